This is an optimization exercise on Yosys and OpenROAD, whose aim is small area, not a production implementation.
At most, simulation tests tie the RTL to the original design; equivalence was not proved.
The runs stand in the order in which they began. Some may have run side by side, so a run need not build on the results above it, and the first need not be the original design.
The series may have gaps, and a smaller design here may also do less where the tests do not look.
The RTL of runs 3 to 6 was laid out without a check of its function.
Power is estimated from default activity; no workload was simulated. The clock port is modelled as an ideal driver; clocking choices that lean on that would not hold on a real chip.

`design.v`:
```
module hb_stage #(
  parameter IW = 24,    
  parameter OW = 28     
) (
  input  wire                 clk,
  input  wire                 rst,
  input  wire                 in_valid,
  input  wire signed [IW-1:0] in_re,
  input  wire signed [IW-1:0] in_im,
  output reg                  out_valid,
  output reg  signed [OW-1:0] out_re,
  output reg  signed [OW-1:0] out_im
);
  localparam AW = IW + 24;    
  reg signed [IW-1:0] dl_re [0:30];
  reg signed [IW-1:0] dl_im [0:30];
  reg                 phase;    
  reg                 busy;
  reg        [4:0]    k;
  reg signed [AW-1:0] acc_re;
  reg signed [AW-1:0] acc_im;
  reg signed [18:0] coef;
  always @* begin
    case (k)
      5'd0 : coef = -734;
      5'd1 : coef = 0;
      5'd2 : coef = 1678;
      5'd3 : coef = 0;
      5'd4 : coef = -3067;
      5'd5 : coef = 0;
      5'd6 : coef = 5138;
      5'd7 : coef = 0;
      5'd8 : coef = -8415;
      5'd9 : coef = 0;
      5'd10: coef = 14103;
      5'd11: coef = 0;
      5'd12: coef = -26529;
      5'd13: coef = 0;
      5'd14: coef = 83362;
      5'd15: coef = 131072;
      5'd16: coef = 83362;
      5'd17: coef = 0;
      5'd18: coef = -26529;
      5'd19: coef = 0;
      5'd20: coef = 14103;
      5'd21: coef = 0;
      5'd22: coef = -8415;
      5'd23: coef = 0;
      5'd24: coef = 5138;
      5'd25: coef = 0;
      5'd26: coef = -3067;
      5'd27: coef = 0;
      5'd28: coef = 1678;
      5'd29: coef = 0;
      5'd30: coef = -734;
      default: coef = 0;
    endcase
  end
  wire signed [AW-1:0] sum_re = acc_re + coef * dl_re[k];
  wire signed [AW-1:0] sum_im = acc_im + coef * dl_im[k];
  integer i;
  always @(posedge clk) begin
    if (rst) begin
      phase     <= 1'b0;
      busy      <= 1'b0;
      k         <= 5'd0;
      out_valid <= 1'b0;
      for (i = 0; i < 31; i = i + 1) begin
        dl_re[i] <= {IW{1'b0}};
        dl_im[i] <= {IW{1'b0}};
      end
    end else begin
      out_valid <= 1'b0;
      if (in_valid) begin
        phase    <= ~phase;
        dl_re[0] <= in_re;
        dl_im[0] <= in_im;
        for (i = 1; i < 31; i = i + 1) begin
          dl_re[i] <= dl_re[i-1];
          dl_im[i] <= dl_im[i-1];
        end
        if (phase) begin
          busy   <= 1'b1;
          k      <= 5'd0;
          acc_re <= 1 <<< 17;     
          acc_im <= 1 <<< 17;
        end
      end else if (busy) begin
        acc_re <= sum_re;
        acc_im <= sum_im;
        k      <= k + 5'd1;
        if (k == 5'd30) begin
          busy      <= 1'b0;
          out_valid <= 1'b1;
          out_re    <= sum_re[OW+17:18];
          out_im    <= sum_im[OW+17:18];
        end
      end
    end
  end
endmodule
module zoom_hb (
  input  wire               clk,
  input  wire               rst,         
  input  wire [1:0]         n_hb,        
  input  wire               in_valid,
  input  wire signed [23:0] in_re,
  input  wire signed [23:0] in_im,
  output reg                out_valid,
  output reg  signed [27:0] out_re,
  output reg  signed [27:0] out_im
);
  wire               s1_valid, s2_valid;
  wire signed [27:0] s1_re, s1_im, s2_re, s2_im;
  hb_stage #(.IW(24), .OW(28)) u_stage1 (
    .clk(clk), .rst(rst),
    .in_valid(in_valid), .in_re(in_re), .in_im(in_im),
    .out_valid(s1_valid), .out_re(s1_re), .out_im(s1_im)
  );
  hb_stage #(.IW(28), .OW(28)) u_stage2 (
    .clk(clk), .rst(rst),
    .in_valid(s1_valid), .in_re(s1_re), .in_im(s1_im),
    .out_valid(s2_valid), .out_re(s2_re), .out_im(s2_im)
  );
  always @(posedge clk) begin
    if (rst) begin
      out_valid <= 1'b0;
    end else begin
      case (n_hb)
        2'd0: begin
          out_valid <= in_valid;
          out_re    <= {{4{in_re[23]}}, in_re};
          out_im    <= {{4{in_im[23]}}, in_im};
        end
        2'd1: begin
          out_valid <= s1_valid;
          out_re    <= s1_re;
          out_im    <= s1_im;
        end
        default: begin
          out_valid <= s2_valid;
          out_re    <= s2_re;
          out_im    <= s2_im;
        end
      endcase
    end
  end
endmodule
```
`run.sh`:
```
#!/bin/bash
# synth_recipe.tcl (not shown) runs the flow's synth.tcl, then flattens the netlist and writes it again
# the make line also repeats each setting of config.mk as NAME=value (left out here)
make -C /OpenROAD-flow-scripts/flow DESIGN_CONFIG=/design/flow/config.mk WORK_HOME=/design/flow/orfs CLKGATE_MAP_FILE= SYNTH_SCRIPT=/design/flow/synth_recipe.tcl finish
```
`config.mk`:
```
export PLATFORM = sky130hd
export DESIGN_NAME = zoom_hb
export DESIGN_NICKNAME = zoom_hb
export VERILOG_FILES = /design/flow/design.v
export SDC_FILE = /design/flow/constraint.sdc
export NUM_CORES = 4
export LEC_CHECK = 0
export CAP_MARGIN = 20
export CORE_MARGIN = 2
export CORE_UTILIZATION = 40
export SLEW_MARGIN = 20
```
`constraint.sdc`:
```
create_clock -name core_clock -period 20.0 [get_ports {clk}]
set_input_delay 4.0000 -clock core_clock [delete_from_list [all_inputs] [get_ports {clk}]]
set_output_delay 4.0000 -clock core_clock [all_outputs]
set_load 0.01 [all_outputs]
```
==> reports/results.ini, run 1 <==
[floorplan]
fp.dieH_um=752
io-pin-count=110
die_w_um=752
die-area_sq_mm=0.565
core_sq_mm=0.557
initial_core_util_pct=40.2
row_count=274

[worst_setup_path]
critical_path.max_fanout=28
critical_path_class=reg2reg
critPathArrivalTime_ns=14.53
worst_path_most_repeated_cell=fa_1
crit_required_ns=20.71
endpoint_kind=register
slowest_stage=dfxtp_1
max_stage_delay_ns=0.88
startpoint_type=register

[sta]
fin_skew_ns=0.135
fin_tns_setup_ns=0
worst_slew_pin_slew_ns=1.22
fin_crit_sh_pct=69.1
worst_slew_margin_rel_pct=18.1
fmax_mhz=72.3
rsz0062_at_grt=false
drv_slew=0
finalHoldViolCount=0
period_needed_ns=13.82
finalSetupViolations=0

[cells_and_area]
final_common_cell=nor2_1
syn2layout_area_growth_pct=9.71
final_cell_mix=nor2_1 (3607), mux2i_1 (3279), dfxtp_1 (3247)
drive_above_1_share_pct=5.49
fin_util_pct=44.1
nets=25127
finalNonFillerCells=30215
final_area_sq_mm=0.245

[yosys]
synth_edf_count=352
synth_xor_area_share_pct=1.44
synthAdderAreaFrac_pct=21.4
synth-compound-area-share_pct=9.20
muxShareOfSynthArea_pct=14.7
synth_top_area_cell=dfxtp_1
yosys-top-cells-area=dfxtp_1 (29%), fa_1 (17%), mux2i_1 (15%), nor2_1 (6.1%), edfxtp_1 (4.7%)
yosys.area_share.simple_pct=13.1
syn_area_sq_mm=0.224
synth_top_area_share_pct=29.3
postSynthCellCount=23025
synth_cell_types=99
ys_ff_latch=3629
synthFlopType=dfxtp_1
ys_seq_area_share_pct=34.1
synth_comb_area_leader=adder cells
ys_warn_count=7
synth-async-reset-ratio_pct=0
synth.avg_cell_area_sq_um=9.71

[detailed_routing]
routed_wl_mm=699
ant_nets=0
viasPerCell=5.52
drtPass1Iterations=8
routedWlPerCell_um=23.1
drtIter0Drc=15222
drc=0
num_vias=166704

[global_routing]
antenna_found_initial=26
grt_pass1_wl_mm=1050
grt_pass1_vias=164598
gr-total-overflow=0
grt_usage_pct=24.1
grt_max_degree=227

[cts]
cts_hold_buf=0
htree_levels=5
postCtsSetupRepairBufs=0
cts_tree=built
clock_sinks=3629
numCtsBuffers=383
cts_resized=0
insertion_delay_ns=1.08
clkTransAtPathRegs_ns=0.06
root_buffer=clkbuf_16
cts_buffer_depth=4

[placed_design]
placed_cells_incl_taps=29488
dpl.hpwl_mm=465
port_buffers=109
place.gp.congestion=0.882
placed_area_sq_mm=0.232

[flow_run]
cap_violations=0

[run_status]
status=timing/DRC/antenna clean

[hold_path]
min_path_type=reg2reg

cell type report:
cell class / instances / area [sq um]
antenna: 17 / 42.5
clock buffer: 554 / 11200
clock inverter: 155 / 1910
fill: 53479 / 311000
inverter: 2097 / 7870
multi-input combinational: 15828 / 135000
sequential: 3629 / 76200
tap: 7452 / 9320
timing repair buffer: 483 / 4120
critical path: cells and delay by family, from the launching register on:
kind,cells,cell delay (ns)
buffers and inverters,5,1.48
AND/OR/NAND/NOR,11,2.88
XOR/XNOR,3,0.46
AO/OA/AOI/OAI,12,3.51
flip-flops,1,0.88
adder cells (fa/ha/maj),9,4.21
cell usage after synthesis, types with 15 or more instances:
cell type  count
nor2_1      3659
mux2i_1     3280
dfxtp_1     3277
inv_1       2094
fa_1        1944
nand2_1     1382
clkbuf_1     951
and2_1       845
ha_1         708
a22oi_1      529
a221oi_1     519
a22o_1       513
a21oi_1      397
edfxtp_1     352
buf_1        344
nand3_1      274
o21ai_0      256
xnor2_1      246
nor3_1       156
buf_2        154
a21o_1       148
nor2b_1      143
nand4_1      128
xor2_1       116
nand2b_1      78
o21a_1        60
a21oi_2       50
a211oi_1      44
and3_1        37
o21bai_1      36
a31oi_1       33
o211ai_1      22
buf_4         20
o31ai_1       15
metrics by stage:
stage	hold WS [ns]	setup slack, ns
after global routing	0.419	5.61
after floorplan	0.436	9.03
after global placement	0.474	6.37
after detailed placement	0.482	6.28
after CTS	0.387	6.20
final	0.404	6.18
cell families (layout without fill, tap and decap cells):
group | after synthesis | after routing
compound gates | 2747 | 2747
fa+ha+maj | 2652 | 2652
mux | 3284 | 3284
buf+inv | 3568 | 3289
xor+xnor | 364 | 364
other cells | 0 | 17
simple gates | 6781 | 6781
flops | 3629 | 3629
path summary, 6_finish.rpt:
kind,start,endpoint,slack [ns],cells past startpoint
worst max-delay path,u_stage2.k[2],u_stage2.acc_im[45],6.18,40
worst min-delay path,u_stage2.dl_re[13][3],u_stage2.dl_re[14][3],0.40,2
worst max register to register,u_stage2.k[2],u_stage2.acc_im[45],6.18,40
worst min register to register,u_stage2.dl_re[13][3],u_stage2.dl_re[14][3],0.40,2
routing by layer:
layer  up-vias  share of wire [%]  track usage, %
met3      1170                7.0            3.89
met5         -              0.010               0
met4        10                3.9            8.56
li1      75698                  -               -
met1     84243                 43            32.6
met2      5583                 46            39.1
flip-flops by register name, summed over array words and instances (netlist names), 46 cells and up:
register and cells:
u_stage1.acc_im 46, u_stage1.acc_re 46, u_stage2.acc_im 46, u_stage2.acc_re 46, u_stage2.dl_im 868, u_stage1.dl_re 744
u_stage2.dl_re 868, u_stage1.dl_im 744
Power of run 1 is left out: the tool's default activity adds up to more than one toggle a clock period on the data nets, which glitch-free logic cannot reach.
==> run 2: changes to the inputs <==
==> design.v (replaced) <==
module hb_stage (
  input  wire        clk,
  input  wire        g,       
  input  wire        cf,      
  input  wire        init,    
  input  wire [15:0] t,       
  input  wire        c,       
  output reg         e        
);
  reg        [7:0]  cy;       
  reg signed [18:0] r;
  wire [15:0] tg = t & {16{g}};
  wire [7:0]  pa = tg[7:0];
  wire [7:0]  pb = {tg[8], tg[9], tg[10], tg[11], tg[12], tg[13], tg[14], tg[15]};
  wire [7:0]  s  = pa ^ pb ^ cy;
  wire [7:0]  cn = (pa & pb) | (pa & cy) | (pb & cy);
  wire        cg = (c & g) | cf;
  reg signed [13:0] la;
  reg signed [17:0] lb;
  always @* begin
    case (s[3:0])
      4'd0: la = 14'sd0;
      4'd1: la = -14'sd734;
      4'd2: la = 14'sd1678;
      4'd3: la = 14'sd944;
      4'd4: la = -14'sd3067;
      4'd5: la = -14'sd3801;
      4'd6: la = -14'sd1389;
      4'd7: la = -14'sd2123;
      4'd8: la = 14'sd5138;
      4'd9: la = 14'sd4404;
      4'd10: la = 14'sd6816;
      4'd11: la = 14'sd6082;
      4'd12: la = 14'sd2071;
      4'd13: la = 14'sd1337;
      4'd14: la = 14'sd3749;
      4'd15: la = 14'sd3015;
      default: la = 14'sd0;
    endcase
  end
  always @* begin
    case (s[7:4])
      4'd0: lb = 18'sd0;
      4'd1: lb = -18'sd8415;
      4'd2: lb = 18'sd14103;
      4'd3: lb = 18'sd5688;
      4'd4: lb = -18'sd26529;
      4'd5: lb = -18'sd34944;
      4'd6: lb = -18'sd12426;
      4'd7: lb = -18'sd20841;
      4'd8: lb = 18'sd83362;
      4'd9: lb = 18'sd74947;
      4'd10: lb = 18'sd97465;
      4'd11: lb = 18'sd89050;
      4'd12: lb = 18'sd56833;
      4'd13: lb = 18'sd48418;
      4'd14: lb = 18'sd70936;
      4'd15: lb = 18'sd62521;
      default: lb = 18'sd0;
    endcase
  end
  wire signed [19:0] cw  = {2'b00, cg, 17'd0};
  wire signed [19:0] sum = r + la + lb + cw;
  always @(posedge clk) begin
    cy <= cn;
    e  <= sum[0];
    r  <= init ? 19'sd131072 : sum[19:1];
  end
endmodule
module zoom_hb (
  input  wire               clk,
  input  wire               rst,         
  input  wire [1:0]         n_hb,        
  input  wire               in_valid,
  input  wire signed [23:0] in_re,
  input  wire signed [23:0] in_im,
  output reg                out_valid,
  output wire signed [27:0] out_re,
  output wire signed [27:0] out_im
);
  reg  [4:0] ph;           
  reg        fill;         
  reg        par1;         
  reg        pend_e, pend_o;
  reg        run_e, run_o;  
  reg        em1;          
  reg        prun;         
  reg        par2;         
  reg        run2e, run2o;
  reg        em2;
  wire ph24 = (ph == 5'd24);
  wire ph18 = (ph == 5'd18);
  wire n0 = (n_hb == 2'd0);
  wire n1 = (n_hb == 2'd1);
  always @(posedge clk) begin
    if (rst) begin
      ph <= 5'd0; fill <= 1'b1; par1 <= 1'b0;
      pend_e <= 1'b0; pend_o <= 1'b0; run_e <= 1'b0; run_o <= 1'b0;
      em1 <= 1'b0; prun <= 1'b0;
      par2 <= 1'b0; run2e <= 1'b0; run2o <= 1'b0; em2 <= 1'b0;
      out_valid <= 1'b0;
    end else begin
      ph <= ph24 ? 5'd0 : ph + 5'd1;
      if (in_valid) par1 <= ~par1;
      if (ph24) begin
        fill   <= 1'b0;
        run_e  <= pend_e | (in_valid & ~par1);
        run_o  <= pend_o | (in_valid & par1);
        pend_e <= 1'b0;
        pend_o <= 1'b0;
        em1    <= run_o;
        prun   <= run_e | run_o;
      end else begin
        if (in_valid & ~par1) pend_e <= 1'b1;
        if (in_valid & par1)  pend_o <= 1'b1;
      end
      if (ph18) begin
        em2   <= run2o;
        run2e <= run_o & ~par2;
        run2o <= run_o & par2;
        if (run_o) par2 <= ~par2;
      end
      out_valid <= n0 ? (prun & (ph == 5'd0)) :
                   n1 ? (em1 & (ph == 5'd19)) :
                        (em2 & (ph == 5'd13));
    end
  end
  wire pat1  = fill & (ph == 5'd23);    
  wire pat2  = fill & ph18;             
  wire ld_e  = in_valid & ~par1;
  wire ld_o  = in_valid & par1;
  wire init1 = ph24 & ~run_o;
  wire init2 = ph18 & ~run2o;
  wire cf1   = run_o & ph24;
  wire cf2   = em2 & (ph == 5'd19);
  wire fl1   = (ph == 5'd18) & em1;     
  wire fl2   = (ph == 5'd13) & em2;     
  genvar pi, k;
  generate
    for (pi = 0; pi < 2; pi = pi + 1) begin : part
      wire [23:0] din = (pi == 0) ? in_re : in_im;
      reg  [23:0] h_e, h_o;
      always @(posedge clk) begin
        if (ld_e) h_e <= din;
        if (ld_o) h_o <= din;
      end
      wire [31:0] hxe = {8'd0, ~h_e[23], h_e[22:0]};
      wire [31:0] hxo = {8'd0, ~h_o[23], h_o[22:0]};
      wire xe = hxe[ph];
      wire xo = hxo[ph];
      reg [25*8-1:0]  l1e;
      reg [25*15-1:0] l1o;
      reg [25*8-1:0]  l2e;
      reg [25*15-1:0] l2o;
      wire [7:0]  q1e, q2e;
      wire [14:0] q1o, q2o;
      wire        s1, s2;      
      for (k = 0; k < 8; k = k + 1) begin : le
        assign q1e[k] = l1e[25*k];
        assign q2e[k] = l2e[25*k];
        wire i1 = fill ? pat1 : run_e ? ((k == 0) ? xe : q1e[(k == 0) ? 0 : k-1]) : q1e[k];
        wire i2 = fill ? pat2 : run2e ? ((k == 0) ? s1 : q2e[(k == 0) ? 0 : k-1]) : q2e[k];
        always @(posedge clk) begin
          l1e[25*k +: 25] <= {i1, l1e[25*k+1 +: 24]};
          l2e[25*k +: 25] <= {i2, l2e[25*k+1 +: 24]};
        end
      end
      for (k = 0; k < 15; k = k + 1) begin : lo
        assign q1o[k] = l1o[25*k];
        assign q2o[k] = l2o[25*k];
        wire i1 = fill ? pat1 : run_o ? ((k == 0) ? xo : q1o[(k == 0) ? 0 : k-1]) : q1o[k];
        wire i2 = fill ? pat2 : run2o ? ((k == 0) ? s1 : q2o[(k == 0) ? 0 : k-1]) : q2o[k];
        always @(posedge clk) begin
          l1o[25*k +: 25] <= {i1, l1o[25*k+1 +: 24]};
          l2o[25*k +: 25] <= {i2, l2o[25*k+1 +: 24]};
        end
      end
      hb_stage u_s1 (.clk(clk), .g(run_o), .cf(cf1), .init(init1),
                     .t({q1o, xo}), .c(q1e[7]), .e(s1));
      hb_stage u_s2 (.clk(clk), .g(run2o), .cf(cf2), .init(init2),
                     .t({q2o, s1}), .c(q2e[7]), .e(s2));
      reg  [25:0] ob;
      wire raw = run_o ? (xo ^ (ph == 5'd23)) : (xe ^ (ph == 5'd23));
      wire oin = n0 ? raw : n1 ? (s1 ^ fl1) : (s2 ^ fl2);
      always @(posedge clk) ob <= {oin, ob[25:1]};
      wire b24 = n0 ? ob[23] : ob[24];
      wire b25 = n0 ? ob[23] : n1 ? ob[24] : ob[25];
      if (pi == 0) begin : o_re
        assign out_re = {b25, b25, b25, b24, ob[23:0]};
      end else begin : o_im
        assign out_im = {b25, b25, b25, b24, ob[23:0]};
      end
    end
  endgenerate
endmodule
==> run 2 against run 1 <==
Compared with the run above: still clean; final cell count down 77%; register-to-register slack better by 7.1 ns; critical path type is now in2out; die area down 70%; design area down 69%.
==> reports/results.ini, run 2 <==
[yosys]
synth_top_area_share_pct=76.0  ; +47 points
synth.most_common_cell=dfxtp_1
synthTopCellsByCount=dfxtp_1 (2482), inv_1 (232), a21oi_1 (204), ha_1 (188), nor2_1 (157)
postSynthCellCount=4317  ; -81%
syn_area_sq_mm=0.0654  ; -71%
synth-async-reset-ratio_pct=0  ; unchanged
synth.avg_cell_area_sq_um=15.1  ; +56%
ys_warn_count=2  ; -5
yosys-top-cells-area=dfxtp_1 (76%), edfxtp_1 (4.4%), ha_1 (3.6%), fa_1 (3.6%), a21oi_1 (1.6%)
synth_top_area_cell=dfxtp_1
ys_ff_latch=2578  ; -29%
synthFlopType=dfxtp_1
synth_edf_count=96  ; -73%
synth_cell_types=62  ; -37%
ys_seq_area_share_pct=80.4  ; +46 points

[detailed_routing]
drtPass1Iterations=6  ; -2
drc=0  ; unchanged
routed_wl_mm=95.1  ; -86%
routedWlPerCell_um=13.8  ; -40%
highest-signal-layer=met5
wl_met3_mm=5.52  ; -89%
wl_met1_mm=48.3  ; -84%
viasPerCell=4.15  ; -25%
drtIter0Drc=1308  ; -91%
routed-wl-met2_mm=39.1  ; -88%
ant_nets=0  ; unchanged
num_vias=28658  ; -83%

[worst_setup_path]
critPathArrivalTime_ns=5.77  ; -8.76 ns
slowest_stage=clkdlybuf4s50_1
endpoint_kind=output pin
critical_path_class=in2out
max_stage_delay_ns=0.55  ; -0.33 ns
r2r_cells=22  ; -45%
startpoint_type=input port
crit_required_ns=16.00  ; -4.71 ns
critical_path.max_fanout=6  ; -79%
worst_path_most_repeated_cell=clkdlybuf4s50_1
crit_path_cell_trace=clkdlybuf4s50_1, nor2_1, mux2_2, clkdlybuf4s50_1

[sta]
fin_skew_ns=0.0633  ; -0.0722 ns
rsz0062_at_grt=false
finalSetupViolations=0  ; unchanged
worst_slew_pin_slew_ns=1.12  ; -0.102 ns
finalHoldViolCount=0  ; unchanged
fin_tns_setup_ns=0  ; unchanged
fin_crit_sh_pct=48.9  ; -20 points
drv_slew=0  ; unchanged
worst_slew_margin_rel_pct=24.5  ; +6.4 points
period_needed_ns=9.77  ; -4.05 ns
worst_slack_ns=10.23  ; +4.05 ns
hold_slack_ns=0.273  ; -0.131 ns
fmax_mhz=102  ; +41%

[cells_and_area]
fillers=14105  ; -74%
drive_above_1_share_pct=8.88  ; +3.4 points
nets=4885  ; -81%
finalNonFillerCells=6899  ; -77%
reg_top3=part.l1o (750), part.l2o (750)
final_cell_mix=dfxtp_1 (2479), inv_1 (232), clkbuf_16 (223)
syn2layout_area_growth_pct=16.7
final_common_cell=dfxtp_1

[cts]
clkTransAtPathRegs_ns=0.06  ; about the same
clock_sinks=2578  ; -29%
postCtsSetupRepairBufs=0  ; unchanged
cts_hold_buf=0  ; unchanged
insertion_delay_ns=0.83  ; -0.25 ns
cts_buffer_depth=3  ; -1
cts_resized=0  ; unchanged
cts_tree=built
root_buffer=clkbuf_16
numCtsBuffers=221  ; -42%
htree_levels=4  ; -1

[floorplan]
initial_core_util_pct=40.2  ; +0.046 points
io-pin-count=110  ; unchanged
core_sq_mm=0.163  ; -71%
row_count=148  ; -46%
fp.dieH_um=408  ; -46%
die_w_um=408  ; -46%
die-area_sq_mm=0.167  ; -70%

[power]
p_per_area_mw_per_mm2=132
p_leak_nw=31.7
ir_drop_v=0.0000996

[hold_path]
min_delay_path_depth=0  ; -2
min_path_type=reg2reg

[global_routing]
antenna_found_initial=6  ; -77%
grt_pass1_wl_mm=154  ; -85%
grt_pass1_vias=28985  ; -82%
grt_usage_pct=11.5  ; -13 points
grt_max_degree=62  ; -73%
gr-total-overflow=0  ; unchanged

[placed_design]
dpl.hpwl_mm=58.7  ; -87%
placed_cells_incl_taps=6480  ; -78%
place_ws_ns=10.27  ; +3.99 ns
place.gp.congestion=0.794  ; -10%
port_buffers=109  ; unchanged

[flow_run]
cap_violations=0  ; unchanged

[run_status]
status=timing/DRC/antenna clean

run 2: cell count changes after synthesis, sizes merged, moves of 513 or more:
cell,before,now
and2,845,33
fa,1944,116
nand2,1383,156
inv,2095,232
a22oi,529,1
ha,708,188
a22o,513,0
clkbuf,952,59
dfxtp,3277,2482
mux2i,3280,33
nor2,3661,157
a221oi,520,2
run 2: path summary, 6_finish.rpt:
check	slack, ns	end	startpoint
setup / recovery	10.23	out_re[24]	n_hb[0]
hold / removal	0.27	part[1].l1e[1]	part[1].l1e[2]
setup reg to reg	13.30	part[0].u_s1.r[15]	ph[0]
hold reg to reg	0.27	part[1].l1e[1]	part[1].l1e[2]
run 2: metal layers:
layer | vias to the layer above | track usage (%)
met2 | 519 | 16.7
met1 | 13646 | 16.4
li1 | 14306 | -
met3 | 185 | 3.37
met4 | 2 | 3.76
met5 | - | 0
run 2: stage by stage:
step / utilization (%) / cell area (sq um) / total power, mW
floorplan: - / 65400 / 5.70
global route: 46.9 / 76300 / 10.5
finish: 47.0 / 76300 / 10.0
global placement: 42.2 / 68600 / 5.81
detailed placement: 42.2 / 68600 / 5.82
CTS: 46.9 / 76300 / 10.2
run 2: power breakdown:
part	total, mW	internal, mW	switching (mW)
Sequential	5.31	5.26	0.0484
Clock	4.35	2.52	1.83
Combinational	0.389	0.185	0.204
Total	10.0	7.97	2.08
run 2: cell families after synthesis:
kind of cell	share of synthesized area [%]
muxes	1.54
and+or+nand+nor	3.34
DFF	80.4
buffers and inverters	2.50
AOI/OAI and AO/OA	3.75
adders and majority gates	7.15
xor gates and xnor gates	1.33
run 2: worst max-delay path: cells and delay by family:
family / cells / cell delay [ns]
buffers and inverters: 2 / 1.02
multiplexers: 1 / 0.38
AND/OR/NAND/NOR: 1 / 0.36
run 2: final cells by class:
cell class / instances / area [sq um] / area share (%)
flip-flops and latches: 2578 / 52600 / 68.9
multi-input cells: 1368 / 11200 / 14.7
clock buffers: 314 / 6330 / 8.29
well taps: 2175 / 2720 / 3.56
clock inverters: 101 / 1390 / 1.82
repair buffers: 126 / 1220 / 1.60
inverters: 233 / 875 / 1.15
diodes: 4 / 10.0 / 0.0131
==> run 3: changes to the inputs <==
--- a/design.v
+++ b/design.v
@@ -8,63 +8,93 @@
   output reg         e        
 );
   reg        [7:0]  cy;       
-  reg signed [18:0] r;
+  reg        [18:0] r;        
   wire [15:0] tg = t & {16{g}};
   wire [7:0]  pa = tg[7:0];
   wire [7:0]  pb = {tg[8], tg[9], tg[10], tg[11], tg[12], tg[13], tg[14], tg[15]};
   wire [7:0]  s  = pa ^ pb ^ cy;
   wire [7:0]  cn = (pa & pb) | (pa & cy) | (pb & cy);
   wire        cg = (c & g) | cf;
-  reg signed [13:0] la;
-  reg signed [17:0] lb;
+  reg [13:0] la;
+  reg [18:0] lb;
   always @* begin
     case (s[3:0])
-      4'd0: la = 14'sd0;
-      4'd1: la = -14'sd734;
-      4'd2: la = 14'sd1678;
-      4'd3: la = 14'sd944;
-      4'd4: la = -14'sd3067;
-      4'd5: la = -14'sd3801;
-      4'd6: la = -14'sd1389;
-      4'd7: la = -14'sd2123;
-      4'd8: la = 14'sd5138;
-      4'd9: la = 14'sd4404;
-      4'd10: la = 14'sd6816;
-      4'd11: la = 14'sd6082;
-      4'd12: la = 14'sd2071;
-      4'd13: la = 14'sd1337;
-      4'd14: la = 14'sd3749;
-      4'd15: la = 14'sd3015;
-      default: la = 14'sd0;
+      4'd0: la = 14'd3802;
+      4'd1: la = 14'd3068;
+      4'd2: la = 14'd5480;
+      4'd3: la = 14'd4746;
+      4'd4: la = 14'd735;
+      4'd5: la = 14'd1;
+      4'd6: la = 14'd2413;
+      4'd7: la = 14'd1679;
+      4'd8: la = 14'd8940;
+      4'd9: la = 14'd8206;
+      4'd10: la = 14'd10618;
+      4'd11: la = 14'd9884;
+      4'd12: la = 14'd5873;
+      4'd13: la = 14'd5139;
+      4'd14: la = 14'd7551;
+      4'd15: la = 14'd6817;
+      default: la = 14'd0;
     endcase
   end
   always @* begin
-    case (s[7:4])
-      4'd0: lb = 18'sd0;
-      4'd1: lb = -18'sd8415;
-      4'd2: lb = 18'sd14103;
-      4'd3: lb = 18'sd5688;
-      4'd4: lb = -18'sd26529;
-      4'd5: lb = -18'sd34944;
-      4'd6: lb = -18'sd12426;
-      4'd7: lb = -18'sd20841;
-      4'd8: lb = 18'sd83362;
-      4'd9: lb = 18'sd74947;
-      4'd10: lb = 18'sd97465;
-      4'd11: lb = 18'sd89050;
-      4'd12: lb = 18'sd56833;
-      4'd13: lb = 18'sd48418;
-      4'd14: lb = 18'sd70936;
-      4'd15: lb = 18'sd62521;
-      default: lb = 18'sd0;
+    case ({cg, s[7:4]})
+      5'd0: lb = 19'd34944;
+      5'd1: lb = 19'd26529;
+      5'd2: lb = 19'd49047;
+      5'd3: lb = 19'd40632;
+      5'd4: lb = 19'd8415;
+      5'd5: lb = 19'd0;
+      5'd6: lb = 19'd22518;
+      5'd7: lb = 19'd14103;
+      5'd8: lb = 19'd118306;
+      5'd9: lb = 19'd109891;
+      5'd10: lb = 19'd132409;
+      5'd11: lb = 19'd123994;
+      5'd12: lb = 19'd91777;
+      5'd13: lb = 19'd83362;
+      5'd14: lb = 19'd105880;
+      5'd15: lb = 19'd97465;
+      5'd16: lb = 19'd166016;
+      5'd17: lb = 19'd157601;
+      5'd18: lb = 19'd180119;
+      5'd19: lb = 19'd171704;
+      5'd20: lb = 19'd139487;
+      5'd21: lb = 19'd131072;
+      5'd22: lb = 19'd153590;
+      5'd23: lb = 19'd145175;
+      5'd24: lb = 19'd249378;
+      5'd25: lb = 19'd240963;
+      5'd26: lb = 19'd263481;
+      5'd27: lb = 19'd255066;
+      5'd28: lb = 19'd222849;
+      5'd29: lb = 19'd214434;
+      5'd30: lb = 19'd236952;
+      5'd31: lb = 19'd228537;
+      default: lb = 19'd0;
     endcase
   end
-  wire signed [19:0] cw  = {2'b00, cg, 17'd0};
-  wire signed [19:0] sum = r + la + lb + cw;
+  wire [19:0] xr = {1'b0, r};
+  wire [19:0] xa = {6'd0, la};
+  wire [19:0] xb = {1'b0, lb};
+  wire [19:0] cs = xr ^ xa ^ xb;
+  wire [19:0] cc = (xr & xa) | (xr & xb) | (xa & xb);
+  wire [19:0] y2 = {cc[18:0], 1'b0};
+  wire [20:0] k;
+  wire [19:0] sum;
+  assign k[0] = 1'b0;
+  genvar i;
+  generate
+    for (i = 0; i < 20; i = i + 1) begin : rc
+      assign sum[i] = cs[i] ^ y2[i] ^ k[i];
+      assign k[i+1] = (cs[i] & y2[i]) | (cs[i] & k[i]) | (y2[i] & k[i]);
+    end
+  endgenerate
   always @(posedge clk) begin
     cy <= cn;
     e  <= sum[0];
-    r  <= init ? 19'sd131072 : sum[19:1];
+    r  <= init ? 19'd169818 : sum[19:1];
   end
 endmodule
 module zoom_hb (
--- a/config.mk
+++ b/config.mk
@@ -8,4 +8,5 @@
 export CAP_MARGIN = 20
 export CORE_MARGIN = 2
 export CORE_UTILIZATION = 40
+export CTS_BUF_LIST = sky130_fd_sc_hd__clkbuf_4
 export SLEW_MARGIN = 20
==> run 3 against run 2 <==
Compared with the run above: still clean; clock skew increased by 0.033 ns; global-route usage increased by 0.22 points; clock power decreased by 8.7%; sequential power increased by 0.8%; die area decreased by 2.9%; fmax decreased by 14%; wire length decreased by 2.7%; hold slack got worse by 0.0065 ns; first-iteration DRC count decreased by 9.1%; power decreased by 2.5%; critical path type is now reg2reg.
==> reports/results.ini, run 3 <==
[global_routing]
grt_pass1_vias=30563  ; +5.4%
gr-total-overflow=0  ; unchanged
grt_usage_pct=11.7  ; +0.22 points
grt_pass1_wl_mm=152  ; -1.2%
grt_max_degree=52  ; -16%
antenna_found_initial=8  ; +2

[yosys]
synth_top_area_cell=dfxtp_1
syn_area_sq_mm=0.0635  ; -2.9%
synth_top_area_share_pct=78.2  ; +2.3 points
synth-async-reset-ratio_pct=0  ; unchanged
synth_edf_count=96  ; unchanged
ys_warn_count=2  ; unchanged
synth.most_common_cell=dfxtp_1
ys_seq_area_share_pct=82.8  ; +2.4 points
ys_ff_latch=2578  ; unchanged
synthFlopType=dfxtp_1
yosys-top-cells-area=dfxtp_1 (78%), fa_1 (4.9%), edfxtp_1 (4.5%), ha_1 (1.7%), a21oi_1 (1.5%)
synth.avg_cell_area_sq_um=15.7  ; +3.9%
synth_cell_types=61  ; -1.6%
synthTopCellsByCount=dfxtp_1 (2482), inv_1 (206), a21oi_1 (190), fa_1 (156), nand2_1 (139)
postSynthCellCount=4036  ; -6.5%

[cells_and_area]
layout.area.seq_sq_mm=0.0526  ; about the same
final_cell_mix=dfxtp_1 (2480), clkbuf_4 (856), inv_1 (206)
final_common_cell=dfxtp_1
fillers=13868  ; -1.7%
nets=4914  ; +0.59%
reg_top3=part.l1o (750), part.l2o (750)
multiInputGateArea_sq_mm=0.00934  ; -17%
syn2layout_area_growth_pct=16.4
finalNonFillerCells=7107  ; +3.0%
drive_above_1_share_pct=19.4  ; +10 points

[sta]
fin_skew_ns=0.0966  ; +0.0333 ns
finalHoldViolCount=0  ; unchanged
fin_crit_sh_pct=57.0  ; +8.1 points
drv_slew=0  ; unchanged
worst_slack_ns=8.60  ; -1.63 ns
rsz0062_at_grt=false
finalSetupViolations=0  ; unchanged
worst_slew_pin_slew_ns=1.01  ; -0.105 ns
fin_tns_setup_ns=0  ; unchanged
period_needed_ns=11.40  ; +1.63 ns
worst_slew_margin_rel_pct=32.3  ; +7.7 points
fmax_mhz=87.7  ; -14%

[detailed_routing]
ant_nets=0  ; unchanged
num_vias=28806  ; +0.52%
drtPass1Iterations=5  ; -1
routed_wl_mm=92.4  ; -2.7%
viasPerCell=4.05  ; -2.4%
drc=0  ; unchanged
drtIter0Drc=1189  ; -9.1%
routedWlPerCell_um=13.0  ; -5.6%

[cts]
cts_tree=built
insertion_delay_ns=1.27  ; +0.44 ns
htree_levels=6  ; +2
cts_buffer_depth=4  ; +1
clkTransAtPathRegs_ns=0.07  ; about the same
cts_resized=0  ; unchanged
numCtsBuffers=599  ; +170%
postCtsSetupRepairBufs=0  ; unchanged
root_buffer=clkbuf_4
cts_hold_buf=0  ; unchanged
clock_sinks=2578  ; unchanged

[worst_setup_path]
endpoint_kind=register
critical_path_class=reg2reg
slowest_stage=fa_1
startpoint_type=register
crit_required_ns=21.15  ; +5.15 ns
critical_path.max_fanout=26  ; +20
worst_path_most_repeated_cell=fa_1
critPathArrivalTime_ns=12.55  ; +6.78 ns
crit_buf_inv=8  ; +6
max_stage_delay_ns=0.63  ; +0.08 ns
path_delay_family=adder cells

[placed_design]
place_ws_ns=8.39  ; -1.88 ns
dpl.hpwl_mm=53.4  ; -9.0%
port_buffers=109  ; unchanged
placed_cells_incl_taps=6088  ; -6.0%
place.gp.congestion=0.771  ; -2.8%

[flow_run]
cap_violations=0  ; unchanged

[floorplan]
die_w_um=402  ; -1.4%
row_count=146  ; -1.4%
die-area_sq_mm=0.162  ; -2.9%
initial_core_util_pct=40.2  ; about the same
fp.dieH_um=402  ; -1.4%
core_sq_mm=0.158  ; -2.8%
io-pin-count=110  ; unchanged

[hold_path]
min_path_type=reg2reg

[power]
ir_drop_v=0.0000605  ; -39%
p_per_area_mw_per_mm2=132  ; +0.61%
p_leak_nw=30.7  ; -3.2%

[run_status]
status=timing/DRC/antenna clean

run 3: cell count changes in the layout (fill, tap and decap cells not counted), sizes merged, moves of 26 or more:
cell	before	now
o21ai	78	52
ha	188	88
clkbuf	314	856
xnor2	60	10
clkinv	56	125
fa	116	156
run 3: path summary, 6_finish.rpt:
kind         slack [ns]             start  cells past startpoint                  to
max                8.60             ph[0]                     36  part[1].u_s1.r[18]
min reg2reg        0.27  part[1].l2o[154]                      0    part[1].l2o[153]
min                0.27  part[1].l2o[154]                      0    part[1].l2o[153]
max reg2reg        8.60             ph[0]                     36  part[1].u_s1.r[18]
run 3: final cells by class:
type	count	area share, %
tap	2072	3.51
clock buffer	856	8.69
sequential	2578	71.1
multi-input combinational	1101	12.6
timing repair buffer	131	1.70
antenna	8	0.0271
inverter	206	1.05
clock inverter	155	1.31
run 3: per-stage QoR:
step | hold WS [ns] | cell area (sq um) | util (%) | power (mW)
6_report | 0.266 | 74000 | 46.8 | 9.80
5_1_grt | 0.262 | 73900 | 46.8 | 10.4
4_1_cts | 0.259 | 73900 | 46.8 | 9.98
3_5_place_dp | 0.312 | 66500 | 42.1 | 5.96
3_3_place_gp | 0.310 | 66500 | 42.1 | 5.94
2_1_floorplan | 0.310 | 63500 | - | 5.82
run 3: cell families (layout without fill, tap and decap cells):
kind of cell               after synthesis  in the layout  synth area share, %
other                                    0              8                    0
DFF                                   2578           2578                 82.8
AOI/OAI and AO/OA                      329            329                 3.01
and+or+nand+nor                        444            444                 3.29
adders and majority gates              246            246                 6.68
muxes                                   58             58                 1.35
buffers and inverters                  357           1348                 2.55
xor gates and xnor gates                24             24                0.331
run 3: worst reg2reg max path, delay by kind of cell, from the launching register on:
family | cells | cell delay (ns)
AO/OA/AOI/OAI | 1 | 0.30
adder cells (fa/ha/maj) | 21 | 7.98
XOR/XNOR | 2 | 0.32
multiplexers | 2 | 0.88
buffers and inverters | 8 | 1.12
AND/OR/NAND/NOR | 2 | 0.19
flip-flops | 1 | 0.59
run 3: power by group:
group / switching, mW / internal, mW / leakage, nW / total, mW
combinational: 0.227 / 0.254 / 5.34 / 0.481
clock: 1.84 / 2.13 / 4.41 / 3.97
sequential: 0.0602 / 5.29 / 20.9 / 5.35
total: 2.13 / 7.67 / 30.7 / 9.80
run 3: metal layers:
layer	track usage (%)	vias up	wire length, um
met1	15.8	13723	46500
met2	16.6	590	38900
li1	-	14292	-
met3	4.00	201	4760
met4	6.28	0	2350
met5	0	-	0
==> run 4: changes to the inputs <==
--- a/config.mk
+++ b/config.mk
@@ -8,5 +8,5 @@
 export CAP_MARGIN = 20
 export CORE_MARGIN = 2
 export CORE_UTILIZATION = 40
-export CTS_BUF_LIST = sky130_fd_sc_hd__clkbuf_4
+export CTS_BUF_LIST = sky130_fd_sc_hd__clkbuf_8
 export SLEW_MARGIN = 20
==> run 4 against run 3 <==
Compared with the run above: design area rose by 0.19%; wire length fell by 2.3%; core utilization rose by 0.088 points; final cell count fell by 5.2%; die area did not move; worst setup slack got worse by 0.026 ns; register-to-register slack got worse by 0.03 ns; largest cell class unchanged.
==> reports/results.ini, run 4 <==
[worst_setup_path]
startpoint_type=register
critPathArrivalTime_ns=12.31  ; -0.24 ns
critical_path_class=reg2reg
crit_start=ph[0]
slowest_stage=fa_1
max_stage_delay_ns=0.62  ; about the same
crit_buf_inv=8  ; unchanged
critical_path.max_fanout=26  ; unchanged
worst_path_most_repeated_cell=fa_1
endpoint_kind=register
crit_required_ns=20.88  ; -0.27 ns
timing.rr.start=ph[0]
path_delay_family=adder cells

[sta]
fin_tns_setup_ns=0  ; unchanged
rsz0062_at_grt=false
drv_slew=0  ; unchanged
worst_slew_margin_rel_pct=29.0  ; -3.3 points
finalSetupViolations=0  ; unchanged
finalHoldViolCount=0  ; unchanged
fin_crit_sh_pct=57.1  ; +0.13 points
fin_skew_ns=0.0534  ; -0.0432 ns
period_needed_ns=11.43  ; +0.0260 ns
worst_slack_ns=8.57  ; -0.0260 ns
worst_slew_pin_slew_ns=1.06  ; +0.0497 ns
fmax_mhz=87.5  ; -0.23%

[yosys]
ys_warn_count=2  ; unchanged
synth.avg_cell_area_sq_um=15.7  ; unchanged
synth_top_area_cell=dfxtp_1
synth_edf_count=96  ; unchanged
ys_ff_latch=2578  ; unchanged
synthFlopType=dfxtp_1
synth-async-reset-ratio_pct=0  ; unchanged
postSynthCellCount=4036  ; unchanged
yosys-top-cells-area=dfxtp_1 (78%), fa_1 (4.9%), edfxtp_1 (4.5%), ha_1 (1.7%), a21oi_1 (1.5%)
synth_top_area_share_pct=78.2  ; unchanged
ys_seq_area_share_pct=82.8  ; unchanged
synthTopCellsByCount=dfxtp_1 (2482), inv_1 (206), a21oi_1 (190), fa_1 (156), nand2_1 (139)
synth_cell_types=61  ; unchanged
synth.most_common_cell=dfxtp_1
syn_area_sq_mm=0.0635  ; unchanged

[detailed_routing]
drtPass1Iterations=7  ; +2
drc=0  ; unchanged
routedWlPerCell_um=13.4  ; +3.1%
viasPerCell=4.06  ; about the same
drtIter0Drc=1329  ; +12%
ant_nets=0  ; unchanged
num_vias=27318  ; -5.2%
routed_wl_mm=90.3  ; -2.3%

[floorplan]
io-pin-count=110  ; unchanged
die-area_sq_mm=0.162  ; unchanged
initial_core_util_pct=40.2  ; unchanged
die_w_um=402  ; unchanged
core_sq_mm=0.158  ; unchanged
fp.dieH_um=402  ; unchanged
row_count=146  ; unchanged

[cts]
cts_hold_buf=0  ; unchanged
cts_resized=0  ; unchanged
cts_tree=built
cts_buffer_depth=4  ; unchanged
insertion_delay_ns=0.99  ; -0.28 ns
root_buffer=clkbuf_8
clkTransAtPathRegs_ns=0.06  ; about the same
postCtsSetupRepairBufs=0  ; unchanged
htree_levels=5  ; -1
clock_sinks=2578  ; unchanged
numCtsBuffers=368  ; -39%

[power]
p_leak_nw=30.6  ; -0.31%
ir_drop_v=0.0000787  ; +30%
p_per_area_mw_per_mm2=133  ; +0.58%

[global_routing]
gr-total-overflow=0  ; unchanged
grt_max_degree=52  ; unchanged
antenna_found_initial=7  ; -1
grt_pass1_wl_mm=147  ; -3.3%
grt_pass1_vias=28253  ; -7.6%
grt_usage_pct=11.4  ; -0.34 points

[placed_design]
placed_area_sq_mm=0.0665  ; unchanged
place.gp.congestion=0.771  ; unchanged
dpl.hpwl_mm=53.4  ; unchanged
port_buffers=109  ; unchanged
place_ws_ns=8.39  ; unchanged
placed_cells_incl_taps=6088  ; unchanged

[hold_path]
min_path_type=reg2reg
min_from=part[1].l1e[118]

[cells_and_area]
finalNonFillerCells=6736  ; -5.2%
final_common_cell=dfxtp_1
nets=4683  ; -4.7%
fin_util_pct=46.9  ; +0.088 points
reg_top3=part.l1o (750), part.l2o (750)
final_area_sq_mm=0.0741  ; +0.19%
syn2layout_area_growth_pct=16.7
fillers=13593  ; -2.0%
multiInputGateArea_sq_mm=0.00934  ; unchanged
drive_above_1_share_pct=13.0  ; -6.4 points
final_cell_mix=dfxtp_1 (2480), clkbuf_8 (479), inv_1 (314)
layout.area.seq_sq_mm=0.0526  ; unchanged

[flow_run]
cap_violations=0  ; unchanged

[run_status]
status=timing/DRC/antenna clean

==> run 4: cell counts after synthesis <==
No cell type changed its count.
==> run 4: through the flow <==
stage / hold slack, ns / total power [mW]
after CTS: 0.295 / 10.0
final: 0.287 / 9.87
after global routing: 0.292 / 10.4
after detailed placement: 0.312 / 5.96
after floorplan: 0.310 / 5.82
after global placement: 0.310 / 5.94
==> run 4: power breakdown <==
part,internal (mW),switching [mW],total [mW],leakage (nW)
combinational,0.253,0.227,0.481,5.34
clock,2.26,1.78,4.04,4.32
sequential,5.29,0.0597,5.35,20.9
total,7.80,2.07,9.87,30.6
==> run 4: area by class of cell <==
| type | instances | share of cell area, % |
|---|---|---|
| Sequential cell | 2578 | 71.0 |
| Multi-Input combinational cell | 1101 | 12.6 |
| Clock buffer | 479 | 8.90 |
| Tap cell | 2072 | 3.50 |
| Timing Repair Buffer | 131 | 1.70 |
| Clock inverter | 166 | 1.29 |
| Inverter | 206 | 1.04 |
| Antenna cell | 3 | 0.0101 |
==> run 4: per-layer routing <==
layer,vias up,share of wire (%),GRT usage (%)
li1,13525,-,-
met1,13042,51,16.0
met2,559,41,16.2
met3,192,5.1,3.19
met4,0,2.7,5.51
met5,-,0,0
==> run 4: worst reg2reg max path, delay by kind of cell, from the launching register on <==
| family | cells | cell delay (ns) |
|---|---|---|
| XOR/XNOR | 1 | 0.16 |
| flip-flops | 1 | 0.59 |
| AO/OA/AOI/OAI | 2 | 0.36 |
| buffers and inverters | 8 | 1.05 |
| multiplexers | 2 | 0.89 |
| AND/OR/NAND/NOR | 4 | 0.63 |
| adder cells (fa/ha/maj) | 20 | 7.67 |
==> run 4: worst paths after layout <==
kind	depth (start not counted)	to	slack, ns
worst max-delay path	37	part[0].u_s1.r[18]	8.57
worst min-delay path	0	part[1].l1e[117]	0.29
worst max register to register	37	part[0].u_s1.r[18]	8.57
worst min register to register	0	part[1].l1e[117]	0.29
==> run 4: kinds of logic (layout without fill, tap and decap cells) <==
family / after synthesis / after routing / synth area share (%)
fa+ha+maj: 246 / 246 / 6.68
compound gates: 329 / 329 / 3.01
other cells: 0 / 3 / 0
buf+inv: 357 / 982 / 2.55
simple gates: 444 / 444 / 3.29
mux: 58 / 58 / 1.35
flops: 2578 / 2578 / 82.8
xor+xnor: 24 / 24 / 0.331
==> run 5: changes to the inputs <==
--- a/config.mk
+++ b/config.mk
@@ -7,6 +7,8 @@
 export LEC_CHECK = 0
 export CAP_MARGIN = 20
 export CORE_MARGIN = 2
-export CORE_UTILIZATION = 40
-export CTS_BUF_LIST = sky130_fd_sc_hd__clkbuf_8
+export CORE_UTILIZATION = 60
+export CTS_BUF_LIST = sky130_fd_sc_hd__clkbuf_16
+export CTS_CLUSTER_DIAMETER = 70
+export CTS_CLUSTER_SIZE = 28
 export SLEW_MARGIN = 20
==> run 5 against run 4 <==
Compared with the run above: area after synthesis did not move; flip-flop and latch count did not move; sequential power barely moved; core utilization rose by 19 points; critical path depth fell by 1; synthesized cell count did not move; fmax rose by 0.39%; count of clock-buffer cells in the layout fell by 367; global-route usage rose by 4.3 points; design area fell by 7.0%; critical endpoint unchanged; largest power group unchanged; highest routed layer unchanged.
==> reports/results.ini, run 5 <==
[run_status]
status=timing/DRC/antenna clean

[detailed_routing]
drc=0  ; unchanged
drtIter0Drc=1166  ; -12%
drtPass1Iterations=5  ; -2
ant_nets=0  ; unchanged
routed_wl_mm=82.5  ; -8.6%
viasPerCell=4.53  ; +12%
routedWlPerCell_um=14.9  ; +11%
num_vias=25119  ; -8.0%

[yosys]
synth_cell_types=61  ; unchanged
yosys-top-cells-area=dfxtp_1 (78%), fa_1 (4.9%), edfxtp_1 (4.5%), ha_1 (1.7%), a21oi_1 (1.5%)
ys_seq_area_share_pct=82.8  ; unchanged
synth.avg_cell_area_sq_um=15.7  ; unchanged
synthFlopType=dfxtp_1
ys_warn_count=2  ; unchanged
synth.most_common_cell=dfxtp_1
synth_top_area_cell=dfxtp_1
synth-async-reset-ratio_pct=0  ; unchanged
postSynthCellCount=4036  ; unchanged
synth_top_area_share_pct=78.2  ; unchanged
synth_edf_count=96  ; unchanged
syn_area_sq_mm=0.0635  ; unchanged
ys_ff_latch=2578  ; unchanged
synthTopCellsByCount=dfxtp_1 (2482), inv_1 (206), a21oi_1 (190), fa_1 (156), nand2_1 (139)

[cts]
postCtsSetupRepairBufs=0  ; unchanged
insertion_delay_ns=0.73  ; -0.26 ns
clock_sinks=2578  ; unchanged
numCtsBuffers=109  ; -70%
clkTransAtPathRegs_ns=0.10  ; +0.04 ns
root_buffer=clkbuf_16
htree_levels=3  ; -2
cts_tree=built
cts_resized=0  ; unchanged
cts_buffer_depth=3  ; -1
cts_hold_buf=0  ; unchanged

[worst_setup_path]
crit_buf_inv=7  ; -1
critical_path_class=reg2reg
critical_path.max_fanout=24  ; -7.7%
max_stage_delay_ns=0.65  ; +0.03 ns
endpoint_kind=register
timing.rr.start=ph[0]
crit_required_ns=20.61  ; -0.27 ns
worst_path_most_repeated_cell=fa_1
crit_start=ph[0]
slowest_stage=dfxtp_2
startpoint_type=register
critPathArrivalTime_ns=11.99  ; -0.32 ns
path_delay_family=adder cells

[sta]
worst_slew_margin_rel_pct=34.7  ; +5.8 points
rsz0062_at_grt=false
period_needed_ns=11.38  ; -0.0449 ns
fin_tns_setup_ns=0  ; unchanged
fin_crit_sh_pct=56.9  ; -0.22 points
finalHoldViolCount=0  ; unchanged
finalSetupViolations=0  ; unchanged
fmax_mhz=87.9  ; +0.39%
worst_slack_ns=8.62  ; +0.0449 ns
drv_slew=0  ; unchanged
worst_slew_pin_slew_ns=0.970  ; -0.0919 ns
fin_skew_ns=0.0403  ; -0.0131 ns

[global_routing]
met2_usage_pct=24.1  ; +7.8 points
grt_pass1_wl_mm=134  ; -8.8%
use_met1_pct=23.2  ; +7.2 points
grt_usage_pct=15.7  ; +4.3 points
grt_pass1_vias=24818  ; -12%
gr-total-overflow=0  ; unchanged
grt_busiest_layer=met2
grt_util_met3_pct=2.79  ; -0.40 points
antenna_found_initial=1  ; -6
grt_max_degree=65  ; +25%

[power]
power_frac_comb_pct=5.8  ; +0.9 points
ir_drop_v=0.000109  ; +38%
pwr-share-clk_pct=30.4  ; -10 points
p_per_area_mw_per_mm2=121  ; -8.8%
total_power_mw=8.37  ; -15%
internal_power_mw=6.61  ; -15%
p_sw_share_pct=21.0  ; +0.050 points
power.net_switching_mw=1.76  ; -15%
p_seq_share_pct=63.8  ; +9.6 points
p_leak_nw=27.8  ; -9.0%

[hold_path]
min_from=part[1].l2o[369]
min_path_type=reg2reg

[cells_and_area]
reg_top3=part.l1o (750), part.l2o (750)
final_area_sq_mm=0.0689  ; -7.0%
diodes=0  ; -3
finalNonFillerCells=5543  ; -18%
drive_above_1_share_pct=4.74  ; -8.2 points
final_cell_mix=dfxtp_1 (2480), inv_1 (212), a21oi_1 (190)
syn2layout_area_growth_pct=8.46
nets=4419  ; -5.6%
final_common_cell=dfxtp_1

[floorplan]
die-area_sq_mm=0.108  ; -33%
fp.dieH_um=329  ; -18%
row_count=119  ; -18%
die_w_um=329  ; -18%
io-pin-count=110  ; unchanged
core_sq_mm=0.105  ; -33%
initial_core_util_pct=60.4  ; +20 points

[placed_design]
place.gp.congestion=0.773  ; +0.21%
placed_area_sq_mm=0.0656  ; -1.3%
port_buffers=109  ; unchanged
placed_cells_incl_taps=5401  ; -11%
place_ws_ns=8.49  ; +0.107 ns
dpl.hpwl_mm=50.8  ; -4.9%

[flow_run]
cap_violations=0  ; unchanged

## run 5: cell counts after synthesis
Identical to the previous run, type by type.
## run 5: power by group through the flow
stage / combinational (mW) / clock [mW] / sequential [mW]
2_1_floorplan: 0.377 / 0 / 5.44
3_3_place_gp: 0.486 / 0 / 5.46
3_5_place_dp: 0.488 / 0 / 5.46
4_1_cts: 0.494 / 2.64 / 5.35
5_1_grt: 0.571 / 2.82 / 5.36
6_report: 0.481 / 2.54 / 5.34
## run 5: layout make-up
| type | count | area, sq um |
|---|---|---|
| fillers | 7561 | 36200 |
| clock inverters | 29 | 420 |
| well taps | 1391 | 1740 |
| repair buffers | 126 | 1230 |
| flip-flops and latches | 2578 | 52600 |
| clock buffers | 112 | 2800 |
| multi-input cells | 1101 | 9340 |
| inverters | 206 | 773 |
## run 5: final timing paths
kind / endpoint / slack, ns / cells past startpoint
setup reg to reg: part[0].u_s1.r[18] / 8.62 / 36
hold reg to reg: part[1].l2o[368] / 0.31 / 0
setup / recovery: part[0].u_s1.r[18] / 8.62 / 36
hold / removal: part[1].l2o[368] / 0.31 / 0
## run 5: cell families after synthesis
group / count (synthesis) / synth area share, %
AO/OA/AOI/OAI: 329 / 3.01
flip-flops: 2578 / 82.8
buffers and inverters: 357 / 2.55
AND/OR/NAND/NOR: 444 / 3.29
adder cells (fa/ha/maj): 246 / 6.68
multiplexers: 58 / 1.35
XOR/XNOR: 24 / 0.331
## run 5: layer usage
layer	part of all wire (%)	vias to the layer above
met5	0	-
met4	2.5	0
met3	3.0	128
met2	44	242
met1	51	11973
li1	-	12776
## run 5: stage by stage
stage	utilization, %	hold slack (ns)
after floorplan	-	0.310
after global placement	62.4	0.310
after detailed placement	62.4	0.312
after CTS	65.5	0.306
after global routing	65.5	0.316
final	65.5	0.311
==> run 6: changes to the inputs <==
--- a/config.mk
+++ b/config.mk
@@ -8,7 +8,7 @@
 export CAP_MARGIN = 20
 export CORE_MARGIN = 2
 export CORE_UTILIZATION = 60
-export CTS_BUF_LIST = sky130_fd_sc_hd__clkbuf_16
-export CTS_CLUSTER_DIAMETER = 70
-export CTS_CLUSTER_SIZE = 28
+export CTS_BUF_LIST = sky130_fd_sc_hd__clkbuf_8
+export CTS_CLUSTER_DIAMETER = 50
+export CTS_CLUSTER_SIZE = 18
 export SLEW_MARGIN = 20
==> run 6 against run 5 <==
Compared with the run above: worst setup slack worse by 0.034 ns; critical path depth unchanged; critical endpoint unchanged; still clean on timing, DRC and antenna; clock power down 4%; sequential power about the same; highest routed layer unchanged; global-route usage up 0.22 points; fmax down 0.30%; count of clock-buffer cells in the layout up 72; die area unchanged; first-iteration DRC count up 4.2%.
==> reports/results.ini, run 6 <==
[worst_setup_path]
max_stage_delay_ns=0.65  ; about the same
r2r-end=part[0].u_s1.r[18]
startpoint_type=register
endpoint_kind=register
path_delay_family=adder cells
cp.depth=36  ; unchanged
critPathArrivalTime_ns=12.16  ; +0.17 ns
crit_start=ph[0]
critical_path.max_fanout=24  ; unchanged
slowest_stage=dfxtp_2
timing.rr.start=ph[0]
r2r_cells=36  ; unchanged
r2r_setup_slack_ns=8.59  ; -0.03 ns
critical_path_class=reg2reg
crit_required_ns=20.74  ; +0.13 ns
crit_buf_inv=7  ; unchanged
worst_path_most_repeated_cell=fa_1
cp-endpoint=part[0].u_s1.r[18]

[global_routing]
grt_usage_pct=15.9  ; +0.22 points
antenna_found_initial=2  ; +1
grt_pass1_vias=25350  ; +2.1%
gr-total-overflow=0  ; unchanged
grt_max_degree=65  ; unchanged
grt_pass1_wl_mm=135  ; +0.82%

[placed_design]
place.gp.congestion=0.773  ; unchanged
placed_cells_incl_taps=5401  ; unchanged
dpl.hpwl_mm=50.8  ; unchanged
port_buffers=109  ; unchanged

[power]
p_seq_share_pct=64.7  ; +0.9 points
ir_drop_v=0.000103  ; -5.2%
internal_power_mw=6.47  ; -2.1%
power_frac_comb_pct=5.8  ; about the same
p_sw_share_pct=21.6  ; +0.55 points
power.net_switching_mw=1.78  ; +1.2%
p_leak_nw=27.9  ; +0.12%
p_per_area_mw_per_mm2=120  ; -1.2%
pwr-share-clk_pct=29.4  ; -1.0 points

[yosys]
synthFlopType=dfxtp_1
synth.avg_cell_area_sq_um=15.7  ; unchanged
synth_top_area_share_pct=78.2  ; unchanged
synth_edf_count=96  ; unchanged
postSynthCellCount=4036  ; unchanged
synth_top_area_cell=dfxtp_1
ys_seq_area_share_pct=82.8  ; unchanged
ys_ff_latch=2578  ; unchanged
synth.most_common_cell=dfxtp_1
syn_area_sq_mm=0.0635  ; unchanged
yosys-top-cells-area=dfxtp_1 (78%), fa_1 (4.9%), edfxtp_1 (4.5%), ha_1 (1.7%), a21oi_1 (1.5%)
synth-async-reset-ratio_pct=0  ; unchanged
synthTopCellsByCount=dfxtp_1 (2482), inv_1 (206), a21oi_1 (190), fa_1 (156), nand2_1 (139)
ys_warn_count=2  ; unchanged
synth_cell_types=61  ; unchanged

[cts]
root_buffer=clkbuf_8
cts_hold_buf=0  ; unchanged
numCtsBuffers=176  ; +61%
insertion_delay_ns=0.86  ; +0.13 ns
cts_resized=0  ; unchanged
postCtsSetupRepairBufs=0  ; unchanged
cts_buffer_depth=3  ; unchanged
clock_sinks=2578  ; unchanged
htree_levels=4  ; +1
cts_tree=built
clkTransAtPathRegs_ns=0.10  ; about the same

[cells_and_area]
nets=4486  ; +1.5%
finalNonFillerCells=5639  ; +1.7%
syn2layout_area_growth_pct=8.29
reg_top3=part.l1o (750), part.l2o (750)
drive_above_1_share_pct=6.85  ; +2.1 points
final_cell_mix=dfxtp_1 (2480), inv_1 (213), a21oi_1 (190)
final_common_cell=dfxtp_1

[detailed_routing]
routedWlPerCell_um=14.8  ; -0.89%
num_vias=25449  ; +1.3%
drtIter0Drc=1215  ; +4.2%
drtPass1Iterations=5  ; unchanged
ant_nets=0  ; unchanged
viasPerCell=4.51  ; -0.41%
drc=0  ; unchanged
routed_wl_mm=83.2  ; +0.83%

[floorplan]
row_count=119  ; unchanged
io-pin-count=110  ; unchanged
initial_core_util_pct=60.4  ; unchanged
die_w_um=329  ; unchanged
core_sq_mm=0.105  ; unchanged
fp.dieH_um=329  ; unchanged
die-area_sq_mm=0.108  ; unchanged

[sta]
worst_slew_pin_slew_ns=0.918  ; -0.0519 ns
rsz0062_at_grt=false
fin_skew_ns=0.0296  ; -0.0107 ns
drv_slew=0  ; unchanged
finalHoldViolCount=0  ; unchanged
period_needed_ns=11.41  ; +0.0339 ns
fin_crit_sh_pct=57.1  ; +0.17 points
fmax_mhz=87.6  ; -0.30%
fin_tns_setup_ns=0  ; unchanged
finalSetupViolations=0  ; unchanged
worst_slew_margin_rel_pct=38.2  ; +3.5 points

[run_status]
status=timing/DRC/antenna clean

[hold_path]
min_path_type=reg2reg

[flow_run]
cap_violations=0  ; unchanged

==> run 6: cell families after synthesis <==
kind of cell / count (synthesis) / share of synthesized area [%]
compound gates: 329 / 3.01
xor+xnor: 24 / 0.331
fa+ha+maj: 246 / 6.68
buf+inv: 357 / 2.55
flops: 2578 / 82.8
mux: 58 / 1.35
simple gates: 444 / 3.29
==> run 6: final cells by class <==
| cell class | count | area [sq um] |
|---|---|---|
| Sequential cell | 2578 | 52600 |
| Fill cell | 7616 | 36300 |
| Multi-Input combinational cell | 1101 | 9340 |
| Clock buffer | 184 | 2530 |
| Tap cell | 1391 | 1740 |
| Timing Repair Buffer | 126 | 1230 |
| Inverter | 206 | 773 |
| Clock inverter | 52 | 581 |
| Antenna cell | 1 | 2.50 |
==> run 6: metal layers <==
metal  share of wire (%)  vias to the layer above  global-route usage, %  routed length (um)
li1                    -                    12934                      -                   -
met2                  44                      313                   24.0               36400
met1                  50                    12062                   22.9               41800
met3                 3.9                      140                   3.75                3240
met4                 2.2                        0                   5.24                1820
met5                   0                        -                      0                   0
==> run 6: worst min path at each step <==
stage                                 from          endpoint  slack [ns]  cells after the start
after global routing      part[1].l2o[108]  part[1].l2o[107]        0.32                      0
after floorplan             part[0].l1e[1]    part[0].l1e[0]        0.31                      0
after global placement     part[1].l1e[91]   part[1].l1e[90]        0.31                      0
after CTS                 part[1].l2o[282]  part[1].l2o[281]        0.30                      0
after detailed placement   part[0].l1e[94]   part[0].l1e[93]        0.31                      0
final                     part[1].l2o[284]  part[1].l2o[283]        0.31                      0
==> run 6: per-stage QoR <==
step	worst slack (ns)	hold slack, ns	util [%]	cell area [sq um]	total power [mW]
after floorplan	9.63	0.310	-	63500	5.82
after global placement	8.56	0.310	62.4	65600	5.95
after detailed placement	8.49	0.312	62.4	65600	5.95
after CTS	8.46	0.300	65.4	68800	8.38
after global routing	7.93	0.316	65.4	68800	8.66
final	8.59	0.305	65.4	68800	8.25
==> run 6: power by group through the flow <==
stage	combinational (mW)	sequential [mW]	clock, mW
after floorplan	0.377	5.44	0
after global placement	0.486	5.46	0
after detailed placement	0.488	5.46	0
after CTS	0.495	5.35	2.53
after global routing	0.571	5.36	2.73
final	0.481	5.34	2.43
==> run 7: changes to the inputs <==
--- a/design.v
+++ b/design.v
@@ -118,6 +118,7 @@
   reg        par2;         
   reg        run2e, run2o;
   reg        em2;
+  reg        run2i, em2i;  
   wire ph24 = (ph == 5'd24);
   wire ph18 = (ph == 5'd18);
   wire n0 = (n_hb == 2'd0);
@@ -128,6 +129,7 @@
       pend_e <= 1'b0; pend_o <= 1'b0; run_e <= 1'b0; run_o <= 1'b0;
       em1 <= 1'b0; prun <= 1'b0;
       par2 <= 1'b0; run2e <= 1'b0; run2o <= 1'b0; em2 <= 1'b0;
+      run2i <= 1'b0; em2i <= 1'b0;
       out_valid <= 1'b0;
     end else begin
       ph <= ph24 ? 5'd0 : ph + 5'd1;
@@ -146,13 +148,15 @@
       end
       if (ph18) begin
         em2   <= run2o;
+        run2i <= em2;
+        em2i  <= run2i;
         run2e <= run_o & ~par2;
         run2o <= run_o & par2;
         if (run_o) par2 <= ~par2;
       end
       out_valid <= n0 ? (prun & (ph == 5'd0)) :
                    n1 ? (em1 & (ph == 5'd19)) :
-                        (em2 & (ph == 5'd13));
+                        (em2i & (ph == 5'd13));
     end
   end
   wire pat1  = fill & (ph == 5'd23);    
@@ -160,11 +164,16 @@
   wire ld_e  = in_valid & ~par1;
   wire ld_o  = in_valid & par1;
   wire init1 = ph24 & ~run_o;
-  wire init2 = ph18 & ~run2o;
+  wire init2 = ph18 & ~run2o & ~run2i;
   wire cf1   = run_o & ph24;
-  wire cf2   = em2 & (ph == 5'd19);
+  wire cf2   = (em2 | em2i) & (ph == 5'd19);
   wire fl1   = (ph == 5'd18) & em1;     
   wire fl2   = (ph == 5'd13) & em2;     
+  wire fl2i  = (ph == 5'd13) & em2i;
+  wire hold_re = ~n0 & ~n1 & ~run2o & ~(em2 & ~((ph >= 5'd14) & (ph <= 5'd18)));
+  wire        s2;              
+  wire [14:0] q2o_re, q2o_im;
+  wire        q2c_re, q2c_im, s1_re, nq_im;
   genvar pi, k;
   generate
     for (pi = 0; pi < 2; pi = pi + 1) begin : part
@@ -184,7 +193,7 @@
       reg [25*15-1:0] l2o;
       wire [7:0]  q1e, q2e;
       wire [14:0] q1o, q2o;
-      wire        s1, s2;      
+      wire        s1;          
       for (k = 0; k < 8; k = k + 1) begin : le
         assign q1e[k] = l1e[25*k];
         assign q2e[k] = l2e[25*k];
@@ -199,7 +208,9 @@
         assign q1o[k] = l1o[25*k];
         assign q2o[k] = l2o[25*k];
         wire i1 = fill ? pat1 : run_o ? ((k == 0) ? xo : q1o[(k == 0) ? 0 : k-1]) : q1o[k];
-        wire i2 = fill ? pat2 : run2o ? ((k == 0) ? s1 : q2o[(k == 0) ? 0 : k-1]) : q2o[k];
+        wire a2 = (pi == 0) ? run2o : run2i;
+        wire n2 = (pi == 0) ? s1 : nq_im;
+        wire i2 = fill ? pat2 : a2 ? ((k == 0) ? n2 : q2o[(k == 0) ? 0 : k-1]) : q2o[k];
         always @(posedge clk) begin
           l1o[25*k +: 25] <= {i1, l1o[25*k+1 +: 24]};
           l2o[25*k +: 25] <= {i2, l2o[25*k+1 +: 24]};
@@ -207,12 +218,23 @@
       end
       hb_stage u_s1 (.clk(clk), .g(run_o), .cf(cf1), .init(init1),
                      .t({q1o, xo}), .c(q1e[7]), .e(s1));
-      hb_stage u_s2 (.clk(clk), .g(run2o), .cf(cf2), .init(init2),
-                     .t({q2o, s1}), .c(q2e[7]), .e(s2));
+      if (pi == 0) begin : w_re
+        assign q2o_re = q2o;
+        assign q2c_re = q2e[7];
+        assign s1_re  = s1;
+      end else begin : w_im
+        assign q2o_im = q2o;
+        assign q2c_im = q2e[7];
+        reg [24:0] nr;
+        assign nq_im = nr[0];
+        wire ni = fill ? pat2 : run2o ? s1 : nr[0];
+        always @(posedge clk) nr <= {ni, nr[24:1]};
+      end
       reg  [25:0] ob;
       wire raw = run_o ? (xo ^ (ph == 5'd23)) : (xe ^ (ph == 5'd23));
-      wire oin = n0 ? raw : n1 ? (s1 ^ fl1) : (s2 ^ fl2);
-      always @(posedge clk) ob <= {oin, ob[25:1]};
+      wire oin = n0 ? raw : n1 ? (s1 ^ fl1) : (s2 ^ ((pi == 0) ? fl2 : fl2i));
+      wire hld = (pi == 0) ? hold_re : 1'b0;
+      always @(posedge clk) if (!hld) ob <= {oin, ob[25:1]};
       wire b24 = n0 ? ob[23] : ob[24];
       wire b25 = n0 ? ob[23] : n1 ? ob[24] : ob[25];
       if (pi == 0) begin : o_re
@@ -222,4 +244,7 @@
       end
     end
   endgenerate
+  hb_stage u_s2 (.clk(clk), .g(run2o | run2i), .cf(cf2), .init(init2),
+                 .t(run2i ? {q2o_im, nq_im} : {q2o_re, s1_re}),
+                 .c(run2i ? q2c_im : q2c_re), .e(s2));
 endmodule
--- a/config.mk
+++ b/config.mk
@@ -8,7 +8,7 @@
 export CAP_MARGIN = 20
 export CORE_MARGIN = 2
 export CORE_UTILIZATION = 60
-export CTS_BUF_LIST = sky130_fd_sc_hd__clkbuf_8
-export CTS_CLUSTER_DIAMETER = 50
-export CTS_CLUSTER_SIZE = 18
+export CTS_BUF_LIST = sky130_fd_sc_hd__clkbuf_16
+export CTS_CLUSTER_DIAMETER = 70
+export CTS_CLUSTER_SIZE = 28
 export SLEW_MARGIN = 20
==> run 7 against run 6 <==
Compared with the run above: combinational power shrank 23%; sequential share of layout area rose by 1.9 points; power down 0.59%; synthesized cell count is 4.3% lower; global-route usage is 0.60 points higher; register-to-register slack got worse by 0.60 ns; die area shrank 2.2%; first-iteration DRC count rose by 9.8%; critical endpoint is now u_s2.r[18]; highest routed layer is now met5.
==> reports/results.ini, run 7 <==
[run_status]
status=timing/DRC/antenna clean

[yosys]
synth_xor_area_share_pct=0.282  ; -0.049 points
postSynthCellCount=3864  ; -4.3%
synth_comb_area_leader=adder cells
ys_ff_latch=2577  ; -0.039%
synth.avg_cell_area_sq_um=16.1  ; +2.1%
synth_top_area_share_pct=79.2  ; +0.95 points
synth_edf_count=122  ; +27%
synth-async-reset-ratio_pct=0  ; unchanged
synthFlopType=dfxtp_1
synth.most_common_cell=dfxtp_1
synth_top_area_cell=dfxtp_1
synth-compound-area-share_pct=2.97  ; -0.045 points
yosys.area_share.simple_pct=3.02  ; -0.27 points
synthTopCellsByCount=dfxtp_1 (2455), a21oi_1 (171), inv_1 (154), nand2_1 (145), edfxtp_1 (122)
yosys-top-cells-area=dfxtp_1 (79%), edfxtp_1 (5.9%), fa_1 (3.8%), a21oi_1 (1.4%), ha_1 (1.4%)
ys_seq_area_share_pct=85.1  ; +2.3 points
muxShareOfSynthArea_pct=1.25  ; -0.10 points
syn_area_sq_mm=0.0621  ; -2.3%
synth_cell_types=52  ; -15%
ys_warn_count=2  ; unchanged
synthAdderAreaFrac_pct=5.12  ; -1.6 points

[detailed_routing]
routed_wl_mm=85.9  ; +3.3%
ant_nets=0  ; unchanged
viasPerCell=4.63  ; +2.6%
drtPass1Iterations=7  ; +2
drc=0  ; unchanged
drtIter0Drc=1334  ; +9.8%
routedWlPerCell_um=16.0  ; +8.6%
num_vias=24810  ; -2.5%

[sta]
worst_slack_ns=7.99  ; -0.596 ns
fmax_mhz=83.3  ; -5.0%
worst_slew_pin_slew_ns=1.06  ; +0.145 ns
period_needed_ns=12.01  ; +0.596 ns
fin_skew_ns=0.0275  ; -0.00214 ns
worst_slew_margin_rel_pct=29.1  ; -9.1 points
fin_tns_setup_ns=0  ; unchanged
drv_slew=0  ; unchanged
finalHoldViolCount=0  ; unchanged
fin_crit_sh_pct=60.1  ; +3.0 points
rsz0062_at_grt=false
finalSetupViolations=0  ; unchanged

[worst_setup_path]
r2r_cells=33  ; -8.3%
startpoint_type=register
worst_path_most_repeated_cell=fa_1
slowest_stage=nor2_1
critPathArrivalTime_ns=12.58  ; +0.42 ns
critical_path.max_fanout=21  ; -13%
max_stage_delay_ns=0.93  ; +0.28 ns
critical_path_class=reg2reg
crit_required_ns=20.57  ; -0.17 ns
endpoint_kind=register

[floorplan]
core_sq_mm=0.102  ; -2.8%
initial_core_util_pct=60.7  ; +0.32 points
die_w_um=326  ; -1.1%
io-pin-count=110  ; unchanged
die-area_sq_mm=0.106  ; -2.2%
row_count=117  ; -1.7%
fp.dieH_um=326  ; -1.1%

[cts]
insertion_delay_ns=0.72  ; -0.14 ns
cts_buffer_depth=3  ; unchanged
root_buffer=clkbuf_16
cts_hold_buf=0  ; unchanged
postCtsSetupRepairBufs=0  ; unchanged
clkTransAtPathRegs_ns=0.10  ; about the same
cts_resized=0  ; unchanged
clock_sinks=2577  ; -0.039%
htree_levels=3  ; -1
cts_tree=built
numCtsBuffers=111  ; -37%

[power]
p_per_area_mw_per_mm2=122  ; +1.4%
p_leak_nw=27.0  ; -3.1%
ir_drop_v=0.000100  ; -2.6%
total_power_mw=8.20  ; -0.59%

[placed_design]
placed_area_sq_mm=0.0642  ; -2.2%
place_ws_ns=7.96  ; -0.538 ns
port_buffers=109  ; unchanged
place.gp.congestion=0.780  ; +0.96%
dpl.hpwl_mm=53.7  ; +5.6%

[hold_path]
min_path_type=reg2reg
min_delay_path_depth=0  ; unchanged

[cells_and_area]
nets=4196  ; -6.5%
syn2layout_area_growth_pct=8.66
final_common_cell=dfxtp_1
fin_util_pct=66.0  ; +0.58 points
reg_top3=part.l1o (750), part.l2o (750)
final_area_sq_mm=0.0674  ; -1.9%
drive_above_1_share_pct=4.89  ; -2.0 points
diodes=0  ; -1
final_cell_mix=dfxtp_1 (2453), a21oi_1 (171), inv_1 (159)

[global_routing]
grt_usage_pct=16.5  ; +0.60 points
antenna_found_initial=3  ; +1
grt_pass1_vias=25707  ; +1.4%
grt_max_degree=82  ; +26%
gr-total-overflow=0  ; unchanged
grt_pass1_wl_mm=139  ; +2.7%

[flow_run]
cap_violations=0  ; unchanged

[run 7: cell count changes after synthesis, moves of 19 or more]
cell / delta
inv_1: -52
fa_1: -39
dfxtp_1: -27
edfxtp_1: +26
ha_1: -21
a21oi_1: -19
and2_1: -19
[run 7: per-layer routing]
metal	global-route usage [%]	share of wire (%)	vias up
li1	-	-	12312
met1	23.2	48	11958
met2	26.1	45	368
met3	2.95	3.7	170
met4	5.90	3.4	2
met5	0	0.015	-
[run 7: logic make-up (layout without fill, tap and decap cells)]
family / Yosys count / after routing
and+or+nand+nor: 405 / 405
xor gates and xnor gates: 20 / 20
AOI/OAI and AO/OA: 316 / 316
buffers and inverters: 299 / 426
muxes: 63 / 63
DFF: 2577 / 2577
adders and majority gates: 184 / 184
[run 7: area by class of cell]
type	count	area, sq um
clock buffer	111	2780
clock inverter	34	445
fill	7153	34700
inverter	157	589
multi-input combinational	988	7870
sequential	2577	52800
tap	1368	1710
timing repair buffer	124	1220
[run 7: path summary, 6_finish.rpt]
kind / from / to / slack (ns)
worst max-delay path: run2o / u_s2.r[18] / 7.99
worst min register to register: part[0].l1e[186] / part[0].l1e[185] / 0.31
worst min-delay path: part[0].l1e[186] / part[0].l1e[185] / 0.31
worst max register to register: run2o / u_s2.r[18] / 7.99
[run 7: through the flow]
stage,cells,hold slack [ns]
floorplan,3864,0.310
global placement,5213,0.310
detailed placement,5213,0.312
CTS,5358,0.314
global route,5359,0.319
finish,5359,0.313
[run 7: worst max-delay path: cells and delay by family, from the launching register on]
family	cells	cell delay, ns
flops	1	0.78
compound gates	2	0.72
simple gates	3	1.18
buf+inv	7	1.34
fa+ha+maj	20	7.68
xor+xnor	1	0.16
[run 7: power by group]
group / leakage [nW] / switching [mW] / internal [mW] / total (mW)
registers: 20.9 / 0.0412 / 5.26 / 5.30
logic: 4.48 / 0.182 / 0.189 / 0.371
clock network: 1.59 / 1.49 / 1.04 / 2.53
total: 27.0 / 1.71 / 6.49 / 8.20
==> run 8: changes to the inputs <==
==> flow/run.sh (new file) <==
#!/bin/bash
# Layout flow: the standard flow (standard.sh, unchanged synthesis), with
# two changes to how the layout is made:
#  - the clock tree is built without dummy loads, from clkbuf_16 buffers that
#    each drive a cluster of up to 28 flip-flops;
#  - the ports are buffered with buf_1 instead of the default buffer.
# make's full output goes to run_standard.log in this folder; ORFS keeps each
# tool's own log under orfs/logs/.
set -euo pipefail
cd "$(dirname "$0")/.."
bash standard.sh \
  "CTS_ARGS=-sink_clustering_enable -repair_clock_nets -dont_use_dummy_load -sink_clustering_size 28 -sink_clustering_max_diameter 70 -buf_list sky130_fd_sc_hd__clkbuf_16" \
  "BUFFER_PORTS_ARGS=-buffer_cell sky130_fd_sc_hd__buf_1" \
  finish > run_standard.log 2>&1
==> standard.sh (new file) <==
#!/bin/bash
# synth_recipe.tcl (not shown) runs the flow's synth.tcl, then flattens the netlist and writes it again
# the make line also repeats each setting of config.mk as NAME=value (left out here)
make -C /OpenROAD-flow-scripts/flow DESIGN_CONFIG=/design/flow/config.mk WORK_HOME=/design/flow/orfs CLKGATE_MAP_FILE= SYNTH_SCRIPT=/design/flow/synth_recipe.tcl "${@:-finish}"
removed: run.sh
==> run 8 against run 7 <==
Compared with the run above: highest routed layer is now met4; first-iteration DRC count increased by 11%; clock power decreased by 7%; core utilization decreased by 1.2 points; non-clock buffer count is the same; critical path depth unchanged; die area unchanged; critical endpoint unchanged; critical path type unchanged; area after synthesis is the same; still clean on timing, DRC and antenna.
==> reports/results.ini, run 8 <==
[run_status]
status=timing/DRC/antenna clean

[yosys]
synth-async-reset-ratio_pct=0  ; unchanged
synth_comb_area_leader=adder cells
yosys.area_share.simple_pct=3.02  ; unchanged
ys_ff_latch=2577  ; unchanged
synth_top_area_share_pct=79.2  ; unchanged
synthTopCellsByCount=dfxtp_1 (2455), a21oi_1 (171), inv_1 (154), nand2_1 (145), edfxtp_1 (122)
synth_xor_area_share_pct=0.282  ; unchanged
muxShareOfSynthArea_pct=1.25  ; unchanged
synth.avg_cell_area_sq_um=16.1  ; unchanged
synth_cell_types=52  ; unchanged
yosys-top-cells-area=dfxtp_1 (79%), edfxtp_1 (5.9%), fa_1 (3.8%), a21oi_1 (1.4%), ha_1 (1.4%)
ys_seq_area_share_pct=85.1  ; unchanged
ys_warn_count=2  ; unchanged
synthAdderAreaFrac_pct=5.12  ; unchanged
postSynthCellCount=3864  ; unchanged
synth.most_common_cell=dfxtp_1
synth-compound-area-share_pct=2.97  ; unchanged
syn_area_sq_mm=0.0621  ; unchanged
synthFlopType=dfxtp_1
synth_top_area_cell=dfxtp_1
synth_edf_count=122  ; unchanged

[cells_and_area]
reg_top3=part.l1o (750), part.l2o (750)
drive_above_1_share_pct=4.20  ; -0.69 points
multiInputGateArea_sq_mm=0.00788  ; about the same
final_common_cell=dfxtp_1
fillers=7359  ; +2.9%
syn2layout_area_growth_pct=6.76
layout.area.seq_sq_mm=0.0528  ; unchanged
final_cell_mix=dfxtp_1 (2453), a21oi_1 (171), inv_1 (154)
nets=4194  ; -0.048%

[floorplan]
core_sq_mm=0.102  ; unchanged
row_count=117  ; unchanged
initial_core_util_pct=60.7  ; unchanged
die-area_sq_mm=0.106  ; unchanged
fp.dieH_um=326  ; unchanged
die_w_um=326  ; unchanged
io-pin-count=110  ; unchanged

[detailed_routing]
num_vias=24619  ; -0.77%
wl_met3_mm=2.88  ; -10%
routed_wl_mm=84.8  ; -1.3%
ant_nets=0  ; unchanged
drtPass1Iterations=5  ; -2
viasPerCell=4.62  ; -0.14%
wl_met1_mm=42.0  ; +2.3%
routedWlPerCell_um=15.9  ; -0.65%
routed-wl-met2_mm=38.0  ; -1.8%
drc=0  ; unchanged
highest-signal-layer=met4
drtIter0Drc=1476  ; +11%

[global_routing]
grt_max_degree=80  ; -2.4%
gr-total-overflow=0  ; unchanged
grt_pass1_vias=25078  ; -2.4%
grt_pass1_wl_mm=136  ; -1.7%
grt_usage_pct=16.3  ; -0.27 points
antenna_found_initial=2  ; -1

[worst_setup_path]
timing.rr.start=run2o
crit_start=run2o
critical_path_class=reg2reg
slowest_stage=nor2_1
startpoint_type=register
endpoint_kind=register
crit_required_ns=20.54  ; -0.03 ns
worst_path_most_repeated_cell=fa_1
critical_path.max_fanout=21  ; unchanged
max_stage_delay_ns=0.92  ; about the same
critPathArrivalTime_ns=12.58  ; about the same

[sta]
fin_crit_sh_pct=60.2  ; +0.17 points
worst_slew_pin_slew_ns=1.04  ; -0.0193 ns
fin_skew_ns=0.0689  ; +0.0414 ns
finalSetupViolations=0  ; unchanged
finalHoldViolCount=0  ; unchanged
fmax_mhz=83.0  ; -0.29%
period_needed_ns=12.05  ; +0.0344 ns
worst_slew_margin_rel_pct=30.4  ; +1.3 points
rsz0062_at_grt=false
drv_slew=0  ; unchanged
fin_tns_setup_ns=0  ; unchanged

[power]
p_leak_nw=26.5  ; -2.0%
ir_drop_v=0.000111  ; +10%
total_power_mw=7.98  ; -2.8%
p_per_area_mw_per_mm2=120  ; -1.0%

[cts]
numCtsBuffers=109  ; -1.8%
cts_hold_buf=0  ; unchanged
htree_levels=3  ; unchanged
clock_sinks=2577  ; unchanged
cts_buffer_depth=3  ; unchanged
clkTransAtPathRegs_ns=0.10  ; about the same
insertion_delay_ns=0.70  ; -0.02 ns
cts_resized=0  ; unchanged
postCtsSetupRepairBufs=0  ; unchanged
root_buffer=clkbuf_16
cts_tree=built

[placed_design]
dpl.hpwl_mm=53.5  ; -0.30%
place.gp.congestion=0.807  ; +3.4%
port_buffers=109  ; unchanged

[hold_path]
min_from=part[0].l1o[273]
min_path_type=reg2reg

[flow_run]
cap_violations=0  ; unchanged

run 8: cell counts after synthesis:
Identical to the previous run, type by type.
run 8: kinds of logic (layout without fill, tap and decap cells):
kind of cell	count (synthesis)	after routing
flip-flops	2577	2577
multiplexers	63	63
other	0	2
adder cells (fa/ha/maj)	184	184
AO/OA/AOI/OAI	316	316
buffers and inverters	299	390
AND/OR/NAND/NOR	405	405
XOR/XNOR	20	20
run 8: path summary, 6_finish.rpt:
kind	to	slack, ns	cells after the start
setup / recovery	u_s2.r[18]	7.95	33
hold / removal	part[0].l1o[272]	0.28	0
setup reg to reg	u_s2.r[18]	7.95	33
hold reg to reg	part[0].l1o[272]	0.28	0
run 8: per-layer routing:
metal,vias up,GRT usage [%]
met5,-,0
li1,12268,-
met1,11897,23.7
met4,0,4.33
met3,135,2.70
met2,319,25.5
run 8: per-stage QoR:
step | setup slack [ns] | hold slack, ns | utilization (%) | cells | area, sq um
after floorplan | 9.85 | 0.310 | - | 3864 | 62100
after global placement | 8.29 | 0.310 | 62.1 | 5213 | 63500
after detailed placement | 7.99 | 0.312 | 62.2 | 5214 | 63500
after CTS | 7.94 | 0.280 | 64.8 | 5323 | 66200
after global routing | 7.16 | 0.267 | 64.8 | 5323 | 66300
final | 7.95 | 0.279 | 64.8 | 5325 | 66300
run 8: area by class of cell:
type                    instances  area share (%)
diodes                          2         0.00755
clock buffers                 109            4.12
inverters                     157           0.889
multi-input cells             988            11.9
flip-flops and latches       2577            79.7
well taps                    1368            2.58
repair buffers                124           0.799
run 8: where the power goes:
group / internal, mW / leakage, nW / total (mW) / switching (mW)
clock network: 0.974 / 1.34 / 2.35 / 1.37
logic: 0.149 / 4.18 / 0.328 / 0.179
registers: 5.26 / 20.9 / 5.30 / 0.0420
run 8: critical path: cells and delay by family, from the launching register on:
family / cells / cell delay (ns)
DFF: 1 / 0.76
xor gates and xnor gates: 1 / 0.18
adders and majority gates: 20 / 7.64
AOI/OAI and AO/OA: 2 / 0.78
buffers and inverters: 7 / 1.32
and+or+nand+nor: 3 / 1.18
==> run 9: changes to the inputs <==
==> flow/run.sh (replaced) <==
#!/bin/bash
# Layout flow: the standard flow (standard.sh, unchanged synthesis), with
# changes to how the layout is made:
#  - the clock tree is built without dummy loads, with larger sink clusters;
#  - the ports are buffered with buf_1 instead of the default buffer;
#  - the buffers ABC put in during synthesis are removed at floorplan (the
#    placement's repair puts back what the loads need).
# make's full output goes to run_standard.log in this folder; ORFS keeps each
# tool's own log under orfs/logs/.
set -euo pipefail
cd "$(dirname "$0")/.."
bash standard.sh \
  "CTS_ARGS=-sink_clustering_enable -repair_clock_nets -dont_use_dummy_load -sink_clustering_size 30 -sink_clustering_max_diameter 80 -buf_list sky130_fd_sc_hd__clkbuf_16" \
  "BUFFER_PORTS_ARGS=-buffer_cell sky130_fd_sc_hd__buf_1" REMOVE_ABC_BUFFERS=1 \
  finish > run_standard.log 2>&1
--- a/config.mk
+++ b/config.mk
@@ -7,8 +7,5 @@
 export LEC_CHECK = 0
 export CAP_MARGIN = 20
 export CORE_MARGIN = 2
-export CORE_UTILIZATION = 60
-export CTS_BUF_LIST = sky130_fd_sc_hd__clkbuf_16
-export CTS_CLUSTER_DIAMETER = 70
-export CTS_CLUSTER_SIZE = 28
+export CORE_UTILIZATION = 70
 export SLEW_MARGIN = 20
==> run 9 against run 8 <==
Compared with the run above: still clean; first-iteration DRC count up 1.9%; design area down 0.82%; final cell count down 4.0%; core utilization up 9.7 points; wire length up 15%; hold slack better by 0.015 ns; sequential share of layout area up 0.66 points; area after synthesis unchanged; largest cell class unchanged; largest power group unchanged.
==> reports/results.ini, run 9 <==
[yosys]
synth_top_area_share_pct=79.2  ; unchanged
synth_top_area_cell=dfxtp_1
synth_cell_types=52  ; unchanged
postSynthCellCount=3864  ; unchanged
ys_warn_count=2  ; unchanged
synth.avg_cell_area_sq_um=16.1  ; unchanged
synthTopCellsByCount=dfxtp_1 (2455), a21oi_1 (171), inv_1 (154), nand2_1 (145), edfxtp_1 (122)
synthFlopType=dfxtp_1
ys_ff_latch=2577  ; unchanged
ys_seq_area_share_pct=85.1  ; unchanged
syn_area_sq_mm=0.0621  ; unchanged
synth.most_common_cell=dfxtp_1
yosys-top-cells-area=dfxtp_1 (79%), edfxtp_1 (5.9%), fa_1 (3.8%), a21oi_1 (1.4%), ha_1 (1.4%)
synth-async-reset-ratio_pct=0  ; unchanged
synth_edf_count=122  ; unchanged

[sta]
hold_slack_ns=0.294  ; +0.0154 ns
worst_slew_margin_rel_pct=37.6  ; +7.2 points
finalSetupViolations=0  ; unchanged
fmax_mhz=83.7  ; +0.88%
finalHoldViolCount=0  ; unchanged
fin_crit_sh_pct=59.7  ; -0.52 points
fin_skew_ns=0.0820  ; +0.0131 ns
period_needed_ns=11.94  ; -0.105 ns
worst_slew_pin_slew_ns=0.933  ; -0.111 ns
rsz0062_at_grt=false
drv_slew=0  ; unchanged
fin_tns_setup_ns=0  ; unchanged

[cells_and_area]
drive_above_1_share_pct=3.98  ; -0.22 points
reg_top3=part.l1o (750), part.l2o (750)
final_common_cell=dfxtp_1
fillers=4982  ; -32%
nets=4184  ; -0.24%
final_cell_mix=dfxtp_1 (2453), a21oi_1 (171), inv_1 (154)
syn2layout_area_growth_pct=5.89

[power]
p_sw_share_pct=20.5  ; +0.50 points
power_frac_comb_pct=4.2  ; about the same
p_leak_nw=26.3  ; -0.53%
ir_drop_v=0.000122  ; +11%
power.net_switching_mw=1.62  ; +1.6%
p_per_area_mw_per_mm2=120  ; about the same
pwr-share-clk_pct=28.7  ; -0.7 points
internal_power_mw=6.29  ; -1.5%
p_seq_share_pct=67.1  ; +0.6 points

[detailed_routing]
drc=0  ; unchanged
drtIter0Drc=1504  ; +1.9%
routedWlPerCell_um=19.2  ; +20%
num_vias=25257  ; +2.6%
drtPass1Iterations=6  ; +1
routed_wl_mm=98.0  ; +15%
viasPerCell=4.94  ; +6.8%
ant_nets=0  ; unchanged

[floorplan]
fp.dieH_um=302  ; -7.3%
die-area_sq_mm=0.0911  ; -14%
io-pin-count=110  ; unchanged
row_count=109  ; -6.8%
initial_core_util_pct=70.4  ; +9.7 points
die_w_um=302  ; -7.3%
core_sq_mm=0.0881  ; -14%

[worst_setup_path]
crit_buf_inv=7  ; unchanged
max_stage_delay_ns=0.92  ; about the same
crit_required_ns=20.61  ; +0.07 ns
startpoint_type=register
critical_path.max_fanout=21  ; unchanged
worst_path_most_repeated_cell=fa_1
r2r_cells=32  ; -3.0%
critical_path_class=reg2reg
crit_start=run2o
cp.depth=32  ; -3.0%
critPathArrivalTime_ns=12.55  ; -0.03 ns
endpoint_kind=register
path_delay_family=adder cells
slowest_stage=fa_1
timing.rr.start=run2o

[cts]
insertion_delay_ns=0.69  ; about the same
clock_sinks=2577  ; unchanged
cts_tree=built
cts_hold_buf=0  ; unchanged
htree_levels=3  ; unchanged
postCtsSetupRepairBufs=0  ; unchanged
cts_resized=0  ; unchanged
root_buffer=clkbuf_16
cts_buffer_depth=3  ; unchanged
numCtsBuffers=97  ; -11%
clkTransAtPathRegs_ns=0.10  ; about the same

[global_routing]
grt_pass1_vias=26873  ; +7.2%
use_met1_pct=29.9  ; +6.1 points
grt_pass1_wl_mm=154  ; +13%
met2_usage_pct=37.7  ; +12 points
antenna_found_initial=4  ; +2
grt_usage_pct=22.1  ; +5.8 points
grt_max_degree=63  ; -21%
grt_busiest_layer=met2
grt_util_met3_pct=3.40  ; +0.70 points
gr-total-overflow=0  ; unchanged

[placed_design]
place.gp.congestion=0.822  ; +1.9%
dpl.hpwl_mm=57.3  ; +7.1%
port_buffers=109  ; unchanged

[hold_path]
min_delay_path_depth=0  ; unchanged
min_from=part[1].l1o[47]
min_path_type=reg2reg

[flow_run]
cap_violations=0  ; unchanged

[run_status]
status=timing/DRC/antenna clean

==> run 9: path summary, 6_finish.rpt <==
kind                     endpoint  slack, ns
hold / removal    part[1].l1o[46]       0.29
hold reg to reg   part[1].l1o[46]       0.29
setup / recovery       u_s2.r[17]       8.06
setup reg to reg       u_s2.r[17]       8.06
==> run 9: final cells by class <==
cell class              count  area (sq um)  share of cell area, %
flip-flops and latches   2577         52800                   80.4
inverters                 157           589                  0.897
clock buffers              97          2430                   3.69
multi-input cells         988          7880                   12.0
well taps                1165          1460                   2.22
repair buffers            126           537                  0.817
diodes                      3          7.51                 0.0114
==> run 9: per-layer routing <==
| layer | up-vias | wire length (um) |
|---|---|---|
| met3 | 156 | 3380 |
| met2 | 430 | 48600 |
| li1 | 12240 | - |
| met1 | 12429 | 43600 |
| met4 | 2 | 2360 |
| met5 | - | 13 |
==> run 9: worst register-to-register path, delay by kind of cell (launching register included) <==
kind | cells | cell delay (ns)
adder cells (fa/ha/maj) | 20 | 7.81
buffers and inverters | 7 | 1.35
flip-flops | 1 | 0.76
AO/OA/AOI/OAI | 2 | 0.75
AND/OR/NAND/NOR | 3 | 1.16
==> run 9: kinds of logic after synthesis <==
family,after synthesis,synth area share (%)
compound gates,316,2.97
xor+xnor,20,0.282
fa+ha+maj,184,5.12
buf+inv,299,2.26
flops,2577,85.1
mux,63,1.25
simple gates,405,3.02
==> run 9: power groups by stage <==
stage | registers, mW | logic, mW | clock network, mW
after floorplan | 5.42 | 0.230 | 0
after global placement | 5.42 | 0.324 | 0
after detailed placement | 5.42 | 0.339 | 0
after CTS | 5.30 | 0.341 | 2.32
after global routing | 5.31 | 0.401 | 2.47
final | 5.30 | 0.332 | 2.27
==> run 9: metrics by stage <==
step | instance area (sq um) | setup WS, ns | power [mW] | utilization (%) | cells
6_report | 65700 | 8.06 | 7.91 | 74.6 | 5113
5_1_grt | 65700 | 7.10 | 8.18 | 74.6 | 5111
4_1_cts | 65700 | 7.94 | 7.97 | 74.6 | 5110
3_5_place_dp | 63300 | 7.97 | 5.76 | 71.8 | 5013
3_3_place_gp | 63300 | 8.21 | 5.74 | 71.8 | 5013
2_1_floorplan | 61200 | 8.71 | 5.65 | - | 3722
==> run 10: changes to the inputs <==
--- a/flow/run.sh
+++ b/flow/run.sh
@@ -10,6 +10,6 @@
 set -euo pipefail
 cd "$(dirname "$0")/.."
 bash standard.sh \
-  "CTS_ARGS=-sink_clustering_enable -repair_clock_nets -dont_use_dummy_load -sink_clustering_size 30 -sink_clustering_max_diameter 80 -buf_list sky130_fd_sc_hd__clkbuf_16" \
+  "CTS_ARGS=-sink_clustering_enable -repair_clock_nets -dont_use_dummy_load -sink_clustering_size 20 -sink_clustering_max_diameter 50 -buf_list sky130_fd_sc_hd__clkbuf_8" \
   "BUFFER_PORTS_ARGS=-buffer_cell sky130_fd_sc_hd__buf_1" REMOVE_ABC_BUFFERS=1 \
   finish > run_standard.log 2>&1
--- a/config.mk
+++ b/config.mk
@@ -7,5 +7,5 @@
 export LEC_CHECK = 0
 export CAP_MARGIN = 20
 export CORE_MARGIN = 2
-export CORE_UTILIZATION = 70
+export CORE_UTILIZATION = 60
 export SLEW_MARGIN = 20
==> run 10 against run 9 <==
Compared with the run above: area after synthesis did not move; critical path type unchanged; count of clock-buffer cells in the layout grew 68; final cell count up 5.2%; global-route usage down 5.3 points; flip-flop and latch count stayed put; still clean; sequential share of layout area decreased by 0.060 points.
==> reports/results.ini, run 10 <==
[power]
p_per_area_mw_per_mm2=118  ; -2.2%
ir_drop_v=0.0000832  ; -32%
p_leak_nw=26.3  ; -0.18%

[detailed_routing]
drtIter0Drc=1311  ; -13%
viasPerCell=4.66  ; -5.7%
drtPass1Iterations=6  ; unchanged
routedWlPerCell_um=16.2  ; -16%
num_vias=25056  ; -0.80%
drc=0  ; unchanged
ant_nets=0  ; unchanged
routed_wl_mm=87.0  ; -11%

[cts]
cts_hold_buf=0  ; unchanged
root_buffer=clkbuf_8
cts_buffer_depth=3  ; unchanged
cts_resized=0  ; unchanged
numCtsBuffers=165  ; +70%
htree_levels=4  ; +1
insertion_delay_ns=0.82  ; +0.13 ns
clkTransAtPathRegs_ns=0.11  ; about the same
cts_tree=built
postCtsSetupRepairBufs=0  ; unchanged
clock_sinks=2577  ; unchanged

[hold_path]
min_to=part[1].l2o[146]
min_delay_path_depth=0  ; unchanged
min_path_type=reg2reg
min_from=part[1].l2o[147]

[yosys]
synth.avg_cell_area_sq_um=16.1  ; unchanged
synth_cell_types=52  ; unchanged
postSynthCellCount=3864  ; unchanged
ys_ff_latch=2577  ; unchanged
synth_edf_count=122  ; unchanged
synth_top_area_share_pct=79.2  ; unchanged
synth-async-reset-ratio_pct=0  ; unchanged
synthFlopType=dfxtp_1
synth.most_common_cell=dfxtp_1
ys_warn_count=2  ; unchanged
syn_area_sq_mm=0.0621  ; unchanged
ys_seq_area_share_pct=85.1  ; unchanged
yosys-top-cells-area=dfxtp_1 (79%), edfxtp_1 (5.9%), fa_1 (3.8%), a21oi_1 (1.4%), ha_1 (1.4%)
synthTopCellsByCount=dfxtp_1 (2455), a21oi_1 (171), inv_1 (154), nand2_1 (145), edfxtp_1 (122)
synth_top_area_cell=dfxtp_1

[sta]
fin_tns_setup_ns=0  ; unchanged
fin_skew_ns=0.0834  ; +0.00137 ns
fin_crit_sh_pct=60.6  ; +0.90 points
rsz0062_at_grt=false
drv_slew=0  ; unchanged
fmax_mhz=82.5  ; -1.5%
period_needed_ns=12.12  ; +0.179 ns
worst_slew_margin_rel_pct=23.5  ; -14 points
finalHoldViolCount=0  ; unchanged
worst_slew_pin_slew_ns=1.14  ; +0.210 ns
finalSetupViolations=0  ; unchanged

[cells_and_area]
fillers=7393  ; +48%
syn2layout_area_growth_pct=5.97  ; about the same
final_common_cell=dfxtp_1
drive_above_1_share_pct=5.42  ; +1.4 points
fin_util_pct=64.4  ; -10 points
reg_top3=part.l1o (750), part.l2o (750)
nets=4245  ; +1.5%
final_cell_mix=dfxtp_1 (2453), a21oi_1 (171), clkbuf_8 (165)

[worst_setup_path]
critical_path_class=reg2reg
r2r-end=u_s2.r[18]
max_stage_delay_ns=0.93  ; about the same
r2r_cells=33  ; +3.1%
startpoint_type=register
path_delay_family=adder cells
r2r_setup_slack_ns=7.88  ; -0.18 ns
worst_path_most_repeated_cell=fa_1
crit_required_ns=20.64  ; +0.03 ns
slowest_stage=nor2_1
critical_path.max_fanout=21  ; unchanged
timing.rr.start=run2o
critPathArrivalTime_ns=12.76  ; +0.21 ns
endpoint_kind=register
crit_buf_inv=7  ; unchanged

[global_routing]
grt_usage_pct=16.8  ; -5.3 points
gr-total-overflow=0  ; unchanged
grt_pass1_wl_mm=140  ; -9.2%
antenna_found_initial=9  ; +5
grt_pass1_vias=25738  ; -4.2%
grt_max_degree=63  ; unchanged

[floorplan]
die-area_sq_mm=0.106  ; +16%
io-pin-count=110  ; unchanged
core_sq_mm=0.102  ; +16%
fp.dieH_um=326  ; +7.9%
initial_core_util_pct=60.7  ; -9.7 points
row_count=117  ; +7.3%
die_w_um=326  ; +7.9%

[run_status]
status=timing/DRC/antenna clean

[placed_design]
place.gp.congestion=0.817  ; -0.71%
dpl.hpwl_mm=55.6  ; -2.9%
port_buffers=109  ; unchanged

[flow_run]
cap_violations=0  ; unchanged

## run 10: cell counts after synthesis
Identical to the previous run, type by type.
## run 10: kinds of logic after synthesis
logic type,synth area share [%]
DFF,85.1
and+or+nand+nor,3.02
AOI/OAI and AO/OA,2.97
buffers and inverters,2.26
adders and majority gates,5.12
muxes,1.25
xor gates and xnor gates,0.282
## run 10: how the worst max path moves through the flow
stage               start                 end  slack, ns  cells past startpoint
global placement    run2o          u_s2.r[18]       8.21                     33
CTS                 run2o          u_s2.r[18]       7.81                     33
finish              run2o          u_s2.r[18]       7.88                     33
detailed placement  run2o          u_s2.r[18]       7.87                     33
global route        run2o          u_s2.r[18]       6.98                     33
floorplan           ph[0]  part[1].u_s1.r[18]       8.71                     32
## run 10: layout make-up
class / instances / area, sq um / share of cell area (%)
antenna: 7 / 17.5 / 0.0266
clock buffer: 165 / 2270 / 3.45
tap: 1368 / 1710 / 2.60
timing repair buffer: 119 / 484 / 0.736
multi-input combinational: 988 / 7880 / 12.0
sequential: 2577 / 52800 / 80.3
inverter: 157 / 589 / 0.896
## run 10: routing by layer
| layer | wire [um] | part of all wire [%] | global-route usage, % |
|---|---|---|---|
| met3 | 4050 | 4.7 | 3.36 |
| met4 | 2400 | 2.8 | 5.95 |
| met2 | 36600 | 42 | 24.5 |
| met1 | 43900 | 50 | 25.0 |
| met5 | 24 | 0.028 | 0 |
## run 10: per-stage QoR
step,worst slack [ns],cells,total power [mW],hold WS [ns],area [sq um]
final,7.88,5381,7.74,0.286,65800
after floorplan,8.71,3722,5.65,0.310,61200
after detailed placement,7.87,5209,5.76,0.312,63500
after CTS,7.81,5374,7.85,0.287,65700
after global routing,6.98,5376,8.10,0.284,65800
after global placement,8.21,5209,5.75,0.309,63500
## run 10: worst register-to-register path, delay by kind of cell (launching register included)
kind | cells | cell delay (ns)
fa+ha+maj | 20 | 7.76
xor+xnor | 1 | 0.15
flops | 1 | 0.76
buf+inv | 7 | 1.36
simple gates | 3 | 1.17
compound gates | 2 | 0.76
## run 10: power by group
part	switching (mW)	leakage (nW)	internal [mW]
clock	1.36	1.19	0.743
combinational	0.179	4.15	0.151
sequential	0.0464	20.9	5.26
==> run 11: changes to the inputs <==
--- a/flow/run.sh
+++ b/flow/run.sh
@@ -10,6 +10,6 @@
 set -euo pipefail
 cd "$(dirname "$0")/.."
 bash standard.sh \
-  "CTS_ARGS=-sink_clustering_enable -repair_clock_nets -dont_use_dummy_load -sink_clustering_size 20 -sink_clustering_max_diameter 50 -buf_list sky130_fd_sc_hd__clkbuf_8" \
+  "CTS_ARGS=-sink_clustering_enable -repair_clock_nets -dont_use_dummy_load -sink_clustering_size 36 -sink_clustering_max_diameter 100 -buf_list sky130_fd_sc_hd__clkbuf_16" \
   "BUFFER_PORTS_ARGS=-buffer_cell sky130_fd_sc_hd__buf_1" REMOVE_ABC_BUFFERS=1 \
   finish > run_standard.log 2>&1
--- a/config.mk
+++ b/config.mk
@@ -7,5 +7,5 @@
 export LEC_CHECK = 0
 export CAP_MARGIN = 20
 export CORE_MARGIN = 2
-export CORE_UTILIZATION = 60
+export CORE_UTILIZATION = 70
 export SLEW_MARGIN = 20
==> run 11 against run 10 <==
Compared with the run above: first-iteration DRC count rose by 6.9%; worst setup slack improved by 0.099 ns; power rose by 0.22%; design area fell by 0.60%; hold slack got worse by 0.0064 ns; critical path type unchanged; final cell count fell by 5.2%; wire length rose by 11%; combinational power barely moved; sequential share of layout area rose by 0.48 points.
==> reports/results.ini, run 11 <==
[run_status]
status=timing/DRC/antenna clean

[worst_setup_path]
r2r_cells=33  ; unchanged
critical_path_class=reg2reg
crit_start=run2o
max_stage_delay_ns=0.93  ; about the same
critical_path.max_fanout=21  ; unchanged
critPathArrivalTime_ns=12.56  ; -0.20 ns
path_delay_family=adder cells
slowest_stage=nor2_1
timing.rr.start=run2o
worst_path_most_repeated_cell=fa_1
endpoint_kind=register
crit_required_ns=20.54  ; -0.10 ns
cp.depth=33  ; unchanged
startpoint_type=register
crit_buf_inv=7  ; unchanged

[yosys]
synthFlopType=dfxtp_1
ys_ff_latch=2577  ; unchanged
ys_seq_area_share_pct=85.1  ; unchanged
synth.avg_cell_area_sq_um=16.1  ; unchanged
synthTopCellsByCount=dfxtp_1 (2455), a21oi_1 (171), inv_1 (154), nand2_1 (145), edfxtp_1 (122)
synth-async-reset-ratio_pct=0  ; unchanged
postSynthCellCount=3864  ; unchanged
synth_top_area_cell=dfxtp_1
synth_top_area_share_pct=79.2  ; unchanged
ys_warn_count=2  ; unchanged
yosys-top-cells-area=dfxtp_1 (79%), edfxtp_1 (5.9%), fa_1 (3.8%), a21oi_1 (1.4%), ha_1 (1.4%)
synth.most_common_cell=dfxtp_1
syn_area_sq_mm=0.0621  ; unchanged
synth_cell_types=52  ; unchanged
synth_edf_count=122  ; unchanged

[detailed_routing]
routedWlPerCell_um=18.9  ; +17%
num_vias=24956  ; -0.40%
drc=0  ; unchanged
routed_wl_mm=96.2  ; +11%
drtPass1Iterations=5  ; -1
drtIter0Drc=1401  ; +6.9%
viasPerCell=4.89  ; +5.1%
ant_nets=0  ; unchanged

[power]
p_leak_nw=26.2  ; -0.47%
ir_drop_v=0.000116  ; +39%
p_per_area_mw_per_mm2=119  ; +0.82%
total_power_mw=7.76  ; +0.22%

[placed_design]
dpl.hpwl_mm=57.3  ; +3.0%
placed_area_sq_mm=0.0633  ; -0.31%
place_ws_ns=7.97  ; +0.0932 ns
port_buffers=109  ; unchanged
place.gp.congestion=0.822  ; +0.71%
placed_cells_incl_taps=5013  ; -3.8%

[sta]
fin_crit_sh_pct=60.1  ; -0.49 points
drv_slew=0  ; unchanged
finalSetupViolations=0  ; unchanged
fin_tns_setup_ns=0  ; unchanged
finalHoldViolCount=0  ; unchanged
worst_slack_ns=7.98  ; +0.0987 ns
rsz0062_at_grt=false
worst_slew_margin_rel_pct=33.4  ; +9.8 points
fmax_mhz=83.2  ; +0.82%
period_needed_ns=12.02  ; -0.0987 ns
fin_skew_ns=0.0819  ; -0.00150 ns
worst_slew_pin_slew_ns=0.995  ; -0.147 ns

[global_routing]
grt_max_degree=63  ; unchanged
gr-total-overflow=0  ; unchanged
grt_usage_pct=21.7  ; +4.9 points
grt_pass1_wl_mm=151  ; +8.1%
grt_pass1_vias=26255  ; +2.0%
antenna_found_initial=8  ; -1

[cells_and_area]
reg_top3=part.l1o (750), part.l2o (750)
final_common_cell=dfxtp_1
syn2layout_area_growth_pct=5.33
drive_above_1_share_pct=3.64  ; -1.8 points
final_area_sq_mm=0.0654  ; -0.60%
nets=4170  ; -1.8%
finalNonFillerCells=5101  ; -5.2%
final_cell_mix=dfxtp_1 (2453), a21oi_1 (171), inv_1 (154)
fillers=5022  ; -32%

[cts]
clkTransAtPathRegs_ns=0.12  ; about the same
cts_buffer_depth=3  ; unchanged
insertion_delay_ns=0.68  ; -0.14 ns
numCtsBuffers=83  ; -50%
htree_levels=3  ; -1
postCtsSetupRepairBufs=0  ; unchanged
cts_tree=built
cts_resized=0  ; unchanged
clock_sinks=2577  ; unchanged
root_buffer=clkbuf_16
cts_hold_buf=0  ; unchanged

[floorplan]
row_count=109  ; -6.8%
die-area_sq_mm=0.0911  ; -14%
io-pin-count=110  ; unchanged
core_sq_mm=0.0881  ; -14%
initial_core_util_pct=70.4  ; +9.7 points
die_w_um=302  ; -7.3%
fp.dieH_um=302  ; -7.3%

[hold_path]
min_path_type=reg2reg
min_delay_path_depth=0  ; unchanged
min_from=part[0].l2o[54]

[flow_run]
cap_violations=0  ; unchanged

==> run 11: changes by cell type in the layout (fill, tap and decap cells not counted), sizes merged <==
cell    change
buf         +7
clkbuf     -82
diode       -2
==> run 11: power breakdown <==
| group | leakage [nW] | switching, mW | total, mW | internal [mW] |
|---|---|---|---|---|
| clock | 1.02 | 1.36 | 2.12 | 0.759 |
| sequential | 20.9 | 0.0433 | 5.30 | 5.26 |
| combinational | 4.19 | 0.180 | 0.331 | 0.150 |
==> run 11: layout make-up <==
class | count | area (sq um) | area share [%]
Timing Repair Buffer | 126 | 537 | 0.821
Clock buffer | 83 | 2080 | 3.18
Antenna cell | 5 | 12.5 | 0.0191
Tap cell | 1165 | 1460 | 2.23
Multi-Input combinational cell | 988 | 7880 | 12.1
Sequential cell | 2577 | 52800 | 80.8
Inverter | 157 | 589 | 0.902
==> run 11: layer usage <==
layer	up-vias	wire length [um]	track usage, %
met5	-	12	0
met4	2	2070	5.79
met1	12163	43200	30.0
met2	453	47200	36.9
met3	121	3690	2.69
li1	12217	-	-
==> run 11: worst paths after layout <==
kind                                   endpoint  slack (ns)
worst min-delay path            part[0].l2o[53]        0.28
worst min register to register  part[0].l2o[53]        0.28
worst max-delay path                 u_s2.r[18]        7.98
worst max register to register       u_s2.r[18]        7.98
==> run 11: cells by family (layout without fill, tap and decap cells) <==
family                     Yosys count  in the layout  synth area share, %
buffers and inverters              299            366                 2.26
xor gates and xnor gates            20             20                0.282
muxes                               63             63                 1.25
other                                0              5                    0
AOI/OAI and AO/OA                  316            316                 2.97
adders and majority gates          184            184                 5.12
and+or+nand+nor                    405            405                 3.02
DFF                               2577           2577                 85.1
==> run 11: per-stage QoR <==
| stage | util, % | hold slack, ns |
|---|---|---|
| after global routing | 74.2 | 0.285 |
| after floorplan | - | 0.310 |
| after global placement | 71.8 | 0.310 |
| after detailed placement | 71.8 | 0.312 |
| after CTS | 74.2 | 0.286 |
| final | 74.2 | 0.280 |
==> run 12: changes to the inputs <==
--- a/design.v
+++ b/design.v
@@ -171,6 +171,8 @@
   wire fl2   = (ph == 5'd13) & em2;     
   wire fl2i  = (ph == 5'd13) & em2i;
   wire hold_re = ~n0 & ~n1 & ~run2o & ~(em2 & ~((ph >= 5'd14) & (ph <= 5'd18)));
+  wire shift_im = n0 | n1 | (run2i & (ph >= 5'd13) & (ph <= 5'd18)) |
+                  (em2i & ~((ph >= 5'd14) & (ph <= 5'd18)));
   wire        s2;              
   wire [14:0] q2o_re, q2o_im;
   wire        q2c_re, q2c_im, s1_re, nq_im;
@@ -218,6 +220,9 @@
       end
       hb_stage u_s1 (.clk(clk), .g(run_o), .cf(cf1), .init(init1),
                      .t({q1o, xo}), .c(q1e[7]), .e(s1));
+      wire [25:0] ob;
+      wire raw = run_o ? (xo ^ (ph == 5'd23)) : (xe ^ (ph == 5'd23));
+      wire oin = n0 ? raw : n1 ? (s1 ^ fl1) : (s2 ^ ((pi == 0) ? fl2 : fl2i));
       if (pi == 0) begin : w_re
         assign q2o_re = q2o;
         assign q2c_re = q2e[7];
@@ -226,15 +231,20 @@
         assign q2o_im = q2o;
         assign q2c_im = q2e[7];
         reg [24:0] nr;
+        reg        nx;
         assign nq_im = nr[0];
-        wire ni = fill ? pat2 : run2o ? s1 : nr[0];
-        always @(posedge clk) nr <= {ni, nr[24:1]};
-      end
-      reg  [25:0] ob;
-      wire raw = run_o ? (xo ^ (ph == 5'd23)) : (xe ^ (ph == 5'd23));
-      wire oin = n0 ? raw : n1 ? (s1 ^ fl1) : (s2 ^ ((pi == 0) ? fl2 : fl2i));
-      wire hld = (pi == 0) ? hold_re : 1'b0;
-      always @(posedge clk) if (!hld) ob <= {oin, ob[25:1]};
+        wire ni = fill ? pat2 : (~n0 & ~n1 & run2o) ? s1 : shift_im ? nx : nr[0];
+        always @(posedge clk) begin
+          nr <= {ni, nr[24:1]};
+          nx <= oin;
+        end
+        assign ob = {nx, nr};
+      end
+      if (pi == 0) begin : ob_re
+        reg [25:0] obr;
+        always @(posedge clk) if (!hold_re) obr <= {oin, obr[25:1]};
+        assign ob = obr;
+      end
       wire b24 = n0 ? ob[23] : ob[24];
       wire b25 = n0 ? ob[23] : n1 ? ob[24] : ob[25];
       if (pi == 0) begin : o_re
--- a/flow/run.sh
+++ b/flow/run.sh
@@ -10,6 +10,6 @@
 set -euo pipefail
 cd "$(dirname "$0")/.."
 bash standard.sh \
-  "CTS_ARGS=-sink_clustering_enable -repair_clock_nets -dont_use_dummy_load -sink_clustering_size 36 -sink_clustering_max_diameter 100 -buf_list sky130_fd_sc_hd__clkbuf_16" \
+  "CTS_ARGS=-sink_clustering_enable -repair_clock_nets -dont_use_dummy_load -sink_clustering_size 20 -sink_clustering_max_diameter 50 -buf_list sky130_fd_sc_hd__clkbuf_8" \
   "BUFFER_PORTS_ARGS=-buffer_cell sky130_fd_sc_hd__buf_1" REMOVE_ABC_BUFFERS=1 \
   finish > run_standard.log 2>&1
--- a/config.mk
+++ b/config.mk
@@ -7,5 +7,5 @@
 export LEC_CHECK = 0
 export CAP_MARGIN = 20
 export CORE_MARGIN = 2
-export CORE_UTILIZATION = 70
+export CORE_UTILIZATION = 60
 export SLEW_MARGIN = 20
==> run 12 against run 11 <==
Compared with the run above: flip-flop and latch count is 25 lower; count of clock-buffer cells in the layout is 80 higher; still clean; combinational power is 9.4% lower; final cell count is 5.2% higher; largest cell class unchanged; sequential share of layout area is 0.77 points lower; design area hardly changed; first-iteration DRC count is 15% lower; power is 1.8% lower; core utilization is 10 points lower; register-to-register slack worse by 0.24 ns; critical path type unchanged.
==> reports/results.ini, run 12 <==
[run_status]
status=timing/DRC/antenna clean

[sta]
hold_slack_ns=0.257  ; -0.0227 ns
worst_slack_ns=7.74  ; -0.239 ns
worst_slew_pin_slew_ns=1.04  ; +0.0468 ns
fin_tns_setup_ns=0  ; unchanged
finalSetupViolations=0  ; unchanged
drv_slew=0  ; unchanged
finalHoldViolCount=0  ; unchanged
rsz0062_at_grt=false
fin_crit_sh_pct=61.3  ; +1.2 points
fin_skew_ns=0.103  ; +0.0209 ns
period_needed_ns=12.26  ; +0.239 ns
fmax_mhz=81.6  ; -1.9%
worst_slew_margin_rel_pct=30.3  ; -3.0 points

[cts]
htree_levels=4  ; +1
insertion_delay_ns=0.88  ; +0.20 ns
clkTransAtPathRegs_ns=0.10  ; -0.02 ns
numCtsBuffers=163  ; +96%
postCtsSetupRepairBufs=0  ; unchanged
root_buffer=clkbuf_8
cts_hold_buf=0  ; unchanged
clock_sinks=2552  ; -0.97%
cts_tree=built
cts_buffer_depth=3  ; unchanged
cts_resized=0  ; unchanged

[worst_setup_path]
crit_buf_inv=7  ; unchanged
timing.rr.start=run2o
cp-endpoint=u_s2.r[18]
r2r_setup_slack_ns=7.74  ; -0.24 ns
endpoint_kind=register
crit_required_ns=20.68  ; +0.14 ns
cp.depth=33  ; unchanged
path_delay_family=adder cells
critical_path.max_fanout=22  ; +4.8%
worst_path_most_repeated_cell=fa_1
r2r-end=u_s2.r[18]
max_stage_delay_ns=0.97  ; +0.04 ns
startpoint_type=register
slowest_stage=fa_1
r2r_cells=33  ; unchanged
critical_path_class=reg2reg
crit_start=run2o
critPathArrivalTime_ns=12.94  ; +0.38 ns

[placed_design]
place_ws_ns=7.71  ; -0.253 ns
place.gp.congestion=0.804  ; -2.3%
dpl.hpwl_mm=53.4  ; -6.7%
port_buffers=109  ; unchanged

[cells_and_area]
nets=4233  ; +1.5%
reg_top3=part.l1o (750), part.l2o (750)
syn2layout_area_growth_pct=5.88
final_common_cell=dfxtp_1
fin_util_pct=64.2  ; -10 points
final_cell_mix=dfxtp_1 (2427), a21oi_1 (171), clkbuf_8 (163)
fillers=7376  ; +47%
drive_above_1_share_pct=5.28  ; +1.6 points

[power]
power_frac_comb_pct=3.9  ; -0.4 points
internal_power_mw=6.06  ; -1.7%
power.net_switching_mw=1.55  ; -2.1%
p_leak_nw=26.1  ; -0.18%
p_seq_share_pct=68.6  ; +0.2 points
pwr-share-clk_pct=27.4  ; about the same
ir_drop_v=0.000101  ; -13%
p_per_area_mw_per_mm2=117  ; -1.8%
p_sw_share_pct=20.4  ; -0.071 points
total_power_mw=7.62  ; -1.8%

[detailed_routing]
routed_wl_mm=85.3  ; -11%
drtIter0Drc=1187  ; -15%
num_vias=24803  ; -0.61%
viasPerCell=4.62  ; -5.5%
drtPass1Iterations=5  ; unchanged
routedWlPerCell_um=15.9  ; -16%
drc=0  ; unchanged
ant_nets=0  ; unchanged

[floorplan]
core_sq_mm=0.102  ; +16%
die_w_um=325  ; +7.6%
die-area_sq_mm=0.105  ; +16%
row_count=117  ; +7.3%
fp.dieH_um=325  ; +7.6%
initial_core_util_pct=60.6  ; -9.8 points
io-pin-count=110  ; unchanged

[yosys]
synth_top_area_cell=dfxtp_1
synth.most_common_cell=dfxtp_1
yosys-top-cells-area=dfxtp_1 (79%), edfxtp_1 (5.9%), fa_1 (3.8%), a21oi_1 (1.4%), ha_1 (1.4%)
synthFlopType=dfxtp_1
ys_warn_count=2  ; unchanged
synth.avg_cell_area_sq_um=16.0  ; -0.28%
ys_ff_latch=2552  ; -0.97%
syn_area_sq_mm=0.0617  ; -0.51%
synth_cell_types=60  ; +15%
synth_top_area_share_pct=78.8  ; -0.40 points
postSynthCellCount=3855  ; -0.23%
ys_seq_area_share_pct=84.7  ; -0.37 points
synth_edf_count=122  ; unchanged
synth-async-reset-ratio_pct=0  ; unchanged
synthTopCellsByCount=dfxtp_1 (2430), a21oi_1 (171), inv_1 (154), nand2_1 (151), edfxtp_1 (122)

[hold_path]
min_path_type=reg2reg

[global_routing]
grt_usage_pct=16.6  ; -5.1 points
grt_pass1_vias=25835  ; -1.6%
grt_pass1_wl_mm=138  ; -8.5%
antenna_found_initial=1  ; -7
grt_max_degree=66  ; +4.8%
gr-total-overflow=0  ; unchanged

[flow_run]
cap_violations=0  ; unchanged

==> run 12: cell families (layout without fill, tap and decap cells) <==
logic type / after synthesis / after routing / share of synthesized area, %
flops: 2552 / 2552 / 84.7
simple gates: 414 / 414 / 3.07
compound gates: 327 / 327 / 3.15
buf+inv: 301 / 440 / 2.34
fa+ha+maj: 184 / 184 / 5.15
mux: 56 / 56 / 1.28
xor+xnor: 21 / 21 / 0.298
other cells: 0 / 3 / 0
==> run 12: through the flow <==
| step | instance area [sq um] | instances |
|---|---|---|
| after floorplan | 60900 | 3711 |
| after global placement | 63100 | 5199 |
| after detailed placement | 63100 | 5199 |
| after CTS | 65400 | 5362 |
| after global routing | 65400 | 5363 |
| final | 65400 | 5365 |
==> run 12: area by class of cell <==
cell class	instances	area, sq um	area share, %
Antenna cell	3	7.51	0.0115
Clock buffer	163	2240	3.43
Inverter	157	589	0.901
Multi-Input combinational cell	1002	8020	12.3
Sequential cell	2552	52300	80.0
Tap cell	1368	1710	2.62
Timing Repair Buffer	120	492	0.752
==> run 12: power by group through the flow <==
stage | clock network, mW | registers [mW] | logic (mW)
after global placement | 0 | 5.35 | 0.300
final | 2.09 | 5.23 | 0.300
after CTS | 2.18 | 5.23 | 0.310
after global routing | 2.36 | 5.24 | 0.363
after detailed placement | 0 | 5.35 | 0.304
after floorplan | 0 | 5.33 | 0.229
==> run 12: per-layer routing <==
| metal | track usage, % | share of wire [%] | up-vias |
|---|---|---|---|
| li1 | - | - | 12318 |
| met1 | 24.4 | 50 | 11934 |
| met2 | 24.6 | 43 | 394 |
| met3 | 3.30 | 4.0 | 157 |
| met4 | 5.79 | 2.5 | 0 |
| met5 | 0 | 0 | - |
==> run 12: worst min-delay path by stage <==
stage                     start                to  slack [ns]  cells past startpoint
2_1_floorplan    part[0].l1e[1]    part[0].l1e[0]        0.31                      0
6_report        part[0].l1e[76]   part[0].l1e[75]        0.26                      0
3_3_place_gp   part[1].l2o[365]  part[1].l2o[364]        0.31                      0
5_1_grt         part[0].l1e[76]   part[0].l1e[75]        0.27                      0
4_1_cts         part[0].l1e[76]   part[0].l1e[75]        0.25                      0
3_5_place_dp    part[0].l1e[72]   part[0].l1e[71]        0.31                      0
==> run 13: changes to the inputs <==
--- a/flow/run.sh
+++ b/flow/run.sh
@@ -10,6 +10,6 @@
 set -euo pipefail
 cd "$(dirname "$0")/.."
 bash standard.sh \
-  "CTS_ARGS=-sink_clustering_enable -repair_clock_nets -dont_use_dummy_load -sink_clustering_size 20 -sink_clustering_max_diameter 50 -buf_list sky130_fd_sc_hd__clkbuf_8" \
+  "CTS_ARGS=-sink_clustering_enable -repair_clock_nets -dont_use_dummy_load -sink_clustering_size 10 -sink_clustering_max_diameter 35 -buf_list sky130_fd_sc_hd__clkbuf_4" \
   "BUFFER_PORTS_ARGS=-buffer_cell sky130_fd_sc_hd__buf_1" REMOVE_ABC_BUFFERS=1 \
   finish > run_standard.log 2>&1
==> run 13 against run 12 <==
Compared with the run above: final cell count up 3.3%; highest routed layer unchanged; sequential share of layout area fell by 0.32 points; die area stayed put; count of clock-buffer cells in the layout rose by 168; flip-flop and latch count did not move; non-clock buffer count stayed put; design area up 0.40%; area after synthesis is the same; critical path type unchanged; combinational power barely moved; clock power rose by 4%.
==> reports/results.ini, run 13 <==
[floorplan]
initial_core_util_pct=60.6  ; unchanged
fp.dieH_um=325  ; unchanged
io-pin-count=110  ; unchanged
die_w_um=325  ; unchanged
core_sq_mm=0.102  ; unchanged
die-area_sq_mm=0.105  ; unchanged
row_count=117  ; unchanged

[yosys]
synthFlopType=dfxtp_1
synth_cell_types=60  ; unchanged
ys_seq_area_share_pct=84.7  ; unchanged
synth_edf_count=122  ; unchanged
synth_top_area_share_pct=78.8  ; unchanged
synth.avg_cell_area_sq_um=16.0  ; unchanged
syn_area_sq_mm=0.0617  ; unchanged
ys_ff_latch=2552  ; unchanged
synth_top_area_cell=dfxtp_1
postSynthCellCount=3855  ; unchanged
synth.most_common_cell=dfxtp_1
ys_warn_count=2  ; unchanged
yosys-top-cells-area=dfxtp_1 (79%), edfxtp_1 (5.9%), fa_1 (3.8%), a21oi_1 (1.4%), ha_1 (1.4%)
synth-async-reset-ratio_pct=0  ; unchanged
synthTopCellsByCount=dfxtp_1 (2430), a21oi_1 (171), inv_1 (154), nand2_1 (151), edfxtp_1 (122)

[placed_design]
place.gp.congestion=0.804  ; unchanged
place_ws_ns=7.71  ; unchanged
port_buffers=109  ; unchanged
placed_cells_incl_taps=5199  ; unchanged
dpl.hpwl_mm=53.4  ; unchanged
placed_area_sq_mm=0.0631  ; unchanged

[worst_setup_path]
slowest_stage=fa_1
timing.rr.start=run2o
r2r_setup_slack_ns=7.70  ; -0.04 ns
worst_path_most_repeated_cell=fa_1
r2r-end=u_s2.r[17]
critPathArrivalTime_ns=13.32  ; +0.38 ns
critical_path.max_fanout=22  ; unchanged
crit_required_ns=21.02  ; +0.34 ns
r2r_cells=32  ; -3.0%
critical_path_class=reg2reg
startpoint_type=register
endpoint_kind=register
path_delay_family=adder cells
crit_buf_inv=7  ; unchanged
max_stage_delay_ns=0.98  ; about the same

[power]
power_frac_comb_pct=3.9  ; about the same
pwr-share-clk_pct=28.2  ; +0.8 points
p_sw_share_pct=20.9  ; +0.51 points
power.net_switching_mw=1.61  ; +3.7%
p_leak_nw=26.5  ; +1.3%
ir_drop_v=0.0000827  ; -18%
internal_power_mw=6.09  ; +0.49%
p_per_area_mw_per_mm2=117  ; +0.74%
p_seq_share_pct=67.9  ; -0.7 points

[cells_and_area]
final_common_cell=dfxtp_1
drive_above_1_share_pct=9.11  ; +3.8 points
syn2layout_area_growth_pct=6.30
final_cell_mix=dfxtp_1 (2427), clkbuf_4 (331), a21oi_1 (171)
final_area_sq_mm=0.0656  ; +0.40%
nets=4401  ; +4.0%
reg_top3=part.l1o (750), part.l2o (750)
finalNonFillerCells=5540  ; +3.3%

[sta]
fin_crit_sh_pct=61.5  ; +0.22 points
fin_tns_setup_ns=0  ; unchanged
worst_slack_ns=7.70  ; -0.0443 ns
worst_slew_margin_rel_pct=30.3  ; about the same
rsz0062_at_grt=false
period_needed_ns=12.30  ; +0.0443 ns
finalHoldViolCount=0  ; unchanged
drv_slew=0  ; unchanged
fmax_mhz=81.3  ; -0.36%
finalSetupViolations=0  ; unchanged
worst_slew_pin_slew_ns=1.04  ; +0.000356 ns
fin_skew_ns=0.115  ; +0.0119 ns

[detailed_routing]
drc=0  ; unchanged
routedWlPerCell_um=15.7  ; -1.3%
routed_wl_mm=86.9  ; +1.9%
drtIter0Drc=1167  ; -1.7%
num_vias=25755  ; +3.8%
viasPerCell=4.65  ; +0.56%
ant_nets=0  ; unchanged
drtPass1Iterations=5  ; unchanged

[cts]
postCtsSetupRepairBufs=0  ; unchanged
root_buffer=clkbuf_4
clock_sinks=2552  ; unchanged
numCtsBuffers=331  ; +100%
insertion_delay_ns=1.21  ; +0.33 ns
cts_hold_buf=0  ; unchanged
cts_tree=built
clkTransAtPathRegs_ns=0.10  ; about the same
cts_buffer_depth=4  ; +1
htree_levels=5  ; +1
cts_resized=0  ; unchanged

[global_routing]
grt_usage_pct=17.0  ; +0.48 points
gr-total-overflow=0  ; unchanged
grt_pass1_vias=27480  ; +6.4%
grt_max_degree=66  ; unchanged
grt_pass1_wl_mm=143  ; +3.5%
antenna_found_initial=2  ; +1

[flow_run]
cap_violations=0  ; unchanged

[hold_path]
min_to=part[0].l1e[52]
min_path_type=reg2reg
min_from=part[0].l1e[53]
min_delay_path_depth=0  ; unchanged

[run_status]
status=timing/DRC/antenna clean

==> run 13: cell counts after synthesis <==
Identical to the previous run, type by type.
==> run 13: stage by stage <==
step           total power [mW]  utilization [%]  hold WS [ns]
6_report                   7.71             64.4         0.253
5_1_grt                    8.10             64.4         0.252
4_1_cts                    7.83             64.4         0.247
3_5_place_dp               5.65             62.0         0.312
3_3_place_gp               5.65             61.9         0.310
2_1_floorplan              5.56                -         0.310
==> run 13: power groups by stage <==
stage,Sequential (mW),Clock [mW],Combinational [mW]
floorplan,5.33,0,0.229
global placement,5.35,0,0.300
detailed placement,5.35,0,0.304
CTS,5.23,2.29,0.311
global route,5.24,2.50,0.363
finish,5.23,2.18,0.301
==> run 13: worst max path at each step <==
| stage | from | to | slack (ns) | cells after the start |
|---|---|---|---|---|
| 5_1_grt | run2o | u_s2.r[17] | 6.82 | 32 |
| 2_1_floorplan | ph[0] | part[1].u_s1.r[18] | 9.21 | 34 |
| 6_report | run2o | u_s2.r[17] | 7.70 | 32 |
| 4_1_cts | run2o | u_s2.r[17] | 7.63 | 32 |
| 3_3_place_gp | run2o | u_s2.r[18] | 7.92 | 33 |
| 3_5_place_dp | run2o | u_s2.r[17] | 7.71 | 32 |
==> run 13: per-layer routing <==
metal / wire [um] / share of wire (%) / up-vias / GRT usage (%)
met5: 0 / 0 / - / 0
met3: 3450 / 4.0 / 186 / 3.74
met4: 2300 / 2.6 / 0 / 7.49
met2: 38100 / 44 / 517 / 25.1
li1: - / - / 12785 / -
met1: 43000 / 50 / 12267 / 24.5
==> run 13: cells by family after synthesis <==
family	count (synthesis)	share of synthesized area [%]
fa+ha+maj	184	5.15
flops	2552	84.7
simple gates	414	3.07
mux	56	1.28
buf+inv	301	2.34
xor+xnor	21	0.298
compound gates	327	3.15
==> run 13: cell type report <==
cell class | count | area [sq um]
Timing Repair Buffer | 120 | 492
Multi-Input combinational cell | 1002 | 8020
Inverter | 157 | 589
Antenna cell | 10 | 25.0
Clock buffer | 331 | 2480
Sequential cell | 2552 | 52300
Tap cell | 1368 | 1710
Fill cell | 7438 | 36300
==> run 13: worst reg2reg max path, delay by kind of cell, from the launching register on <==
family / cells / cell delay, ns
adders and majority gates: 20 / 7.90
buffers and inverters: 7 / 1.50
and+or+nand+nor: 3 / 1.16
DFF: 1 / 0.86
AOI/OAI and AO/OA: 2 / 0.77
==> run 14: changes to the inputs <==
--- a/flow/run.sh
+++ b/flow/run.sh
@@ -10,6 +10,6 @@
 set -euo pipefail
 cd "$(dirname "$0")/.."
 bash standard.sh \
-  "CTS_ARGS=-sink_clustering_enable -repair_clock_nets -dont_use_dummy_load -sink_clustering_size 10 -sink_clustering_max_diameter 35 -buf_list sky130_fd_sc_hd__clkbuf_4" \
+  "CTS_ARGS=-sink_clustering_enable -repair_clock_nets -dont_use_dummy_load -sink_clustering_size 22 -sink_clustering_max_diameter 50 -buf_list sky130_fd_sc_hd__clkbuf_8" \
   "BUFFER_PORTS_ARGS=-buffer_cell sky130_fd_sc_hd__buf_1" REMOVE_ABC_BUFFERS=1 \
   finish > run_standard.log 2>&1
==> run 14 against run 13 <==
Compared with the run above: still clean; combinational power barely moved; area after synthesis is the same; count of clock-buffer cells in the layout decreased by 174; fmax up 0.80%; hold slack improved by 0.0070 ns; critical endpoint is now u_s2.r[18].
==> reports/results.ini, run 14 <==
[worst_setup_path]
critical_path_class=reg2reg
r2r_cells=33  ; +3.1%
crit_required_ns=20.68  ; -0.34 ns
critical_path.max_fanout=22  ; unchanged
critPathArrivalTime_ns=12.88  ; -0.44 ns
timing.rr.start=run2o
max_stage_delay_ns=0.96  ; -0.02 ns
r2r-end=u_s2.r[18]
cp-endpoint=u_s2.r[18]
r2r_setup_slack_ns=7.79  ; +0.10 ns
startpoint_type=register
worst_path_most_repeated_cell=fa_1
endpoint_kind=register
slowest_stage=fa_1
crit_start=run2o

[cells_and_area]
reg_top3=part.l1o (750), part.l2o (750)
fillers=7395  ; -0.58%
syn2layout_area_growth_pct=5.74
final_common_cell=dfxtp_1
final_cell_mix=dfxtp_1 (2427), a21oi_1 (171), clkbuf_8 (157)
fin_util_pct=64.1  ; -0.34 points
drive_above_1_share_pct=5.14  ; -4.0 points
nets=4227  ; -4.0%

[sta]
worst_slack_ns=7.79  ; +0.0980 ns
rsz0062_at_grt=false
fmax_mhz=81.9  ; +0.80%
period_needed_ns=12.21  ; -0.0980 ns
worst_slew_pin_slew_ns=1.06  ; +0.0167 ns
finalSetupViolations=0  ; unchanged
worst_slew_margin_rel_pct=29.2  ; -1.1 points
finalHoldViolCount=0  ; unchanged
fin_skew_ns=0.0967  ; -0.0180 ns
fin_tns_setup_ns=0  ; unchanged
drv_slew=0  ; unchanged
hold_slack_ns=0.260  ; +0.00699 ns
fin_crit_sh_pct=61.0  ; -0.49 points

[power]
p_per_area_mw_per_mm2=116  ; -1.0%
total_power_mw=7.59  ; -1.5%
p_leak_nw=26.1  ; -1.5%
ir_drop_v=0.0000907  ; +9.6%

[placed_design]
place_ws_ns=7.71  ; unchanged
place.gp.congestion=0.804  ; unchanged
port_buffers=109  ; unchanged
dpl.hpwl_mm=53.4  ; unchanged

[detailed_routing]
routedWlPerCell_um=15.9  ; +1.4%
drc=0  ; unchanged
viasPerCell=4.63  ; -0.46%
routed_wl_mm=85.2  ; -2.0%
drtIter0Drc=1229  ; +5.3%
num_vias=24795  ; -3.7%
ant_nets=0  ; unchanged
drtPass1Iterations=5  ; unchanged

[yosys]
synth.avg_cell_area_sq_um=16.0  ; unchanged
postSynthCellCount=3855  ; unchanged
synth_top_area_share_pct=78.8  ; unchanged
synth_edf_count=122  ; unchanged
synthTopCellsByCount=dfxtp_1 (2430), a21oi_1 (171), inv_1 (154), nand2_1 (151), edfxtp_1 (122)
ys_seq_area_share_pct=84.7  ; unchanged
yosys-top-cells-area=dfxtp_1 (79%), edfxtp_1 (5.9%), fa_1 (3.8%), a21oi_1 (1.4%), ha_1 (1.4%)
ys_warn_count=2  ; unchanged
syn_area_sq_mm=0.0617  ; unchanged
synth_cell_types=60  ; unchanged
synthFlopType=dfxtp_1
synth-async-reset-ratio_pct=0  ; unchanged
synth_top_area_cell=dfxtp_1
ys_ff_latch=2552  ; unchanged
synth.most_common_cell=dfxtp_1

[cts]
insertion_delay_ns=0.86  ; -0.35 ns
cts_hold_buf=0  ; unchanged
clkTransAtPathRegs_ns=0.11  ; about the same
cts_resized=0  ; unchanged
cts_buffer_depth=3  ; -1
cts_tree=built
htree_levels=4  ; -1
numCtsBuffers=157  ; -53%
clock_sinks=2552  ; unchanged
root_buffer=clkbuf_8
postCtsSetupRepairBufs=0  ; unchanged

[floorplan]
die_w_um=325  ; unchanged
die-area_sq_mm=0.105  ; unchanged
io-pin-count=110  ; unchanged
core_sq_mm=0.102  ; unchanged
row_count=117  ; unchanged
fp.dieH_um=325  ; unchanged
initial_core_util_pct=60.6  ; unchanged

[global_routing]
grt_pass1_wl_mm=138  ; -3.5%
grt_pass1_vias=25727  ; -6.4%
grt_usage_pct=16.6  ; -0.48 points
antenna_found_initial=1  ; -1
gr-total-overflow=0  ; unchanged
grt_max_degree=66  ; unchanged

[hold_path]
min_path_type=reg2reg

[run_status]
status=timing/DRC/antenna clean

[flow_run]
cap_violations=0  ; unchanged

run 14: changes by cell type in the layout (fill, tap and decap cells not counted):
cell	before	now
diode_2	10	2
clkbuf_8	0	157
clkbuf_4	331	0
run 14: cells by family after synthesis:
| logic type | share of synthesized area, % |
|---|---|
| DFF | 84.7 |
| and+or+nand+nor | 3.07 |
| AOI/OAI and AO/OA | 3.15 |
| buffers and inverters | 2.34 |
| adders and majority gates | 5.15 |
| muxes | 1.28 |
| xor gates and xnor gates | 0.298 |
run 14: critical path: cells and delay by family, from the launching register on:
kind	cells	cell delay [ns]
AO/OA/AOI/OAI	2	0.76
XOR/XNOR	1	0.14
adder cells (fa/ha/maj)	20	7.67
buffers and inverters	7	1.50
flip-flops	1	0.85
AND/OR/NAND/NOR	3	1.13
run 14: metrics by stage:
stage	std cells	instance area (sq um)
global placement	5199	63100
floorplan	3711	60900
global route	5357	65300
CTS	5356	65300
finish	5358	65300
detailed placement	5199	63100
run 14: power by group:
part | leakage (nW) | total (mW) | switching [mW] | internal (mW)
Clock | 1.13 | 2.06 | 1.35 | 0.708
Sequential | 20.7 | 5.23 | 0.0407 | 5.19
Combinational | 4.20 | 0.300 | 0.159 | 0.142
run 14: worst min path at each step:
| stage | endpoint | startpoint | cells past startpoint |
|---|---|---|---|
| 2_1_floorplan | part[0].l1e[0] | part[0].l1e[1] | 0 |
| 3_3_place_gp | part[1].l2o[364] | part[1].l2o[365] | 0 |
| 3_5_place_dp | part[0].l1e[71] | part[0].l1e[72] | 0 |
| 4_1_cts | part[0].l2o[222] | part[0].l2o[223] | 0 |
| 5_1_grt | part[0].l2o[222] | part[0].l2o[223] | 0 |
| 6_report | part[0].l2o[222] | part[0].l2o[223] | 0 |
run 14: metal layers:
layer | vias to the layer above | global-route usage, % | wire length, um | share of wire [%]
li1 | 12303 | - | - | -
met1 | 11910 | 24.5 | 42800 | 50
met2 | 412 | 24.6 | 36800 | 43
met3 | 170 | 3.24 | 3300 | 3.9
met4 | 0 | 5.74 | 2230 | 2.6
met5 | - | 0 | 0 | 0
run 14: area by class of cell:
type	instances	area, sq um	share of cell area (%)
Sequential cell	2552	52300	80.1
Multi-Input combinational cell	1002	8020	12.3
Clock buffer	157	2160	3.31
Tap cell	1368	1710	2.62
Inverter	157	589	0.903
Timing Repair Buffer	120	492	0.753
Antenna cell	2	5.00	0.00767
==> run 15: changes to the inputs <==
--- a/design.v
+++ b/design.v
@@ -16,7 +16,7 @@
   wire [7:0]  cn = (pa & pb) | (pa & cy) | (pb & cy);
   wire        cg = (c & g) | cf;
   reg [13:0] la;
-  reg [18:0] lb;
+  reg [17:0] lb;
   always @* begin
     case (s[3:0])
       4'd0: la = 14'd3802;
@@ -39,45 +39,29 @@
     endcase
   end
   always @* begin
-    case ({cg, s[7:4]})
-      5'd0: lb = 19'd34944;
-      5'd1: lb = 19'd26529;
-      5'd2: lb = 19'd49047;
-      5'd3: lb = 19'd40632;
-      5'd4: lb = 19'd8415;
-      5'd5: lb = 19'd0;
-      5'd6: lb = 19'd22518;
-      5'd7: lb = 19'd14103;
-      5'd8: lb = 19'd118306;
-      5'd9: lb = 19'd109891;
-      5'd10: lb = 19'd132409;
-      5'd11: lb = 19'd123994;
-      5'd12: lb = 19'd91777;
-      5'd13: lb = 19'd83362;
-      5'd14: lb = 19'd105880;
-      5'd15: lb = 19'd97465;
-      5'd16: lb = 19'd166016;
-      5'd17: lb = 19'd157601;
-      5'd18: lb = 19'd180119;
-      5'd19: lb = 19'd171704;
-      5'd20: lb = 19'd139487;
-      5'd21: lb = 19'd131072;
-      5'd22: lb = 19'd153590;
-      5'd23: lb = 19'd145175;
-      5'd24: lb = 19'd249378;
-      5'd25: lb = 19'd240963;
-      5'd26: lb = 19'd263481;
-      5'd27: lb = 19'd255066;
-      5'd28: lb = 19'd222849;
-      5'd29: lb = 19'd214434;
-      5'd30: lb = 19'd236952;
-      5'd31: lb = 19'd228537;
-      default: lb = 19'd0;
+    case (s[7:4])
+      4'd0: lb = 18'd34944;
+      4'd1: lb = 18'd26529;
+      4'd2: lb = 18'd49047;
+      4'd3: lb = 18'd40632;
+      4'd4: lb = 18'd8415;
+      4'd5: lb = 18'd0;
+      4'd6: lb = 18'd22518;
+      4'd7: lb = 18'd14103;
+      4'd8: lb = 18'd118306;
+      4'd9: lb = 18'd109891;
+      4'd10: lb = 18'd132409;
+      4'd11: lb = 18'd123994;
+      4'd12: lb = 18'd91777;
+      4'd13: lb = 18'd83362;
+      4'd14: lb = 18'd105880;
+      4'd15: lb = 18'd97465;
+      default: lb = 18'd0;
     endcase
   end
   wire [19:0] xr = {1'b0, r};
-  wire [19:0] xa = {6'd0, la};
-  wire [19:0] xb = {1'b0, lb};
+  wire [19:0] xa = {2'd0, cg, 3'd0, la};    
+  wire [19:0] xb = {2'b0, lb};
   wire [19:0] cs = xr ^ xa ^ xb;
   wire [19:0] cc = (xr & xa) | (xr & xb) | (xa & xb);
   wire [19:0] y2 = {cc[18:0], 1'b0};
--- a/flow/run.sh
+++ b/flow/run.sh
@@ -10,6 +10,6 @@
 set -euo pipefail
 cd "$(dirname "$0")/.."
 bash standard.sh \
-  "CTS_ARGS=-sink_clustering_enable -repair_clock_nets -dont_use_dummy_load -sink_clustering_size 22 -sink_clustering_max_diameter 50 -buf_list sky130_fd_sc_hd__clkbuf_8" \
+  "CTS_ARGS=-sink_clustering_enable -repair_clock_nets -dont_use_dummy_load -sink_clustering_size 20 -sink_clustering_max_diameter 50 -buf_list sky130_fd_sc_hd__clkbuf_8" \
   "BUFFER_PORTS_ARGS=-buffer_cell sky130_fd_sc_hd__buf_1" REMOVE_ABC_BUFFERS=1 \
   finish > run_standard.log 2>&1
==> run 15 against run 14 <==
Compared with the run above: still clean on timing, DRC and antenna; worst setup slack better by 0.42 ns; sequential share of layout area is 0.098 points higher; global-route usage about the same; synthesized cell count is 0.57% lower; clock skew grew 0.0085 ns; hold slack worse by 0.0017 ns; combinational power increased by 9.3%; design area shrank 0.12%; via count decreased by 0.59%; largest power group unchanged.
==> reports/results.ini, run 15 <==
[run_status]
status=timing/DRC/antenna clean

[cells_and_area]
fillers=7325  ; -0.95%
reg_top3=part.l1o (750), part.l2o (750)
multiInputGateArea_sq_mm=0.00774  ; -3.4%
drive_above_1_share_pct=5.10  ; -0.040 points
syn2layout_area_growth_pct=6.07
final_common_cell=dfxtp_1
final_cell_mix=dfxtp_1 (2427), inv_1 (181), clkbuf_8 (162)
nets=4214  ; -0.31%
layout.area.seq_sq_mm=0.0523  ; unchanged

[global_routing]
grt_pass1_wl_mm=135  ; -2.2%
gr-total-overflow=0  ; unchanged
antenna_found_initial=8  ; +7
grt_usage_pct=16.5  ; -0.018 points
grt_max_degree=68  ; +3.0%
grt_pass1_vias=25242  ; -1.9%

[sta]
rsz0062_at_grt=false
fin_skew_ns=0.105  ; +0.00849 ns
finalSetupViolations=0  ; unchanged
period_needed_ns=11.79  ; -0.417 ns
fmax_mhz=84.8  ; +3.5%
worst_slew_pin_slew_ns=1.09  ; +0.0285 ns
worst_slew_margin_rel_pct=27.5  ; -1.7 points
fin_crit_sh_pct=58.9  ; -2.1 points
finalHoldViolCount=0  ; unchanged
fin_tns_setup_ns=0  ; unchanged
drv_slew=0  ; unchanged

[floorplan]
row_count=117  ; unchanged
die_w_um=324  ; -0.22%
io-pin-count=110  ; unchanged
core_sq_mm=0.102  ; -0.14%
fp.dieH_um=324  ; -0.22%
die-area_sq_mm=0.105  ; -0.43%
initial_core_util_pct=60.4  ; -0.18 points

[yosys]
synth_cell_types=55  ; -8.3%
ys_warn_count=2  ; unchanged
synth-async-reset-ratio_pct=0  ; unchanged
synth_top_area_cell=dfxtp_1
synthTopCellsByCount=dfxtp_1 (2430), inv_1 (181), a21oi_1 (150), nand2_1 (135), edfxtp_1 (122)
postSynthCellCount=3833  ; -0.57%
yosys-top-cells-area=dfxtp_1 (79%), edfxtp_1 (6.0%), fa_1 (3.9%), a21oi_1 (1.2%), ha_1 (1.2%)
syn_area_sq_mm=0.0615  ; -0.44%
synth.avg_cell_area_sq_um=16.0  ; +0.14%
ys_seq_area_share_pct=85.1  ; +0.37 points
synth.most_common_cell=dfxtp_1
synthFlopType=dfxtp_1
synth_edf_count=122  ; unchanged
ys_ff_latch=2552  ; unchanged
synth_top_area_share_pct=79.1  ; +0.34 points

[hold_path]
min_path_type=reg2reg
min_to=part[0].l2o[268]
min_delay_path_depth=0  ; unchanged
min_from=part[0].l2o[269]

[detailed_routing]
num_vias=24649  ; -0.59%
routed-wl-met2_mm=38.1  ; +3.4%
ant_nets=0  ; unchanged
drtPass1Iterations=5  ; unchanged
wl_met3_mm=3.15  ; -4.4%
wl_met1_mm=40.7  ; -4.8%
routed_wl_mm=84.5  ; -0.74%
routedWlPerCell_um=15.8  ; -0.63%
drc=0  ; unchanged
drtIter0Drc=1253  ; +2.0%
viasPerCell=4.61  ; -0.48%
highest-signal-layer=met5

[power]
p_leak_nw=26.3  ; +0.96%
p_sw_share_pct=20.5  ; +0.099 points
power_frac_comb_pct=4.3  ; +0.3 points
p_per_area_mw_per_mm2=117  ; +0.89%
total_power_mw=7.65  ; +0.76%
p_seq_share_pct=68.4  ; -0.5 points
ir_drop_v=0.000111  ; +22%
pwr-share-clk_pct=27.3  ; +0.2 points
internal_power_mw=6.08  ; +0.64%
power.net_switching_mw=1.57  ; +1.3%

[worst_setup_path]
r2r-end=u_s2.r[17]
max_stage_delay_ns=0.87  ; -0.09 ns
crit_required_ns=20.71  ; +0.03 ns
critPathArrivalTime_ns=12.50  ; -0.38 ns
critical_path.max_fanout=22  ; unchanged
r2r_cells=37  ; +12%
crit_start=run2o
startpoint_type=register
endpoint_kind=register
timing.rr.start=run2o
slowest_stage=nor2_1
r2r_setup_slack_ns=8.21  ; +0.42 ns
worst_path_most_repeated_cell=fa_1
critical_path_class=reg2reg

[flow_run]
cap_violations=0  ; unchanged

[cts]
clock_sinks=2552  ; unchanged
cts_hold_buf=0  ; unchanged
cts_resized=0  ; unchanged
cts_tree=built
cts_buffer_depth=3  ; unchanged
clkTransAtPathRegs_ns=0.11  ; about the same
htree_levels=4  ; unchanged
postCtsSetupRepairBufs=0  ; unchanged
insertion_delay_ns=0.86  ; about the same
root_buffer=clkbuf_8
numCtsBuffers=162  ; +3.2%

[placed_design]
port_buffers=109  ; unchanged
place.gp.congestion=0.763  ; -5.1%
dpl.hpwl_mm=51.7  ; -3.2%

## run 15: cell count changes in the layout (fill, tap and decap cells not counted), moves of 5 or more
cell,before,now
inv_1,154,181
mux2i_1,30,57
a21oi_1,171,150
nand2_1,151,134
ha_1,67,59
nor2_1,118,110
mux4_1,8,1
nand4_1,1,7
a22o_1,6,1
a22oi_1,9,14
clkbuf_8,157,162
nand3b_1,6,1
nor3_1,16,11
## run 15: kinds of logic after synthesis
family                   share of synthesized area, %
flip-flops                                       85.1
AND/OR/NAND/NOR                                  2.87
buffers and inverters                            2.34
AO/OA/AOI/OAI                                    2.92
adder cells (fa/ha/maj)                          5.11
multiplexers                                     1.39
XOR/XNOR                                        0.271
## run 15: layout make-up
class | instances | area share [%]
antenna | 4 | 0.0153
clock buffer | 162 | 3.42
inverter | 185 | 1.06
multi-input combinational | 959 | 11.9
sequential | 2552 | 80.2
tap | 1368 | 2.62
timing repair buffer | 122 | 0.777
## run 15: worst max-delay path by stage
stage | slack, ns | endpoint | cells after the start
2_1_floorplan | 9.54 | u_s2.r[17] | 37
3_3_place_gp | 8.29 | u_s2.r[17] | 37
3_5_place_dp | 8.20 | u_s2.r[17] | 37
4_1_cts | 8.15 | u_s2.r[17] | 37
5_1_grt | 7.27 | u_s2.r[17] | 37
6_report | 8.21 | u_s2.r[17] | 37
## run 15: worst max-delay path, delay by kind of cell, from the launching register on
family                     cells  cell delay [ns]
adders and majority gates     21             7.64
buffers and inverters         11             1.50
and+or+nand+nor                2             1.02
DFF                            1             0.79
AOI/OAI and AO/OA              1             0.29
muxes                          1             0.21
xor gates and xnor gates       1             0.18
## run 15: per-layer routing
metal	global-route usage, %	vias up
li1	-	12240
met1	22.8	11836
met2	26.0	377
met3	3.34	194
met4	6.48	2
met5	0	-
## run 15: metrics by stage
stage	cell area (sq um)	util (%)	setup WS, ns	cells	hold WS (ns)
CTS	65200	64.1	8.15	5348	0.247
finish	65200	64.1	8.21	5352	0.258
global route	65200	64.1	7.27	5351	0.267
detailed placement	63000	61.9	8.20	5186	0.312
floorplan	60700	-	9.54	3696	0.310
global placement	63000	61.9	8.29	5186	0.310
## run 15: power groups by stage
stage | sequential [mW] | combinational [mW] | clock (mW)
global route | 5.24 | 0.398 | 2.36
finish | 5.23 | 0.328 | 2.09
detailed placement | 5.35 | 0.337 | 0
CTS | 5.23 | 0.340 | 2.17
floorplan | 5.34 | 0.252 | 0
global placement | 5.35 | 0.326 | 0
==> run 16: changes to the inputs <==
--- a/design.v
+++ b/design.v
@@ -225,9 +225,14 @@
         assign ob = {nx, nr};
       end
       if (pi == 0) begin : ob_re
-        reg [25:0] obr;
-        always @(posedge clk) if (!hold_re) obr <= {oin, obr[25:1]};
-        assign ob = obr;
+        reg [24:0] obr;
+        reg        obx;
+        wire       oi = hold_re ? obr[0] : obx;
+        always @(posedge clk) begin
+          obr <= {oi, obr[24:1]};
+          if (!hold_re) obx <= oin;
+        end
+        assign ob = {obx, obr};
       end
       wire b24 = n0 ? ob[23] : ob[24];
       wire b25 = n0 ? ob[23] : n1 ? ob[24] : ob[25];
==> run 16 against run 15 <==
Compared with the run above: worst setup slack gained 0.68 ns; still clean; sequential share of layout area shrank 0.15 points; die area shrank 0.25%; clock skew shrank 0.0061 ns; core utilization shrank 0.096 points; critical path type unchanged; final cell count grew 0.15%.
==> reports/results.ini, run 16 <==
[yosys]
synth.most_common_cell=dfxtp_1
ys_ff_latch=2552  ; unchanged
synth_top_area_share_pct=80.1  ; +1.0 points
yosys-top-cells-area=dfxtp_1 (80%), edfxtp_1 (4.8%), fa_1 (3.9%), a21oi_1 (1.2%), ha_1 (1.2%)
synth-async-reset-ratio_pct=0  ; unchanged
postSynthCellCount=3846  ; +0.34%
synthFlopType=dfxtp_1
ys_seq_area_share_pct=84.9  ; -0.19 points
synth_top_area_cell=dfxtp_1
ys_warn_count=2  ; unchanged
synthTopCellsByCount=dfxtp_1 (2455), inv_1 (180), a21oi_1 (148), nand2_1 (131), fa_1 (120)
syn_area_sq_mm=0.0613  ; -0.25%
synth_edf_count=97  ; -20%
synth_cell_types=59  ; +7.3%
synth.avg_cell_area_sq_um=15.9  ; -0.59%

[detailed_routing]
routedWlPerCell_um=15.7  ; -0.75%
routed_wl_mm=84.0  ; -0.61%
drtIter0Drc=1123  ; -10%
ant_nets=0  ; unchanged
drtPass1Iterations=5  ; unchanged
drc=0  ; unchanged
num_vias=24622  ; -0.11%
viasPerCell=4.59  ; -0.26%

[global_routing]
grt_pass1_vias=24989  ; -1.0%
grt_util_met3_pct=3.50  ; +0.16 points
grt_pass1_wl_mm=134  ; -0.98%
grt_usage_pct=16.5  ; -0.088 points
grt_busiest_layer=met2
antenna_found_initial=4  ; -4
grt_max_degree=52  ; -24%
gr-total-overflow=0  ; unchanged
met2_usage_pct=25.2  ; -0.80 points
use_met1_pct=23.5  ; +0.72 points

[cts]
clkTransAtPathRegs_ns=0.11  ; about the same
postCtsSetupRepairBufs=0  ; unchanged
clock_sinks=2552  ; unchanged
root_buffer=clkbuf_8
insertion_delay_ns=0.87  ; about the same
numCtsBuffers=163  ; +0.62%
cts_hold_buf=0  ; unchanged
cts_resized=0  ; unchanged
htree_levels=4  ; unchanged
cts_tree=built
cts_buffer_depth=3  ; unchanged

[cells_and_area]
drive_above_1_share_pct=5.09  ; -0.012 points
finalNonFillerCells=5360  ; +0.15%
syn2layout_area_growth_pct=6.03  ; about the same
nets=4223  ; +0.21%
final_cell_mix=dfxtp_1 (2452), inv_1 (180), clkbuf_8 (163)
final_common_cell=dfxtp_1
fin_util_pct=64.0  ; -0.096 points
reg_top3=part.l1o (750), part.l2o (750)

[sta]
worst_slew_margin_rel_pct=31.0  ; +3.5 points
rsz0062_at_grt=false
finalSetupViolations=0  ; unchanged
finalHoldViolCount=0  ; unchanged
period_needed_ns=11.11  ; -0.677 ns
worst_slew_pin_slew_ns=1.03  ; -0.0531 ns
drv_slew=0  ; unchanged
fin_crit_sh_pct=55.6  ; -3.4 points
worst_slack_ns=8.89  ; +0.677 ns
fin_skew_ns=0.0990  ; -0.00612 ns
fin_tns_setup_ns=0  ; unchanged
fmax_mhz=90.0  ; +6.1%

[worst_setup_path]
critical_path_class=reg2reg
critical_path.max_fanout=21  ; -4.5%
startpoint_type=register
slowest_stage=dfxtp_1
max_stage_delay_ns=0.77  ; -0.10 ns
crit_required_ns=20.69  ; -0.02 ns
worst_path_most_repeated_cell=fa_1
endpoint_kind=register
critPathArrivalTime_ns=11.80  ; -0.70 ns

[placed_design]
placed_cells_incl_taps=5194  ; +0.15%
place.gp.congestion=0.787  ; +3.2%
place_ws_ns=8.68  ; +0.481 ns
dpl.hpwl_mm=52.7  ; +2.0%
port_buffers=109  ; unchanged

[power]
ir_drop_v=0.0000855  ; -23%
p_leak_nw=26.3  ; about the same
total_power_mw=7.66  ; +0.22%
p_per_area_mw_per_mm2=118  ; +0.52%

[floorplan]
core_sq_mm=0.102  ; -0.14%
die_w_um=324  ; -0.12%
io-pin-count=110  ; unchanged
fp.dieH_um=324  ; -0.12%
row_count=117  ; unchanged
initial_core_util_pct=60.4  ; -0.066 points
die-area_sq_mm=0.105  ; -0.25%

[hold_path]
min_path_type=reg2reg

[run_status]
status=timing/DRC/antenna clean

[flow_run]
cap_violations=0  ; unchanged

-- run 16: changes by cell type in the layout (fill, tap and decap cells not counted), sizes merged, moves of 3 or more --
cell and change:
a22oi +6, and2 -3, dfxtp +25, edfxtp -25
mux2i +10, mux4 -6, nand2 -4, nor2 -5
or2 +3, or3 +3
-- run 16: logic make-up (layout without fill, tap and decap cells) --
kind of cell / after synthesis / in the layout / share of synthesized area [%]
AOI/OAI and AO/OA: 304 / 304 / 2.97
xor gates and xnor gates: 19 / 19 / 0.271
adders and majority gates: 179 / 179 / 5.12
buffers and inverters: 324 / 467 / 2.41
DFF: 2552 / 2552 / 84.9
muxes: 80 / 80 / 1.37
other: 0 / 3 / 0
and+or+nand+nor: 388 / 388 / 2.96
-- run 16: stage by stage --
stage                     area (sq um)  hold WS [ns]
final                            65000         0.270
after global routing             65000         0.258
after CTS                        65000         0.264
after detailed placement         62800         0.312
after global placement           62800         0.310
after floorplan                  60500         0.310
-- run 16: final timing paths --
kind	from	to	slack, ns	cells past startpoint
max	run2o	u_s2.r[17]	8.89	38
min	part[1].l2e[11]	part[1].l2e[10]	0.27	0
max reg2reg	run2o	u_s2.r[17]	8.89	38
min reg2reg	part[1].l2e[11]	part[1].l2e[10]	0.27	0
-- run 16: final cells by class --
type / count / area (sq um)
clock buffers: 163 / 2240
repair buffers: 120 / 492
diodes: 3 / 7.51
well taps: 1368 / 1710
fillers: 7394 / 36600
inverters: 184 / 693
flip-flops and latches: 2552 / 52100
multi-input cells: 970 / 7800
-- run 16: worst max-delay path: cells and delay by family, from the launching register on --
family / cells / cell delay (ns)
adders and majority gates: 21 / 7.53
buffers and inverters: 12 / 1.73
DFF: 1 / 0.77
and+or+nand+nor: 2 / 0.36
muxes: 1 / 0.23
xor gates and xnor gates: 1 / 0.19
AOI/OAI and AO/OA: 1 / 0.16
-- run 16: per-layer routing --
metal	routed length, um	vias up
li1	-	12225
met1	41500	11890
met2	37300	335
met3	3190	168
met4	1960	4
met5	26	-
-- run 16: power by group --
group / internal [mW] / switching, mW
Clock: 0.734 / 1.35
Combinational: 0.161 / 0.184
Sequential: 5.19 / 0.0382
Total: 6.09 / 1.58
==> run 17: changes to the inputs <==
--- a/flow/run.sh
+++ b/flow/run.sh
@@ -10,6 +10,6 @@
 set -euo pipefail
 cd "$(dirname "$0")/.."
 bash standard.sh \
-  "CTS_ARGS=-sink_clustering_enable -repair_clock_nets -dont_use_dummy_load -sink_clustering_size 20 -sink_clustering_max_diameter 50 -buf_list sky130_fd_sc_hd__clkbuf_8" \
+  "CTS_ARGS=-sink_clustering_enable -repair_clock_nets -dont_use_dummy_load -sink_clustering_size 22 -sink_clustering_max_diameter 40 -buf_list sky130_fd_sc_hd__clkbuf_8" \
   "BUFFER_PORTS_ARGS=-buffer_cell sky130_fd_sc_hd__buf_1" REMOVE_ABC_BUFFERS=1 \
   finish > run_standard.log 2>&1
--- a/config.mk
+++ b/config.mk
@@ -8,4 +8,5 @@
 export CAP_MARGIN = 20
 export CORE_MARGIN = 2
 export CORE_UTILIZATION = 60
+export PLACE_DENSITY = 0.85
 export SLEW_MARGIN = 20
==> run 17 against run 16 <==
Compared with the run above: still clean on timing, DRC and antenna; sequential share of layout area about the same; critical path depth unchanged; count of clock-buffer cells in the layout decreased by 1; die area unchanged; sequential power about the same; clock power about the same; wire length increased by 3.9%; register-to-register slack got worse by 0.34 ns; design area about the same; combinational power increased by 3%; synthesized cell count unchanged; flip-flop and latch count unchanged; critical endpoint unchanged; largest cell class unchanged; largest power group unchanged.
==> reports/results.ini, run 17 <==
[cts]
cts_buffer_depth=3  ; unchanged
clkTransAtPathRegs_ns=0.12  ; about the same
postCtsSetupRepairBufs=0  ; unchanged
insertion_delay_ns=0.87  ; about the same
cts_hold_buf=0  ; unchanged
htree_levels=4  ; unchanged
cts_tree=built
root_buffer=clkbuf_8
clock_sinks=2552  ; unchanged
cts_resized=0  ; unchanged
numCtsBuffers=162  ; -0.61%

[placed_design]
port_buffers=109  ; unchanged
place_ws_ns=8.13  ; -0.544 ns
dpl.hpwl_mm=54.9  ; +4.0%
place.gp.congestion=0.837  ; +6.2%

[global_routing]
antenna_found_initial=6  ; +2
grt_pass1_vias=25319  ; +1.3%
grt_usage_pct=16.9  ; +0.48 points
grt_pass1_wl_mm=136  ; +2.1%
gr-total-overflow=0  ; unchanged
grt_max_degree=52  ; unchanged

[cells_and_area]
syn2layout_area_growth_pct=6.00  ; about the same
nets=4221  ; -0.047%
reg_top3=part.l1o (750), part.l2o (750)
drive_above_1_share_pct=5.07  ; -0.023 points
final_cell_mix=dfxtp_1 (2452), inv_1 (180), clkbuf_8 (162)
final_common_cell=dfxtp_1

[yosys]
synth_cell_types=59  ; unchanged
synthTopCellsByCount=dfxtp_1 (2455), inv_1 (180), a21oi_1 (148), nand2_1 (131), fa_1 (120)
yosys-top-cells-area=dfxtp_1 (80%), edfxtp_1 (4.8%), fa_1 (3.9%), a21oi_1 (1.2%), ha_1 (1.2%)
syn_area_sq_mm=0.0613  ; unchanged
synth-async-reset-ratio_pct=0  ; unchanged
ys_seq_area_share_pct=84.9  ; unchanged
ys_warn_count=2  ; unchanged
synth.avg_cell_area_sq_um=15.9  ; unchanged
synth_edf_count=97  ; unchanged
synth_top_area_share_pct=80.1  ; unchanged
synth.most_common_cell=dfxtp_1
synth_top_area_cell=dfxtp_1
postSynthCellCount=3846  ; unchanged
ys_ff_latch=2552  ; unchanged
synthFlopType=dfxtp_1

[worst_setup_path]
max_stage_delay_ns=0.84  ; +0.07 ns
crit_required_ns=20.70  ; about the same
critical_path_class=reg2reg
slowest_stage=nor2_2
critical_path.max_fanout=21  ; unchanged
worst_path_most_repeated_cell=fa_1
critPathArrivalTime_ns=12.15  ; +0.35 ns
endpoint_kind=register
startpoint_type=register

[floorplan]
io-pin-count=110  ; unchanged
die-area_sq_mm=0.105  ; unchanged
row_count=117  ; unchanged
fp.dieH_um=324  ; unchanged
core_sq_mm=0.102  ; unchanged
die_w_um=324  ; unchanged
initial_core_util_pct=60.4  ; unchanged

[power]
ir_drop_v=0.0000874  ; +2.2%
p_leak_nw=26.3  ; about the same
p_per_area_mw_per_mm2=118  ; +0.37%

[sta]
worst_slew_margin_rel_pct=28.3  ; -2.7 points
drv_slew=0  ; unchanged
fin_crit_sh_pct=57.3  ; +1.7 points
fin_tns_setup_ns=0  ; unchanged
rsz0062_at_grt=false
worst_slack_ns=8.54  ; -0.343 ns
worst_slew_pin_slew_ns=1.08  ; +0.0411 ns
finalHoldViolCount=0  ; unchanged
fin_skew_ns=0.0781  ; -0.0209 ns
fmax_mhz=87.3  ; -3.0%
period_needed_ns=11.46  ; +0.343 ns
finalSetupViolations=0  ; unchanged

[detailed_routing]
ant_nets=0  ; unchanged
routed_wl_mm=87.3  ; +3.9%
drtIter0Drc=1509  ; +34%
drtPass1Iterations=5  ; unchanged
drc=0  ; unchanged
routedWlPerCell_um=16.3  ; +4.0%
num_vias=24913  ; +1.2%
viasPerCell=4.65  ; +1.2%

[hold_path]
min_path_type=reg2reg

[flow_run]
cap_violations=0  ; unchanged

[run_status]
status=timing/DRC/antenna clean

[run 17: cell counts after synthesis]
Identical to the previous run, type by type.
[run 17: routing by layer]
metal | share of wire (%) | vias up | track usage, %
met3 | 5.3 | 161 | 3.70
met5 | 0.062 | - | 0
li1 | - | 12233 | -
met4 | 2.5 | 8 | 6.20
met2 | 45 | 598 | 26.1
met1 | 47 | 11913 | 23.8
[run 17: logic make-up after synthesis]
kind of cell | count (synthesis) | synth area share, %
AOI/OAI and AO/OA | 304 | 2.97
xor gates and xnor gates | 19 | 0.271
muxes | 80 | 1.37
adders and majority gates | 179 | 5.12
and+or+nand+nor | 388 | 2.96
buffers and inverters | 324 | 2.41
DFF | 2552 | 84.9
[run 17: path summary, 6_finish.rpt]
path | start | to | slack, ns | depth (start not counted)
max | run2o | u_s2.r[17] | 8.54 | 38
max reg2reg | run2o | u_s2.r[17] | 8.54 | 38
min | part[0].l2o[207] | part[0].l2o[206] | 0.27 | 0
min reg2reg | part[0].l2o[207] | part[0].l2o[206] | 0.27 | 0
[run 17: area by class of cell]
type,instances,area (sq um)
flip-flops and latches,2552,52100
fillers,6781,36600
multi-input cells,970,7810
clock buffers,162,2230
well taps,1368,1710
inverters,184,693
repair buffers,119,484
diodes,3,7.51
[run 17: report_power, final]
| group | internal (mW) | switching [mW] |
|---|---|---|
| clock network | 0.730 | 1.37 |
| registers | 5.19 | 0.0404 |
| logic | 0.164 | 0.192 |
[run 17: critical path, delay by kind of cell (launching register included)]
| family | cells | cell delay (ns) |
|---|---|---|
| compound gates | 1 | 0.28 |
| xor+xnor | 1 | 0.18 |
| flops | 1 | 0.33 |
| fa+ha+maj | 21 | 7.60 |
| mux | 1 | 0.22 |
| buf+inv | 12 | 1.70 |
| simple gates | 2 | 0.98 |
[run 17: metrics by stage]
stage / instance area [sq um] / util [%] / std cells / hold slack [ns] / power, mW
global placement: 62800 / 61.8 / 5193 / 0.310 / 5.68
global route: 65000 / 64.0 / 5357 / 0.252 / 7.99
detailed placement: 62800 / 61.8 / 5193 / 0.312 / 5.70
CTS: 65000 / 64.0 / 5355 / 0.259 / 7.75
floorplan: 60500 / - / 3706 / 0.310 / 5.60
finish: 65000 / 64.0 / 5358 / 0.269 / 7.69
==> run 18: changes to the inputs <==
--- a/design.v
+++ b/design.v
@@ -1,11 +1,16 @@
-module hb_stage (
+module hb_stage #(
+  parameter ER = 0            
+) (
   input  wire        clk,
   input  wire        g,       
   input  wire        cf,      
   input  wire        init,    
+  input  wire        kb,      
   input  wire [15:0] t,       
   input  wire        c,       
-  output reg         e        
+  output reg         e,       
+  output wire        t0,      
+  output wire        er       
 );
   reg        [7:0]  cy;       
   reg        [18:0] r;        
@@ -80,6 +85,25 @@
     e  <= sum[0];
     r  <= init ? 19'd169818 : sum[19:1];
   end
+  assign t0 = sum[0];
+  generate
+    if (ER) begin : g_er
+      reg [18:0] rs;         
+      reg        bw;         
+      assign er = rs[0] ^ kb ^ bw;
+      always @(posedge clk) begin
+        if (init) begin
+          rs <= sum[19:1];
+          bw <= 1'b0;
+        end else begin
+          rs <= {1'b0, rs[18:1]};
+          bw <= (~rs[0] & kb) | (~(rs[0] ^ kb) & bw);
+        end
+      end
+    end else begin : g_no
+      assign er = 1'b0;
+    end
+  endgenerate
 endmodule
 module zoom_hb (
   input  wire               clk,
@@ -98,11 +122,14 @@
   reg        pend_e, pend_o;
   reg        run_e, run_o;  
   reg        em1;          
+  reg        run_oi;       
+  reg        em1i;         
   reg        prun;         
   reg        par2;         
   reg        run2e, run2o;
   reg        em2;
   reg        run2i, em2i;  
+  reg        run2ei, run2oi;  
   wire ph24 = (ph == 5'd24);
   wire ph18 = (ph == 5'd18);
   wire n0 = (n_hb == 2'd0);
@@ -111,9 +138,9 @@
     if (rst) begin
       ph <= 5'd0; fill <= 1'b1; par1 <= 1'b0;
       pend_e <= 1'b0; pend_o <= 1'b0; run_e <= 1'b0; run_o <= 1'b0;
-      em1 <= 1'b0; prun <= 1'b0;
+      em1 <= 1'b0; prun <= 1'b0; run_oi <= 1'b0; em1i <= 1'b0;
       par2 <= 1'b0; run2e <= 1'b0; run2o <= 1'b0; em2 <= 1'b0;
-      run2i <= 1'b0; em2i <= 1'b0;
+      run2i <= 1'b0; em2i <= 1'b0; run2ei <= 1'b0; run2oi <= 1'b0;
       out_valid <= 1'b0;
     end else begin
       ph <= ph24 ? 5'd0 : ph + 5'd1;
@@ -125,6 +152,8 @@
         pend_e <= 1'b0;
         pend_o <= 1'b0;
         em1    <= run_o;
+        run_oi <= run_o;
+        em1i   <= run_oi;
         prun   <= run_e | run_o;
       end else begin
         if (in_valid & ~par1) pend_e <= 1'b1;
@@ -136,10 +165,12 @@
         em2i  <= run2i;
         run2e <= run_o & ~par2;
         run2o <= run_o & par2;
+        run2ei <= run2e;
+        run2oi <= run2o;
         if (run_o) par2 <= ~par2;
       end
       out_valid <= n0 ? (prun & (ph == 5'd0)) :
-                   n1 ? (em1 & (ph == 5'd19)) :
+                   n1 ? (em1i & (ph == 5'd19)) :
                         (em2i & (ph == 5'd13));
     end
   end
@@ -147,19 +178,26 @@
   wire pat2  = fill & ph18;             
   wire ld_e  = in_valid & ~par1;
   wire ld_o  = in_valid & par1;
-  wire init1 = ph24 & ~run_o;
+  wire init1 = ph24;
+  wire kb1   = (ph < 5'd16) & (((16'd38746 >> ph[3:0]) & 16'd1) != 16'd0);
   wire init2 = ph18 & ~run2o & ~run2i;
-  wire cf1   = run_o & ph24;
+  wire cf1   = (run_o | run_oi) & ph24;
   wire cf2   = (em2 | em2i) & (ph == 5'd19);
   wire fl1   = (ph == 5'd18) & em1;     
+  wire fl1i  = (ph == 5'd18) & em1i;
   wire fl2   = (ph == 5'd13) & em2;     
   wire fl2i  = (ph == 5'd13) & em2i;
-  wire hold_re = ~n0 & ~n1 & ~run2o & ~(em2 & ~((ph >= 5'd14) & (ph <= 5'd18)));
+  wire hold_re = n0 ? 1'b0 :
+                 n1 ? ((em1 & (ph >= 5'd20)) | (em1i & (ph <= 5'd19))) :
+                      (~run2o & ~(em2 & ~((ph >= 5'd14) & (ph <= 5'd18))));
   wire shift_im = n0 | n1 | (run2i & (ph >= 5'd13) & (ph <= 5'd18)) |
                   (em2i & ~((ph >= 5'd14) & (ph <= 5'd18)));
   wire        s2;              
   wire [14:0] q2o_re, q2o_im;
   wire        q2c_re, q2c_im, s1_re, nq_im;
+  wire [15:0] q1o_re, q1o_im;     
+  wire        q1c_re, q1c_im;
+  wire        t1, er1;            
   genvar pi, k;
   generate
     for (pi = 0; pi < 2; pi = pi + 1) begin : part
@@ -174,50 +212,59 @@
       wire xe = hxe[ph];
       wire xo = hxo[ph];
       reg [25*8-1:0]  l1e;
-      reg [25*15-1:0] l1o;
+      localparam NO1 = (pi == 0) ? 15 : 16;    
+      reg [25*NO1-1:0] l1o;
       reg [25*8-1:0]  l2e;
       reg [25*15-1:0] l2o;
       wire [7:0]  q1e, q2e;
-      wire [14:0] q1o, q2o;
+      wire [NO1-1:0] q1o;
+      wire [14:0] q2o;
       wire        s1;          
       for (k = 0; k < 8; k = k + 1) begin : le
         assign q1e[k] = l1e[25*k];
         assign q2e[k] = l2e[25*k];
         wire i1 = fill ? pat1 : run_e ? ((k == 0) ? xe : q1e[(k == 0) ? 0 : k-1]) : q1e[k];
-        wire i2 = fill ? pat2 : run2e ? ((k == 0) ? s1 : q2e[(k == 0) ? 0 : k-1]) : q2e[k];
+        wire e2 = (pi == 0) ? run2e : run2ei;
+        wire i2 = fill ? pat2 : e2 ? ((k == 0) ? s1 : q2e[(k == 0) ? 0 : k-1]) : q2e[k];
         always @(posedge clk) begin
           l1e[25*k +: 25] <= {i1, l1e[25*k+1 +: 24]};
           l2e[25*k +: 25] <= {i2, l2e[25*k+1 +: 24]};
         end
       end
-      for (k = 0; k < 15; k = k + 1) begin : lo
+      for (k = 0; k < NO1; k = k + 1) begin : lo1
         assign q1o[k] = l1o[25*k];
+        wire i1 = fill ? pat1 : run_o ? ((k == 0) ? xo : q1o[(k == 0) ? 0 : k-1]) : q1o[k];
+        always @(posedge clk) l1o[25*k +: 25] <= {i1, l1o[25*k+1 +: 24]};
+      end
+      for (k = 0; k < 15; k = k + 1) begin : lo2
         assign q2o[k] = l2o[25*k];
-        wire i1 = fill ? pat1 : run_o ? ((k == 0) ? xo : q1o[(k == 0) ? 0 : k-1]) : q1o[k];
         wire a2 = (pi == 0) ? run2o : run2i;
         wire n2 = (pi == 0) ? s1 : nq_im;
         wire i2 = fill ? pat2 : a2 ? ((k == 0) ? n2 : q2o[(k == 0) ? 0 : k-1]) : q2o[k];
-        always @(posedge clk) begin
-          l1o[25*k +: 25] <= {i1, l1o[25*k+1 +: 24]};
-          l2o[25*k +: 25] <= {i2, l2o[25*k+1 +: 24]};
-        end
-      end
-      hb_stage u_s1 (.clk(clk), .g(run_o), .cf(cf1), .init(init1),
-                     .t({q1o, xo}), .c(q1e[7]), .e(s1));
+        always @(posedge clk) l2o[25*k +: 25] <= {i2, l2o[25*k+1 +: 24]};
+      end
+      reg s1r;
+      always @(posedge clk) s1r <= ((pi == 0) ? run_o : run_oi) ? t1 : er1;
+      assign s1 = s1r;
       wire [25:0] ob;
       wire raw = run_o ? (xo ^ (ph == 5'd23)) : (xe ^ (ph == 5'd23));
-      wire oin = n0 ? raw : n1 ? (s1 ^ fl1) : (s2 ^ ((pi == 0) ? fl2 : fl2i));
+      wire oin = n0 ? raw : n1 ? (s1 ^ ((pi == 0) ? fl1 : fl1i)) :
+                                 (s2 ^ ((pi == 0) ? fl2 : fl2i));
       if (pi == 0) begin : w_re
         assign q2o_re = q2o;
         assign q2c_re = q2e[7];
         assign s1_re  = s1;
+        assign q1o_re = {q1o, xo};
+        assign q1c_re = q1e[7];
       end else begin : w_im
         assign q2o_im = q2o;
         assign q2c_im = q2e[7];
+        assign q1o_im = q1o;
+        assign q1c_im = q1e[7];
         reg [24:0] nr;
         reg        nx;
         assign nq_im = nr[0];
-        wire ni = fill ? pat2 : (~n0 & ~n1 & run2o) ? s1 : shift_im ? nx : nr[0];
+        wire ni = fill ? pat2 : (~n0 & ~n1 & run2oi) ? s1 : shift_im ? nx : nr[0];
         always @(posedge clk) begin
           nr <= {ni, nr[24:1]};
           nx <= oin;
@@ -230,7 +277,7 @@
         wire       oi = hold_re ? obr[0] : obx;
         always @(posedge clk) begin
           obr <= {oi, obr[24:1]};
-          if (!hold_re) obx <= oin;
+          if (!hold_re || n1) obx <= oin;
         end
         assign ob = {obx, obr};
       end
@@ -243,7 +290,10 @@
       end
     end
   endgenerate
+  hb_stage #(.ER(1)) u_s1 (.clk(clk), .g(run_o | run_oi), .cf(cf1), .init(init1),
+                 .kb(kb1), .t(run_oi ? q1o_im : q1o_re),
+                 .c(run_oi ? q1c_im : q1c_re), .e(), .t0(t1), .er(er1));
   hb_stage u_s2 (.clk(clk), .g(run2o | run2i), .cf(cf2), .init(init2),
-                 .t(run2i ? {q2o_im, nq_im} : {q2o_re, s1_re}),
-                 .c(run2i ? q2c_im : q2c_re), .e(s2));
+                 .kb(1'b0), .t(run2i ? {q2o_im, nq_im} : {q2o_re, s1_re}),
+                 .c(run2i ? q2c_im : q2c_re), .e(s2), .t0(), .er());
 endmodule
--- a/flow/run.sh
+++ b/flow/run.sh
@@ -10,6 +10,6 @@
 set -euo pipefail
 cd "$(dirname "$0")/.."
 bash standard.sh \
-  "CTS_ARGS=-sink_clustering_enable -repair_clock_nets -dont_use_dummy_load -sink_clustering_size 22 -sink_clustering_max_diameter 40 -buf_list sky130_fd_sc_hd__clkbuf_8" \
+  "CTS_ARGS=-sink_clustering_enable -repair_clock_nets -dont_use_dummy_load -sink_clustering_size 20 -sink_clustering_max_diameter 50 -buf_list sky130_fd_sc_hd__clkbuf_8" \
   "BUFFER_PORTS_ARGS=-buffer_cell sky130_fd_sc_hd__buf_1" REMOVE_ABC_BUFFERS=1 \
   finish > run_standard.log 2>&1
--- a/config.mk
+++ b/config.mk
@@ -8,5 +8,4 @@
 export CAP_MARGIN = 20
 export CORE_MARGIN = 2
 export CORE_UTILIZATION = 60
-export PLACE_DENSITY = 0.85
 export SLEW_MARGIN = 20
==> run 18 against run 17 <==
Compared with the run above: wire length shrank 6.1%; worst setup slack got worse by 0.12 ns; via count shrank 4.4%; combinational power is 18% lower; flip-flop and latch count up 20; critical path type unchanged; highest routed layer is now met4; fmax shrank 1.0%; count of clock-buffer cells in the layout is 1 higher; hold slack got worse by 0.019 ns; non-clock buffer count up 2; core utilization increased by 0.061 points; sequential share of layout area rose by 1.9 points.
==> reports/results.ini, run 18 <==
[sta]
worst_slew_pin_slew_ns=0.998  ; -0.0776 ns
fin_tns_setup_ns=0  ; unchanged
finalHoldViolCount=0  ; unchanged
fin_crit_sh_pct=57.9  ; +0.59 points
drv_slew=0  ; unchanged
rsz0062_at_grt=false
period_needed_ns=11.57  ; +0.117 ns
worst_slew_margin_rel_pct=33.4  ; +5.1 points
fmax_mhz=86.4  ; -1.0%
finalSetupViolations=0  ; unchanged
fin_skew_ns=0.0899  ; +0.0118 ns

[worst_setup_path]
critical_path_class=reg2reg
critical_path.max_fanout=19  ; -9.5%
startpoint_type=register
max_stage_delay_ns=0.92  ; +0.08 ns
slowest_stage=nor2_1
worst_path_most_repeated_cell=fa_1
critPathArrivalTime_ns=12.24  ; +0.09 ns
r2r_cells=37  ; -2.6%
endpoint_kind=register
crit_required_ns=20.67  ; -0.03 ns

[cells_and_area]
drive_above_1_share_pct=5.56  ; +0.49 points
largest_reg_flops=775
final_area_sq_mm=0.0639  ; -1.6%
nets=4007  ; -5.1%
syn2layout_area_growth_pct=6.00  ; about the same
finalNonFillerCells=5133  ; -4.2%
final_cell_mix=dfxtp_1 (2471), a21oi_1 (177), clkbuf_8 (163)
final_common_cell=dfxtp_1
reg_top3=part.l1o (775), part.l2o (750)
fillers=7227  ; +6.6%
fin_util_pct=64.0  ; about the same
largest_register=part.l1o

[yosys]
synth_top_area_share_pct=82.1  ; +2.0 points
synth.most_common_cell=dfxtp_1
synth-async-reset-ratio_pct=0  ; unchanged
synth_edf_count=97  ; unchanged
ys_seq_area_share_pct=87.0  ; +2.1 points
synthFlopType=dfxtp_1
synth_cell_types=66  ; +12%
ys_ff_latch=2572  ; +0.78%
synthTopCellsByCount=dfxtp_1 (2475), a21oi_1 (177), nand2_1 (149), inv_1 (123), edfxtp_1 (97)
synth.avg_cell_area_sq_um=16.3  ; +2.5%
syn_area_sq_mm=0.0603  ; -1.6%
yosys-top-cells-area=dfxtp_1 (82%), edfxtp_1 (4.8%), fa_1 (2.7%), a21oi_1 (1.5%), mux2i_1 (1.4%)
postSynthCellCount=3691  ; -4.0%
ys_warn_count=3  ; +1
synth_top_area_cell=dfxtp_1

[power]
p_leak_nw=25.3  ; -3.6%
total_power_mw=7.64  ; -0.70%
ir_drop_v=0.0000840  ; -4.0%
p_per_area_mw_per_mm2=119  ; +0.94%

[detailed_routing]
viasPerCell=4.64  ; -0.21%
num_vias=23816  ; -4.4%
drc=0  ; unchanged
drtPass1Iterations=5  ; unchanged
routed_wl_mm=82.0  ; -6.1%
drtIter0Drc=1238  ; -18%
ant_nets=0  ; unchanged
routedWlPerCell_um=16.0  ; -2.0%

[cts]
cts_tree=built
postCtsSetupRepairBufs=0  ; unchanged
htree_levels=4  ; unchanged
cts_buffer_depth=3  ; unchanged
cts_hold_buf=0  ; unchanged
clkTransAtPathRegs_ns=0.11  ; about the same
numCtsBuffers=163  ; +0.62%
root_buffer=clkbuf_8
cts_resized=0  ; unchanged
insertion_delay_ns=0.84  ; -0.03 ns
clock_sinks=2572  ; +0.78%

[floorplan]
io-pin-count=110  ; unchanged
die_w_um=321  ; -0.80%
initial_core_util_pct=60.4  ; about the same
fp.dieH_um=321  ; -0.80%
row_count=116  ; -0.85%
die-area_sq_mm=0.103  ; -1.6%
core_sq_mm=0.0999  ; -1.7%

[global_routing]
gr-total-overflow=0  ; unchanged
grt_pass1_wl_mm=131  ; -3.9%
antenna_found_initial=3  ; -3
grt_max_degree=51  ; -1.9%
grt_pass1_vias=24387  ; -3.7%
grt_usage_pct=16.3  ; -0.64 points

[flow_run]
cap_violations=0  ; unchanged

[placed_design]
dpl.hpwl_mm=50.3  ; -8.4%
placed_cells_incl_taps=4967  ; -4.4%
port_buffers=109  ; unchanged
place.gp.congestion=0.778  ; -7.0%
placed_area_sq_mm=0.0617  ; -1.7%

[hold_path]
min_path_type=reg2reg
min_delay_path_depth=0  ; unchanged

[run_status]
status=timing/DRC/antenna clean

run 18: changes by cell type after synthesis, sizes merged, moves of 20 or more:
cell    before   now
nor2b       49    10
dfxtp     2455  2475
fa         120    81
inv        182   123
a21oi      148   177
a211oi      40    10
ha          59    39
nor2       105    79
run 18: path summary, 6_finish.rpt:
path	to	start	slack, ns
min reg2reg	part[0].l2o[139]	part[0].l2o[140]	0.25
max	u_s2.r[17]	run2o	8.43
max reg2reg	u_s2.r[17]	run2o	8.43
min	part[0].l2o[139]	part[0].l2o[140]	0.25
run 18: through the flow:
stage	setup slack, ns	hold slack [ns]
2_1_floorplan	9.33	0.310
3_3_place_gp	8.59	0.310
3_5_place_dp	8.43	0.312
4_1_cts	8.40	0.257
5_1_grt	7.55	0.253
6_report	8.43	0.250
run 18: area by class of cell:
| type | count | area [sq um] | area share (%) |
|---|---|---|---|
| diodes | 3 | 7.51 | 0.0117 |
| well taps | 1298 | 1620 | 2.54 |
| repair buffers | 121 | 499 | 0.781 |
| clock buffers | 163 | 2240 | 3.51 |
| inverters | 126 | 473 | 0.740 |
| multi-input cells | 850 | 6640 | 10.4 |
| flip-flops and latches | 2572 | 52500 | 82.0 |
run 18: kinds of logic (layout without fill, tap and decap cells):
kind of cell	after synthesis	count (layout)	synth area share, %
flops	2572	2572	87.0
simple gates	313	313	2.30
compound gates	293	293	2.81
buf+inv	269	410	2.10
fa+ha+maj	120	120	3.50
mux	109	109	2.12
xor+xnor	15	15	0.218
other cells	0	3	0
run 18: power by group:
group	internal [mW]	total (mW)	switching, mW
combinational	0.136	0.291	0.156
clock	0.734	2.10	1.36
sequential	5.22	5.25	0.0305
run 18: worst max-delay path, delay by kind of cell, from the launching register on:
family                   cells  cell delay, ns
AND/OR/NAND/NOR              3            1.19
XOR/XNOR                     1            0.21
flip-flops                   1            0.70
buffers and inverters       10            1.31
adder cells (fa/ha/maj)     21            7.66
AO/OA/AOI/OAI                2            0.37
run 18: per-layer routing:
metal / wire length, um / part of all wire [%] / global-route usage, % / vias up
met5: 0 / 0 / 0 / -
met4: 2530 / 3.1 / 6.27 / 0
met3: 3360 / 4.1 / 3.36 / 182
met2: 36600 / 45 / 25.4 / 422
met1: 39400 / 48 / 22.7 / 11408
li1: - / - / - / 11804
==> run 19: changes to the inputs <==
--- a/flow/run.sh
+++ b/flow/run.sh
@@ -10,6 +10,6 @@
 set -euo pipefail
 cd "$(dirname "$0")/.."
 bash standard.sh \
-  "CTS_ARGS=-sink_clustering_enable -repair_clock_nets -dont_use_dummy_load -sink_clustering_size 20 -sink_clustering_max_diameter 50 -buf_list sky130_fd_sc_hd__clkbuf_8" \
+  "CTS_ARGS=-sink_clustering_enable -repair_clock_nets -dont_use_dummy_load -sink_clustering_size 21 -sink_clustering_max_diameter 45 -buf_list sky130_fd_sc_hd__clkbuf_8" \
   "BUFFER_PORTS_ARGS=-buffer_cell sky130_fd_sc_hd__buf_1" REMOVE_ABC_BUFFERS=1 \
   finish > run_standard.log 2>&1
==> run 19 against run 18 <==
Compared with the run above: still clean on timing, DRC and antenna; fmax fell by 0.26%; hold slack better by 0.0084 ns; largest cell class unchanged; worst setup slack lost 0.030 ns; sequential power hardly changed; wire length fell by 0.13%; critical path depth is the same; power up 0.55%; clock power up 2%; clock skew rose by 0.0053 ns.
==> reports/results.ini, run 19 <==
[yosys]
synth_top_area_share_pct=82.1  ; unchanged
synth_top_area_cell=dfxtp_1
synth.most_common_cell=dfxtp_1
postSynthCellCount=3691  ; unchanged
synth.avg_cell_area_sq_um=16.3  ; unchanged
synth_edf_count=97  ; unchanged
synthTopCellsByCount=dfxtp_1 (2475), a21oi_1 (177), nand2_1 (149), inv_1 (123), edfxtp_1 (97)
synthFlopType=dfxtp_1
yosys-top-cells-area=dfxtp_1 (82%), edfxtp_1 (4.8%), fa_1 (2.7%), a21oi_1 (1.5%), mux2i_1 (1.4%)
syn_area_sq_mm=0.0603  ; unchanged
ys_seq_area_share_pct=87.0  ; unchanged
ys_warn_count=3  ; unchanged
synth-async-reset-ratio_pct=0  ; unchanged
synth_cell_types=66  ; unchanged
ys_ff_latch=2572  ; unchanged

[floorplan]
fp.dieH_um=321  ; unchanged
row_count=116  ; unchanged
initial_core_util_pct=60.4  ; unchanged
io-pin-count=110  ; unchanged
die_w_um=321  ; unchanged
die-area_sq_mm=0.103  ; unchanged
core_sq_mm=0.0999  ; unchanged

[cts]
cts_buffer_depth=3  ; unchanged
clkTransAtPathRegs_ns=0.12  ; about the same
root_buffer=clkbuf_8
numCtsBuffers=172  ; +5.5%
htree_levels=4  ; unchanged
cts_tree=built
cts_resized=0  ; unchanged
postCtsSetupRepairBufs=0  ; unchanged
insertion_delay_ns=0.85  ; about the same
clock_sinks=2572  ; unchanged
cts_hold_buf=0  ; unchanged

[global_routing]
antenna_found_initial=3  ; unchanged
grt_pass1_vias=24380  ; -0.029%
grt_usage_pct=16.3  ; about the same
gr-total-overflow=0  ; unchanged
grt_pass1_wl_mm=131  ; about the same
grt_max_degree=51  ; unchanged

[placed_design]
port_buffers=109  ; unchanged
dpl.hpwl_mm=50.3  ; unchanged
place.gp.congestion=0.778  ; unchanged

[power]
p_per_area_mw_per_mm2=120  ; +0.37%
p_sw_share_pct=20.2  ; -0.054 points
p_seq_share_pct=68.3  ; -0.4 points
internal_power_mw=6.12  ; +0.62%
ir_drop_v=0.0000887  ; +5.6%
pwr-share-clk_pct=27.9  ; +0.4 points
power.net_switching_mw=1.55  ; +0.28%
p_leak_nw=25.4  ; +0.26%
total_power_mw=7.68  ; +0.55%
power_frac_comb_pct=3.8  ; about the same

[worst_setup_path]
r2r-end=u_s2.r[17]
max_stage_delay_ns=0.89  ; -0.03 ns
critical_path_class=reg2reg
critPathArrivalTime_ns=12.25  ; about the same
timing.rr.start=run2o
endpoint_kind=register
crit_start=run2o
r2r_setup_slack_ns=8.40  ; -0.03 ns
startpoint_type=register
cp-endpoint=u_s2.r[17]
r2r_cells=37  ; unchanged
slowest_stage=nor2_1
worst_path_most_repeated_cell=fa_1
critical_path.max_fanout=19  ; unchanged
crit_required_ns=20.65  ; -0.02 ns

[cells_and_area]
multiInputGateArea_sq_mm=0.00664  ; unchanged
reg_top3=part.l1o (775), part.l2o (750)
final_cell_mix=dfxtp_1 (2471), a21oi_1 (177), clkbuf_8 (172)
drive_above_1_share_pct=5.78  ; +0.22 points
layout.area.seq_sq_mm=0.0525  ; unchanged
nets=4016  ; +0.22%
largest_reg_flops=775  ; unchanged
syn2layout_area_growth_pct=6.19
final_common_cell=dfxtp_1
largest_register=part.l1o
fillers=7242  ; +0.21%

[sta]
finalHoldViolCount=0  ; unchanged
finalSetupViolations=0  ; unchanged
rsz0062_at_grt=false
fin_crit_sh_pct=58.0  ; +0.15 points
fmax_mhz=86.2  ; -0.26%
worst_slew_pin_slew_ns=0.993  ; -0.00506 ns
fin_skew_ns=0.0952  ; +0.00529 ns
worst_slew_margin_rel_pct=33.7  ; +0.34 points
drv_slew=0  ; unchanged
period_needed_ns=11.60  ; +0.0300 ns
fin_tns_setup_ns=0  ; unchanged

[detailed_routing]
ant_nets=0  ; unchanged
num_vias=23777  ; -0.16%
routedWlPerCell_um=15.9  ; -0.26%
drc=0  ; unchanged
routed_wl_mm=81.9  ; -0.13%
drtIter0Drc=1286  ; +3.9%
drtPass1Iterations=5  ; unchanged
viasPerCell=4.63  ; -0.30%

[flow_run]
cap_violations=0  ; unchanged

[run_status]
status=timing/DRC/antenna clean

[hold_path]
min_path_type=reg2reg

==> run 19: critical path, delay by kind of cell (launching register included) <==
family / cells / cell delay, ns
AO/OA/AOI/OAI: 2 / 0.37
XOR/XNOR: 1 / 0.21
adder cells (fa/ha/maj): 21 / 7.66
buffers and inverters: 10 / 1.31
flip-flops: 1 / 0.71
AND/OR/NAND/NOR: 3 / 1.17
==> run 19: per-stage QoR <==
step | utilization, % | hold slack (ns) | cell area [sq um] | cells | setup slack (ns)
6_report | 64.2 | 0.259 | 64100 | 5140 | 8.40
5_1_grt | 64.2 | 0.262 | 64100 | 5140 | 7.49
4_1_cts | 64.2 | 0.261 | 64100 | 5139 | 8.33
3_5_place_dp | 61.8 | 0.312 | 61700 | 4967 | 8.43
3_3_place_gp | 61.8 | 0.310 | 61700 | 4967 | 8.59
2_1_floorplan | - | 0.310 | 59500 | 3548 | 9.33
==> run 19: area by class of cell <==
class                   instances  area share (%)
well taps                    1298            2.53
multi-input cells             850            10.4
clock buffers                 172            3.70
repair buffers                121           0.779
inverters                     126           0.738
flip-flops and latches       2572            81.9
diodes                          1         0.00391
==> run 19: worst min-delay path by stage <==
stage | startpoint | endpoint | slack (ns) | cells past startpoint
3_5_place_dp | part[0].l1e[103] | part[0].l1e[102] | 0.31 | 0
2_1_floorplan | part[0].l1e[1] | part[0].l1e[0] | 0.31 | 0
5_1_grt | part[1].l1o[9] | part[1].l1o[8] | 0.26 | 0
4_1_cts | part[1].l1o[331] | part[1].l1o[330] | 0.26 | 0
6_report | part[1].l2o[26] | part[1].l2o[25] | 0.26 | 0
3_3_place_gp | part[0].l2o[336] | part[0].l2o[335] | 0.31 | 0
==> run 19: routing by layer <==
metal	up-vias	part of all wire [%]	global-route usage [%]
li1	11833	-	-
met1	11377	49	22.6
met2	395	45	25.3
met3	172	3.9	3.43
met4	0	2.8	6.26
met5	-	0	0
==> run 19: logic make-up (layout without fill, tap and decap cells) <==
family / Yosys count / in the layout / share of synthesized area [%]
xor+xnor: 15 / 15 / 0.218
other cells: 0 / 1 / 0
fa+ha+maj: 120 / 120 / 3.50
mux: 109 / 109 / 2.12
simple gates: 313 / 313 / 2.30
buf+inv: 269 / 419 / 2.10
flops: 2572 / 2572 / 87.0
compound gates: 293 / 293 / 2.81
==> run 19: power groups by stage <==
stage,clock network (mW),logic (mW),registers [mW]
2_1_floorplan,0,0.212,5.36
3_3_place_gp,0,0.293,5.37
3_5_place_dp,0,0.298,5.37
4_1_cts,2.23,0.300,5.25
5_1_grt,2.43,0.345,5.26
6_report,2.14,0.291,5.25
==> run 20: changes to the inputs <==
--- a/flow/run.sh
+++ b/flow/run.sh
@@ -10,6 +10,6 @@
 set -euo pipefail
 cd "$(dirname "$0")/.."
 bash standard.sh \
-  "CTS_ARGS=-sink_clustering_enable -repair_clock_nets -dont_use_dummy_load -sink_clustering_size 21 -sink_clustering_max_diameter 45 -buf_list sky130_fd_sc_hd__clkbuf_8" \
+  "CTS_ARGS=-sink_clustering_enable -repair_clock_nets -dont_use_dummy_load -sink_clustering_size 20 -sink_clustering_max_diameter 50 -buf_list sky130_fd_sc_hd__clkbuf_8" \
   "BUFFER_PORTS_ARGS=-buffer_cell sky130_fd_sc_hd__buf_1" REMOVE_ABC_BUFFERS=1 \
   finish > run_standard.log 2>&1
--- a/config.mk
+++ b/config.mk
@@ -7,5 +7,5 @@
 export LEC_CHECK = 0
 export CAP_MARGIN = 20
 export CORE_MARGIN = 2
-export CORE_UTILIZATION = 60
+export CORE_UTILIZATION = 50
 export SLEW_MARGIN = 20
==> run 20 against run 19 <==
Compared with the run above: register-to-register slack gained 0.23 ns; still clean; hold slack gained 0.0016 ns; clock skew grew 0.014 ns; sequential share of layout area shrank 0.39 points; power shrank 0.59%; global-route usage shrank 3.1 points; core utilization shrank 10 points; combinational power is essentially flat; fmax grew 2.0%; highest routed layer is now met5; design area grew 0.47%.
==> reports/results.ini, run 20 <==
[run_status]
status=timing/DRC/antenna clean

[yosys]
postSynthCellCount=3691  ; unchanged
synth.avg_cell_area_sq_um=16.3  ; unchanged
ys_seq_area_share_pct=87.0  ; unchanged
synth_top_area_cell=dfxtp_1
synth-async-reset-ratio_pct=0  ; unchanged
synth.most_common_cell=dfxtp_1
ys_warn_count=3  ; unchanged
syn_area_sq_mm=0.0603  ; unchanged
synth_edf_count=97  ; unchanged
ys_ff_latch=2572  ; unchanged
synthFlopType=dfxtp_1
synth_cell_types=66  ; unchanged
synthTopCellsByCount=dfxtp_1 (2475), a21oi_1 (177), nand2_1 (149), inv_1 (123), edfxtp_1 (97)
yosys-top-cells-area=dfxtp_1 (82%), edfxtp_1 (4.8%), fa_1 (2.7%), a21oi_1 (1.5%), mux2i_1 (1.4%)
synth_top_area_share_pct=82.1  ; unchanged

[flow_run]
cap_violations=0  ; unchanged

[detailed_routing]
drc=0  ; unchanged
wl_met1_mm=40.8  ; +2.6%
ant_nets=0  ; unchanged
routed-wl-met2_mm=32.5  ; -11%
wl_met3_mm=3.69  ; +16%
drtPass1Iterations=5  ; unchanged
routed_wl_mm=79.1  ; -3.4%
highest-signal-layer=met5
routedWlPerCell_um=14.5  ; -8.9%
num_vias=23577  ; -0.84%
viasPerCell=4.32  ; -6.5%
drtIter0Drc=1158  ; -10%

[floorplan]
row_count=127  ; +9.5%
die-area_sq_mm=0.123  ; +20%
initial_core_util_pct=50.4  ; -10 points
die_w_um=351  ; +9.4%
fp.dieH_um=351  ; +9.4%
core_sq_mm=0.120  ; +20%
io-pin-count=110  ; unchanged

[sta]
drv_slew=0  ; unchanged
hold_slack_ns=0.260  ; +0.00157 ns
rsz0062_at_grt=false
worst_slew_margin_rel_pct=32.1  ; -1.6 points
fin_tns_setup_ns=0  ; unchanged
fin_crit_sh_pct=56.9  ; -1.1 points
period_needed_ns=11.37  ; -0.228 ns
fmax_mhz=87.9  ; +2.0%
finalSetupViolations=0  ; unchanged
finalHoldViolCount=0  ; unchanged
fin_skew_ns=0.110  ; +0.0144 ns
worst_slew_pin_slew_ns=1.02  ; +0.0237 ns

[worst_setup_path]
startpoint_type=register
timing.rr.start=run2o
critical_path.max_fanout=19  ; unchanged
slowest_stage=dfxtp_1
r2r_setup_slack_ns=8.63  ; +0.23 ns
endpoint_kind=register
r2r-end=u_s2.r[17]
critical_path_class=reg2reg
worst_path_most_repeated_cell=fa_1
critPathArrivalTime_ns=12.09  ; -0.16 ns
max_stage_delay_ns=0.75  ; -0.14 ns
crit_required_ns=20.72  ; +0.07 ns
r2r_cells=37  ; unchanged

[placed_design]
placed_cells_incl_taps=5284  ; +6.4%
dpl.hpwl_mm=47.6  ; -5.2%
place.gp.congestion=0.816  ; +4.9%
port_buffers=109  ; unchanged
placed_area_sq_mm=0.0621  ; +0.68%

[power]
pwr-share-clk_pct=27.5  ; -0.4 points
power.net_switching_mw=1.55  ; -0.46%
power_frac_comb_pct=3.8  ; about the same
ir_drop_v=0.0000813  ; -8.3%
p_sw_share_pct=20.3  ; +0.028 points
p_seq_share_pct=68.7  ; +0.4 points
p_per_area_mw_per_mm2=119  ; -1.1%
internal_power_mw=6.09  ; -0.63%
p_leak_nw=25.4  ; -0.20%

[cts]
postCtsSetupRepairBufs=0  ; unchanged
root_buffer=clkbuf_8
htree_levels=4  ; unchanged
cts_resized=0  ; unchanged
cts_hold_buf=0  ; unchanged
insertion_delay_ns=0.84  ; about the same
cts_tree=built
clock_sinks=2572  ; unchanged
cts_buffer_depth=3  ; unchanged
numCtsBuffers=163  ; -5.2%
clkTransAtPathRegs_ns=0.11  ; about the same

[cells_and_area]
largest_register=part.l1o
final_cell_mix=dfxtp_1 (2472), a21oi_1 (177), clkbuf_8 (163)
fillers=9786  ; +35%
nets=4010  ; -0.15%
reg_top3=part.l1o (775), part.l2o (750)
final_area_sq_mm=0.0644  ; +0.47%
drive_above_1_share_pct=5.63  ; -0.15 points
layout.area.seq_sq_mm=0.0525  ; about the same
final_common_cell=dfxtp_1
multiInputGateArea_sq_mm=0.00664  ; about the same
largest_reg_flops=775  ; unchanged
finalNonFillerCells=5452  ; +6.1%
syn2layout_area_growth_pct=6.70

[hold_path]
min_path_type=reg2reg
min_delay_path_depth=0  ; unchanged
min_to=part[0].l1e[157]
min_from=part[0].l1e[158]

[global_routing]
grt_usage_pct=13.2  ; -3.1 points
grt_max_degree=51  ; unchanged
antenna_found_initial=13  ; +10
grt_pass1_wl_mm=126  ; -4.0%
gr-total-overflow=0  ; unchanged
grt_pass1_vias=23078  ; -5.3%

## run 20: cell counts after synthesis
Identical to the previous run, type by type.
## run 20: logic make-up (layout without fill, tap and decap cells)
group           count (synthesis)  after routing  synth area share (%)
simple gates                  313            313                  2.30
compound gates                293            293                  2.81
xor+xnor                       15             15                 0.218
flops                        2572           2572                  87.0
other cells                     0              5                     0
buf+inv                       269            413                  2.10
mux                           109            109                  2.12
fa+ha+maj                     120            120                  3.50
## run 20: worst max path at each step
stage	start	end	slack, ns	cells past startpoint
2_1_floorplan	ph[0]	u_s1.r[17]	9.33	37
3_3_place_gp	run2o	u_s2.r[17]	8.47	37
3_5_place_dp	run2o	u_s2.r[17]	8.32	37
4_1_cts	run2o	u_s2.r[17]	8.25	37
5_1_grt	run2o	u_s2.r[17]	7.84	37
6_report	run2o	u_s2.r[17]	8.63	37
## run 20: through the flow
| stage | utilization (%) | setup WS [ns] | power, mW |
|---|---|---|---|
| 6_report | 53.7 | 8.63 | 7.63 |
| 3_3_place_gp | 51.8 | 8.47 | 5.65 |
| 5_1_grt | 53.7 | 7.84 | 8.00 |
| 2_1_floorplan | - | 9.33 | 5.57 |
| 4_1_cts | 53.7 | 8.25 | 7.74 |
| 3_5_place_dp | 51.8 | 8.32 | 5.66 |
## run 20: area by class of cell
cell class | instances | share of cell area [%]
Timing Repair Buffer | 124 | 0.811
Sequential cell | 2572 | 81.5
Inverter | 126 | 0.737
Tap cell | 1612 | 3.13
Clock buffer | 163 | 3.49
Antenna cell | 5 | 0.0194
Multi-Input combinational cell | 850 | 10.3
## run 20: critical path, delay by kind of cell (launching register included)
family	cells	cell delay (ns)
AOI/OAI and AO/OA	2	0.33
xor gates and xnor gates	1	0.20
adders and majority gates	21	7.62
buffers and inverters	10	1.35
DFF	1	0.75
and+or+nand+nor	3	1.02
## run 20: routing by layer
| metal | global-route usage, % | vias up |
|---|---|---|
| li1 | - | 11826 |
| met1 | 19.4 | 11184 |
| met2 | 18.9 | 395 |
| met3 | 2.99 | 170 |
| met4 | 5.01 | 2 |
| met5 | 0 | - |
## run 20: power by group through the flow
stage	clock (mW)	sequential, mW	combinational, mW
after floorplan	0	5.36	0.212
after global placement	0	5.36	0.290
after detailed placement	0	5.36	0.297
after CTS	2.20	5.25	0.299
after global routing	2.39	5.25	0.350
final	2.10	5.25	0.292
==> run 21: changes to the inputs <==
--- a/flow/run.sh
+++ b/flow/run.sh
@@ -10,6 +10,6 @@
 set -euo pipefail
 cd "$(dirname "$0")/.."
 bash standard.sh \
-  "CTS_ARGS=-sink_clustering_enable -repair_clock_nets -dont_use_dummy_load -sink_clustering_size 20 -sink_clustering_max_diameter 50 -buf_list sky130_fd_sc_hd__clkbuf_8" \
+  "CTS_ARGS=-sink_clustering_enable -repair_clock_nets -dont_use_dummy_load -sink_clustering_size 20 -sink_clustering_max_diameter 50 -buf_list {sky130_fd_sc_hd__clkbuf_4 sky130_fd_sc_hd__clkbuf_8}" \
   "BUFFER_PORTS_ARGS=-buffer_cell sky130_fd_sc_hd__buf_1" REMOVE_ABC_BUFFERS=1 \
   finish > run_standard.log 2>&1
--- a/config.mk
+++ b/config.mk
@@ -7,5 +7,5 @@
 export LEC_CHECK = 0
 export CAP_MARGIN = 20
 export CORE_MARGIN = 2
-export CORE_UTILIZATION = 50
+export CORE_UTILIZATION = 60
 export SLEW_MARGIN = 20
==> run 21 against run 20 <==
Compared with the run above: still clean on timing, DRC and antenna; wire length is 3.6% higher; global-route usage is 3.1 points higher; clock power is essentially flat; core utilization up 10 points; critical path depth unchanged; clock skew decreased by 0.020 ns; die area shrank 16%; fmax decreased by 1.7%; register-to-register slack got worse by 0.20 ns; hold slack got worse by 0.010 ns; sequential share of layout area up 0.54 points; count of clock-buffer cells in the layout unchanged; largest cell class unchanged; highest routed layer is now met4.
==> reports/results.ini, run 21 <==
[floorplan]
die_w_um=321  ; -8.6%
core_sq_mm=0.0999  ; -17%
initial_core_util_pct=60.4  ; +10 points
fp.dieH_um=321  ; -8.6%
row_count=116  ; -8.7%
die-area_sq_mm=0.103  ; -16%
io-pin-count=110  ; unchanged

[cells_and_area]
reg_top3=part.l1o (775), part.l2o (750)
fillers=7227  ; -26%
fin_util_pct=64.0  ; +10 points
finalNonFillerCells=5133  ; -5.9%
syn2layout_area_growth_pct=6.00
final_common_cell=dfxtp_1
final_cell_mix=dfxtp_1 (2471), a21oi_1 (177), clkbuf_8 (163)
largest_register=part.l1o
largest_reg_flops=775  ; unchanged
drive_above_1_share_pct=5.56  ; -0.074 points
nets=4007  ; -0.075%
final_area_sq_mm=0.0639  ; -0.65%

[yosys]
ys_ff_latch=2572  ; unchanged
syn_area_sq_mm=0.0603  ; unchanged
synth_edf_count=97  ; unchanged
synth_top_area_share_pct=82.1  ; unchanged
postSynthCellCount=3691  ; unchanged
ys_seq_area_share_pct=87.0  ; unchanged
yosys-top-cells-area=dfxtp_1 (82%), edfxtp_1 (4.8%), fa_1 (2.7%), a21oi_1 (1.5%), mux2i_1 (1.4%)
ys_warn_count=3  ; unchanged
synth_cell_types=66  ; unchanged
synth.avg_cell_area_sq_um=16.3  ; unchanged
synthTopCellsByCount=dfxtp_1 (2475), a21oi_1 (177), nand2_1 (149), inv_1 (123), edfxtp_1 (97)
synthFlopType=dfxtp_1
synth-async-reset-ratio_pct=0  ; unchanged
synth_top_area_cell=dfxtp_1
synth.most_common_cell=dfxtp_1

[power]
p_leak_nw=25.3  ; about the same
p_per_area_mw_per_mm2=119  ; +0.71%
total_power_mw=7.64  ; about the same
ir_drop_v=0.0000840  ; +3.2%

[sta]
worst_slew_margin_rel_pct=33.4  ; +1.2 points
fin_tns_setup_ns=0  ; unchanged
fmax_mhz=86.4  ; -1.7%
rsz0062_at_grt=false
worst_slack_ns=8.43  ; -0.198 ns
fin_skew_ns=0.0899  ; -0.0197 ns
fin_crit_sh_pct=57.9  ; +0.99 points
drv_slew=0  ; unchanged
period_needed_ns=11.57  ; +0.198 ns
worst_slew_pin_slew_ns=0.998  ; -0.0186 ns
hold_slack_ns=0.250  ; -0.00996 ns
finalHoldViolCount=0  ; unchanged
finalSetupViolations=0  ; unchanged

[worst_setup_path]
endpoint_kind=register
critPathArrivalTime_ns=12.24  ; +0.15 ns
startpoint_type=register
max_stage_delay_ns=0.92  ; +0.17 ns
critical_path.max_fanout=19  ; unchanged
worst_path_most_repeated_cell=fa_1
crit_required_ns=20.67  ; -0.05 ns
crit_buf_inv=10  ; unchanged
slowest_stage=nor2_1
critical_path_class=reg2reg
path_delay_family=adder cells

[placed_design]
port_buffers=109  ; unchanged
place_ws_ns=8.43  ; +0.105 ns
placed_area_sq_mm=0.0617  ; -0.67%
placed_cells_incl_taps=4967  ; -6.0%
dpl.hpwl_mm=50.3  ; +5.5%
place.gp.congestion=0.778  ; -4.7%

[detailed_routing]
ant_nets=0  ; unchanged
drc=0  ; unchanged
drtIter0Drc=1238  ; +6.9%
drtPass1Iterations=5  ; unchanged
viasPerCell=4.64  ; +7.3%
routedWlPerCell_um=16.0  ; +10%
num_vias=23816  ; +1.0%
routed_wl_mm=82.0  ; +3.6%

[cts]
root_buffer=clkbuf_8
clkTransAtPathRegs_ns=0.11  ; about the same
cts_hold_buf=0  ; unchanged
numCtsBuffers=163  ; unchanged
cts_buffer_depth=3  ; unchanged
cts_resized=0  ; unchanged
postCtsSetupRepairBufs=0  ; unchanged
htree_levels=4  ; unchanged
clock_sinks=2572  ; unchanged
insertion_delay_ns=0.84  ; about the same
cts_tree=built

[global_routing]
grt_usage_pct=16.3  ; +3.1 points
antenna_found_initial=3  ; -10
gr-total-overflow=0  ; unchanged
grt_pass1_vias=24387  ; +5.7%
grt_pass1_wl_mm=131  ; +4.3%
grt_max_degree=51  ; unchanged

[flow_run]
cap_violations=0  ; unchanged

[hold_path]
min_path_type=reg2reg

[run_status]
status=timing/DRC/antenna clean

run 21: path summary, 6_finish.rpt:
| check | from | endpoint | slack [ns] | cells past startpoint |
|---|---|---|---|---|
| worst max-delay path | run2o | u_s2.r[17] | 8.43 | 37 |
| worst min-delay path | part[0].l2o[140] | part[0].l2o[139] | 0.25 | 0 |
| worst max register to register | run2o | u_s2.r[17] | 8.43 | 37 |
| worst min register to register | part[0].l2o[140] | part[0].l2o[139] | 0.25 | 0 |
run 21: worst register-to-register path, delay by kind of cell (launching register included):
family | cells | cell delay (ns)
compound gates | 2 | 0.37
simple gates | 3 | 1.19
buf+inv | 10 | 1.31
flops | 1 | 0.70
xor+xnor | 1 | 0.21
fa+ha+maj | 21 | 7.66
run 21: cell type report:
cell class | instances | area, sq um | share of cell area, %
Antenna cell | 3 | 7.51 | 0.0117
Clock buffer | 163 | 2240 | 3.51
Inverter | 126 | 473 | 0.740
Multi-Input combinational cell | 850 | 6640 | 10.4
Sequential cell | 2572 | 52500 | 82.0
Tap cell | 1298 | 1620 | 2.54
Timing Repair Buffer | 121 | 499 | 0.781
run 21: routing by layer:
| layer | GRT usage [%] | vias to the layer above | routed length (um) |
|---|---|---|---|
| li1 | - | 11804 | - |
| met1 | 22.7 | 11408 | 39400 |
| met2 | 25.4 | 422 | 36600 |
| met3 | 3.36 | 182 | 3360 |
| met4 | 6.27 | 0 | 2530 |
| met5 | 0 | - | 0 |
run 21: where the power goes:
group / internal [mW] / total, mW / switching [mW]
sequential: 5.22 / 5.25 / 0.0305
combinational: 0.136 / 0.291 / 0.156
clock: 0.734 / 2.10 / 1.36
run 21: kinds of logic (layout without fill, tap and decap cells):
| group | count (synthesis) | after routing | share of synthesized area, % |
|---|---|---|---|
| simple gates | 313 | 313 | 2.30 |
| flops | 2572 | 2572 | 87.0 |
| buf+inv | 269 | 410 | 2.10 |
| compound gates | 293 | 293 | 2.81 |
| fa+ha+maj | 120 | 120 | 3.50 |
| xor+xnor | 15 | 15 | 0.218 |
| other cells | 0 | 3 | 0 |
| mux | 109 | 109 | 2.12 |
==> run 22: changes to the inputs <==
--- a/flow/run.sh
+++ b/flow/run.sh
@@ -10,6 +10,6 @@
 set -euo pipefail
 cd "$(dirname "$0")/.."
 bash standard.sh \
-  "CTS_ARGS=-sink_clustering_enable -repair_clock_nets -dont_use_dummy_load -sink_clustering_size 20 -sink_clustering_max_diameter 50 -buf_list {sky130_fd_sc_hd__clkbuf_4 sky130_fd_sc_hd__clkbuf_8}" \
+  "CTS_ARGS=-sink_clustering_enable -repair_clock_nets -dont_use_dummy_load -sink_clustering_size 20 -sink_clustering_max_diameter 50 -buf_list sky130_fd_sc_hd__clkbuf_8" \
   "BUFFER_PORTS_ARGS=-buffer_cell sky130_fd_sc_hd__buf_1" REMOVE_ABC_BUFFERS=1 \
   finish > run_standard.log 2>&1
--- a/config.mk
+++ b/config.mk
@@ -5,6 +5,7 @@
 export SDC_FILE = /design/flow/constraint.sdc
 export NUM_CORES = 4
 export LEC_CHECK = 0
+export ABC_AREA = 1
 export CAP_MARGIN = 20
 export CORE_MARGIN = 2
 export CORE_UTILIZATION = 60
==> run 22 against run 21 <==
Compared with the run above: hold slack improved by 0.017 ns; clock power about the same; sequential share of layout area decreased by 0.050 points; via count increased by 3.8%; power decreased by 0.27%; sequential power about the same; largest power group unchanged; count of clock-buffer cells in the layout decreased by 3; register-to-register slack improved by 0.80 ns; fmax increased by 7.5%; first-iteration DRC count increased by 23%; final cell count increased by 5.7%; critical path depth increased by 8.
==> reports/results.ini, run 22 <==
[run_status]
status=timing/DRC/antenna clean

[cells_and_area]
layout.area.seq_sq_mm=0.0525  ; about the same
multiInputGateArea_sq_mm=0.00619  ; -6.7%
fin_util_pct=64.0  ; about the same
drive_above_1_share_pct=4.71  ; -0.85 points
largest_reg_flops=775  ; unchanged
reg_top3=part.l1o (775), part.l2o (750)
syn2layout_area_growth_pct=5.95  ; about the same
largest_register=part.l1o
final_common_cell=dfxtp_1
nets=4298  ; +7.3%
final_cell_mix=dfxtp_1 (2473), nand2_1 (307), inv_1 (253)
fillers=7392  ; +2.3%

[detailed_routing]
num_vias=24731  ; +3.8%
routed_wl_mm=81.4  ; -0.66%
drc=0  ; unchanged
routedWlPerCell_um=15.0  ; -6.0%
ant_nets=0  ; unchanged
drtPass1Iterations=5  ; unchanged
drtIter0Drc=1517  ; +23%
viasPerCell=4.56  ; -1.7%

[global_routing]
antenna_found_initial=8  ; +5
grt_usage_pct=16.1  ; -0.18 points
grt_pass1_vias=24104  ; -1.2%
grt_pass1_wl_mm=129  ; -1.6%
gr-total-overflow=0  ; unchanged
grt_max_degree=60  ; +18%

[yosys]
synth.most_common_cell=dfxtp_1
synthTopCellsByCount=dfxtp_1 (2475), nand2_1 (307), inv_1 (255), o21ai_0 (224), nor2_1 (118)
synth-async-reset-ratio_pct=0  ; unchanged
synth_top_area_cell=dfxtp_1
ys_warn_count=3  ; unchanged
synth.avg_cell_area_sq_um=15.2  ; -7.1%
postSynthCellCount=3975  ; +7.7%
synthFlopType=dfxtp_1
ys_seq_area_share_pct=86.9  ; about the same
ys_ff_latch=2572  ; unchanged
syn_area_sq_mm=0.0604  ; about the same
synth_cell_types=38  ; -42%
synth_top_area_share_pct=82.0  ; about the same
synth_edf_count=97  ; unchanged
yosys-top-cells-area=dfxtp_1 (82%), edfxtp_1 (4.8%), fa_1 (2.7%), nand2_1 (1.9%), o21ai_0 (1.9%)

[cts]
cts_resized=0  ; unchanged
root_buffer=clkbuf_8
numCtsBuffers=160  ; -1.8%
postCtsSetupRepairBufs=0  ; unchanged
clkTransAtPathRegs_ns=0.12  ; about the same
htree_levels=4  ; unchanged
cts_tree=built
cts_buffer_depth=3  ; unchanged
clock_sinks=2572  ; unchanged
insertion_delay_ns=0.86  ; +0.02 ns
cts_hold_buf=0  ; unchanged

[sta]
fin_skew_ns=0.0922  ; +0.00234 ns
worst_slew_margin_rel_pct=31.3  ; -2.1 points
fin_tns_setup_ns=0  ; unchanged
period_needed_ns=10.77  ; -0.803 ns
drv_slew=0  ; unchanged
rsz0062_at_grt=false
fmax_mhz=92.9  ; +7.5%
finalHoldViolCount=0  ; unchanged
finalSetupViolations=0  ; unchanged
fin_crit_sh_pct=53.8  ; -4.0 points
worst_slew_pin_slew_ns=1.03  ; +0.0315 ns

[worst_setup_path]
timing.rr.start=ph[0]
startpoint_type=register
endpoint_kind=register
crit_start=ph[0]
max_stage_delay_ns=0.55  ; -0.37 ns
critical_path.max_fanout=59  ; +40
critPathArrivalTime_ns=11.53  ; -0.71 ns
crit_required_ns=20.76  ; +0.09 ns
critical_path_class=reg2reg
cp.depth=45  ; +22%
r2r_cells=45  ; +22%
worst_path_most_repeated_cell=fa_1
slowest_stage=inv_1
path_delay_family=adder cells
crit_buf_inv=13  ; +3

[floorplan]
die_w_um=321  ; about the same
core_sq_mm=0.100  ; +0.15%
initial_core_util_pct=60.4  ; about the same
io-pin-count=110  ; unchanged
die-area_sq_mm=0.103  ; about the same
fp.dieH_um=321  ; about the same
row_count=116  ; unchanged

[hold_path]
min_delay_path_depth=0  ; unchanged
min_path_type=reg2reg
min_from=part[1].l2o[170]

[placed_design]
port_buffers=109  ; unchanged
place.gp.congestion=0.832  ; +6.9%
dpl.hpwl_mm=49.7  ; -1.1%

[power]
p_seq_share_pct=68.8  ; about the same
internal_power_mw=6.06  ; -0.40%
pwr-share-clk_pct=27.3  ; -0.2 points
p_per_area_mw_per_mm2=119  ; -0.33%
ir_drop_v=0.0000918  ; +9.4%
p_leak_nw=26.2  ; +3.2%
total_power_mw=7.61  ; -0.27%
p_sw_share_pct=20.4  ; +0.10 points
power.net_switching_mw=1.55  ; +0.24%
power_frac_comb_pct=3.9  ; about the same

[flow_run]
cap_violations=0  ; unchanged

-- run 22: cell types whose count changed after synthesis, moves of 16 or more --
cell | previous run | this run
a21oi_1 | 177 | 87
nand3_1 | 10 | 70
o21ai_0 | 39 | 224
and2_1 | 16 | 0
inv_1 | 123 | 255
nand2_1 | 149 | 307
nor2_1 | 79 | 118
nand2b_1 | 18 | 0
mux2i_1 | 82 | 0
-- run 22: final timing paths --
check | to | slack [ns]
setup / recovery | u_s1.g_er.rs[17] | 9.23
hold / removal | part[1].l2o[169] | 0.27
setup reg to reg | u_s1.g_er.rs[17] | 9.23
hold reg to reg | part[1].l2o[169] | 0.27
-- run 22: metal layers --
layer | part of all wire (%) | GRT usage, %
met1 | 50 | 22.8
met4 | 3.2 | 6.80
met2 | 43 | 24.4
met5 | 0.016 | 0
met3 | 3.7 | 3.37
-- run 22: final cells by class --
| type | count | share of cell area (%) |
|---|---|---|
| Multi-Input combinational cell | 1006 | 9.67 |
| Tap cell | 1298 | 2.54 |
| Timing Repair Buffer | 123 | 0.804 |
| Antenna cell | 3 | 0.0117 |
| Clock buffer | 160 | 3.44 |
| Inverter | 262 | 1.54 |
| Sequential cell | 2572 | 82.0 |
-- run 22: cell families (layout without fill, tap and decap cells) --
family	after synthesis	after routing	synth area share [%]
flip-flops	2572	2572	86.9
buffers and inverters	397	545	2.89
adder cells (fa/ha/maj)	120	120	3.49
XOR/XNOR	6	6	0.0870
AND/OR/NAND/NOR	523	523	3.51
AO/OA/AOI/OAI	357	357	3.15
other	0	3	0
-- run 22: power groups by stage --
stage	logic (mW)	clock network, mW	registers [mW]
floorplan	0.222	0	5.36
global placement	0.298	0	5.36
global route	0.354	2.36	5.25
CTS	0.303	2.18	5.24
detailed placement	0.301	0	5.36
finish	0.294	2.08	5.24
-- run 22: through the flow --
stage / hold WS [ns] / instance area [sq um] / cells / worst slack (ns)
finish: 0.268 / 64000 / 5424 / 9.23
global route: 0.246 / 64000 / 5424 / 8.44
CTS: 0.254 / 64000 / 5421 / 9.16
detailed placement: 0.312 / 61800 / 5261 / 9.19
global placement: 0.310 / 61800 / 5261 / 9.29
floorplan: 0.310 / 59600 / 3840 / 9.33

==> what the ideal ports hide <==
The flow's constraints put no driver on any port. The routed layouts listed below were extracted and timed again, unchanged, in two steps.
Step 1 assumes that a clkbuf_16 drives the clock port and a buf_2 every other input.
Step 2 also shifts input and output timing later by t, the mid clock arrival at the registers, as if the neighbouring blocks saw the same clock.
a / b / c = ideal / step 1 / step 2; a / b = the first two.
run	t (ns)	slack for setup (ns)	clock arrival spread, ns	slew at the worst register clock pin (ns)
run 1	1.131	6.176 / 6.176 / 6.176	0.157 / 0.156	0.08 / 0.08
run 2	0.873	10.230 / 10.204 / 10.204	0.080 / 0.079	0.07 / 0.07
run 3	1.280	8.601 / 8.601 / 8.601	0.111 / 0.111	0.08 / 0.08
run 4	1.030	8.575 / 8.575 / 8.575	0.067 / 0.067	0.07 / 0.07
run 5	0.780	8.620 / 8.620 / 8.620	0.041 / 0.041	0.11 / 0.11
run 6	0.907	8.586 / 8.586 / 8.586	0.043 / 0.043	0.11 / 0.11
run 7	0.775	7.989 / 7.989 / 7.989	0.036 / 0.036	0.10 / 0.10
run 8	0.733	7.955 / 7.955 / 7.955	0.072 / 0.072	0.10 / 0.10
run 9	0.720	8.060 / 8.060 / 8.060	0.084 / 0.084	0.11 / 0.11
run 10	0.855	7.880 / 7.880 / 7.880	0.106 / 0.106	0.11 / 0.11
run 11	0.721	7.979 / 7.979 / 7.979	0.111 / 0.111	0.12 / 0.12
run 12	0.894	7.740 / 7.740 / 7.740	0.110 / 0.110	0.11 / 0.11
run 13	1.206	7.696 / 7.696 / 7.696	0.142 / 0.142	0.11 / 0.11
run 14	0.883	7.794 / 7.794 / 7.794	0.101 / 0.102	0.12 / 0.12
run 15	0.866	8.211 / 8.211 / 8.211	0.108 / 0.108	0.11 / 0.11
run 16	0.877	8.888 / 8.888 / 8.888	0.099 / 0.099	0.11 / 0.11
run 17	0.889	8.545 / 8.545 / 8.545	0.097 / 0.096	0.13 / 0.13
run 18	0.863	8.428 / 8.428 / 8.428	0.109 / 0.109	0.11 / 0.11
run 19	0.862	8.398 / 8.398 / 8.398	0.098 / 0.099	0.12 / 0.12
run 20	0.855	8.626 / 8.626 / 8.626	0.116 / 0.116	0.11 / 0.11
run 21	0.863	8.428 / 8.428 / 8.428	0.109 / 0.109	0.11 / 0.11
run 22	0.880	9.231 / 9.231 / 9.231	0.096 / 0.096	0.12 / 0.12
After both steps every run listed still meets setup and hold. For run 2, which loses most, drivers alone change the setup slack by -0.026 ns; drivers and shift together by -0.026 ns.
